Background: an optimization exercise with open tools, aiming at small area, a short achievable clock period and few clock cycles. Do not read the settings as production practice. Where RTL was checked, it was by simulation tests only, not by an equivalence proof against the original. The runs stand in the order in which they began. Some may have run side by side, so a run need not build on the results above it, and the first need not be the original design. Some runs may be left out. An edit can pass the tests and still lose a function that they never use. For runs 2 to 10, only the layout was checked, not whether the RTL still works.

==> design/flow/design.v <==
module fondant_dec (
    input  wire        clk,
    input  wire        rst,
    input  wire        start,
    output wire        start_ready,
    input  wire [4:0]  s_depth,        
    input  wire [4:0]  s_k,            
    input  wire [3:0]  s_rows_m1,
    input  wire [5:0]  s_cols_m1,
    input  wire [15:0] s_len,          
    input  wire        in_valid,
    output wire        in_ready,
    input  wire [31:0] in_data,
    output reg         pix_valid,
    output reg  [15:0] pix_y,
    output reg         done
);
    localparam [1:0] S_IDLE  = 2'd0,
                     S_SETUP = 2'd1,
                     S_RUN   = 2'd2,
                     S_FIN   = 2'd3;
    reg [1:0] state;
    reg [4:0]  b_r;
    reg [4:0]  k_r;
    reg [3:0]  rows_m1_r;
    reg [5:0]  cols_m1_r;
    reg [5:0]  w_r;           
    reg [16:0] m_r;           
    reg [4:0]  bb_r;          
    reg [15:0] maxv_r;        
    wire [5:0]  w_s     = {k_r, 1'b1};
    wire [16:0] maxv_s  = (17'd1 << b_r) - 17'd1;
    wire [16:0] mq_s    = maxv_s / w_s;             
    wire [16:0] m_s     = mq_s + 17'd1;
    wire [16:0] a0_raw  = (m_s + 17'd32) >> 6;
    reg [4:0] bb_s;
    integer bi;
    always @* begin
        bb_s = 5'd1;
        for (bi = 1; bi < 17; bi = bi + 1)
            if (mq_s[bi - 1]) bb_s = bi[4:0];
    end
    reg [63:0] bbuf;
    reg [6:0]  cnt;
    reg [15:0] wleft;         
    reg [10:0] pleft;         
    assign start_ready = (state == S_IDLE);
    wire   can_fetch   = (state == S_RUN) && (cnt <= 7'd32) && (wleft != 16'd0);
    assign in_ready    = can_fetch;
    wire   fetch       = can_fetch && in_valid;
    wire   dec         = (state == S_RUN) && (pleft != 11'd0) &&
                         ((cnt >= 7'd32) || (wleft == 16'd0));
    reg [15:0] linebuf [0:63];    
    reg [15:0] lreg;              
    reg [15:0] dreg;              
    reg [3:0]  i2;
    reg [5:0]  j2;
    reg [23:0] acnt;              
    reg [5:0]  ncnt;              
    wire        first_px = (i2 == 4'd0) && (j2 == 6'd0);
    wire [15:0] up       = linebuf[j2];
    reg [15:0] pred;
    always @* begin
        if (i2 == 4'd0)
            pred = lreg;
        else if (j2 == 6'd0)
            pred = up;
        else begin
            if (dreg >= lreg && dreg >= up)
                pred = (lreg < up) ? lreg : up;
            else if (dreg <= lreg && dreg <= up)
                pred = (lreg > up) ? lreg : up;
            else
                pred = lreg + up - dreg;
        end
    end
    reg [4:0] rpar;
    reg       rfound;
    integer   ri;
    always @* begin
        rpar   = bb_r - 5'd1;
        rfound = 1'b0;
        for (ri = 0; ri < 16; ri = ri + 1) begin
            if (!rfound && (ri < bb_r) && (({18'd0, ncnt} << ri) >= acnt)) begin
                rpar   = ri[4:0];
                rfound = 1'b1;
            end
        end
    end
    reg [4:0] uval;
    reg       uzero;
    integer   ui;
    always @* begin
        uval  = 5'd16;
        uzero = 1'b0;
        for (ui = 0; ui < 16; ui = ui + 1) begin
            if (!uzero && !bbuf[63 - ui]) begin
                uval  = ui[4:0];
                uzero = 1'b1;
            end
        end
    end
    wire [63:0] after_u  = bbuf << (uval + 5'd1);
    wire [63:0] after_16 = bbuf << 16;
    wire [15:0] rbits    = after_u[63:48] >> (5'd16 - rpar);
    wire [15:0] esc_m    = after_16[63:48] >> (5'd16 - bb_r);
    wire [15:0] first_c  = bbuf[63:48] >> (5'd16 - bb_r);
    reg  [22:0] mval;
    reg  [6:0]  flen;
    always @* begin
        if (first_px) begin
            mval = 23'd0;
            flen = {2'b00, bb_r};
        end else if (uval != 5'd16) begin
            mval = ({18'd0, uval} << rpar) | {7'd0, rbits};
            flen = {2'b00, uval} + 7'd1 + {2'b00, rpar};
        end else begin
            mval = {7'd0, esc_m};
            flen = 7'd16 + {2'b00, bb_r};
        end
    end
    wire signed [24:0] e_s   = mval[0] ? -$signed({2'b00, (mval + 23'd1) >> 1})
                                       :  $signed({2'b00, mval >> 1});
    wire signed [24:0] t_raw = $signed({9'd0, pred}) + e_s;
    reg  signed [24:0] t_red;
    always @* begin
        if (t_raw < 0)
            t_red = t_raw + $signed({8'd0, m_r});
        else if (t_raw >= $signed({8'd0, m_r}))
            t_red = t_raw - $signed({8'd0, m_r});
        else
            t_red = t_raw;
    end
    wire [15:0] code = first_px ? first_c : t_red[15:0];
    wire [21:0] rec_raw = code * w_r + {17'd0, k_r};
    wire [15:0] rec     = (rec_raw > {6'd0, maxv_r}) ? maxv_r : rec_raw[15:0];
    wire [23:0] acnt_add = acnt + {1'b0, mval};
    wire [5:0]  ncnt_inc = ncnt + 6'd1;
    wire [63:0] buf_sh = dec ? (bbuf << flen) : bbuf;
    wire [6:0]  cnt_sh = dec ? ((flen > cnt) ? 7'd0 : cnt - flen) : cnt;
    always @(posedge clk) begin
        if (rst) begin
            state     <= S_IDLE;
            pix_valid <= 1'b0;
            done      <= 1'b0;
        end else begin
            pix_valid <= 1'b0;
            done      <= 1'b0;
            case (state)
                S_IDLE: begin
                    if (start) begin
                        b_r       <= s_depth;
                        k_r       <= s_k;
                        rows_m1_r <= s_rows_m1;
                        cols_m1_r <= s_cols_m1;
                        wleft     <= s_len;
                        state     <= S_SETUP;
                    end
                end
                S_SETUP: begin
                    w_r    <= w_s;
                    m_r    <= m_s;
                    bb_r   <= bb_s;
                    maxv_r <= maxv_s[15:0];
                    acnt   <= (a0_raw < 17'd2) ? 24'd2 : {7'd0, a0_raw};
                    ncnt   <= 6'd1;
                    pleft  <= ({7'd0, rows_m1_r} + 11'd1) * ({5'd0, cols_m1_r} + 11'd1);
                    i2     <= 4'd0;
                    j2     <= 6'd0;
                    bbuf   <= 64'd0;
                    cnt    <= 7'd0;
                    state  <= S_RUN;
                end
                S_RUN: begin
                    if (pleft == 11'd0 && wleft == 16'd0)
                        state <= S_FIN;
                end
                S_FIN: begin
                    done  <= 1'b1;
                    state <= S_IDLE;
                end
                default: state <= S_IDLE;
            endcase
            if (state == S_RUN) begin
                if (fetch) begin
                    bbuf  <= buf_sh | ({in_data, 32'd0} >> cnt_sh);
                    cnt   <= cnt_sh + 7'd32;
                    wleft <= wleft - 16'd1;
                end else begin
                    bbuf <= buf_sh;
                    cnt  <= cnt_sh;
                end
            end
            if (dec) begin
                pleft       <= pleft - 11'd1;
                pix_valid   <= 1'b1;
                pix_y       <= rec;
                linebuf[j2] <= code;
                lreg        <= code;
                dreg        <= up;
                if (j2 == cols_m1_r) begin
                    j2 <= 6'd0;
                    i2 <= i2 + 4'd1;
                end else begin
                    j2 <= j2 + 6'd1;
                end
                if (!first_px) begin
                    if (ncnt_inc == 6'd32) begin
                        acnt <= acnt_add >> 1;
                        ncnt <= 6'd16;
                    end else begin
                        acnt <= acnt_add;
                        ncnt <= ncnt_inc;
                    end
                end
            end
        end
    end
endmodule
==> design/flow/run.sh <==
#!/bin/bash
# synth_recipe.tcl (not shown) runs the flow's synth.tcl, then flattens the netlist and writes it again
# the make line also repeats each setting of config.mk as NAME=value (left out here)
make -C /OpenROAD-flow-scripts/flow DESIGN_CONFIG=/design/flow/config.mk WORK_HOME=/design/flow/orfs CLKGATE_MAP_FILE= SYNTH_SCRIPT=/design/flow/synth_recipe.tcl finish
==> design/flow/config.mk <==
export PLATFORM = sky130hd
export DESIGN_NAME = fondant_dec
export DESIGN_NICKNAME = fondant_dec
export VERILOG_FILES = /design/flow/design.v
export SDC_FILE = /design/flow/constraint.sdc
export NUM_CORES = 4
export LEC_CHECK = 0
export CAP_MARGIN = 20
export CORE_MARGIN = 2
export CORE_UTILIZATION = 40
export PLACE_DENSITY = 0.6
export SLEW_MARGIN = 20
==> design/flow/constraint.sdc <==
create_clock -name core_clock -period 36.0 [get_ports {clk}]
set_input_delay 7.2000 -clock core_clock [delete_from_list [all_inputs] [get_ports {clk}]]
set_output_delay 7.2000 -clock core_clock [all_outputs]
set_load 0.01 [all_outputs]
==> results of run 1 <==
==> cell usage after synthesis (all sizes together) (130+ instances only) <==
| cell type | instances | area, sq um |
|---|---|---|
| nor2 | 524 | 1980 |
| xnor2 | 187 | 1670 |
| ha | 422 | 5280 |
| mux4 | 359 | 8090 |
| mux2i | 420 | 4240 |
| o21ai | 315 | 1590 |
| inv | 375 | 1410 |
| nand2 | 562 | 2110 |
| clkbuf | 269 | 1010 |
| a21o | 130 | 976 |
| a21oi | 396 | 2010 |
| edfxtp | 1273 | 38200 |
==> metrics by stage <==
stage	util	std cells	instance area, sq um
finish	0.452	9762	91500
global route	0.452	9762	91500
CTS	0.450	9742	91100
detailed placement	0.428	9483	86600
global placement	0.427	9482	86600
floorplan	-	6862	81700
==> final cells by class <==
| type | count | area share |
|---|---|---|
| clock inverters | 84 | 0.00914 |
| well taps | 2672 | 0.0366 |
| multi-input cells | 4845 | 0.449 |
| inverters | 379 | 0.0156 |
| flip-flops and latches | 1283 | 0.420 |
| repair buffers | 324 | 0.0295 |
| clock buffers | 175 | 0.0404 |
==> what timing repair did <==
| action | in CTS | in global routing |
|---|---|---|
| resized for setup | 0 | 37 |
| setup buffers | 0 | 20 |
| endpoints found under the setup margin | 0 | 28 |
==> cell usage in the layout, fill, tap and decap left out, types with 18 or more instances in the layout <==
master,n
and3_1,32
mux2_2,83
nor2_1,508
a221oi_1,33
clkinv_1,37
a211oi_1,64
clkbuf_1,31
xnor2_1,177
clkdlybuf4s50_1,91
mux4_2,359
xor2_1,76
o21bai_1,40
o211ai_1,34
nand2b_1,56
fa_1,95
and2_1,81
o21ai_0,287
nand3_1,125
mux2i_1,416
clkinv_2,18
or3_1,31
buf_4,230
edfxtp_1,1273
inv_1,370
o221ai_1,26
o31ai_1,21
a21oi_1,381
a31oi_1,43
a22oi_1,45
a21o_1,129
nand2_1,559
nand4_1,42
nor3_1,109
o22ai_1,45
or2_2,28
o21a_1,51
clkbuf_16,142
ha_1,420
nor2b_1,83
==> registers in the layout, summed over array words and instances (netlist names), 6 cells and up, named ones only <==
signal     cells
ncnt           6
j2             6
wleft         16
bbuf          64
m_r           17
maxv_r        16
pix_y         16
cols_m1_r      6
acnt          24
lreg          16
dreg          16
cnt            7
linebuf     1024
pleft         11
==> worst max-delay path: cells and delay by family (launching register included) <==
kind,cells,cell delay (ns)
AO/OA/AOI/OAI,62,12.81
AND/OR/NAND/NOR,51,9.81
adder cells (fa/ha/maj),17,5.08
multiplexers,8,2.37
buffers and inverters,14,2.05
XOR/XNOR,5,0.84
flip-flops,1,0.53
==> how the worst min path moves through the flow <==
stage	from	end	slack (ns)	cells past startpoint
6_report	wleft[6]	wleft[6]	0.56	2
5_1_grt	k_r[0]	w_r[1]	0.57	0
4_1_cts	wleft[6]	wleft[6]	0.56	2
3_5_place_dp	k_r[1]	w_r[2]	0.52	0
3_3_place_gp	k_r[0]	w_r[1]	0.50	0
2_1_floorplan	k_r[4]	w_r[5]	0.45	0
==> cell families after synthesis <==
kind of cell             after synthesis
adder cells (fa/ha/maj)              518
XOR/XNOR                             265
multiplexers                         863
flip-flops                          1283
AO/OA/AOI/OAI                       1433
AND/OR/NAND/NOR                     1766
buffers and inverters                734
==> metal layers <==
layer | wire length, microns | GRT usage | vias up
li1 | - | - | 26265
met5 | 0 | 0 | -
met1 | 107000 | 0.325 | 28979
met2 | 111000 | 0.359 | 2147
met3 | 16500 | 0.0312 | 330
met4 | 6200 | 0.0590 | 0
==> out/qor.yml, run 1 <==
layout:
  drive_above_1_share: 0.148
  multi_input_area_sq_mm: 0.0410
  regArea_sq_mm: 0.0384
  fillCellCount: 18342
  antennaDiodeCount: 0
  nNetsFinal: 7563
  syn2layout_area_growth_pct: 12.0
detailed_routing:
  ant_nets: 0
  routed_wl_microns: 240000
  drtIter0Drc: 5692
  num_vias: 57721
  avgViaCountPerCell: 5.91
  drtPass1Iterations: 6
  wl_per_cell_microns: 24.6
  post-route-drc-count: 0
global_routing:
  antenna_found_initial: 5
  grt_max_degree: 93
  grt_overflow: 0
  grt_pass1_vias: 56499
  grt_pass1_wl_microns: 362000
  grt_use_total: 0.226
setup_path:
  crit_start: "b_r[1]"
  cp_slowest_cell: "or4_1"
  path_class: "flip-flop to flip-flop"
  crit_required_ns: 36.48
  r2r_cells: 157
  crit_end: "acnt[0]"
  slowest_delay_ns: 0.57
  r2r-start: "b_r[1]"
  critPathArrivalTime_ns: 34.32
  cpMostUsedCell: "ha_1"
  reg2reg_slack_ns: 2.16
  startpoint_type: "flip-flop"
  worst-path-max-fanout: 15
  crit_path_end_kind: "flip-flop"
  timing.rr.end: "acnt[0]"
place:
  dp_hpwl_microns: 168000
  gp_congestion: 0.944
  io_buffers: 91
  place_ws_ns: 0.299
clocking:
  tritoncts: "done"
  clk_pin_slew_ns: 0.06
  clock_path_buffers: 3
  ctsHoldBuffers: 0
  cts-htree-levels: 4
  cts_buffers: 141
  clock-root-buffer: "clkbuf_16"
  clkLatencyLatePin_ns: 0.79
  cts.sinks: 1283
floorplanning:
  die_x_microns: 456
  dieHeight_microns: 456
  ios: 92
  core_area_sq_mm: 0.203
  row_count: 165
  fp.dieArea_sq_mm: 0.208
  start_util: 0.403
timing:
  maxSlewViolCount: 0
  finalHoldViolations: 0
  slew_headroom: 0.273
  timing.final.crit_share: 0.940
  timing.fmax_mhz: 29.5
  worst_clock_skew_ns: 0.0682
  setup_violations: 0
  layout_setup_ws_ns: 2.16
  tightestPinTransition_ns: 1.08
  holdWs_ns: 0.557
  final.setup.tns_ns: 0
  post-route-min-period_ns: 33.84
synthesis:
  synth_edf_count: 1273
  yosysWarningCount: 1
  synthMuxAreaShare: 0.162
  synthAdderAreaFrac: 0.0880
  ys_ff_latch: 1283
  synthFlopType: "edfxtp_1"
  syn_area_per_cell_sq_um: 11.9
  synth_nets: 7451
  synth_comb_area_leader: "multiplexers"
  yosysUniqueCellTypes: 125
  ys_seq_area_frac: 0.470
  synth_xor_area_frac: 0.0288
  synth_area_sq_mm: 0.0817
  syn_inst: 6862
  synthSimpleGateAreaFrac: 0.101
  ys_async_sr_fraction: 0
  synth_compound_area_frac: 0.115
run_status:
  status: "no timing/DRC/antenna violations"
worst_hold_path:
  hold_class: "flip-flop to flip-flop"
job:
  drv_cap: 0
Testbench counts, summed over its fixed seeds: cycles 361,887.
Power of run 1 is not shown: default switching activity piles up to over one toggle a cycle in this logic, so the estimate is an artifact.
==> run 2, diff against run 1 <==
==> design/flow/design.v (replaced) <==
module fondant_dec (
    input  wire        clk,
    input  wire        rst,
    input  wire        start,
    output wire        start_ready,
    input  wire [4:0]  s_depth,        
    input  wire [4:0]  s_k,            
    input  wire [3:0]  s_rows_m1,
    input  wire [5:0]  s_cols_m1,
    input  wire [15:0] s_len,          
    input  wire        in_valid,
    output wire        in_ready,
    input  wire [31:0] in_data,
    output reg         pix_valid,
    output reg  [15:0] pix_y,
    output reg         done
);
    localparam [1:0] S_IDLE  = 2'd0,
                     S_DIV   = 2'd1,
                     S_RUN   = 2'd2,
                     S_DRAIN = 2'd3;
    reg [1:0] state;
    reg       start_ready_r;
    reg       in_ready_r;
    assign start_ready = start_ready_r;
    assign in_ready    = in_ready_r;
    wire take_start = start & start_ready_r;
    reg [4:0]  b_r;
    reg [4:0]  k_r;
    reg [3:0]  rows_m1_r;
    reg [5:0]  cols_m1_r;
    reg [15:0] wleft;             
    wire [5:0] w6 = {k_r, 1'b1};
    wire [2:0] kbl = k_r[4] ? 3'd5 : k_r[3] ? 3'd4 : k_r[2] ? 3'd3 :
                     k_r[1] ? 3'd2 : k_r[0] ? 3'd1 : 3'd0;
    wire [4:0] bb  = b_r - {2'b00, kbl};
    reg [5:0]  dr;                
    reg [15:0] q;                 
    reg [3:0]  dcnt;
    wire       d_bit1 = ~((dcnt == 4'd0) & b_r[0]);
    wire [6:0] d_t1   = {dr, d_bit1};
    wire       d_q1   = (d_t1 >= {1'b0, w6});
    wire [5:0] d_r1   = d_q1 ? (d_t1[5:0] - w6) : d_t1[5:0];
    wire [6:0] d_t2   = {d_r1, 1'b1};
    wire       d_q2   = (d_t2 >= {1'b0, w6});
    wire [5:0] d_r2   = d_q2 ? (d_t2[5:0] - w6) : d_t2[5:0];
    wire [3:0] d_n    = b_r[4:1] + {3'd0, b_r[0]};      
    wire       d_last = (dcnt + 4'd1 == d_n);
    wire [16:0] a0_sum = {1'b0, q} + 17'd33;
    wire [20:0] a0     = (a0_sum[16:6] < 11'd2) ? 21'd2 : {10'd0, a0_sum[16:6]};
    reg [31:0] q0, q1, q2, q3;
    reg        v0, v1, v2, v3;
    reg [31:0] win;               
    reg        wv;
    reg [4:0]  pos;               
    reg [20:0] acc;               
    reg [4:0]  ncnt;              
    reg [3:0]  rpar;              
    reg [14:0] rmask;             
    reg        first;
    reg [3:0]  pi;                
    reg [5:0]  pj;                
    reg        pv;
    reg [15:0] pm;
    reg        pfirst, prow0, pcol0, plast;
    reg [5:0]  pcol;
    reg [4:0] u;
    integer   ui;
    always @* begin
        u = 5'd16;
        for (ui = 15; ui >= 0; ui = ui - 1)
            if (!win[31 - ui]) u = ui[4:0];
    end
    wire esc = u[4];
    wire [31:0] pre_r  = win >> (5'd16 - {1'b0, rpar});
    wire [31:0] fld_r  = pre_r >> (~u[3:0]);
    wire [15:0] low_r  = fld_r[15:0] & {1'b0, rmask};
    wire [18:0] u_sh   = {15'd0, u[3:0]} << rpar;
    wire [15:0] m_reg  = u_sh[15:0] | low_r;
    wire [15:0] fsrc   = first ? win[31:16] : win[15:0];
    wire [15:0] fld_b  = fsrc >> (5'd16 - bb);
    wire [15:0] mv     = (first | esc) ? fld_b : m_reg;
    wire [5:0]  flen   = first ? {1'b0, bb} :
                         esc   ? ({1'b0, bb} + 6'd16) :
                                 ({2'b00, rpar} + {1'b0, u} + 6'd1);
    wire [20:0] xsum   = acc + {5'd0, mv};
    wire        halve  = (ncnt == 5'd31);
    wire [20:0] a_nx   = first ? a0 : (halve ? {1'b0, xsum[20:1]} : xsum);
    wire [4:0]  n_nx   = first ? 5'd1 : (halve ? 5'd16 : ncnt + 5'd1);
    reg [15:0] rc;
    reg [3:0]  r_nx;
    integer    si;
    always @* begin
        for (si = 0; si < 16; si = si + 1)
            rc[si] = (a_nx <= ({16'd0, n_nx} << si)) || (si + 1 >= bb);
        r_nx = 4'd15;
        for (si = 15; si >= 0; si = si - 1)
            if (rc[si]) r_nx = si[3:0];
    end
    reg  [5:0] sc;                
    wire       ctake = pv & (pfirst | (pcol == sc));
    wire       pfree = ~pv | ctake;
    wire       dec   = (state == S_RUN) & wv & pfree;
    wire       p_last = (pi == rows_m1_r) & (pj == cols_m1_r);
    wire [5:0] pn    = {1'b0, pos} + (dec ? flen : 6'd0);
    wire       pop   = pn[5];
    wire [95:0] qcat = {q0, q1, q2};
    wire [95:0] qsh  = qcat << pn;
    wire [31:0] win_nx = qsh[95:64];
    wire allin = (wleft == 16'd0);
    wire ok0 = v0 | (allin & ~(v0 | v1 | v2 | v3));
    wire ok1 = v1 | (allin & ~(v1 | v2 | v3));
    wire ok2 = v2 | (allin & ~(v2 | v3));
    wire need0 = ~pn[5];
    wire need2 = pn[5] & (pn[4:0] != 5'd0);
    wire need1 = (pn != 6'd0);
    wire wv_nx = (~need0 | ok0) & (~need1 | ok1) & (~need2 | ok2);
    wire mv0 = ~v0 | pop;
    wire mv1 = ~v1 | mv0;
    wire mv2 = ~v2 | mv1;
    wire mv3 = ~v3 | mv2;
    wire acc_w = in_valid & in_ready_r;
    wire v0n = mv0 ? v1 : v0;
    wire v1n = mv1 ? v2 : v1;
    wire v2n = mv2 ? v3 : v2;
    wire v3n = in_ready_r ? in_valid : (mv3 ? 1'b0 : v3);
    wire [15:0] wleft_nx = wleft - {15'd0, acc_w};
    reg [15:0] ring [0:63];
    reg [15:0] cr;                
    reg [15:0] dreg;              
    wire [15:0] lc = cr;
    wire [15:0] uc = ring[63];
    wire [15:0] dc = dreg;
    wire [15:0] mx_lu = (lc > uc) ? lc : uc;
    wire [15:0] mn_lu = (lc > uc) ? uc : lc;
    wire [16:0] grad  = {1'b0, lc} + {1'b0, uc} - {1'b0, dc};
    reg  [16:0] pred;
    always @* begin
        if (prow0)
            pred = {1'b0, lc};
        else if (pcol0)
            pred = {1'b0, uc};
        else if (dc >= mx_lu)
            pred = {1'b0, mn_lu};
        else if (dc <= mn_lu)
            pred = {1'b0, mx_lu};
        else
            pred = grad;
    end
    wire [17:0] e18  = {18{pm[0]}} ^ {3'b000, pm[15:1]};
    wire [17:0] t0   = {1'b0, pred} + e18;
    wire [17:0] tp   = t0 + {2'b00, q} + 18'd1;
    wire [17:0] tm   = t0 + {2'b11, ~q};
    wire [15:0] code = pfirst ? pm :
                       t0[17] ? tp[15:0] :
                       (~tm[17]) ? tm[15:0] : t0[15:0];
    reg yv, ylast;
    wire [21:0] yraw = cr * w6 + {17'd0, k_r};
    wire [21:0] hmask = ~((22'd1 << b_r) - 22'd1);
    wire        yover = |(yraw & hmask);
    wire [15:0] maxv  = (17'd1 << b_r) - 17'd1;
    always @(posedge clk) begin
        if (rst) begin
            state         <= S_IDLE;
            start_ready_r <= 1'b1;
            in_ready_r    <= 1'b0;
            v0 <= 1'b0; v1 <= 1'b0; v2 <= 1'b0; v3 <= 1'b0;
            wv            <= 1'b0;
            pv            <= 1'b0;
            yv            <= 1'b0;
            pix_valid     <= 1'b0;
            done          <= 1'b0;
        end else begin
            pix_valid <= yv;
            done      <= yv & ylast;
            yv        <= ctake;
            if (dec)
                pv <= 1'b1;
            else if (ctake)
                pv <= 1'b0;
            case (state)
                S_IDLE: begin
                    v0 <= 1'b0; v1 <= 1'b0; v2 <= 1'b0; v3 <= 1'b0;
                    wv <= 1'b0;
                    if (take_start) begin
                        state         <= S_DIV;
                        start_ready_r <= 1'b0;
                        in_ready_r    <= 1'b1;
                    end
                end
                default: begin
                    v0 <= v0n; v1 <= v1n; v2 <= v2n; v3 <= v3n;
                    wv <= wv_nx;
                    in_ready_r <= ~(v0n & v1n & v2n & v3n) & (wleft_nx != 16'd0);
                    if (state == S_DIV && d_last)
                        state <= S_RUN;
                    if (dec && p_last)
                        state <= S_DRAIN;
                    if (state == S_DRAIN && !pv && !ctake) begin
                        state         <= S_IDLE;
                        start_ready_r <= 1'b1;
                    end
                end
            endcase
        end
    end
    always @(posedge clk) begin
        if (start_ready_r) begin
            b_r       <= s_depth;
            k_r       <= s_k;
            rows_m1_r <= s_rows_m1;
            cols_m1_r <= s_cols_m1;
            wleft     <= s_len;
        end else begin
            wleft     <= wleft_nx;
        end
        if (state == S_IDLE) begin
            dr   <= 6'd0;
            q    <= 16'd0;
            dcnt <= 4'd0;
        end else if (state == S_DIV) begin
            dr   <= d_r2;
            q    <= {q[13:0], d_q1, d_q2};
            dcnt <= dcnt + 4'd1;
        end
        if (mv0) q0 <= q1;
        if (mv1) q1 <= q2;
        if (mv2) q2 <= q3;
        if (in_ready_r) q3 <= in_data;
        win <= win_nx;
        pos <= (state == S_IDLE) ? 5'd0 : pn[4:0];
        if (state == S_IDLE) begin
            first <= 1'b1;
            pi    <= 4'd0;
            pj    <= 6'd0;
        end else if (dec) begin
            first <= 1'b0;
            acc   <= a_nx;
            ncnt  <= n_nx;
            rpar  <= r_nx;
            rmask <= ~rc[14:0];
            if (pj == cols_m1_r) begin
                pj <= 6'd0;
                pi <= pi + 4'd1;
            end else begin
                pj <= pj + 6'd1;
            end
        end
        if (dec) begin
            pm     <= mv;
            pfirst <= first;
            prow0  <= (pi == 4'd0);
            pcol0  <= (pj == 6'd0);
            plast  <= p_last;
            pcol   <= pj;
        end
        begin : ring_shift
            integer ri;
            for (ri = 63; ri > 0; ri = ri - 1)
                ring[ri] <= ring[ri - 1];
            ring[0] <= ctake ? code : ring[63];
        end
        sc <= (ctake & pfirst) ? 6'd1 : sc + 6'd1;
        if (ctake) begin
            cr    <= code;
            dreg  <= uc;
            ylast <= plast;
        end
        if (yv)
            pix_y <= yover ? maxv : yraw[15:0];
    end
endmodule
--- a/design/flow/config.mk
+++ b/design/flow/config.mk
@@ -5,6 +5,7 @@
 export SDC_FILE = /design/flow/constraint.sdc
 export NUM_CORES = 4
 export LEC_CHECK = 0
+export ABC_CLOCK_PERIOD_IN_PS = 8000
 export CAP_MARGIN = 20
 export CORE_MARGIN = 2
 export CORE_UTILIZATION = 40
==> out/qor.yml, run 2 <==
setup_path:
  r2r-start: "cr[2]"  # was b_r[1]
  reg2reg_slack_ns: 25.41  # was 2.16 ns
  r2r_cells: 40  # was 157
  startpoint_type: "flip-flop"  # unchanged
  critPathArrivalTime_ns: 11.07  # was 34.32 ns
  crit_required_ns: 36.48  # about the same
  crit_path_end_kind: "flip-flop"  # unchanged
  worst-path-max-fanout: 34  # was 15
  cp_slowest_cell: "nor2_1"  # was or4_1
  timing.rr.end: "cr[12]"  # was acnt[0]
  slowest_delay_ns: 0.66  # was 0.57 ns
  cpMostUsedCell: "a21o_1"  # was ha_1
  path_class: "flip-flop to flip-flop"  # unchanged
synthesis:
  netlist.area_leader.share: 0.401  # was 0.468
  synth_edf_count: 268  # was 1273
  synth_nets: 5435  # was 7451
  synthTopCellsByCount: "1133 x dfxtp_1, 415 x nand2_1, 313 x nor2_1"  # was 1273 x edfxtp_1, 561 x nand2_1, 521 x nor2_1
  synth_area_leader_cell: "dfxtp_1"  # was edfxtp_1
  synthFlopType: "dfxtp_1"  # was edfxtp_1
  synth_area_leaders: "dfxtp_1 40%, edfxtp_1 14%, ha_1 6.7%"  # was edfxtp_1 47%, mux4_2 9.9%, ha_1 6.5%
  synth_area_sq_mm: 0.0565  # was 0.0817 sq mm
  ys_async_sr_fraction: 0  # unchanged
  syn_inst: 4976  # was 6862
  syn_area_per_cell_sq_um: 11.4  # was 11.9 sq um
  yosysUniqueCellTypes: 90  # was 125
  yosysWarningCount: 2  # was 1
  ys_seq_area_frac: 0.544  # was 0.470
  ys_ff_latch: 1401  # was 1283
  yosysMostFrequentCell: "dfxtp_1"  # was edfxtp_1
layout:
  final_cell_mix: "1130 x dfxtp_1, 415 x nand2_1, 313 x nor2_1"  # was 1273 x edfxtp_1, 559 x nand2_1, 508 x nor2_1
  nNetsFinal: 5509  # was 7563
  multi_input_area_sq_mm: 0.0241  # was 0.0410 sq mm
  largest_register_ffs: 1024  # unchanged
  final_common_cell: "dfxtp_1"  # was edfxtp_1
  antennaDiodeCount: 0  # unchanged
  final_area_sq_mm: 0.0643  # was 0.0915 sq mm
  drive_above_1_share: 0.104  # was 0.148
  fillCellCount: 12856  # was 18.3k
  largest-register: "ring"  # was linebuf
  syn2layout_area_growth_pct: 13.8  # was 12.0%
  regArea_sq_mm: 0.0307  # was 0.0384 sq mm
clocking:
  cts.sinks: 1401  # was 1283
  clock_path_buffers: 3  # unchanged
  cts_buffers: 139  # was 141
  cts-htree-levels: 4  # unchanged
  cts_resized: 0  # unchanged
  cts_setup_buffers: 0  # unchanged
  ctsHoldBuffers: 0  # unchanged
  clkLatencyLatePin_ns: 0.77  # was 0.79 ns
  clk_pin_slew_ns: 0.06  # about the same
  tritoncts: "done"  # unchanged
  clock-root-buffer: "clkbuf_16"  # unchanged
job:
  drv_cap: 0  # unchanged
timing:
  setup_violations: 0  # unchanged
  timing.fmax_mhz: 94.5  # was 29.5 MHz
  slew_headroom: 0.189  # was 0.273
  timing.final.crit_share: 0.294  # was 0.940
  worst_clock_skew_ns: 0.0842  # was 0.0682 ns
  tightestPinTransition_ns: 1.21  # was 1.08 ns
  final.setup.tns_ns: 0  # unchanged
  holdWs_ns: 0.303  # was 0.557 ns
  finalHoldViolations: 0  # unchanged
  post-route-min-period_ns: 10.59  # was 33.84 ns
  rsz0062_at_grt: "false"
  maxSlewViolCount: 0  # unchanged
global_routing:
  grt_max_degree: 81  # was 93
  antenna_found_initial: 1  # was 5
  grt_pass1_wl_microns: 209000  # was 362000 microns
  grt_use_total: 0.181  # was 0.226
  grt_pass1_vias: 36612  # was 56.5k
  grt_overflow: 0  # unchanged
worst_hold_path:
  worstHoldStart: "ring[1][1]"  # was wleft[6]
  min_to: "ring[2][1]"  # was wleft[6]
  hold_class: "flip-flop to flip-flop"  # unchanged
  whs_path_depth: 0  # was 2
floorplanning:
  start_util: 0.404  # was 0.403
  die_x_microns: 380  # was 456 microns
  ios: 92  # unchanged
  row_count: 137  # was 165
  core_area_sq_mm: 0.140  # was 0.203 sq mm
  dieHeight_microns: 380  # was 456 microns
  fp.dieArea_sq_mm: 0.144  # was 0.208 sq mm
place:
  io_buffers: 91  # unchanged
  placed_cell_area_sq_mm: 0.0595  # was 0.0866 sq mm
  gp_congestion: 0.912  # was 0.944
  dp_hpwl_microns: 94500  # was 168000 microns
detailed_routing:
  drtPass1Iterations: 5  # was 6
  post-route-drc-count: 0  # unchanged
  ant_nets: 0  # unchanged
  avgViaCountPerCell: 5.28  # was 5.91
  num_vias: 37096  # was 57.7k
  routed_wl_microns: 131000  # was 240000 microns
  wl_per_cell_microns: 18.7  # was 24.6 microns
  drtIter0Drc: 2695  # was 5692
run_status:
  status: "no timing/DRC/antenna violations"  # unchanged
-- run 2: changes by cell type after synthesis, moves of 115 or more --
cell | previous run | this run
a21oi_1 | 392 | 277
dfxtp_1 | 10 | 1133
edfxtp_1 | 1273 | 268
ha_1 | 422 | 303
inv_1 | 373 | 248
mux2i_1 | 417 | 179
mux4_2 | 359 | 97
nand2_1 | 561 | 415
nor2_1 | 521 | 313
-- run 2: per-stage QoR --
stage / utilization / cells / setup slack, ns
floorplan: - / 4976 / 26.79
global placement: 0.425 / 6785 / 25.66
detailed placement: 0.425 / 6785 / 25.53
finish: 0.460 / 7032 / 25.41
CTS: 0.460 / 7032 / 25.47
global route: 0.460 / 7032 / 24.71
-- run 2: critical path: cells and delay by family, from the launching register on --
kind,cells,cell delay (ns)
muxes,1,0.28
DFF,1,0.54
adders and majority gates,4,1.23
and+or+nand+nor,7,1.85
buffers and inverters,2,0.43
AOI/OAI and AO/OA,26,5.96
-- run 2: worst max path at each step --
stage	start	to	slack (ns)	depth (start not counted)
after floorplan	cr[2]	cr[11]	26.79	45
after global placement	cr[2]	cr[12]	25.66	38
after detailed placement	cr[2]	cr[12]	25.53	38
after CTS	cr[2]	cr[12]	25.47	38
after global routing	cr[2]	cr[12]	24.71	39
final	cr[2]	cr[12]	25.41	40
-- run 2: final cells by class --
type	instances	share of cell area
clock buffers	187	0.0607
well taps	1876	0.0365
repair buffers	144	0.0203
multi-input cells	3106	0.375
clock inverters	60	0.0147
flip-flops and latches	1401	0.478
inverters	258	0.0151
-- run 2: metal layers --
| metal | track usage | vias to the layer above | wire (microns) |
|---|---|---|---|
| li1 | - | 17912 | - |
| met1 | 0.252 | 17980 | 61200 |
| met2 | 0.285 | 979 | 59300 |
| met3 | 0.0294 | 225 | 7160 |
| met4 | 0.0592 | 0 | 3790 |
| met5 | 0 | - | 0 |
-- run 2: cells by family (layout without fill, tap and decap cells) --
group | count (synthesis) | after routing | synth area share
AOI/OAI and AO/OA | 1021 | 1021 | 0.120
xor gates and xnor gates | 166 | 166 | 0.0257
adders and majority gates | 387 | 387 | 0.0969
buffers and inverters | 469 | 649 | 0.0319
DFF | 1401 | 1401 | 0.544
muxes | 349 | 349 | 0.0849
and+or+nand+nor | 1183 | 1183 | 0.0971
Power of run 2 is not shown: the default activity estimate is doubtful for this run.
==> run 3, diff against run 2 <==
--- a/design/flow/design.v
+++ b/design/flow/design.v
@@ -29,11 +29,16 @@
     reg [4:0]  k_r;
     reg [3:0]  rows_m1_r;
     reg [5:0]  cols_m1_r;
-    reg [15:0] wleft;             
+    reg [15:0] len_r;             
+    reg [15:0] wcnt;              
     wire [5:0] w6 = {k_r, 1'b1};
     wire [2:0] kbl = k_r[4] ? 3'd5 : k_r[3] ? 3'd4 : k_r[2] ? 3'd3 :
                      k_r[1] ? 3'd2 : k_r[0] ? 3'd1 : 3'd0;
-    wire [4:0] bb  = b_r - {2'b00, kbl};
+    wire [4:0] bb_c = b_r - {2'b00, kbl};
+    reg [4:0]  bb;                
+    reg [4:0]  bsh;               
+    reg [5:0]  flen_esc;          
+    reg [15:0] rcap;              
     reg [5:0]  dr;                
     reg [15:0] q;                 
     reg [3:0]  dcnt;
@@ -55,8 +60,6 @@
     reg [4:0]  pos;               
     reg [20:0] acc;               
     reg [4:0]  ncnt;              
-    reg [3:0]  rpar;              
-    reg [14:0] rmask;             
     reg        first;
     reg [3:0]  pi;                
     reg [5:0]  pj;                
@@ -64,6 +67,28 @@
     reg [15:0] pm;
     reg        pfirst, prow0, pcol0, plast;
     reg [5:0]  pcol;
+    reg [15:0] rc;
+    reg [3:0]  rpar;
+    reg [21:0] a_hz;              
+    reg [20:0] a_lz;              
+    reg [4:0]  a_mid;
+    integer    si;
+    always @* begin
+        a_hz[21] = 1'b1;
+        for (si = 20; si >= 0; si = si - 1)
+            a_hz[si] = a_hz[si + 1] & ~acc[si];
+        a_lz[0] = 1'b1;
+        for (si = 1; si < 21; si = si + 1)
+            a_lz[si] = a_lz[si - 1] & ~acc[si - 1];
+        for (si = 0; si < 16; si = si + 1) begin
+            a_mid  = acc[si +: 5];
+            rc[si] = (a_hz[si + 5] & ((a_mid < ncnt) | ((a_mid == ncnt) & a_lz[si]))) | rcap[si];
+        end
+        rpar = 4'd15;
+        for (si = 15; si >= 0; si = si - 1)
+            if (rc[si]) rpar = si[3:0];
+    end
+    wire [14:0] rmask = ~rc[14:0];
     reg [4:0] u;
     integer   ui;
     always @* begin
@@ -72,31 +97,21 @@
             if (!win[31 - ui]) u = ui[4:0];
     end
     wire esc = u[4];
-    wire [31:0] pre_r  = win >> (5'd16 - {1'b0, rpar});
-    wire [31:0] fld_r  = pre_r >> (~u[3:0]);
-    wire [15:0] low_r  = fld_r[15:0] & {1'b0, rmask};
+    wire [31:0] pre_u  = win >> (~u[3:0]);
+    wire [46:0] fld_r  = {15'd0, pre_u} << rpar;
+    wire [15:0] low_r  = fld_r[31:16] & {1'b0, rmask};
     wire [18:0] u_sh   = {15'd0, u[3:0]} << rpar;
     wire [15:0] m_reg  = u_sh[15:0] | low_r;
     wire [15:0] fsrc   = first ? win[31:16] : win[15:0];
-    wire [15:0] fld_b  = fsrc >> (5'd16 - bb);
+    wire [15:0] fld_b  = fsrc >> bsh;
     wire [15:0] mv     = (first | esc) ? fld_b : m_reg;
     wire [5:0]  flen   = first ? {1'b0, bb} :
-                         esc   ? ({1'b0, bb} + 6'd16) :
+                         esc   ? flen_esc :
                                  ({2'b00, rpar} + {1'b0, u} + 6'd1);
     wire [20:0] xsum   = acc + {5'd0, mv};
     wire        halve  = (ncnt == 5'd31);
     wire [20:0] a_nx   = first ? a0 : (halve ? {1'b0, xsum[20:1]} : xsum);
     wire [4:0]  n_nx   = first ? 5'd1 : (halve ? 5'd16 : ncnt + 5'd1);
-    reg [15:0] rc;
-    reg [3:0]  r_nx;
-    integer    si;
-    always @* begin
-        for (si = 0; si < 16; si = si + 1)
-            rc[si] = (a_nx <= ({16'd0, n_nx} << si)) || (si + 1 >= bb);
-        r_nx = 4'd15;
-        for (si = 15; si >= 0; si = si - 1)
-            if (rc[si]) r_nx = si[3:0];
-    end
     reg  [5:0] sc;                
     wire       ctake = pv & (pfirst | (pcol == sc));
     wire       pfree = ~pv | ctake;
@@ -107,7 +122,7 @@
     wire [95:0] qcat = {q0, q1, q2};
     wire [95:0] qsh  = qcat << pn;
     wire [31:0] win_nx = qsh[95:64];
-    wire allin = (wleft == 16'd0);
+    wire allin = (wcnt == len_r);
     wire ok0 = v0 | (allin & ~(v0 | v1 | v2 | v3));
     wire ok1 = v1 | (allin & ~(v1 | v2 | v3));
     wire ok2 = v2 | (allin & ~(v2 | v3));
@@ -124,33 +139,44 @@
     wire v1n = mv1 ? v2 : v1;
     wire v2n = mv2 ? v3 : v2;
     wire v3n = in_ready_r ? in_valid : (mv3 ? 1'b0 : v3);
-    wire [15:0] wleft_nx = wleft - {15'd0, acc_w};
+    wire [15:0] wcnt_p1  = wcnt + 16'd1;
+    wire        wl_more  = acc_w ? (wcnt_p1 != len_r) : ~allin;
+    wire [2:0]  vsum     = {2'b00, v0} + {2'b00, v1} + {2'b00, v2} + {2'b00, v3};
+    wire        q_full   = (v0 & v1 & v2 & v3) | (acc_w & (vsum == 3'd3));
     reg [15:0] ring [0:63];
     reg [15:0] cr;                
     reg [15:0] dreg;              
     wire [15:0] lc = cr;
     wire [15:0] uc = ring[63];
     wire [15:0] dc = dreg;
-    wire [15:0] mx_lu = (lc > uc) ? lc : uc;
-    wire [15:0] mn_lu = (lc > uc) ? uc : lc;
-    wire [16:0] grad  = {1'b0, lc} + {1'b0, uc} - {1'b0, dc};
-    reg  [16:0] pred;
+    reg         ud_ge, ud_le;
+    reg  [17:0] umd;
+    wire        l_ge_u = (lc >= uc);
+    wire        l_le_u = (lc <= uc);
+    wire        l_ge_d = (lc >= dc);
+    wire        l_le_d = (lc <= dc);
+    wire        p_min  = l_le_d & ud_ge;       
+    wire        p_max  = l_ge_d & ud_le;       
+    wire [17:0] grad   = {2'b00, lc} + umd;
+    reg  [17:0] pred;
     always @* begin
         if (prow0)
-            pred = {1'b0, lc};
+            pred = {2'b00, lc};
         else if (pcol0)
-            pred = {1'b0, uc};
-        else if (dc >= mx_lu)
-            pred = {1'b0, mn_lu};
-        else if (dc <= mn_lu)
-            pred = {1'b0, mx_lu};
+            pred = {2'b00, uc};
+        else if (p_min)
+            pred = l_le_u ? {2'b00, lc} : {2'b00, uc};
+        else if (p_max)
+            pred = l_ge_u ? {2'b00, lc} : {2'b00, uc};
         else
             pred = grad;
     end
     wire [17:0] e18  = {18{pm[0]}} ^ {3'b000, pm[15:1]};
-    wire [17:0] t0   = {1'b0, pred} + e18;
-    wire [17:0] tp   = t0 + {2'b00, q} + 18'd1;
-    wire [17:0] tm   = t0 + {2'b11, ~q};
+    wire [17:0] ep   = e18 + {2'b00, q} + 18'd1;
+    wire [17:0] em   = e18 + {2'b11, ~q};
+    wire [17:0] t0   = pred + e18;
+    wire [17:0] tp   = pred + ep;
+    wire [17:0] tm   = pred + em;
     wire [15:0] code = pfirst ? pm :
                        t0[17] ? tp[15:0] :
                        (~tm[17]) ? tm[15:0] : t0[15:0];
@@ -191,7 +217,7 @@
                 default: begin
                     v0 <= v0n; v1 <= v1n; v2 <= v2n; v3 <= v3n;
                     wv <= wv_nx;
-                    in_ready_r <= ~(v0n & v1n & v2n & v3n) & (wleft_nx != 16'd0);
+                    in_ready_r <= ~q_full & wl_more;
                     if (state == S_DIV && d_last)
                         state <= S_RUN;
                     if (dec && p_last)
@@ -205,20 +231,28 @@
         end
     end
     always @(posedge clk) begin
-        if (start_ready_r) begin
+        if (state == S_IDLE) begin
             b_r       <= s_depth;
             k_r       <= s_k;
             rows_m1_r <= s_rows_m1;
             cols_m1_r <= s_cols_m1;
-            wleft     <= s_len;
-        end else begin
-            wleft     <= wleft_nx;
+            len_r     <= s_len;
+            wcnt      <= 16'd0;
+        end else if (acc_w) begin
+            wcnt      <= wcnt_p1;
         end
         if (state == S_IDLE) begin
             dr   <= 6'd0;
             q    <= 16'd0;
             dcnt <= 4'd0;
         end else if (state == S_DIV) begin
+            if (dcnt == 4'd0) begin
+                bb       <= bb_c;
+                bsh      <= 5'd16 - bb_c;
+                flen_esc <= {1'b0, bb_c} + 6'd16;
+                for (si = 0; si < 16; si = si + 1)
+                    rcap[si] <= (si + 1 >= bb_c);
+            end
             dr   <= d_r2;
             q    <= {q[13:0], d_q1, d_q2};
             dcnt <= dcnt + 4'd1;
@@ -226,7 +260,7 @@
         if (mv0) q0 <= q1;
         if (mv1) q1 <= q2;
         if (mv2) q2 <= q3;
-        if (in_ready_r) q3 <= in_data;
+        if (mv3) q3 <= in_data;
         win <= win_nx;
         pos <= (state == S_IDLE) ? 5'd0 : pn[4:0];
         if (state == S_IDLE) begin
@@ -237,8 +271,6 @@
             first <= 1'b0;
             acc   <= a_nx;
             ncnt  <= n_nx;
-            rpar  <= r_nx;
-            rmask <= ~rc[14:0];
             if (pj == cols_m1_r) begin
                 pj <= 6'd0;
                 pi <= pi + 4'd1;
@@ -262,6 +294,9 @@
         end
         sc <= (ctake & pfirst) ? 6'd1 : sc + 6'd1;
         if (ctake) begin
+            ud_ge <= (ring[63] >= ring[62]);
+            ud_le <= (ring[63] <= ring[62]);
+            umd   <= {2'b00, ring[62]} - {2'b00, ring[63]};
             cr    <= code;
             dreg  <= uc;
             ylast <= plast;
==> out/qor.yml, run 3 <==
run_status:
  status: "no timing/DRC/antenna violations"  # unchanged
floorplanning:
  ios: 92  # unchanged
  fp.dieArea_sq_mm: 0.147  # was 0.144 sq mm
  start_util: 0.402  # was 0.404
  core_area_sq_mm: 0.143  # was 0.140 sq mm
  die_x_microns: 384  # was 380 microns
  row_count: 139  # was 137
  dieHeight_microns: 384  # was 380 microns
setup_path:
  path_class: "flip-flop to output port"  # was flip-flop to flip-flop
  worst-path-max-fanout: 5  # was 34
  path_cells: "clkdlybuf4s50_1"
  startpoint_type: "flip-flop"  # unchanged
  critPathArrivalTime_ns: 1.73  # was 11.07 ns
  crit_path_end_kind: "output port"  # was flip-flop
  critPathBufInv: 1  # was 2
  cp_slowest_cell: "clkdlybuf4s50_1"  # was nor2_1
  cp_top_family: "buffers and inverters"  # was compound AO/OA/AOI/OAI gates
  slowest_delay_ns: 0.59  # was 0.66 ns
  crit_required_ns: 28.80  # was 36.48 ns
clocking:
  cts_resized: 0  # unchanged
  clkLatencyLatePin_ns: 0.78  # was 0.77 ns
  cts.sinks: 1442  # was 1401
  tritoncts: "done"  # unchanged
  cts-htree-levels: 4  # unchanged
  cts_buffers: 141  # was 139
  ctsHoldBuffers: 0  # unchanged
  clock-root-buffer: "clkbuf_16"  # unchanged
  clk_pin_slew_ns: 0.06  # about the same
  cts_setup_buffers: 0  # unchanged
  clock_path_buffers: 3  # unchanged
synthesis:
  yosysUniqueCellTypes: 107  # was 90
  synth_comb_area_leader: "compound AO/OA/AOI/OAI gates"  # unchanged
  synthFlopType: "dfxtp_1"  # unchanged
  synthSimpleGateAreaFrac: 0.103  # was 0.0971
  syn_area_per_cell_sq_um: 11.4  # about the same
  ys_seq_area_frac: 0.555  # was 0.544
  synthMuxAreaShare: 0.0626  # was 0.0849
  synth_area_leaders: "dfxtp_1 39%, edfxtp_1 16%, ha_1 6.6%"  # was dfxtp_1 40%, edfxtp_1 14%, ha_1 6.7%
  synth_xor_area_frac: 0.0345  # was 0.0257
  synth_area_sq_mm: 0.0576  # was 0.0565 sq mm
  synth_area_leader_cell: "dfxtp_1"  # unchanged
  yosysWarningCount: 2  # unchanged
  ys_async_sr_fraction: 0  # unchanged
  syn_inst: 5070  # was 4976
  synthTopCellsByCount: "1133 x dfxtp_1, 441 x nand2_1, 320 x nor2_1"  # was 1133 x dfxtp_1, 415 x nand2_1, 313 x nor2_1
  synth_nets: 5548  # was 5435
  synth_edf_count: 309  # was 268
  ys_ff_latch: 1442  # was 1401
  synth_compound_area_frac: 0.111  # was 0.120
  yosysMostFrequentCell: "dfxtp_1"  # unchanged
  synthAdderAreaFrac: 0.101  # was 0.0969
  netlist.area_leader.share: 0.394  # was 0.401
global_routing:
  grt_pass1_vias: 36091  # was 36.6k
  grt_use_total: 0.172  # was 0.181
  grt_overflow: 0  # unchanged
  antenna_found_initial: 3  # was 1
  grt_pass1_wl_microns: 202000  # was 209000 microns
  grt_max_degree: 79  # was 81
layout:
  nNetsFinal: 5629  # was 5509
  syn2layout_area_growth_pct: 13.5  # was 13.8%
  largest-register: "ring"  # unchanged
  fin_util: 0.456  # was 0.460
  final_area_sq_mm: 0.0654  # was 0.0643 sq mm
  largest_register_ffs: 1024  # unchanged
  fin_cells: 7168  # was 7032
  fillCellCount: 13254  # was 12.9k
  antennaDiodeCount: 0  # unchanged
  drive_above_1_share: 0.0881  # was 0.104
  final_cell_mix: "1132 x dfxtp_1, 441 x nand2_1, 319 x nor2_1"  # was 1130 x dfxtp_1, 415 x nand2_1, 313 x nor2_1
  final_common_cell: "dfxtp_1"  # unchanged
detailed_routing:
  drtIter0Drc: 2998  # was 2695
  routed_wl_microns: 126000  # was 131000 microns
  ant_nets: 0  # unchanged
  drtPass1Iterations: 7  # was 5
  post-route-drc-count: 0  # unchanged
  avgViaCountPerCell: 5.15  # was 5.28
  wl_per_cell_microns: 17.6  # was 18.7 microns
  num_vias: 36890  # was 37.1k
timing:
  tightestPinTransition_ns: 1.00  # was 1.21 ns
  slew_headroom: 0.322  # was 0.189
  finalHoldViolations: 0  # unchanged
  maxSlewViolCount: 0  # unchanged
  final.setup.tns_ns: 0  # unchanged
  post-route-min-period_ns: 8.93  # was 10.59 ns
  rsz0062_at_grt: "false"  # unchanged
  worst_clock_skew_ns: 0.0570  # was 0.0842 ns
  timing.final.crit_share: 0.248  # was 0.294
  setup_violations: 0  # unchanged
  timing.fmax_mhz: 112  # was 94.5 MHz
worst_hold_path:
  hold_class: "flip-flop to flip-flop"  # unchanged
place:
  gp_congestion: 0.919  # was 0.912
  place_inst: 6911  # was 6785
  placed_cell_area_sq_mm: 0.0606  # was 0.0595 sq mm
  io_buffers: 91  # unchanged
  dp_hpwl_microns: 89100  # was 94500 microns
job:
  drv_cap: 0  # unchanged
==> run 3: area by class of cell <==
class                           instances  area [sq um]  share of cell area
Inverter                              288          1080              0.0166
Clock inverter                         62           841              0.0129
Clock buffer                          195          4010              0.0613
Multi-Input combinational cell       3143         23900               0.365
Sequential cell                      1442         32000               0.489
Timing Repair Buffer                  135          1260              0.0193
Tap cell                             1903          2380              0.0364
==> run 3: stage by stage <==
stage               hold WS [ns]  setup WS, ns
floorplan                  0.310         27.26
global placement           0.310         26.61
detailed placement         0.312         26.58
CTS                        0.300         26.99
global route               0.299         26.80
finish                     0.297         27.07
==> run 3: final timing paths <==
path,to,startpoint,slack (ns),cells past startpoint
worst max register to register,acc[17],ncnt[3],27.38,28
worst min-delay path,ring[6][0],ring[5][0],0.30,0
worst min register to register,ring[6][0],ring[5][0],0.30,0
worst max-delay path,start_ready,start_ready_r,27.07,1
==> run 3: cell families after synthesis <==
kind of cell	count (synthesis)
DFF	1442
and+or+nand+nor	1266
AOI/OAI and AO/OA	977
buffers and inverters	485
adders and majority gates	406
muxes	271
xor gates and xnor gates	223
==> run 3: layer usage <==
layer	track usage	vias up	wire length [microns]	share of wire
met1	0.242	17680	60300	0.48
met2	0.269	965	56400	0.45
met4	0.0505	2	2950	0.023
li1	-	18056	-	-
met3	0.0305	187	6610	0.052
met5	0	-	13	0.00010
Power of run 3 is not shown: the default activity estimate is doubtful for this run.
==> run 4, diff against run 3 <==
--- a/design/flow/design.v
+++ b/design/flow/design.v
@@ -29,8 +29,7 @@
     reg [4:0]  k_r;
     reg [3:0]  rows_m1_r;
     reg [5:0]  cols_m1_r;
-    reg [15:0] len_r;             
-    reg [15:0] wcnt;              
+    reg [15:0] wrem;              
     wire [5:0] w6 = {k_r, 1'b1};
     wire [2:0] kbl = k_r[4] ? 3'd5 : k_r[3] ? 3'd4 : k_r[2] ? 3'd3 :
                      k_r[1] ? 3'd2 : k_r[0] ? 3'd1 : 3'd0;
@@ -39,6 +38,11 @@
     reg [4:0]  bsh;               
     reg [5:0]  flen_esc;          
     reg [15:0] rcap;              
+    integer    ci;
+    always @* begin
+        for (ci = 0; ci < 16; ci = ci + 1)
+            rcap[ci] = (ci + 1 >= bb);
+    end
     reg [5:0]  dr;                
     reg [15:0] q;                 
     reg [3:0]  dcnt;
@@ -122,7 +126,11 @@
     wire [95:0] qcat = {q0, q1, q2};
     wire [95:0] qsh  = qcat << pn;
     wire [31:0] win_nx = qsh[95:64];
-    wire allin = (wcnt == len_r);
+    wire wr_hi0 = (wrem[15:2] == 14'd0);
+    wire wr_is0 = wr_hi0 & (wrem[1:0] == 2'd0);
+    wire wr_is1 = wr_hi0 & (wrem[1:0] == 2'd1);
+    wire wr_is2 = wr_hi0 & (wrem[1:0] == 2'd2);
+    wire allin  = wr_is0;
     wire ok0 = v0 | (allin & ~(v0 | v1 | v2 | v3));
     wire ok1 = v1 | (allin & ~(v1 | v2 | v3));
     wire ok2 = v2 | (allin & ~(v2 | v3));
@@ -135,14 +143,15 @@
     wire mv2 = ~v2 | mv1;
     wire mv3 = ~v3 | mv2;
     wire acc_w = in_valid & in_ready_r;
+    reg  acc_d;
     wire v0n = mv0 ? v1 : v0;
     wire v1n = mv1 ? v2 : v1;
     wire v2n = mv2 ? v3 : v2;
     wire v3n = in_ready_r ? in_valid : (mv3 ? 1'b0 : v3);
-    wire [15:0] wcnt_p1  = wcnt + 16'd1;
-    wire        wl_more  = acc_w ? (wcnt_p1 != len_r) : ~allin;
-    wire [2:0]  vsum     = {2'b00, v0} + {2'b00, v1} + {2'b00, v2} + {2'b00, v3};
-    wire        q_full   = (v0 & v1 & v2 & v3) | (acc_w & (vsum == 3'd3));
+    wire        wl_more  = ~((in_ready_r & acc_d) ? wr_is2 :
+                             (in_ready_r | acc_d) ? wr_is1 : wr_is0);
+    wire [2:0]  vsum     = {2'b00, v0} + {2'b00, v1} + {2'b00, v2} + {2'b00, v3} + {2'b00, in_ready_r};
+    wire        q_full   = vsum[2];
     reg [15:0] ring [0:63];
     reg [15:0] cr;                
     reg [15:0] dreg;              
@@ -151,10 +160,13 @@
     wire [15:0] dc = dreg;
     reg         ud_ge, ud_le;
     reg  [17:0] umd;
-    wire        l_ge_u = (lc >= uc);
-    wire        l_le_u = (lc <= uc);
-    wire        l_ge_d = (lc >= dc);
-    wire        l_le_d = (lc <= dc);
+    wire [17:0] umd_nx = {2'b00, ring[62]} - {2'b00, ring[63]};
+    wire [16:0] d_lu   = {1'b0, lc} - {1'b0, uc};
+    wire [16:0] d_ld   = {1'b0, lc} - {1'b0, dc};
+    wire        l_ge_u = ~d_lu[16];
+    wire        l_le_u = d_lu[16] | (lc == uc);
+    wire        l_ge_d = ~d_ld[16];
+    wire        l_le_d = d_ld[16] | (lc == dc);
     wire        p_min  = l_le_d & ud_ge;       
     wire        p_max  = l_ge_d & ud_le;       
     wire [17:0] grad   = {2'b00, lc} + umd;
@@ -174,12 +186,11 @@
     wire [17:0] e18  = {18{pm[0]}} ^ {3'b000, pm[15:1]};
     wire [17:0] ep   = e18 + {2'b00, q} + 18'd1;
     wire [17:0] em   = e18 + {2'b11, ~q};
-    wire [17:0] t0   = pred + e18;
-    wire [17:0] tp   = pred + ep;
-    wire [17:0] tm   = pred + em;
-    wire [15:0] code = pfirst ? pm :
-                       t0[17] ? tp[15:0] :
-                       (~tm[17]) ? tm[15:0] : t0[15:0];
+    wire [17:0] ea   = pm[0] ? ep : e18;
+    wire [17:0] eb   = pm[0] ? e18 : em;
+    wire [17:0] s1   = pred + ea;
+    wire [17:0] s2   = pred + eb;
+    wire [15:0] code = pfirst ? pm : (s2[17] ? s1[15:0] : s2[15:0]);
     reg yv, ylast;
     wire [21:0] yraw = cr * w6 + {17'd0, k_r};
     wire [21:0] hmask = ~((22'd1 << b_r) - 22'd1);
@@ -196,8 +207,10 @@
             yv            <= 1'b0;
             pix_valid     <= 1'b0;
             done          <= 1'b0;
+            acc_d         <= 1'b0;
         end else begin
             pix_valid <= yv;
+            acc_d     <= acc_w & (state != S_IDLE);
             done      <= yv & ylast;
             yv        <= ctake;
             if (dec)
@@ -236,10 +249,9 @@
             k_r       <= s_k;
             rows_m1_r <= s_rows_m1;
             cols_m1_r <= s_cols_m1;
-            len_r     <= s_len;
-            wcnt      <= 16'd0;
-        end else if (acc_w) begin
-            wcnt      <= wcnt_p1;
+            wrem      <= s_len;
+        end else if (acc_d) begin
+            wrem      <= wrem - 16'd1;
         end
         if (state == S_IDLE) begin
             dr   <= 6'd0;
@@ -250,8 +262,6 @@
                 bb       <= bb_c;
                 bsh      <= 5'd16 - bb_c;
                 flen_esc <= {1'b0, bb_c} + 6'd16;
-                for (si = 0; si < 16; si = si + 1)
-                    rcap[si] <= (si + 1 >= bb_c);
             end
             dr   <= d_r2;
             q    <= {q[13:0], d_q1, d_q2};
@@ -294,14 +304,13 @@
         end
         sc <= (ctake & pfirst) ? 6'd1 : sc + 6'd1;
         if (ctake) begin
-            ud_ge <= (ring[63] >= ring[62]);
-            ud_le <= (ring[63] <= ring[62]);
-            umd   <= {2'b00, ring[62]} - {2'b00, ring[63]};
+            ud_ge <= umd_nx[17] | (ring[62] == ring[63]);
+            ud_le <= ~umd_nx[17];
+            umd   <= umd_nx;
             cr    <= code;
             dreg  <= uc;
             ylast <= plast;
         end
-        if (yv)
-            pix_y <= yover ? maxv : yraw[15:0];
+        pix_y <= yover ? maxv : yraw[15:0];
     end
 endmodule
==> design/flow/config.mk (replaced) <==
export PLATFORM = sky130hd
export DESIGN_NAME = fondant_dec
export DESIGN_NICKNAME = fondant_dec
export VERILOG_FILES = /design/flow/design.v
export SDC_FILE = /design/flow/constraint.sdc
export NUM_CORES = 4
export LEC_CHECK = 0
export ABC_AREA = 1
export CAP_MARGIN = 20
export CORE_MARGIN = 2
export CORE_UTILIZATION = 65
export PLACE_DENSITY = 0.75
export SLEW_MARGIN = 20
==> out/qor.yml, run 4 <==
run_status:
  status: "no timing/DRC/antenna violations"  # unchanged
detailed_routing:
  drtIter0Drc: 3931  # was 2998
  avgViaCountPerCell: 5.62  # was 5.15
  ant_nets: 0  # unchanged
  routed_wl_microns: 140000  # was 126000 microns
  drtPass1Iterations: 8  # was 7
  post-route-drc-count: 0  # unchanged
  wl_per_cell_microns: 19.3  # was 17.6 microns
  num_vias: 40687  # was 36.9k
floorplanning:
  die_x_microns: 298  # was 384 microns
  core_area_sq_mm: 0.0853  # was 0.143 sq mm
  ios: 92  # unchanged
  fp.dieArea_sq_mm: 0.0886  # was 0.147 sq mm
  start_util: 0.657  # was 0.402
  dieHeight_microns: 298  # was 384 microns
  row_count: 107  # was 139
synthesis:
  yosysWarningCount: 2  # unchanged
  yosysUniqueCellTypes: 70  # was 107
  ys_ff_latch: 1412  # was 1442
  synth_edf_count: 278  # was 309
  syn_area_per_cell_sq_um: 9.43  # was 11.4 sq um
  synthTopCellsByCount: "1230 x nand2_1, 1134 x dfxtp_1, 569 x inv_1"  # was 1133 x dfxtp_1, 441 x nand2_1, 320 x nor2_1
  synth_area_sq_mm: 0.0560  # was 0.0576 sq mm
  synth_area_leaders: "dfxtp_1 41%, edfxtp_1 15%, nand2_1 8.2%"  # was dfxtp_1 39%, edfxtp_1 16%, ha_1 6.6%
  ys_async_sr_fraction: 0  # unchanged
  synth_area_leader_cell: "dfxtp_1"  # unchanged
  netlist.area_leader.share: 0.405  # was 0.394
  synth_nets: 6403  # was 5548
  yosysMostFrequentCell: "nand2_1"  # was dfxtp_1
  ys_seq_area_frac: 0.554  # was 0.555
  synthFlopType: "dfxtp_1"  # unchanged
  syn_inst: 5942  # was 5070
global_routing:
  grt_overflow: 0  # unchanged
  antenna_found_initial: 3  # unchanged
  grt_use_total: 0.314  # was 0.172
  grt_max_degree: 95  # was 79
  grt_pass1_vias: 39997  # was 36.1k
  grt_pass1_wl_microns: 218000  # was 202000 microns
layout:
  nNetsFinal: 6448  # was 5629
  final_common_cell: "nand2_1"  # was dfxtp_1
  drive_above_1_share: 0.0545  # was 0.0881
  largest_register_ffs: 1024  # unchanged
  syn2layout_area_growth_pct: 11.5  # was 13.5%
  fin_util: 0.733  # was 0.456
  final_cell_mix: "1230 x nand2_1, 1134 x dfxtp_1, 566 x inv_1"  # was 1132 x dfxtp_1, 441 x nand2_1, 319 x nor2_1
  largest-register: "ring"  # unchanged
clocking:
  ctsHoldBuffers: 0  # unchanged
  tritoncts: "done"  # unchanged
  clk_pin_slew_ns: 0.06  # about the same
  clock_path_buffers: 3  # unchanged
  clkLatencyLatePin_ns: 0.76  # was 0.78 ns
  cts_setup_buffers: 0  # unchanged
  cts_resized: 0  # unchanged
  cts-htree-levels: 4  # unchanged
  cts.sinks: 1412  # was 1442
  clock-root-buffer: "clkbuf_16"  # unchanged
  cts_buffers: 132  # was 141
timing:
  post-route-min-period_ns: 9.09  # was 8.93 ns
  tightestPinTransition_ns: 1.19  # was 1.00 ns
  slew_headroom: 0.199  # was 0.322
  setup_violations: 0  # unchanged
  maxSlewViolCount: 0  # unchanged
  rsz0062_at_grt: "false"  # unchanged
  final.setup.tns_ns: 0  # unchanged
  worst_clock_skew_ns: 0.0481  # was 0.0570 ns
  finalHoldViolations: 0  # unchanged
  timing.fmax_mhz: 110  # was 112 MHz
  timing.final.crit_share: 0.253  # was 0.248
setup_path:
  critPathBufInv: 1  # unchanged
  crit_path_end_kind: "output port"  # unchanged
  cp_top_family: "buffers and inverters"  # unchanged
  critPathArrivalTime_ns: 1.89  # was 1.73 ns
  path_cells: "clkdlybuf4s50_1"  # unchanged
  slowest_delay_ns: 0.63  # was 0.59 ns
  cp_slowest_cell: "clkdlybuf4s50_1"  # unchanged
  worst-path-max-fanout: 7  # was 5
  path_class: "flip-flop to output port"  # unchanged
  crit_required_ns: 28.80  # about the same
  startpoint_type: "flip-flop"  # unchanged
place:
  gp_congestion: 0.962  # was 0.919
  io_buffers: 91  # unchanged
  dp_hpwl_microns: 95500  # was 89100 microns
job:
  drv_cap: 0  # unchanged
worst_hold_path:
  hold_class: "flip-flop to flip-flop"  # unchanged
run 4: cell count changes after synthesis, moves of 51 or more:
cell      change
a211oi_1     -59
a21o_1       -51
inv_1       +290
mux2i_1     -103
mux4_2       -66
nand2_1     +789
nand3_1     +255
nor2b_1      -64
o21ai_0     +274
xnor2_1      -65
run 4: path summary, 6_finish.rpt:
kind | startpoint | end | slack (ns) | cells past startpoint
max | in_ready_r | in_ready | 26.91 | 1
min | ring[7][0] | ring[8][0] | 0.31 | 0
max reg2reg | ncnt[3] | q2[12] | 27.83 | 38
min reg2reg | ring[7][0] | ring[8][0] | 0.31 | 0
run 4: final cells by class:
cell class	instances	area, sq um
fill	5975	22800
inverter	585	2200
clock buffer	177	3790
tap	1144	1430
sequential	1412	31000
multi-input combinational	3727	22000
antenna	3	7.51
timing repair buffer	129	1200
clock inverter	63	830
run 4: layer usage:
| layer | GRT usage | vias to the layer above | part of all wire |
|---|---|---|---|
| met5 | 0 | - | 0 |
| met4 | 0.154 | 0 | 0.047 |
| met3 | 0.0439 | 342 | 0.065 |
| met2 | 0.522 | 1502 | 0.47 |
| met1 | 0.405 | 19058 | 0.41 |
| li1 | - | 19785 | - |
run 4: cell families after synthesis:
group,Yosys count,share of synthesized area
compound gates,1057,0.105
xor+xnor,175,0.0274
fa+ha+maj,389,0.0965
buf+inv,803,0.0553
flops,1412,0.554
mux,53,0.00947
simple gates,2053,0.152
run 4: metrics by stage:
| step | instance area [sq um] | hold WS, ns | setup WS [ns] | std cells |
|---|---|---|---|---|
| 3_3_place_gp | 57800 | 0.310 | 27.43 | 6996 |
| 4_1_cts | 62500 | 0.311 | 26.87 | 7237 |
| 5_1_grt | 62500 | 0.313 | 26.84 | 7237 |
| 6_report | 62500 | 0.312 | 26.91 | 7240 |
| 2_1_floorplan | 56000 | 0.310 | 28.15 | 5942 |
| 3_5_place_dp | 57900 | 0.312 | 27.43 | 6997 |
Power of run 4 is not shown: the default activity estimate is doubtful for this run.
==> run 5, diff against run 4 <==
==> design/flow/flow/run.sh (new file) <==
#!/bin/bash
# The standard layout, with a stronger buffer (buf_4) on every input and
# output port than the default choice. Each step's output goes to its own
# log under orfs/logs; make's own output goes to make.log here.
set -euo pipefail
export BUFFER_PORTS_ARGS="-buffer_cell sky130_fd_sc_hd__buf_4"
bash standard.sh > make.log 2>&1
==> design/flow/standard.sh (new file) <==
#!/bin/bash
# synth_recipe.tcl (not shown) runs the flow's synth.tcl, then flattens the netlist and writes it again
# the make line also repeats each setting of config.mk as NAME=value (left out here)
make -C /OpenROAD-flow-scripts/flow DESIGN_CONFIG=/design/flow/config.mk WORK_HOME=/design/flow/orfs CLKGATE_MAP_FILE= SYNTH_SCRIPT=/design/flow/synth_recipe.tcl "${@:-finish}"
removed: design/flow/run.sh
==> out/qor.yml, run 5 <==
place:
  place_ws_ns: 27.86  # was 27.43 ns
  gp_congestion: 0.997  # was 0.962
  dp_hpwl_microns: 96800  # was 95500 microns
  io_buffers: 91  # unchanged
  placed_cell_area_sq_mm: 0.0576  # was 0.0579 sq mm
synthesis:
  synthFlopType: "dfxtp_1"  # unchanged
  ys_seq_area_frac: 0.554  # unchanged
  yosysUniqueCellTypes: 70  # unchanged
  synth_area_leaders: "dfxtp_1 41%, edfxtp_1 15%, nand2_1 8.2%"  # unchanged
  synthTopCellsByCount: "1230 x nand2_1, 1134 x dfxtp_1, 569 x inv_1"  # unchanged
  ys_async_sr_fraction: 0  # unchanged
  synth_area_leader_cell: "dfxtp_1"  # unchanged
  yosysWarningCount: 2  # unchanged
  syn_area_per_cell_sq_um: 9.43  # unchanged
  ys_ff_latch: 1412  # unchanged
  yosysMostFrequentCell: "nand2_1"  # unchanged
  synth_edf_count: 278  # unchanged
  syn_inst: 5942  # unchanged
  netlist.area_leader.share: 0.405  # unchanged
  synth_nets: 6403  # unchanged
  synth_area_sq_mm: 0.0560  # unchanged
setup_path:
  worst-path-max-fanout: 7  # unchanged
  path_cells: "buf_4"  # was clkdlybuf4s50_1
  path_class: "flip-flop to output port"  # unchanged
  crit_required_ns: 28.80  # about the same
  crit_path_end_kind: "output port"  # unchanged
  cp_top_family: "flip-flops"  # was buffers and inverters
  critPathArrivalTime_ns: 1.45  # was 1.89 ns
  cp_slowest_cell: "dfxtp_1"  # was clkdlybuf4s50_1
  slowest_delay_ns: 0.49  # was 0.63 ns
  startpoint_type: "flip-flop"  # unchanged
  critPathBufInv: 1  # unchanged
global_routing:
  grt_overflow: 0  # unchanged
  antenna_found_initial: 10  # was 3
  grt_pass1_vias: 40320  # was 40.0k
  grt_max_degree: 99  # was 95
  grt_pass1_wl_microns: 221000  # was 218000 microns
  grt_use_total: 0.320  # was 0.314
timing:
  setup_violations: 0  # unchanged
  tightestPinTransition_ns: 1.29  # was 1.19 ns
  timing.final.crit_share: 0.240  # was 0.253
  post-route-min-period_ns: 8.65  # was 9.09 ns
  finalHoldViolations: 0  # unchanged
  maxSlewViolCount: 0  # unchanged
  timing.fmax_mhz: 116  # was 110 MHz
  worst_clock_skew_ns: 0.0396  # was 0.0481 ns
  rsz0062_at_grt: "false"  # unchanged
  final.setup.tns_ns: 0  # unchanged
  slew_headroom: 0.133  # was 0.199
  layout_setup_ws_ns: 27.35  # was 26.91 ns
clocking:
  cts.sinks: 1412  # unchanged
  tritoncts: "done"  # unchanged
  clkLatencyLatePin_ns: 0.78  # was 0.76 ns
  clock-root-buffer: "clkbuf_16"  # unchanged
  cts-htree-levels: 4  # unchanged
  cts_resized: 0  # unchanged
  ctsHoldBuffers: 0  # unchanged
  cts_buffers: 132  # unchanged
  clk_pin_slew_ns: 0.07  # was 0.06 ns
  cts_setup_buffers: 0  # unchanged
  clock_path_buffers: 3  # unchanged
detailed_routing:
  ant_nets: 0  # unchanged
  drtPass1Iterations: 6  # was 8
  drtIter0Drc: 3501  # was 3931
  post-route-drc-count: 0  # unchanged
  wl_per_cell_microns: 19.6  # was 19.3 microns
  routed_wl_microns: 141000  # was 140000 microns
  avgViaCountPerCell: 5.64  # was 5.62
  num_vias: 40817  # was 40.7k
job:
  drv_cap: 0  # unchanged
layout:
  nNetsFinal: 6444  # was 6448
  final_area_sq_mm: 0.0623  # was 0.0625 sq mm
  fillCellCount: 6037  # was 5975
  largest_register_ffs: 1024  # unchanged
  final_cell_mix: "1229 x nand2_1, 1134 x dfxtp_1, 565 x inv_1"  # was 1230 x nand2_1, 1134 x dfxtp_1, 566 x inv_1
  syn2layout_area_growth_pct: 11.2  # was 11.5%
  drive_above_1_share: 0.0685  # was 0.0545
  final_common_cell: "nand2_1"  # unchanged
  largest-register: "ring"  # unchanged
worst_hold_path:
  hold_class: "flip-flop to flip-flop"  # unchanged
floorplanning:
  fp.dieArea_sq_mm: 0.0886  # unchanged
  die_x_microns: 298  # unchanged
  start_util: 0.657  # unchanged
  core_area_sq_mm: 0.0853  # unchanged
  dieHeight_microns: 298  # unchanged
  ios: 92  # unchanged
  row_count: 107  # unchanged
run_status:
  status: "no timing/DRC/antenna violations"  # unchanged
-- run 5: per-layer routing --
metal	wire, microns	global-route usage	share of wire	vias up
li1	-	-	-	19729
met2	67200	0.529	0.48	1642
met4	6000	0.142	0.042	0
met3	9950	0.0548	0.070	315
met1	58300	0.413	0.41	19131
met5	0	0	0	-
-- run 5: area by class of cell --
type / instances / area, sq um / area share
sequential: 1412 / 31000 / 0.498
clock inverter: 57 / 892 / 0.0143
antenna: 1 / 2.50 / 0.0000401
clock buffer: 184 / 3840 / 0.0616
timing repair buffer: 125 / 946 / 0.0152
multi-input combinational: 3727 / 22000 / 0.353
inverter: 585 / 2200 / 0.0352
tap: 1144 / 1430 / 0.0230
-- run 5: per-stage QoR --
| step | utilization | std cells | hold slack, ns |
|---|---|---|---|
| floorplan | - | 5942 | 0.310 |
| global placement | 0.675 | 6992 | 0.310 |
| detailed placement | 0.675 | 6992 | 0.312 |
| CTS | 0.731 | 7233 | 0.284 |
| global route | 0.731 | 7234 | 0.289 |
| finish | 0.731 | 7235 | 0.293 |
-- run 5: path summary, 6_finish.rpt --
path | cells after the start | startpoint | endpoint | slack (ns)
setup / recovery | 1 | in_ready_r | in_ready | 27.35
hold / removal | 0 | ring[37][10] | ring[38][10] | 0.29
setup reg to reg | 33 | ncnt[3] | win[4] | 27.70
hold reg to reg | 0 | ring[37][10] | ring[38][10] | 0.29
-- run 5: logic make-up after synthesis --
logic type,after synthesis,synth area share
adders and majority gates,389,0.0965
muxes,53,0.00947
buffers and inverters,803,0.0553
AOI/OAI and AO/OA,1057,0.105
DFF,1412,0.554
xor gates and xnor gates,175,0.0274
and+or+nand+nor,2053,0.152
Power of run 5 is not shown: the default activity estimate is doubtful for this run.
==> run 6, diff against run 5 <==
--- a/design/flow/design.v
+++ b/design/flow/design.v
@@ -35,8 +35,8 @@
                      k_r[1] ? 3'd2 : k_r[0] ? 3'd1 : 3'd0;
     wire [4:0] bb_c = b_r - {2'b00, kbl};
     reg [4:0]  bb;                
-    reg [4:0]  bsh;               
-    reg [5:0]  flen_esc;          
+    wire [4:0] bsh      = 5'd16 - bb;              
+    wire [5:0] flen_esc = {1'b0, bb} + 6'd16;      
     reg [15:0] rcap;              
     integer    ci;
     always @* begin
@@ -88,11 +88,16 @@
             a_mid  = acc[si +: 5];
             rc[si] = (a_hz[si + 5] & ((a_mid < ncnt) | ((a_mid == ncnt) & a_lz[si]))) | rcap[si];
         end
-        rpar = 4'd15;
-        for (si = 15; si >= 0; si = si - 1)
-            if (rc[si]) rpar = si[3:0];
     end
     wire [14:0] rmask = ~rc[14:0];
+    wire [14:0] rt    = rmask;
+    always @* begin
+        rpar[3] = rt[7];
+        rpar[2] = (rt[3] & ~rt[7]) | rt[11];
+        rpar[1] = (rt[1] & ~rt[3]) | (rt[5] & ~rt[7]) | (rt[9] & ~rt[11]) | rt[13];
+        rpar[0] = (rt[0] & ~rt[1]) | (rt[2] & ~rt[3]) | (rt[4] & ~rt[5]) | (rt[6] & ~rt[7]) |
+                  (rt[8] & ~rt[9]) | (rt[10] & ~rt[11]) | (rt[12] & ~rt[13]) | rt[14];
+    end
     reg [4:0] u;
     integer   ui;
     always @* begin
@@ -184,13 +189,11 @@
             pred = grad;
     end
     wire [17:0] e18  = {18{pm[0]}} ^ {3'b000, pm[15:1]};
-    wire [17:0] ep   = e18 + {2'b00, q} + 18'd1;
-    wire [17:0] em   = e18 + {2'b11, ~q};
-    wire [17:0] ea   = pm[0] ? ep : e18;
-    wire [17:0] eb   = pm[0] ? e18 : em;
-    wire [17:0] s1   = pred + ea;
-    wire [17:0] s2   = pred + eb;
-    wire [15:0] code = pfirst ? pm : (s2[17] ? s1[15:0] : s2[15:0]);
+    wire [17:0] ec   = e18 + (pm[0] ? {2'b00, q} : {2'b11, ~q}) + {17'd0, pm[0]};
+    wire [17:0] s1   = pred + e18;
+    wire [17:0] s2   = pred + ec;
+    wire        use2 = pm[0] ? s1[17] : ~s2[17];
+    wire [15:0] code = pfirst ? pm : (use2 ? s2[15:0] : s1[15:0]);
     reg yv, ylast;
     wire [21:0] yraw = cr * w6 + {17'd0, k_r};
     wire [21:0] hmask = ~((22'd1 << b_r) - 22'd1);
@@ -260,8 +263,6 @@
         end else if (state == S_DIV) begin
             if (dcnt == 4'd0) begin
                 bb       <= bb_c;
-                bsh      <= 5'd16 - bb_c;
-                flen_esc <= {1'b0, bb_c} + 6'd16;
             end
             dr   <= d_r2;
             q    <= {q[13:0], d_q1, d_q2};
==> design/flow/flow/run.sh (replaced) <==
#!/bin/bash
# The standard layout, with a stronger buffer (buf_4) on every input and
# output port than the default choice, and ORFS's timing repair asked to
# leave 28 ns of setup slack at the design's period (36 ns), so that it
# shortens the slowest paths. The constraints are the design's own.
# Each step's output goes to its own log under orfs/logs; make's own output
# goes to make.log here.
set -euo pipefail
export BUFFER_PORTS_ARGS="-buffer_cell sky130_fd_sc_hd__buf_4"
export SETUP_SLACK_MARGIN=28
bash standard.sh > make.log 2>&1
==> out/qor.yml, run 6 <==
place:
  io_buffers: 91  # unchanged
  gp_congestion: 0.993  # was 0.997
  dp_hpwl_microns: 94100  # was 96800 microns
  place_inst: 6950  # was 6992
synthesis:
  syn_area_per_cell_sq_um: 9.45  # was 9.43 sq um
  ys_ff_latch: 1407  # was 1412
  synth_nets: 6332  # was 6403
  synth_edf_count: 273  # was 278
  netlist.area_leader.share: 0.408  # was 0.405
  synth_area_leader_cell: "dfxtp_1"  # unchanged
  synthTopCellsByCount: "1250 x nand2_1, 1134 x dfxtp_1, 562 x inv_1"  # was 1230 x nand2_1, 1134 x dfxtp_1, 569 x inv_1
  synth_xor_area_frac: 0.0280  # was 0.0274
  yosysUniqueCellTypes: 69  # was 70
  synthSimpleGateAreaFrac: 0.165  # was 0.152
  yosysMostFrequentCell: "nand2_1"  # unchanged
  synth_area_sq_mm: 0.0556  # was 0.0560 sq mm
  synthMuxAreaShare: 0.00738  # was 0.00947
  syn_inst: 5887  # was 5942
  synthFlopType: "dfxtp_1"  # unchanged
  ys_seq_area_frac: 0.555  # was 0.554
  synth_area_leaders: "dfxtp_1 41%, edfxtp_1 15%, nand2_1 8.4%"  # was dfxtp_1 41%, edfxtp_1 15%, nand2_1 8.2%
  synth_compound_area_frac: 0.0946  # was 0.105
  ys_async_sr_fraction: 0  # unchanged
  synth_comb_area_leader: "simple AND/OR/NAND/NOR gates"  # unchanged
  synthAdderAreaFrac: 0.0952  # was 0.0965
  yosysWarningCount: 2  # unchanged
floorplanning:
  dieHeight_microns: 297  # was 298 microns
  fp.dieArea_sq_mm: 0.0879  # was 0.0886 sq mm
  start_util: 0.654  # was 0.657
  row_count: 107  # unchanged
  ios: 92  # unchanged
  core_area_sq_mm: 0.0850  # was 0.0853 sq mm
  die_x_microns: 297  # was 298 microns
global_routing:
  grt_max_degree: 104  # was 99
  grt_overflow: 0  # unchanged
  antenna_found_initial: 7  # was 10
  grt_pass1_vias: 39723  # was 40.3k
  grt_use_total: 0.325  # was 0.320
  grt_pass1_wl_microns: 220000  # was 221000 microns
worst_hold_path:
  min_to: "ring[3][5]"  # was ring[38][10]
  whs_path_depth: 0  # unchanged
  hold_class: "flip-flop to flip-flop"  # unchanged
  worstHoldStart: "ring[2][5]"  # was ring[37][10]
clocking:
  cts-htree-levels: 4  # unchanged
  ctsHoldBuffers: 0  # unchanged
  clock_path_buffers: 3  # unchanged
  clock-root-buffer: "clkbuf_16"  # unchanged
  tritoncts: "done"  # unchanged
  clkLatencyLatePin_ns: 0.76  # was 0.78 ns
  clk_pin_slew_ns: 0.07  # about the same
  cts_buffers: 133  # was 132
  cts.sinks: 1407  # was 1412
setup_path:
  reg2reg_slack_ns: 28.41  # was 27.70 ns
  path_cells: "buf_6"  # was buf_4
  critPathArrivalTime_ns: 1.29  # was 1.45 ns
  slowest_delay_ns: 0.40  # was 0.49 ns
  timing.rr.end: "q2[4]"  # was win[4]
  cp_slowest_cell: "dfxtp_4"  # was dfxtp_1
  worst-path-max-fanout: 1  # was 7
  startpoint_type: "flip-flop"  # unchanged
  crit_path_end_kind: "output port"  # unchanged
  r2r_cells: 34  # was 33
  r2r-start: "ncnt[3]"  # unchanged
  path_class: "flip-flop to output port"  # unchanged
  cp_top_family: "flip-flops"  # unchanged
  critPathBufInv: 1  # unchanged
  crit_required_ns: 28.80  # about the same
job:
  drv_cap: 0  # unchanged
layout:
  drive_above_1_share: 0.0746  # was 0.0685
  final_common_cell: "nand2_1"  # unchanged
  final_cell_mix: "1247 x nand2_1, 1116 x dfxtp_1, 556 x inv_1"  # was 1229 x nand2_1, 1134 x dfxtp_1, 565 x inv_1
  multi_input_area_sq_mm: 0.0218  # was 0.0220 sq mm
  regArea_sq_mm: 0.0309  # was 0.0310 sq mm
  fillCellCount: 6011  # was 6037
  largest-register: "ring"  # unchanged
  largest_register_ffs: 1024  # unchanged
  fin_cells: 7202  # was 7235
  syn2layout_area_growth_pct: 11.3  # was 11.2%
  nNetsFinal: 6394  # was 6444
  fin_util: 0.729  # was 0.731
detailed_routing:
  num_vias: 40861  # was 40.8k
  post-route-drc-count: 0  # unchanged
  avgViaCountPerCell: 5.67  # was 5.64
  wl_per_cell_microns: 19.6  # about the same
  ant_nets: 0  # unchanged
  drtIter0Drc: 4194  # was 3501
  routed_wl_microns: 141000  # about the same
  drtPass1Iterations: 14  # was 6
timing:
  finalHoldViolations: 0  # unchanged
  final.setup.tns_ns: 0  # unchanged
  setup_violations: 0  # unchanged
  tightestPinTransition_ns: 1.09  # was 1.29 ns
  post-route-min-period_ns: 8.49  # was 8.65 ns
  slew_headroom: 0.273  # was 0.133
  worst_clock_skew_ns: 0.0459  # was 0.0396 ns
  timing.final.crit_share: 0.236  # was 0.240
  timing.fmax_mhz: 118  # was 116 MHz
  maxSlewViolCount: 0  # unchanged
  rsz0062_at_grt: "true"  # was false
run_status:
  status: "no timing/DRC/antenna violations"  # unchanged
-- run 6: cell types whose count changed in the layout (fill, tap and decap cells not counted), moves of 22 or more --
cell     delta
buf_6      +22
a21oi_1    -37
ha_1       -28
o21ai_0    -47
nor2_1     -62
nand3_1   +112
-- run 6: worst max path at each step --
stage / startpoint / end / slack (ns) / depth (start not counted)
5_1_grt: done / done / 27.50 / 1
3_3_place_gp: bb[0] / q2[1] / 27.90 / 30
2_1_floorplan: rst / wv / 28.05 / 4
6_report: done / done / 27.51 / 1
3_5_place_dp: bb[0] / q2[1] / 27.92 / 31
4_1_cts: done / done / 27.48 / 1
-- run 6: routing by layer --
layer | track usage | vias up | wire length [microns]
met4 | 0.148 | 2 | 6370
met1 | 0.427 | 19014 | 58000
met5 | 0 | - | 13
met2 | 0.530 | 1778 | 66000
li1 | - | 19666 | -
met3 | 0.0528 | 401 | 10700
-- run 6: cell type report --
cell class / instances / share of cell area
tap: 1144 / 0.0231
clock inverter: 54 / 0.00911
timing repair inverter: 2 / 0.000162
clock buffer: 187 / 0.0634
antenna: 3 / 0.000121
multi-input combinational: 3693 / 0.352
inverter: 581 / 0.0355
timing repair buffer: 131 / 0.0173
sequential: 1407 / 0.499
-- run 6: cells by family after synthesis --
logic type | count (synthesis)
compound gates | 940
xor+xnor | 178
fa+ha+maj | 373
buf+inv | 789
flops | 1407
mux | 41
simple gates | 2159
-- run 6: per-stage QoR --
step / setup slack (ns) / hold slack (ns) / cell area (sq um)
after floorplan: 28.05 / 0.310 / 55600
after global placement: 27.90 / 0.309 / 57200
after detailed placement: 27.92 / 0.312 / 57200
after CTS: 27.48 / 0.303 / 61900
after global routing: 27.50 / 0.315 / 61900
final: 27.51 / 0.299 / 61900
-- run 6: what timing repair did --
| item | in CTS | in global routing |
|---|---|---|
| resized for setup | 39 | 16 |
| cloned | 1 | 3 |
| hold endpoints to repair | 0 | 0 |
| setup buffers | 2 | 2 |
| endpoints found under the setup margin | 46 | 156 |
| pin swaps | 0 | 1 |
Power of run 6 is not shown: the default activity estimate is doubtful for this run.
==> run 7, diff against run 6 <==
==> design/flow/flow/run.sh (replaced) <==
#!/bin/bash
# The standard layout, with a stronger buffer (buf_4) on every input and
# output port than the default choice. Each step's output goes to its own
# log under orfs/logs; make's own output goes to make.log here.
set -euo pipefail
export BUFFER_PORTS_ARGS="-buffer_cell sky130_fd_sc_hd__buf_4"
bash standard.sh > make.log 2>&1
==> out/qor.yml, run 7 <==
run_status:
  status: "no timing/DRC/antenna violations"  # unchanged
detailed_routing:
  drtIter0Drc: 4202  # was 4194
  drtPass1Iterations: 11  # was 14
  met1Wirelength_microns: 58200  # was 58000 microns
  avgViaCountPerCell: 5.67  # about the same
  ant_nets: 0  # unchanged
  num_vias: 40756  # was 40.9k
  post-route-drc-count: 0  # unchanged
  wl_met3_microns: 10400  # was 10700 microns
  routed_wl_microns: 141000  # about the same
  highest_layer: "met5"  # unchanged
  wl_met2_microns: 65800  # was 66000 microns
  wl_per_cell_microns: 19.6  # about the same
global_routing:
  grt_pass1_wl_microns: 220000  # about the same
  grt_pass1_vias: 39691  # about the same
  grt_use_total: 0.324  # was 0.325
  antenna_found_initial: 7  # unchanged
  grt_max_degree: 104  # unchanged
  grt_overflow: 0  # unchanged
synthesis:
  syn_inst: 5887  # unchanged
  synth_xor_area_frac: 0.0280  # unchanged
  synthSimpleGateAreaFrac: 0.165  # unchanged
  synth_edf_count: 273  # unchanged
  netlist.area_leader.share: 0.408  # unchanged
  synthAdderAreaFrac: 0.0952  # unchanged
  yosysMostFrequentCell: "nand2_1"  # unchanged
  syn_area_per_cell_sq_um: 9.45  # unchanged
  ys_ff_latch: 1407  # unchanged
  synth_area_leaders: "dfxtp_1 41%, edfxtp_1 15%, nand2_1 8.4%"  # unchanged
  yosysUniqueCellTypes: 69  # unchanged
  synthTopCellsByCount: "1250 x nand2_1, 1134 x dfxtp_1, 562 x inv_1"  # unchanged
  synthFlopType: "dfxtp_1"  # unchanged
  synth_compound_area_frac: 0.0946  # unchanged
  synthMuxAreaShare: 0.00738  # unchanged
  synth_nets: 6332  # unchanged
  yosysWarningCount: 2  # unchanged
  synth_area_sq_mm: 0.0556  # unchanged
  ys_async_sr_fraction: 0  # unchanged
  ys_seq_area_frac: 0.555  # unchanged
  synth_area_leader_cell: "dfxtp_1"  # unchanged
  synth_comb_area_leader: "simple AND/OR/NAND/NOR gates"  # unchanged
timing:
  final.setup.tns_ns: 0  # unchanged
  rsz0062_at_grt: "false"  # was true
  maxSlewViolCount: 0  # unchanged
  holdWs_ns: 0.298  # was 0.299 ns
  finalHoldViolations: 0  # unchanged
  timing.fmax_mhz: 115  # was 118 MHz
  layout_setup_ws_ns: 27.34  # was 27.51 ns
  worst_clock_skew_ns: 0.0459  # about the same
  timing.final.crit_share: 0.241  # was 0.236
  setup_violations: 0  # unchanged
  post-route-min-period_ns: 8.66  # was 8.49 ns
  slew_headroom: 0.264  # was 0.273
  tightestPinTransition_ns: 1.10  # was 1.09 ns
setup_path:
  critPathArrivalTime_ns: 1.46  # was 1.29 ns
  path_cells: "buf_4"  # was buf_6
  startpoint_type: "flip-flop"  # unchanged
  cp_top_family: "flip-flops"  # unchanged
  reg2reg_slack_ns: 27.75  # was 28.41 ns
  crit_required_ns: 28.80  # about the same
  slowest_delay_ns: 0.49  # was 0.40 ns
  cp_slowest_cell: "dfxtp_1"  # was dfxtp_4
  critPathBufInv: 1  # unchanged
  crit_path_end_kind: "output port"  # unchanged
  worst-path-max-fanout: 1  # unchanged
  path_class: "flip-flop to output port"  # unchanged
layout:
  largest-register: "ring"  # unchanged
  syn2layout_area_growth_pct: 11.0  # was 11.3%
  drive_above_1_share: 0.0691  # was 0.0746
  largest_register_ffs: 1024  # unchanged
  multi_input_area_sq_mm: 0.0218  # about the same
  nNetsFinal: 6386  # was 6394
  final_cell_mix: "1250 x nand2_1, 1134 x dfxtp_1, 560 x inv_1"  # was 1247 x nand2_1, 1116 x dfxtp_1, 556 x inv_1
  regArea_sq_mm: 0.0309  # about the same
  final_common_cell: "nand2_1"  # unchanged
  fillCellCount: 6033  # was 6011
clocking:
  cts_resized: 0  # was 39
  cts.sinks: 1407  # unchanged
  ctsHoldBuffers: 0  # unchanged
  cts_buffers: 133  # unchanged
  clock_path_buffers: 3  # unchanged
  clkLatencyLatePin_ns: 0.76  # about the same
  tritoncts: "done"  # unchanged
  clk_pin_slew_ns: 0.07  # about the same
  clock-root-buffer: "clkbuf_16"  # unchanged
  cts-htree-levels: 4  # unchanged
  cts_setup_buffers: 0  # was 2
floorplanning:
  dieHeight_microns: 297  # unchanged
  die_x_microns: 297  # unchanged
  ios: 92  # unchanged
  row_count: 107  # unchanged
  start_util: 0.654  # unchanged
  core_area_sq_mm: 0.0850  # unchanged
  fp.dieArea_sq_mm: 0.0879  # unchanged
place:
  io_buffers: 91  # unchanged
  gp_congestion: 0.993  # unchanged
  place_ws_ns: 27.92  # unchanged
  dp_hpwl_microns: 94100  # unchanged
job:
  drv_cap: 0  # unchanged
worst_hold_path:
  hold_class: "flip-flop to flip-flop"  # unchanged
==> run 7: cell counts after synthesis <==
No cell type changed its count.
==> run 7: path summary, 6_finish.rpt <==
kind,startpoint,depth (start not counted),end
hold / removal,ring[2][5],0,ring[3][5]
setup / recovery,done,1,done
hold reg to reg,ring[2][5],0,ring[3][5]
setup reg to reg,bb[0],30,acc[18]
==> run 7: layer usage <==
metal / vias up / GRT usage
li1: 19651 / -
met1: 18965 / 0.427
met2: 1750 / 0.529
met3: 388 / 0.0520
met4: 2 / 0.149
met5: - / 0
==> run 7: layout make-up <==
type | instances | area share
multi-input combinational | 3691 | 0.353
clock inverter | 54 | 0.00914
antenna | 2 | 0.0000811
sequential | 1407 | 0.500
timing repair buffer | 127 | 0.0156
inverter | 581 | 0.0354
clock buffer | 187 | 0.0636
tap | 1144 | 0.0232
==> run 7: logic make-up (layout without fill, tap and decap cells) <==
| group | count (synthesis) | count (layout) |
|---|---|---|
| multiplexers | 41 | 41 |
| flip-flops | 1407 | 1407 |
| buffers and inverters | 789 | 949 |
| adder cells (fa/ha/maj) | 373 | 373 |
| other | 0 | 2 |
| XOR/XNOR | 178 | 178 |
| AND/OR/NAND/NOR | 2159 | 2159 |
| AO/OA/AOI/OAI | 940 | 940 |
==> run 7: through the flow <==
step,std cells,utilization,instance area (sq um)
floorplan,5887,-,55600
detailed placement,6950,0.673,57200
CTS,7191,0.726,61700
global placement,6949,0.673,57200
global route,7193,0.726,61700
finish,7193,0.726,61700
==> run 7: worst register-to-register path, delay by kind of cell, from the launching register on <==
| family | cells | cell delay (ns) |
|---|---|---|
| AO/OA/AOI/OAI | 11 | 2.90 |
| flip-flops | 1 | 0.57 |
| buffers and inverters | 6 | 1.95 |
| AND/OR/NAND/NOR | 9 | 1.34 |
| XOR/XNOR | 1 | 0.21 |
| adder cells (fa/ha/maj) | 3 | 1.01 |
Power of run 7 is not shown: the default activity estimate is doubtful for this run.
==> run 8, diff against run 7 <==
--- a/design/flow/design.v
+++ b/design/flow/design.v
@@ -21,10 +21,11 @@
                      S_DRAIN = 2'd3;
     reg [1:0] state;
     reg       start_ready_r;
-    reg       in_ready_r;
+    reg       in_ready_r;        
+    reg       rdy;               
     assign start_ready = start_ready_r;
     assign in_ready    = in_ready_r;
-    wire take_start = start & start_ready_r;
+    wire take_start = start & (state == S_IDLE);
     reg [4:0]  b_r;
     reg [4:0]  k_r;
     reg [3:0]  rows_m1_r;
@@ -147,16 +148,20 @@
     wire mv1 = ~v1 | mv0;
     wire mv2 = ~v2 | mv1;
     wire mv3 = ~v3 | mv2;
-    wire acc_w = in_valid & in_ready_r;
+    wire acc_w = in_valid & rdy;
     reg  acc_d;
     wire v0n = mv0 ? v1 : v0;
     wire v1n = mv1 ? v2 : v1;
     wire v2n = mv2 ? v3 : v2;
-    wire v3n = in_ready_r ? in_valid : (mv3 ? 1'b0 : v3);
-    wire        wl_more  = ~((in_ready_r & acc_d) ? wr_is2 :
-                             (in_ready_r | acc_d) ? wr_is1 : wr_is0);
-    wire [2:0]  vsum     = {2'b00, v0} + {2'b00, v1} + {2'b00, v2} + {2'b00, v3} + {2'b00, in_ready_r};
+    wire v3n = rdy ? in_valid : (mv3 ? 1'b0 : v3);
+    wire        wl_more  = ~((rdy & acc_d) ? wr_is2 :
+                             (rdy | acc_d) ? wr_is1 : wr_is0);
+    wire [2:0]  vsum     = {2'b00, v0} + {2'b00, v1} + {2'b00, v2} + {2'b00, v3} + {2'b00, rdy};
     wire        q_full   = vsum[2];
+    wire        wl_more_o = ~((in_ready_r & acc_d) ? wr_is2 :
+                              (in_ready_r | acc_d) ? wr_is1 : wr_is0);
+    wire [2:0]  vsum_o    = {2'b00, v0} + {2'b00, v1} + {2'b00, v2} + {2'b00, v3} + {2'b00, in_ready_r};
+    wire        q_full_o  = vsum_o[2];
     reg [15:0] ring [0:63];
     reg [15:0] cr;                
     reg [15:0] dreg;              
@@ -195,15 +200,15 @@
     wire        use2 = pm[0] ? s1[17] : ~s2[17];
     wire [15:0] code = pfirst ? pm : (use2 ? s2[15:0] : s1[15:0]);
     reg yv, ylast;
-    wire [21:0] yraw = cr * w6 + {17'd0, k_r};
-    wire [21:0] hmask = ~((22'd1 << b_r) - 22'd1);
-    wire        yover = |(yraw & hmask);
+    wire [15:0] yraw  = cr * {10'd0, w6} + {11'd0, k_r};
+    wire        yover = (cr == q) & ({1'b0, k_r} > dr);
     wire [15:0] maxv  = (17'd1 << b_r) - 17'd1;
     always @(posedge clk) begin
         if (rst) begin
             state         <= S_IDLE;
             start_ready_r <= 1'b1;
             in_ready_r    <= 1'b0;
+            rdy           <= 1'b0;
             v0 <= 1'b0; v1 <= 1'b0; v2 <= 1'b0; v3 <= 1'b0;
             wv            <= 1'b0;
             pv            <= 1'b0;
@@ -228,12 +233,14 @@
                         state         <= S_DIV;
                         start_ready_r <= 1'b0;
                         in_ready_r    <= 1'b1;
+                        rdy           <= 1'b1;
                     end
                 end
                 default: begin
                     v0 <= v0n; v1 <= v1n; v2 <= v2n; v3 <= v3n;
                     wv <= wv_nx;
-                    in_ready_r <= ~q_full & wl_more;
+                    in_ready_r <= ~q_full_o & wl_more_o;
+                    rdy        <= ~q_full & wl_more;
                     if (state == S_DIV && d_last)
                         state <= S_RUN;
                     if (dec && p_last)
==> design/flow/flow/run.sh (replaced) <==
#!/bin/bash
# The standard layout, with a stronger buffer (buf_4) on every input and
# output port than the default choice, and ORFS's timing repair asked to
# leave 28 ns of setup slack at the design's period (36 ns), so that it
# shortens the slowest paths. The constraints are the design's own.
# Each step's output goes to its own log under orfs/logs; make's own output
# goes to make.log here.
set -euo pipefail
export BUFFER_PORTS_ARGS="-buffer_cell sky130_fd_sc_hd__buf_4"
export SETUP_SLACK_MARGIN=28
bash standard.sh > make.log 2>&1
--- a/design/flow/config.mk
+++ b/design/flow/config.mk
@@ -9,5 +9,8 @@
 export CAP_MARGIN = 20
 export CORE_MARGIN = 2
 export CORE_UTILIZATION = 65
+export CTS_BUF_LIST = sky130_fd_sc_hd__clkbuf_16
+export CTS_CLUSTER_DIAMETER = 100
+export CTS_CLUSTER_SIZE = 30
 export PLACE_DENSITY = 0.75
 export SLEW_MARGIN = 20
==> out/qor.yml, run 8 <==
layout:
  largest-register: "ring"  # unchanged
  syn2layout_area_growth_pct: 6.67  # was 11.0%
  fin_cells: 6948  # was 7193
  drive_above_1_share: 0.0561  # was 0.0691
  largest_register_ffs: 1024  # unchanged
  nNetsFinal: 6204  # was 6386
  final_cell_mix: "1235 x nand2_1, 1118 x dfxtp_1, 537 x inv_1"  # was 1250 x nand2_1, 1134 x dfxtp_1, 560 x inv_1
  final_common_cell: "nand2_1"  # unchanged
global_routing:
  grt_use_total: 0.304  # was 0.324
  grt_max_degree: 89  # was 104
  grt_pass1_vias: 36936  # was 39.7k
  grt_pass1_wl_microns: 205000  # was 220000 microns
  grt_overflow: 0  # unchanged
  antenna_found_initial: 6  # was 7
clocking:
  cts.sinks: 1408  # was 1407
  clock_path_buffers: 3  # unchanged
  cts-htree-levels: 2  # was 4
  clkLatencyLatePin_ns: 0.70  # was 0.76 ns
  ctsHoldBuffers: 0  # unchanged
  tritoncts: "done"  # unchanged
  clk_pin_slew_ns: 0.11  # was 0.07 ns
  cts_buffers: 58  # was 133
  clock-root-buffer: "clkbuf_16"  # unchanged
synthesis:
  netlist.area_leader.share: 0.413  # was 0.408
  synthSimpleGateAreaFrac: 0.163  # was 0.165
  synth_compound_area_frac: 0.0941  # was 0.0946
  synth_edf_count: 273  # unchanged
  synth_nets: 6209  # was 6332
  yosysWarningCount: 2  # unchanged
  synth_comb_area_leader: "simple AND/OR/NAND/NOR gates"  # unchanged
  synth_area_leader_cell: "dfxtp_1"  # unchanged
  synthTopCellsByCount: "1237 x nand2_1, 1135 x dfxtp_1, 531 x inv_1"  # was 1250 x nand2_1, 1134 x dfxtp_1, 562 x inv_1
  ys_async_sr_fraction: 0  # unchanged
  syn_area_per_cell_sq_um: 9.50  # was 9.45 sq um
  ys_seq_area_frac: 0.562  # was 0.555
  ys_ff_latch: 1408  # was 1407
  synthMuxAreaShare: 0.00928  # was 0.00738
  synth_area_leaders: "dfxtp_1 41%, edfxtp_1 15%, nand2_1 8.4%"  # unchanged
  syn_inst: 5787  # was 5887
  yosysMostFrequentCell: "nand2_1"  # unchanged
  synth_xor_area_frac: 0.0279  # was 0.0280
  synth_area_sq_mm: 0.0550  # was 0.0556 sq mm
  yosysUniqueCellTypes: 75  # was 69
  synthAdderAreaFrac: 0.0895  # was 0.0952
  synthFlopType: "dfxtp_1"  # unchanged
timing:
  post-route-min-period_ns: 8.36  # was 8.66 ns
  tightestPinTransition_ns: 1.02  # was 1.10 ns
  rsz0062_at_grt: "true"  # was false
  slew_headroom: 0.318  # was 0.264
  timing.final.crit_share: 0.232  # was 0.241
  maxSlewViolCount: 0  # unchanged
  setup_violations: 0  # unchanged
  worst_clock_skew_ns: 0.0455  # was 0.0459 ns
  finalHoldViolations: 0  # unchanged
  final.setup.tns_ns: 0  # unchanged
  timing.fmax_mhz: 120  # was 115 MHz
detailed_routing:
  post-route-drc-count: 0  # unchanged
  wl_per_cell_microns: 19.2  # was 19.6 microns
  num_vias: 39349  # was 40.8k
  routed_wl_microns: 133000  # was 141000 microns
  drtPass1Iterations: 6  # was 11
  avgViaCountPerCell: 5.66  # was 5.67
  ant_nets: 0  # unchanged
  drtIter0Drc: 3927  # was 4202
setup_path:
  path_class: "flip-flop to output port"  # unchanged
  path_cells: "buf_6"  # was buf_4
  slowest_delay_ns: 0.34  # was 0.49 ns
  startpoint_type: "flip-flop"  # unchanged
  worst-path-max-fanout: 2  # was 1
  crit_path_end_kind: "output port"  # unchanged
  crit_required_ns: 28.80  # about the same
  critPathArrivalTime_ns: 1.16  # was 1.46 ns
  cp_slowest_cell: "dfxtp_2"  # was dfxtp_1
  cp_top_family: "flip-flops"  # unchanged
  critPathBufInv: 1  # unchanged
floorplanning:
  dieHeight_microns: 295  # was 297 microns
  start_util: 0.657  # was 0.654
  row_count: 106  # was 107
  core_area_sq_mm: 0.0837  # was 0.0850 sq mm
  ios: 92  # unchanged
  fp.dieArea_sq_mm: 0.0869  # was 0.0879 sq mm
  die_x_microns: 295  # was 297 microns
place:
  place_inst: 6831  # was 6950
  dp_hpwl_microns: 94000  # was 94100 microns
  gp_congestion: 0.969  # was 0.993
  io_buffers: 91  # unchanged
job:
  drv_cap: 0  # unchanged
worst_hold_path:
  hold_class: "flip-flop to flip-flop"  # unchanged
run_status:
  status: "no timing/DRC/antenna violations"  # unchanged
## run 8: cell count changes after synthesis, sizes merged, moves of 8 or more
cell,previous run,this run
a21oi,240,259
fa,84,72
o21ai,463,449
nand2,1255,1246
ha,289,278
inv,572,543
clkbuf,149,157
o211ai,48,32
nand3,481,468
mux2i,41,51
## run 8: layout make-up
| cell class | count | area, sq um |
|---|---|---|
| clock buffers | 58 | 1450 |
| fillers | 6283 | 25000 |
| inverters | 548 | 2080 |
| well taps | 1134 | 1420 |
| repair buffers | 145 | 1160 |
| repair inverters | 1 | 5.00 |
| flip-flops and latches | 1408 | 30900 |
| clock inverters | 32 | 375 |
| multi-input cells | 3620 | 21200 |
| diodes | 2 | 5.00 |
## run 8: repair_timing
action	4_1_cts	5_1_grt
setup endpoints to repair	26	184
cloned	0	2
gates resized for setup	31	17
setup buffers	1	22
pin swaps	0	1
## run 8: metrics by stage
| stage | area (sq um) | hold WS, ns | setup slack [ns] | util |
|---|---|---|---|---|
| 6_report | 58700 | 0.311 | 27.64 | 0.701 |
| 4_1_cts | 58400 | 0.310 | 27.61 | 0.698 |
| 3_5_place_dp | 56500 | 0.312 | 27.84 | 0.675 |
| 2_1_floorplan | 55000 | 0.310 | 28.22 | - |
| 5_1_grt | 58700 | 0.310 | 27.61 | 0.701 |
| 3_3_place_gp | 56500 | 0.309 | 27.87 | 0.675 |
## run 8: layer usage
layer | vias up | track usage | routed length [microns]
li1 | 19102 | - | -
met1 | 18300 | 0.411 | 56100
met2 | 1650 | 0.494 | 61200
met3 | 293 | 0.0402 | 9950
met4 | 4 | 0.123 | 5860
met5 | - | 0 | 26
## run 8: final timing paths
kind	startpoint	end	slack (ns)	depth (start not counted)
min reg2reg	ring[46][13]	ring[47][13]	0.31	0
max reg2reg	cr[1]	ring[0][15]	28.54	33
min	ring[46][13]	ring[47][13]	0.31	0
max	start_ready_r	start_ready	27.64	1
## run 8: cells by family (layout without fill, tap and decap cells)
logic type / Yosys count / count (layout)
simple gates: 2120 / 2121
flops: 1408 / 1408
compound gates: 923 / 923
buf+inv: 760 / 784
fa+ha+maj: 350 / 350
xor+xnor: 175 / 175
mux: 51 / 51
other cells: 0 / 2
Power of run 8 is not shown: the default activity estimate is doubtful for this run.
==> run 9, diff against run 8 <==
--- a/design/flow/config.mk
+++ b/design/flow/config.mk
@@ -9,8 +9,8 @@
 export CAP_MARGIN = 20
 export CORE_MARGIN = 2
 export CORE_UTILIZATION = 65
-export CTS_BUF_LIST = sky130_fd_sc_hd__clkbuf_16
-export CTS_CLUSTER_DIAMETER = 100
-export CTS_CLUSTER_SIZE = 30
+export CTS_BUF_LIST = sky130_fd_sc_hd__clkbuf_8
+export CTS_CLUSTER_DIAMETER = 60
+export CTS_CLUSTER_SIZE = 16
 export PLACE_DENSITY = 0.75
 export SLEW_MARGIN = 20
==> out/qor.yml, run 9 <==
run_status:
  status: "no timing/DRC/antenna violations"  # unchanged
timing:
  setup_violations: 0  # unchanged
  post-route-min-period_ns: 8.50  # was 8.36 ns
  tightestPinTransition_ns: 1.03  # was 1.02 ns
  maxSlewViolCount: 0  # unchanged
  rsz0062_at_grt: "true"  # unchanged
  slew_headroom: 0.311  # was 0.318
  final.setup.tns_ns: 0  # unchanged
  timing.final.crit_share: 0.236  # was 0.232
  worst_clock_skew_ns: 0.0619  # was 0.0455 ns
  timing.fmax_mhz: 118  # was 120 MHz
  finalHoldViolations: 0  # unchanged
synthesis:
  netlist.area_leader.share: 0.413  # unchanged
  syn_area_per_cell_sq_um: 9.50  # unchanged
  synthFlopType: "dfxtp_1"  # unchanged
  synth_edf_count: 273  # unchanged
  synth_area_sq_mm: 0.0550  # unchanged
  yosysWarningCount: 2  # unchanged
  synth_area_leader_cell: "dfxtp_1"  # unchanged
  yosysMostFrequentCell: "nand2_1"  # unchanged
  syn_inst: 5787  # unchanged
  ys_seq_area_frac: 0.562  # unchanged
  synth_nets: 6209  # unchanged
  synth_area_leaders: "dfxtp_1 41%, edfxtp_1 15%, nand2_1 8.4%"  # unchanged
  synthTopCellsByCount: "1237 x nand2_1, 1135 x dfxtp_1, 531 x inv_1"  # unchanged
  yosysUniqueCellTypes: 75  # unchanged
  ys_async_sr_fraction: 0  # unchanged
  ys_ff_latch: 1408  # unchanged
setup_path:
  crit_required_ns: 28.80  # about the same
  r2r_cells: 35  # was 33
  path_class: "flip-flop to output port"  # unchanged
  slowest_delay_ns: 0.36  # was 0.34 ns
  crit_path_end_kind: "output port"  # unchanged
  critPathBufInv: 1  # unchanged
  startpoint_type: "flip-flop"  # unchanged
  cp_slowest_cell: "dfxtp_4"  # was dfxtp_2
  timing.rr.end: "ring[0][13]"  # was ring[0][15]
  r2r-start: "cr[1]"  # unchanged
  cp_top_family: "flip-flops"  # unchanged
  path_cells: "buf_6"  # unchanged
  critPathArrivalTime_ns: 1.30  # was 1.16 ns
  reg2reg_slack_ns: 28.56  # was 28.54 ns
  worst-path-max-fanout: 2  # unchanged
floorplanning:
  die_x_microns: 295  # unchanged
  row_count: 106  # unchanged
  dieHeight_microns: 295  # unchanged
  start_util: 0.657  # unchanged
  core_area_sq_mm: 0.0837  # unchanged
  ios: 92  # unchanged
  fp.dieArea_sq_mm: 0.0869  # unchanged
global_routing:
  grt_pass1_vias: 37006  # was 36.9k
  grtUsageMet3: 0.0514  # was 0.0402
  grt_max_degree: 89  # unchanged
  grt.busiest_layer: "met2"  # unchanged
  grt_use_total: 0.300  # was 0.304
  grtUsageMet1: 0.410  # was 0.411
  grt_pass1_wl_microns: 202000  # was 205000 microns
  grt_util_met2: 0.469  # was 0.494
  antenna_found_initial: 6  # unchanged
  grt_overflow: 0  # unchanged
detailed_routing:
  post-route-drc-count: 0  # unchanged
  ant_nets: 0  # unchanged
  drtIter0Drc: 4193  # was 3927
  drtPass1Iterations: 7  # was 6
  num_vias: 39476  # was 39.3k
  avgViaCountPerCell: 5.62  # was 5.66
  wl_per_cell_microns: 18.6  # was 19.2 microns
  routed_wl_microns: 131000  # was 133000 microns
job:
  drv_cap: 0  # unchanged
layout:
  final_cell_mix: "1235 x nand2_1, 1118 x dfxtp_1, 543 x inv_1"  # was 1235 x nand2_1, 1118 x dfxtp_1, 537 x inv_1
  largest-register: "ring"  # unchanged
  fillCellCount: 6299  # was 6283
  regArea_sq_mm: 0.0309  # unchanged
  syn2layout_area_growth_pct: 6.99  # was 6.67%
  multi_input_area_sq_mm: 0.0212  # unchanged
  drive_above_1_share: 0.0671  # was 0.0561
  final_common_cell: "nand2_1"  # unchanged
  largest_register_ffs: 1024  # unchanged
  nNetsFinal: 6257  # was 6204
clocking:
  clock_path_buffers: 3  # unchanged
  clk_pin_slew_ns: 0.12  # was 0.11 ns
  tritoncts: "done"  # unchanged
  cts.sinks: 1408  # unchanged
  clkLatencyLatePin_ns: 0.83  # was 0.70 ns
  clock-root-buffer: "clkbuf_8"  # was clkbuf_16
  cts-htree-levels: 3  # was 2
  cts_buffers: 109  # was 58
place:
  dp_hpwl_microns: 94000  # unchanged
  io_buffers: 91  # unchanged
  gp_congestion: 0.969  # unchanged
worst_hold_path:
  min_to: "ring[27][4]"  # was ring[47][13]
  whs_path_depth: 0  # unchanged
  hold_class: "flip-flop to flip-flop"  # unchanged
  worstHoldStart: "ring[26][4]"  # was ring[46][13]
## run 9: cell types whose count changed in the layout (fill, tap and decap cells not counted), moves of 2 or more
| cell | change |
|---|---|
| clkinv_4 | +2 |
| inv_1 | +6 |
| clkbuf_8 | +110 |
| buf_4 | +2 |
| diode_2 | +2 |
| clkinv_8 | +2 |
| clkbuf_16 | -58 |
| inv_6 | +6 |
| clkinv_16 | -4 |
| clkinvlp_4 | +2 |
| inv_12 | +2 |
| inv_4 | +3 |
## run 9: area by class of cell
cell class                 instances  area share
sequential                      1408       0.526
inverter                         548      0.0354
tap                             1134      0.0241
clock buffer                     110      0.0257
clock inverter                    52     0.00797
timing repair inverter             1   0.0000851
antenna                            4    0.000170
timing repair buffer             147      0.0200
multi-input combinational       3620       0.361
## run 9: how the worst max path moves through the flow
stage	start	end	slack, ns	cells after the start
detailed placement	rst	wv	27.84	4
global placement	bb[0]	q2[2]	27.87	32
CTS	start_ready_r	start_ready	27.44	1
finish	in_ready_r	in_ready	27.50	1
floorplan	rst	wv	28.22	3
global route	pix_y[10]	pix_y[10]	27.42	1
## run 9: cells by family (layout without fill, tap and decap cells)
kind of cell    Yosys count  in the layout  synth area share
other cells               0              4                 0
fa+ha+maj               350            350            0.0895
flops                  1408           1408             0.562
compound gates          923            923            0.0941
buf+inv                 760            858            0.0537
simple gates           2120           2121             0.163
mux                      51             51           0.00928
xor+xnor                175            175            0.0279
## run 9: stage by stage
step / cells / util / hold WS, ns / setup slack (ns) / instance area [sq um]
floorplan: 5787 / - / 0.310 / 28.22 / 55000
global placement: 6831 / 0.675 / 0.309 / 27.87 / 56500
detailed placement: 6831 / 0.675 / 0.312 / 27.84 / 56500
CTS: 6994 / 0.700 / 0.300 / 27.44 / 58600
global route: 7023 / 0.703 / 0.311 / 27.42 / 58800
finish: 7024 / 0.703 / 0.297 / 27.50 / 58800
## run 9: metal layers
layer  vias up  share of wire
li1      19215              -
met1     18376           0.43
met2      1587           0.45
met3       294          0.077
met4         4          0.046
met5         -        0.00021
## run 9: what timing repair did
action	in CTS	in global routing
setup endpoints to repair	44	186
hold buffers	0	0
gates cloned	0	2
resized for setup	31	17
pin swaps	0	1
setup buffers	1	24
Power of run 9 is not shown: the default activity estimate is doubtful for this run.
==> run 10, diff against run 9 <==
--- a/design/flow/design.v
+++ b/design/flow/design.v
@@ -30,13 +30,12 @@
     reg [4:0]  k_r;
     reg [3:0]  rows_m1_r;
     reg [5:0]  cols_m1_r;
-    reg [15:0] wrem;              
+    reg [10:0] wrem;              
     wire [5:0] w6 = {k_r, 1'b1};
     wire [2:0] kbl = k_r[4] ? 3'd5 : k_r[3] ? 3'd4 : k_r[2] ? 3'd3 :
                      k_r[1] ? 3'd2 : k_r[0] ? 3'd1 : 3'd0;
     wire [4:0] bb_c = b_r - {2'b00, kbl};
     reg [4:0]  bb;                
-    wire [4:0] bsh      = 5'd16 - bb;              
     wire [5:0] flen_esc = {1'b0, bb} + 6'd16;      
     reg [15:0] rcap;              
     integer    ci;
@@ -112,6 +111,7 @@
     wire [15:0] low_r  = fld_r[31:16] & {1'b0, rmask};
     wire [18:0] u_sh   = {15'd0, u[3:0]} << rpar;
     wire [15:0] m_reg  = u_sh[15:0] | low_r;
+    wire [4:0]  bsh    = 5'd16 - bb;
     wire [15:0] fsrc   = first ? win[31:16] : win[15:0];
     wire [15:0] fld_b  = fsrc >> bsh;
     wire [15:0] mv     = (first | esc) ? fld_b : m_reg;
@@ -132,7 +132,7 @@
     wire [95:0] qcat = {q0, q1, q2};
     wire [95:0] qsh  = qcat << pn;
     wire [31:0] win_nx = qsh[95:64];
-    wire wr_hi0 = (wrem[15:2] == 14'd0);
+    wire wr_hi0 = (wrem[10:2] == 9'd0);
     wire wr_is0 = wr_hi0 & (wrem[1:0] == 2'd0);
     wire wr_is1 = wr_hi0 & (wrem[1:0] == 2'd1);
     wire wr_is2 = wr_hi0 & (wrem[1:0] == 2'd2);
@@ -157,11 +157,11 @@
     wire        wl_more  = ~((rdy & acc_d) ? wr_is2 :
                              (rdy | acc_d) ? wr_is1 : wr_is0);
     wire [2:0]  vsum     = {2'b00, v0} + {2'b00, v1} + {2'b00, v2} + {2'b00, v3} + {2'b00, rdy};
-    wire        q_full   = vsum[2];
+    wire        q_full   = vsum[2] & ~pop;
     wire        wl_more_o = ~((in_ready_r & acc_d) ? wr_is2 :
                               (in_ready_r | acc_d) ? wr_is1 : wr_is0);
     wire [2:0]  vsum_o    = {2'b00, v0} + {2'b00, v1} + {2'b00, v2} + {2'b00, v3} + {2'b00, in_ready_r};
-    wire        q_full_o  = vsum_o[2];
+    wire        q_full_o  = vsum_o[2] & ~pop;
     reg [15:0] ring [0:63];
     reg [15:0] cr;                
     reg [15:0] dreg;              
@@ -169,8 +169,8 @@
     wire [15:0] uc = ring[63];
     wire [15:0] dc = dreg;
     reg         ud_ge, ud_le;
-    reg  [17:0] umd;
-    wire [17:0] umd_nx = {2'b00, ring[62]} - {2'b00, ring[63]};
+    reg  [15:0] umd;              
+    wire [16:0] umd_nx = {1'b0, ring[62]} - {1'b0, ring[63]};
     wire [16:0] d_lu   = {1'b0, lc} - {1'b0, uc};
     wire [16:0] d_ld   = {1'b0, lc} - {1'b0, dc};
     wire        l_ge_u = ~d_lu[16];
@@ -179,7 +179,8 @@
     wire        l_le_d = d_ld[16] | (lc == dc);
     wire        p_min  = l_le_d & ud_ge;       
     wire        p_max  = l_ge_d & ud_le;       
-    wire [17:0] grad   = {2'b00, lc} + umd;
+    wire [15:0] grad16 = lc + umd;
+    wire [17:0] grad   = {2'b00, grad16};
     reg  [17:0] pred;
     always @* begin
         if (prow0)
@@ -259,9 +260,9 @@
             k_r       <= s_k;
             rows_m1_r <= s_rows_m1;
             cols_m1_r <= s_cols_m1;
-            wrem      <= s_len;
+            wrem      <= s_len[10:0];
         end else if (acc_d) begin
-            wrem      <= wrem - 16'd1;
+            wrem      <= wrem - 11'd1;
         end
         if (state == S_IDLE) begin
             dr   <= 6'd0;
@@ -312,9 +313,9 @@
         end
         sc <= (ctake & pfirst) ? 6'd1 : sc + 6'd1;
         if (ctake) begin
-            ud_ge <= umd_nx[17] | (ring[62] == ring[63]);
-            ud_le <= ~umd_nx[17];
-            umd   <= umd_nx;
+            ud_ge <= umd_nx[16] | (ring[62] == ring[63]);
+            ud_le <= ~umd_nx[16];
+            umd   <= umd_nx[15:0];
             cr    <= code;
             dreg  <= uc;
             ylast <= plast;
--- a/design/flow/config.mk
+++ b/design/flow/config.mk
@@ -9,8 +9,8 @@
 export CAP_MARGIN = 20
 export CORE_MARGIN = 2
 export CORE_UTILIZATION = 65
-export CTS_BUF_LIST = sky130_fd_sc_hd__clkbuf_8
-export CTS_CLUSTER_DIAMETER = 60
-export CTS_CLUSTER_SIZE = 16
+export CTS_BUF_LIST = sky130_fd_sc_hd__clkbuf_16
+export CTS_CLUSTER_DIAMETER = 80
+export CTS_CLUSTER_SIZE = 25
 export PLACE_DENSITY = 0.75
 export SLEW_MARGIN = 20
==> out/qor.yml, run 10 <==
synthesis:
  syn_area_per_cell_sq_um: 9.51  # was 9.50 sq um
  synth_area_sq_mm: 0.0543  # was 0.0550 sq mm
  syn_inst: 5709  # was 5787
  synth_area_leaders: "dfxtp_1 42%, edfxtp_1 15%, nand2_1 8.7%"  # was dfxtp_1 41%, edfxtp_1 15%, nand2_1 8.4%
  synth_area_leader_cell: "dfxtp_1"  # unchanged
  synth_xor_area_frac: 0.0287  # was 0.0279
  synth_compound_area_frac: 0.0881  # was 0.0941
  ys_async_sr_fraction: 0  # unchanged
  yosysWarningCount: 2  # unchanged
  synthMuxAreaShare: 0.0118  # was 0.00928
  synthTopCellsByCount: "1266 x nand2_1, 1135 x dfxtp_1, 522 x inv_1"  # was 1237 x nand2_1, 1135 x dfxtp_1, 531 x inv_1
  synthAdderAreaFrac: 0.0901  # was 0.0895
  netlist.area_leader.share: 0.418  # was 0.413
  ys_ff_latch: 1402  # was 1408
  synth_comb_area_leader: "simple AND/OR/NAND/NOR gates"  # unchanged
  synthSimpleGateAreaFrac: 0.163  # about the same
  ys_seq_area_frac: 0.566  # was 0.562
  yosysUniqueCellTypes: 66  # was 75
  synthFlopType: "dfxtp_1"  # unchanged
  yosysMostFrequentCell: "nand2_1"  # unchanged
  synth_nets: 6129  # was 6209
  synth_edf_count: 267  # was 273
global_routing:
  grt_overflow: 0  # unchanged
  grt_max_degree: 97  # was 89
  antenna_found_initial: 1  # was 6
  grtUsageMet3: 0.0505  # was 0.0514
  grt.busiest_layer: "met2"  # unchanged
  grt_util_met2: 0.456  # was 0.469
  grt_pass1_wl_microns: 193000  # was 202000 microns
  grt_use_total: 0.283  # was 0.300
  grt_pass1_vias: 36712  # was 37.0k
  grtUsageMet1: 0.380  # was 0.410
layout:
  fillCellCount: 6268  # was 6299
  syn2layout_area_growth_pct: 7.58  # was 6.99%
  final_cell_mix: "1259 x nand2_1, 1116 x dfxtp_1, 528 x inv_1"  # was 1235 x nand2_1, 1118 x dfxtp_1, 543 x inv_1
  nNetsFinal: 6145  # was 6257
  largest-register: "ring"  # unchanged
  regArea_sq_mm: 0.0308  # was 0.0309 sq mm
  final_common_cell: "nand2_1"  # unchanged
  drive_above_1_share: 0.0556  # was 0.0671
  largest_register_ffs: 1024  # unchanged
  multi_input_area_sq_mm: 0.0209  # was 0.0212 sq mm
floorplanning:
  core_area_sq_mm: 0.0832  # was 0.0837 sq mm
  dieHeight_microns: 293  # was 295 microns
  row_count: 106  # unchanged
  fp.dieArea_sq_mm: 0.0859  # was 0.0869 sq mm
  die_x_microns: 293  # was 295 microns
  ios: 92  # unchanged
  start_util: 0.653  # was 0.657
timing:
  timing.fmax_mhz: 120  # was 118 MHz
  post-route-min-period_ns: 8.33  # was 8.50 ns
  finalHoldViolations: 0  # unchanged
  maxSlewViolCount: 0  # unchanged
  worst_clock_skew_ns: 0.0617  # was 0.0619 ns
  timing.final.crit_share: 0.231  # was 0.236
  setup_violations: 0  # unchanged
  slew_headroom: 0.296  # was 0.311
  rsz0062_at_grt: "true"  # unchanged
  final.setup.tns_ns: 0  # unchanged
  tightestPinTransition_ns: 1.06  # was 1.03 ns
detailed_routing:
  routed_wl_microns: 122000  # was 131000 microns
  drtIter0Drc: 3662  # was 4193
  drtPass1Iterations: 6  # was 7
  avgViaCountPerCell: 5.62  # about the same
  ant_nets: 0  # unchanged
  wl_per_cell_microns: 17.9  # was 18.6 microns
  num_vias: 38440  # was 39.5k
  post-route-drc-count: 0  # unchanged
setup_path:
  critPathBufInv: 1  # unchanged
  startpoint_type: "flip-flop"  # unchanged
  cp_slowest_cell: "dfxtp_4"  # unchanged
  critPathArrivalTime_ns: 1.13  # was 1.30 ns
  slowest_delay_ns: 0.36  # about the same
  cp_top_family: "flip-flops"  # unchanged
  path_cells: "buf_6"  # unchanged
  path_class: "flip-flop to output port"  # unchanged
  r2r_cells: 30  # was 35
  crit_path_end_kind: "output port"  # unchanged
  worst-path-max-fanout: 2  # unchanged
  crit_required_ns: 28.80  # about the same
  crit_cells: 1  # unchanged
worst_hold_path:
  hold_class: "flip-flop to flip-flop"  # unchanged
  whs_path_depth: 0  # unchanged
clocking:
  clock_path_buffers: 3  # unchanged
  tritoncts: "done"  # unchanged
  clk_pin_slew_ns: 0.10  # was 0.12 ns
  cts_buffers: 71  # was 109
  clock-root-buffer: "clkbuf_16"  # was clkbuf_8
  cts-htree-levels: 3  # unchanged
  clkLatencyLatePin_ns: 0.67  # was 0.83 ns
  cts.sinks: 1402  # was 1408
run_status:
  status: "no timing/DRC/antenna violations"  # unchanged
place:
  io_buffers: 86  # was 91
  dp_hpwl_microns: 85100  # was 94000 microns
  gp_congestion: 0.949  # was 0.969
job:
  drv_cap: 0  # unchanged
## run 10: cell types whose count changed after synthesis, moves of 11 or more
cell	change
xnor2_1	+14
a21oi_1	-14
mux2i_1	+13
nor2_1	-23
nand2_1	+29
xor2_1	-11
o21ai_0	-24
nand3_1	+24
o21ai_1	-11
## run 10: cell families after synthesis
family	count (synthesis)
and+or+nand+nor	2118
muxes	64
AOI/OAI and AO/OA	856
xor gates and xnor gates	178
buffers and inverters	743
DFF	1402
adders and majority gates	348
## run 10: timing repair
| action | in CTS | in global routing |
|---|---|---|
| cloned | 2 | 1 |
| setup buffers | 6 | 17 |
| pin swaps | 1 | 1 |
| gates resized for setup | 48 | 22 |
| hold buffers | 0 | 0 |
| endpoints found under the setup margin | 198 | 183 |
## run 10: area by class of cell
type                       instances  area share
antenna                            1   0.0000428
clock buffer                      74      0.0317
clock inverter                    30     0.00548
inverter                         541      0.0355
multi-input combinational       3566       0.357
sequential                      1402       0.527
tap                             1080      0.0231
timing repair buffer             142      0.0202
timing repair inverter             1   0.0000857
## run 10: path summary, 6_finish.rpt
| kind | startpoint | endpoint | slack, ns |
|---|---|---|---|
| hold / removal | ring[55][12] | ring[56][12] | 0.30 |
| setup reg to reg | bb[0] | q2[8] | 28.44 |
| hold reg to reg | ring[55][12] | ring[56][12] | 0.30 |
| setup / recovery | in_ready_r | in_ready | 27.67 |
## run 10: through the flow
stage                     hold WS, ns  setup slack (ns)  area [sq um]  instances   util
after global placement          0.310             26.27         55800       6704  0.671
final                           0.300             27.67         58400       6837  0.703
after floorplan                 0.310             28.28         54300       5709      -
after CTS                       0.310             27.65         58200       6817  0.700
after detailed placement        0.312             26.51         55800       6705  0.671
after global routing            0.308             27.64         58400       6836  0.703
## run 10: routing by layer
metal / up-vias / share of wire / wire (microns)
met2: 1389 / 0.46 / 55700
met1: 17910 / 0.43 / 52100
li1: 18867 / - / -
met5: - / 0 / 0
met4: 0 / 0.040 / 4880
met3: 274 / 0.077 / 9450
Power of run 10 is not shown: the default activity estimate is doubtful for this run.
==> run 11, diff against run 10 <==
--- a/design/flow/design.v
+++ b/design/flow/design.v
@@ -129,9 +129,12 @@
     wire       p_last = (pi == rows_m1_r) & (pj == cols_m1_r);
     wire [5:0] pn    = {1'b0, pos} + (dec ? flen : 6'd0);
     wire       pop   = pn[5];
-    wire [95:0] qcat = {q0, q1, q2};
-    wire [95:0] qsh  = qcat << pn;
-    wire [31:0] win_nx = qsh[95:64];
+    wire [63:0] fs5 = pn[5] ? {q1, q2} : {q0, q1};
+    wire [47:0] fs4 = pn[4] ? fs5[47:0] : fs5[63:16];
+    wire [39:0] fs3 = pn[3] ? fs4[39:0] : fs4[47:8];
+    wire [35:0] fs2 = pn[2] ? fs3[35:0] : fs3[39:4];
+    wire [33:0] fs1 = pn[1] ? fs2[33:0] : fs2[35:2];
+    wire [31:0] win_nx = pn[0] ? fs1[32:1] : fs1[33:2];
     wire wr_hi0 = (wrem[10:2] == 9'd0);
     wire wr_is0 = wr_hi0 & (wrem[1:0] == 2'd0);
     wire wr_is1 = wr_hi0 & (wrem[1:0] == 2'd1);
@@ -203,7 +206,12 @@
     reg yv, ylast;
     wire [15:0] yraw  = cr * {10'd0, w6} + {11'd0, k_r};
     wire        yover = (cr == q) & ({1'b0, k_r} > dr);
-    wire [15:0] maxv  = (17'd1 << b_r) - 17'd1;
+    reg  [15:0] maxv;             
+    integer     mi;
+    always @* begin
+        for (mi = 0; mi < 16; mi = mi + 1)
+            maxv[mi] = (b_r > mi);
+    end
     always @(posedge clk) begin
         if (rst) begin
             state         <= S_IDLE;
@@ -246,7 +254,7 @@
                         state <= S_RUN;
                     if (dec && p_last)
                         state <= S_DRAIN;
-                    if (state == S_DRAIN && !pv && !ctake) begin
+                    if (state == S_DRAIN && (!pv || ctake)) begin
                         state         <= S_IDLE;
                         start_ready_r <= 1'b1;
                     end
==> out/qor.yml, run 11 <==
run_status:
  status: "no timing/DRC/antenna violations"  # unchanged
timing:
  final.setup.tns_ns: 0  # unchanged
  finalHoldViolations: 0  # unchanged
  worst_clock_skew_ns: 0.0490  # was 0.0617 ns
  tightestPinTransition_ns: 1.04  # was 1.06 ns
  timing.final.crit_share: 0.231  # about the same
  setup_violations: 0  # unchanged
  timing.fmax_mhz: 120  # about the same
  rsz0062_at_grt: "true"  # unchanged
  maxSlewViolCount: 0  # unchanged
  post-route-min-period_ns: 8.33  # about the same
  slew_headroom: 0.308  # was 0.296
synthesis:
  ys_seq_area_frac: 0.586  # was 0.566
  synth_nets: 5625  # was 6129
  yosysUniqueCellTypes: 67  # was 66
  ys_async_sr_fraction: 0  # unchanged
  netlist.area_leader.share: 0.434  # was 0.418
  synth_area_sq_mm: 0.0524  # was 0.0543 sq mm
  yosysWarningCount: 2  # unchanged
  ys_ff_latch: 1402  # unchanged
  synth_edf_count: 267  # unchanged
  synth_area_leader_cell: "dfxtp_1"  # unchanged
  synthFlopType: "dfxtp_1"  # unchanged
  yosysMostFrequentCell: "dfxtp_1"  # was nand2_1
  synthTopCellsByCount: "1135 x dfxtp_1, 853 x nand2_1, 633 x nand3_1"  # was 1266 x nand2_1, 1135 x dfxtp_1, 522 x inv_1
  syn_inst: 5208  # was 5709
  syn_area_per_cell_sq_um: 10.1  # was 9.51 sq um
  synth_area_leaders: "dfxtp_1 43%, edfxtp_1 15%, ha_1 6.5%"  # was dfxtp_1 42%, edfxtp_1 15%, nand2_1 8.7%
worst_hold_path:
  worstHoldStart: "ring[59][15]"  # was ring[55][12]
  hold_class: "flip-flop to flip-flop"  # unchanged
  min_to: "ring[60][15]"  # was ring[56][12]
  whs_path_depth: 0  # unchanged
layout:
  fin_cells: 6359  # was 6837
  drive_above_1_share: 0.0681  # was 0.0556
  multi_input_area_sq_mm: 0.0190  # was 0.0209 sq mm
  regArea_sq_mm: 0.0308  # unchanged
  final_cell_mix: "1116 x dfxtp_1, 849 x nand2_1, 633 x nand3_1"  # was 1259 x nand2_1, 1116 x dfxtp_1, 528 x inv_1
  final_common_cell: "dfxtp_1"  # was nand2_1
  largest-register: "ring"  # unchanged
  syn2layout_area_growth_pct: 7.73  # was 7.58%
  fillCellCount: 5878  # was 6268
  fin_util: 0.704  # was 0.703
  final_area_sq_mm: 0.0565  # was 0.0584 sq mm
  largest_register_ffs: 1024  # unchanged
  nNetsFinal: 5684  # was 6145
floorplanning:
  dieHeight_microns: 288  # was 293 microns
  fp.dieArea_sq_mm: 0.0829  # was 0.0859 sq mm
  core_area_sq_mm: 0.0802  # was 0.0832 sq mm
  start_util: 0.654  # was 0.653
  die_x_microns: 288  # was 293 microns
  row_count: 104  # was 106
  ios: 92  # unchanged
place:
  place_inst: 6218  # was 6705
  dp_hpwl_microns: 79200  # was 85100 microns
  gp_congestion: 0.950  # was 0.949
  io_buffers: 86  # unchanged
  placed_cell_area_sq_mm: 0.0539  # was 0.0558 sq mm
global_routing:
  grt_pass1_wl_microns: 185000  # was 193000 microns
  grt_max_degree: 94  # was 97
  antenna_found_initial: 1  # unchanged
  grt_overflow: 0  # unchanged
  grt_pass1_vias: 34800  # was 36.7k
  grt_use_total: 0.282  # was 0.283
setup_path:
  critPathBufInv: 1  # unchanged
  crit_path_end_kind: "output port"  # unchanged
  crit_required_ns: 28.80  # about the same
  startpoint_type: "flip-flop"  # unchanged
  path_class: "flip-flop to output port"  # unchanged
  r2r-start: "cr[9]"  # was bb[0]
  crit_cells: 1  # unchanged
  cp_top_family: "flip-flops"  # unchanged
  reg2reg_slack_ns: 28.45  # was 28.44 ns
  worst-path-max-fanout: 2  # unchanged
  path_cells: "buf_6"  # unchanged
  timing.rr.end: "ring[0][7]"  # was q2[8]
  cp_slowest_cell: "dfxtp_2"  # was dfxtp_4
  slowest_delay_ns: 0.36  # about the same
  critPathArrivalTime_ns: 1.13  # about the same
  r2r_cells: 34  # was 30
clocking:
  ctsHoldBuffers: 0  # unchanged
  clkLatencyLatePin_ns: 0.69  # was 0.67 ns
  cts.sinks: 1402  # unchanged
  cts_buffers: 70  # was 71
  clock-root-buffer: "clkbuf_16"  # unchanged
  clock_path_buffers: 3  # unchanged
  tritoncts: "done"  # unchanged
  clk_pin_slew_ns: 0.09  # was 0.10 ns
  cts-htree-levels: 3  # unchanged
detailed_routing:
  num_vias: 35917  # was 38.4k
  routed_wl_microns: 117000  # was 122000 microns
  drtPass1Iterations: 6  # unchanged
  wl_per_cell_microns: 18.3  # was 17.9 microns
  post-route-drc-count: 0  # unchanged
  ant_nets: 0  # unchanged
  drtIter0Drc: 3676  # was 3662
  avgViaCountPerCell: 5.65  # was 5.62
job:
  drv_cap: 0  # unchanged
[run 11: final cells by class]
cell class,count,share of cell area
Antenna cell,1,0.0000443
Clock buffer,71,0.0315
Clock inverter,32,0.00583
Inverter,533,0.0359
Multi-Input combinational cell,3106,0.336
Sequential cell,1402,0.545
Tap cell,1060,0.0235
Timing Repair Buffer,153,0.0218
Timing Repair inverter,1,0.0000886
[run 11: cell families after synthesis]
kind of cell    count (synthesis)  synth area share
compound gates                710            0.0802
xor+xnor                      159            0.0266
buf+inv                       702            0.0525
fa+ha+maj                     345            0.0927
simple gates                 1877             0.159
mux                            13           0.00248
flops                        1402             0.586
[run 11: metrics by stage]
step | setup WS, ns | hold WS, ns
CTS | 27.64 | 0.307
floorplan | 28.08 | 0.310
finish | 27.67 | 0.305
detailed placement | 26.71 | 0.312
global route | 27.65 | 0.313
global placement | 26.77 | 0.310
[run 11: routing by layer]
| layer | routed length (microns) | part of all wire | GRT usage | vias to the layer above |
|---|---|---|---|---|
| met4 | 4590 | 0.039 | 0.109 | 0 |
| met3 | 6860 | 0.059 | 0.0326 | 261 |
| met1 | 49600 | 0.42 | 0.376 | 16878 |
| met2 | 55700 | 0.48 | 0.474 | 1279 |
| li1 | - | - | - | 17499 |
| met5 | 0 | 0 | 0 | - |
[run 11: how the worst max path moves through the flow]
| stage | startpoint | end | slack, ns |
|---|---|---|---|
| after detailed placement | bb[0] | q3[18] | 26.71 |
| after floorplan | rst | wv | 28.08 |
| after CTS | in_ready_r | in_ready | 27.64 |
| after global routing | in_ready_r | in_ready | 27.65 |
| after global placement | bb[0] | q3[18] | 26.77 |
| final | start_ready_r | start_ready | 27.67 |
[run 11: what timing repair did]
item	in CTS	in global routing
setup buffers	5	29
pin swaps	2	0
cloned	3	0
setup endpoints to repair	203	189
resized for setup	45	14
Testbench counts for the RTL of run 11, summed over its fixed seeds: cycles 330,320.
Power of run 11 is not shown: the default activity estimate is doubtful for this run.
==> run 12, diff against run 11 <==
==> design/flow/flow/run.sh (replaced) <==
#!/bin/bash
# The standard layout, with a stronger buffer (buf_1) on every input and
# output port than the default choice, and ORFS's timing repair asked to
# leave 28 ns of setup slack at the design's period (36 ns), so that it
# shortens the slowest paths. The constraints are the design's own.
# Each step's output goes to its own log under orfs/logs; make's own output
# goes to make.log here.
set -euo pipefail
export BUFFER_PORTS_ARGS="-buffer_cell sky130_fd_sc_hd__buf_1"
export SETUP_SLACK_MARGIN=28
bash standard.sh > make.log 2>&1
==> out/qor.yml, run 12 <==
setup_path:
  reg2reg_slack_ns: 28.39  # was 28.45 ns
  crit_path_end_kind: "output port"  # unchanged
  cp_slowest_cell: "dfxtp_2"  # unchanged
  critPathArrivalTime_ns: 1.13  # about the same
  slowest_delay_ns: 0.34  # was 0.36 ns
  path_class: "flip-flop to output port"  # unchanged
  cp_top_family: "flip-flops"  # unchanged
  crit_end: "pix_valid"  # was start_ready
  r2r_cells: 36  # was 34
  critPathBufInv: 1  # unchanged
  worst-path-max-fanout: 1  # was 2
  startpoint_type: "flip-flop"  # unchanged
  timing.rr.end: "ring[0][7]"  # unchanged
  crit_required_ns: 28.80  # about the same
  crit_cells: 1  # unchanged
  r2r-start: "cr[4]"  # was cr[9]
  path_cells: "buf_6"  # unchanged
  crit_start: "pix_valid"  # was start_ready_r
floorplanning:
  dieHeight_microns: 288  # unchanged
  start_util: 0.654  # unchanged
  row_count: 104  # unchanged
  ios: 92  # unchanged
  die_x_microns: 288  # unchanged
  fp.dieArea_sq_mm: 0.0829  # unchanged
  core_area_sq_mm: 0.0802  # unchanged
synthesis:
  ys_ff_latch: 1402  # unchanged
  synth_area_leader_cell: "dfxtp_1"  # unchanged
  synth_area_leaders: "dfxtp_1 43%, edfxtp_1 15%, ha_1 6.5%"  # unchanged
  synth_area_sq_mm: 0.0524  # unchanged
  synth_nets: 5625  # unchanged
  synth_edf_count: 267  # unchanged
  synthFlopType: "dfxtp_1"  # unchanged
  yosysWarningCount: 2  # unchanged
  syn_inst: 5208  # unchanged
  synthTopCellsByCount: "1135 x dfxtp_1, 853 x nand2_1, 633 x nand3_1"  # unchanged
  ys_seq_area_frac: 0.586  # unchanged
  yosysUniqueCellTypes: 67  # unchanged
  syn_area_per_cell_sq_um: 10.1  # unchanged
  netlist.area_leader.share: 0.434  # unchanged
  ys_async_sr_fraction: 0  # unchanged
  yosysMostFrequentCell: "dfxtp_1"  # unchanged
detailed_routing:
  wl_per_cell_microns: 18.4  # was 18.3 microns
  post-route-drc-count: 0  # unchanged
  drtPass1Iterations: 5  # was 6
  drtIter0Drc: 3560  # was 3676
  ant_nets: 0  # unchanged
  avgViaCountPerCell: 5.68  # was 5.65
  routed_wl_microns: 117000  # about the same
  num_vias: 36103  # was 35.9k
global_routing:
  grt_max_degree: 94  # unchanged
  grt_pass1_wl_microns: 185000  # about the same
  antenna_found_initial: 6  # was 1
  grt_use_total: 0.282  # about the same
  grt_pass1_vias: 34645  # was 34.8k
  grt_overflow: 0  # unchanged
place:
  gp_congestion: 0.949  # was 0.950
  dp_hpwl_microns: 79200  # about the same
  io_buffers: 86  # unchanged
  place_ws_ns: 26.65  # was 26.71 ns
timing:
  maxSlewViolCount: 0  # unchanged
  setup_violations: 0  # unchanged
  tightestPinTransition_ns: 1.05  # was 1.04 ns
  layout_setup_ws_ns: 27.67  # about the same
  final.setup.tns_ns: 0  # unchanged
  slew_headroom: 0.301  # was 0.308
  rsz0062_at_grt: "true"  # unchanged
  finalHoldViolations: 0  # unchanged
  timing.fmax_mhz: 120  # about the same
  timing.final.crit_share: 0.231  # about the same
  worst_clock_skew_ns: 0.0365  # was 0.0490 ns
  post-route-min-period_ns: 8.33  # about the same
clocking:
  clock-root-buffer: "clkbuf_16"  # unchanged
  tritoncts: "done"  # unchanged
  ctsHoldBuffers: 0  # unchanged
  clkLatencyLatePin_ns: 0.68  # was 0.69 ns
  cts_buffers: 71  # was 70
  cts-htree-levels: 3  # unchanged
  clk_pin_slew_ns: 0.10  # was 0.09 ns
  cts.sinks: 1402  # unchanged
  clock_path_buffers: 3  # unchanged
layout:
  nNetsFinal: 5683  # was 5684
  largest_register_ffs: 1024  # unchanged
  syn2layout_area_growth_pct: 7.21  # was 7.73%
  final_cell_mix: "1125 x dfxtp_1, 848 x nand2_1, 633 x nand3_1"  # was 1116 x dfxtp_1, 849 x nand2_1, 633 x nand3_1
  final_common_cell: "dfxtp_1"  # unchanged
  antennaDiodeCount: 0  # was 1
  largest-register: "ring"  # unchanged
  drive_above_1_share: 0.0542  # was 0.0681
job:
  drv_cap: 0  # unchanged
run_status:
  status: "no timing/DRC/antenna violations"  # unchanged
worst_hold_path:
  hold_class: "flip-flop to flip-flop"  # unchanged
-- run 12: worst min path at each step --
stage          cells past startpoint         start  slack (ns)      endpoint
2_1_floorplan                      0    ring[9][0]        0.31   ring[10][0]
3_3_place_gp                       0  ring[43][13]        0.31  ring[44][13]
3_5_place_dp                       0    ring[9][4]        0.31   ring[10][4]
4_1_cts                            0    ring[0][3]        0.31    ring[1][3]
5_1_grt                            0    ring[0][3]        0.32    ring[1][3]
6_report                           0    ring[0][3]        0.31    ring[1][3]
-- run 12: timing repair --
item,in CTS,in global routing
setup endpoints to repair,215,188
gates cloned,3,0
hold endpoints to repair,0,0
pin swaps,2,0
setup buffers,5,26
resized for setup,46,21
-- run 12: area by class of cell --
class                      count  area, sq um
clock buffer                  72         1800
inverter                     533         2030
multi-input combinational   3106        19000
sequential                  1402        30800
tap                         1060         1330
clock inverter                34          342
timing repair inverter         1         5.00
fill                        5869        24000
timing repair buffer         151          931
-- run 12: cell families (layout without fill, tap and decap cells) --
family	count (synthesis)	after routing	synth area share
flip-flops	1402	1402	0.586
XOR/XNOR	159	159	0.0266
adder cells (fa/ha/maj)	345	345	0.0927
AO/OA/AOI/OAI	710	710	0.0802
multiplexers	13	13	0.00248
buffers and inverters	702	791	0.0525
AND/OR/NAND/NOR	1877	1879	0.159
-- run 12: stage by stage --
step,utilization,instance area (sq um),cells,hold slack [ns]
2_1_floorplan,-,52400,5208,0.310
3_3_place_gp,0.669,53600,6218,0.309
3_5_place_dp,0.669,53600,6219,0.312
4_1_cts,0.698,55900,6333,0.312
5_1_grt,0.701,56200,6359,0.317
6_report,0.701,56200,6359,0.309
-- run 12: layer usage --
layer | routed length (microns) | part of all wire | track usage | up-vias
met5 | 27 | 0.00023 | 0 | -
met4 | 4690 | 0.040 | 0.107 | 4
met3 | 7410 | 0.063 | 0.0387 | 242
met2 | 55900 | 0.48 | 0.474 | 1342
met1 | 49000 | 0.42 | 0.372 | 17044
li1 | - | - | - | 17471
Power of run 12 is not shown: the default activity estimate is doubtful for this run.
==> run 13, diff against run 12 <==
--- a/design/flow/design.v
+++ b/design/flow/design.v
@@ -106,15 +106,23 @@
             if (!win[31 - ui]) u = ui[4:0];
     end
     wire esc = u[4];
-    wire [31:0] pre_u  = win >> (~u[3:0]);
-    wire [46:0] fld_r  = {15'd0, pre_u} << rpar;
-    wire [15:0] low_r  = fld_r[31:16] & {1'b0, rmask};
+    wire        fb     = first | esc;
+    wire [4:0]  sh_reg = {1'b0, ~u[3:0]} + (5'd16 - {1'b0, rpar});
+    wire [4:0]  sh     = first ? (5'd0 - bb) : esc ? (5'd16 - bb) : sh_reg;
+    wire [31:0] fw4    = sh[4] ? {16'd0, win[31:16]} : win;
+    wire [22:0] fw3    = sh[3] ? fw4[30:8] : fw4[22:0];
+    wire [18:0] fw2    = sh[2] ? fw3[22:4] : fw3[18:0];
+    wire [16:0] fw1    = sh[1] ? fw2[18:2] : fw2[16:0];
+    wire [15:0] fw0    = sh[0] ? fw1[16:1] : fw1[15:0];
+    reg  [15:0] bmask;            
+    integer     bi;
+    always @* begin
+        for (bi = 0; bi < 16; bi = bi + 1)
+            bmask[bi] = (bb > bi);
+    end
+    wire [15:0] low    = fw0 & (fb ? bmask : {1'b0, rmask});
     wire [18:0] u_sh   = {15'd0, u[3:0]} << rpar;
-    wire [15:0] m_reg  = u_sh[15:0] | low_r;
-    wire [4:0]  bsh    = 5'd16 - bb;
-    wire [15:0] fsrc   = first ? win[31:16] : win[15:0];
-    wire [15:0] fld_b  = fsrc >> bsh;
-    wire [15:0] mv     = (first | esc) ? fld_b : m_reg;
+    wire [15:0] mv     = (fb ? 16'd0 : u_sh[15:0]) | low;
     wire [5:0]  flen   = first ? {1'b0, bb} :
                          esc   ? flen_esc :
                                  ({2'b00, rpar} + {1'b0, u} + 6'd1);
@@ -171,9 +179,9 @@
     wire [15:0] lc = cr;
     wire [15:0] uc = ring[63];
     wire [15:0] dc = dreg;
-    reg         ud_ge, ud_le;
-    reg  [15:0] umd;              
-    wire [16:0] umd_nx = {1'b0, ring[62]} - {1'b0, ring[63]};
+    wire [16:0] d_du   = {1'b0, dc} - {1'b0, uc};
+    wire        ud_ge  = ~d_du[16];
+    wire        ud_le  = d_du[16] | (dc == uc);
     wire [16:0] d_lu   = {1'b0, lc} - {1'b0, uc};
     wire [16:0] d_ld   = {1'b0, lc} - {1'b0, dc};
     wire        l_ge_u = ~d_lu[16];
@@ -182,7 +190,7 @@
     wire        l_le_d = d_ld[16] | (lc == dc);
     wire        p_min  = l_le_d & ud_ge;       
     wire        p_max  = l_ge_d & ud_le;       
-    wire [15:0] grad16 = lc + umd;
+    wire [15:0] grad16 = lc + uc - dc;    
     wire [17:0] grad   = {2'b00, grad16};
     reg  [17:0] pred;
     always @* begin
@@ -321,9 +329,6 @@
         end
         sc <= (ctake & pfirst) ? 6'd1 : sc + 6'd1;
         if (ctake) begin
-            ud_ge <= umd_nx[16] | (ring[62] == ring[63]);
-            ud_le <= ~umd_nx[16];
-            umd   <= umd_nx[15:0];
             cr    <= code;
             dreg  <= uc;
             ylast <= plast;
==> design/flow/flow/run.sh (replaced) <==
#!/bin/bash
set -euo pipefail
export BUFFER_PORTS_ARGS="-buffer_cell sky130_fd_sc_hd__buf_1"
export SETUP_SLACK_MARGIN=28
bash standard.sh > make.log 2>&1
==> out/qor.yml, run 13 <==
run_status:
  status: "no timing/DRC/antenna violations"  # unchanged
detailed_routing:
  post-route-drc-count: 0  # unchanged
  num_vias: 33586  # was 36.1k
  ant_nets: 0  # unchanged
  routed_wl_microns: 108000  # was 117000 microns
  drtPass1Iterations: 6  # was 5
  avgViaCountPerCell: 5.48  # was 5.68
  drtIter0Drc: 2945  # was 3560
  wl_per_cell_microns: 17.6  # was 18.4 microns
setup_path:
  timing.rr.end: "acc[18]"  # was ring[0][7]
  startpoint_type: "flip-flop"  # unchanged
  crit_path_end_kind: "output port"  # unchanged
  critPathArrivalTime_ns: 1.12  # was 1.13 ns
  crit_required_ns: 28.80  # about the same
  cp_top_family: "flip-flops"  # unchanged
  path_class: "flip-flop to output port"  # unchanged
  r2r_cells: 41  # was 36
  cp_slowest_cell: "dfxtp_1"  # was dfxtp_2
  crit_cells: 1  # unchanged
  path_cells: "buf_2"  # was buf_6
  critPathBufInv: 1  # unchanged
  reg2reg_slack_ns: 28.38  # was 28.39 ns
  crit_end: "pix_y[11]"  # was pix_valid
  slowest_delay_ns: 0.32  # was 0.34 ns
  worst-path-max-fanout: 1  # unchanged
  r2r-start: "ncnt[3]"  # was cr[4]
  crit_start: "pix_y[11]"  # was pix_valid
global_routing:
  grt_overflow: 0  # unchanged
  grt_use_total: 0.265  # was 0.282
  grt_max_degree: 79  # was 94
  antenna_found_initial: 2  # was 6
  grt_pass1_wl_microns: 171000  # was 185000 microns
  grt_pass1_vias: 32573  # was 34.6k
timing:
  timing.fmax_mhz: 120  # about the same
  finalHoldViolations: 0  # unchanged
  rsz0062_at_grt: "true"  # unchanged
  slew_headroom: 0.290  # was 0.301
  timing.final.crit_share: 0.231  # about the same
  layout_setup_ws_ns: 27.68  # was 27.67 ns
  tightestPinTransition_ns: 1.06  # was 1.05 ns
  setup_violations: 0  # unchanged
  maxSlewViolCount: 0  # unchanged
  worst_clock_skew_ns: 0.0528  # was 0.0365 ns
  post-route-min-period_ns: 8.32  # was 8.33 ns
  final.setup.tns_ns: 0  # unchanged
clocking:
  cts.sinks: 1384  # was 1402
  tritoncts: "done"  # unchanged
  clkLatencyLatePin_ns: 0.68  # about the same
  clock_path_buffers: 3  # unchanged
  clock-root-buffer: "clkbuf_16"  # unchanged
  cts-htree-levels: 3  # unchanged
  cts_buffers: 72  # was 71
  clk_pin_slew_ns: 0.09  # was 0.10 ns
synthesis:
  yosysMostFrequentCell: "dfxtp_1"  # unchanged
  yosysWarningCount: 2  # unchanged
  netlist.area_leader.share: 0.447  # was 0.434
  syn_area_per_cell_sq_um: 10.2  # was 10.1 sq um
  synth_area_leader_cell: "dfxtp_1"  # unchanged
  ys_async_sr_fraction: 0  # unchanged
  synth_nets: 5412  # was 5625
  synth_edf_count: 249  # was 267
  syn_inst: 4975  # was 5208
  ys_seq_area_frac: 0.594  # was 0.586
  ys_ff_latch: 1384  # was 1402
  synth_area_sq_mm: 0.0509  # was 0.0524 sq mm
  synth_area_leaders: "dfxtp_1 45%, edfxtp_1 15%, ha_1 6.9%"  # was dfxtp_1 43%, edfxtp_1 15%, ha_1 6.5%
  synthFlopType: "dfxtp_1"  # unchanged
  yosysUniqueCellTypes: 72  # was 67
  synthTopCellsByCount: "1135 x dfxtp_1, 761 x nand2_1, 593 x nand3_1"  # was 1135 x dfxtp_1, 853 x nand2_1, 633 x nand3_1
floorplanning:
  die_x_microns: 284  # was 288 microns
  fp.dieArea_sq_mm: 0.0805  # was 0.0829 sq mm
  dieHeight_microns: 284  # was 288 microns
  row_count: 102  # was 104
  start_util: 0.657  # was 0.654
  ios: 92  # unchanged
  core_area_sq_mm: 0.0775  # was 0.0802 sq mm
layout:
  drive_above_1_share: 0.0500  # was 0.0542
  final_cell_mix: "1129 x dfxtp_1, 761 x nand2_1, 593 x nand3_1"  # was 1125 x dfxtp_1, 848 x nand2_1, 633 x nand3_1
  final_common_cell: "dfxtp_1"  # unchanged
  antennaDiodeCount: 0  # unchanged
  largest-register: "ring"  # unchanged
  fin_util: 0.707  # was 0.701
  nNetsFinal: 5489  # was 5683
  syn2layout_area_growth_pct: 7.69  # was 7.21%
  fillCellCount: 5690  # was 5869
  largest_register_ffs: 1024  # unchanged
place:
  gp_congestion: 0.960  # was 0.949
  place_ws_ns: 27.67  # was 26.65 ns
  io_buffers: 86  # unchanged
  dp_hpwl_microns: 73500  # was 79200 microns
job:
  drv_cap: 0  # unchanged
worst_hold_path:
  hold_class: "flip-flop to flip-flop"  # unchanged
==> run 13: what timing repair did <==
item,CTS,global route
gates resized for setup,35,18
hold buffers,0,0
setup buffers,1,28
endpoints found under the setup margin,118,159
gates cloned,0,4
pin swaps,0,1
==> run 13: cells by family (layout without fill, tap and decap cells) <==
family | count (synthesis) | count (layout) | share of synthesized area
and+or+nand+nor | 1732 | 1734 | 0.153
muxes | 2 | 2 | 0.000443
AOI/OAI and AO/OA | 627 | 627 | 0.0705
buffers and inverters | 716 | 824 | 0.0544
xor gates and xnor gates | 149 | 149 | 0.0257
adders and majority gates | 365 | 365 | 0.102
DFF | 1384 | 1384 | 0.594
==> run 13: worst min path at each step <==
stage          cells after the start  slack [ns]          from            to
5_1_grt                            0        0.33    ring[5][3]    ring[6][3]
3_5_place_dp                       0        0.31  ring[17][12]  ring[18][12]
2_1_floorplan                      0        0.31    ring[9][0]   ring[10][0]
6_report                           0        0.32   ring[45][9]   ring[46][9]
3_3_place_gp                       0        0.31   ring[47][9]   ring[48][9]
4_1_cts                            0        0.31  ring[34][11]  ring[35][11]
==> run 13: metal layers <==
metal | track usage | part of all wire | vias to the layer above
met5 | 0 | 0 | -
met4 | 0.0821 | 0.031 | 0
met3 | 0.0289 | 0.060 | 179
met2 | 0.438 | 0.46 | 1040
met1 | 0.368 | 0.44 | 15750
li1 | - | - | 16617
==> run 13: cell type report <==
class | instances | area [sq um] | area share
Clock buffer | 73 | 1830 | 0.0333
Clock inverter | 34 | 430 | 0.00786
Inverter | 580 | 2210 | 0.0404
Multi-Input combinational cell | 2877 | 18000 | 0.329
Sequential cell | 1384 | 30200 | 0.551
Tap cell | 1040 | 1300 | 0.0238
Timing Repair Buffer | 135 | 793 | 0.0145
Timing Repair inverter | 2 | 10.0 | 0.000183
==> run 13: metrics by stage <==
| stage | hold slack (ns) | instances | instance area [sq um] |
|---|---|---|---|
| global route | 0.325 | 6125 | 54800 |
| global placement | 0.310 | 5983 | 52100 |
| floorplan | 0.310 | 4975 | 50900 |
| finish | 0.316 | 6125 | 54800 |
| detailed placement | 0.312 | 5983 | 52100 |
| CTS | 0.314 | 6091 | 54400 |
Testbench counts for the RTL of run 13, summed over its fixed seeds: cycles 330,320.
Power of run 13 is not shown: the default activity estimate is doubtful for this run.
==> run 14, diff against run 13 <==
--- a/design/flow/design.v
+++ b/design/flow/design.v
@@ -179,18 +179,12 @@
     wire [15:0] lc = cr;
     wire [15:0] uc = ring[63];
     wire [15:0] dc = dreg;
-    wire [16:0] d_du   = {1'b0, dc} - {1'b0, uc};
-    wire        ud_ge  = ~d_du[16];
-    wire        ud_le  = d_du[16] | (dc == uc);
-    wire [16:0] d_lu   = {1'b0, lc} - {1'b0, uc};
-    wire [16:0] d_ld   = {1'b0, lc} - {1'b0, dc};
-    wire        l_ge_u = ~d_lu[16];
-    wire        l_le_u = d_lu[16] | (lc == uc);
-    wire        l_ge_d = ~d_ld[16];
-    wire        l_le_d = d_ld[16] | (lc == dc);
-    wire        p_min  = l_le_d & ud_ge;       
-    wire        p_max  = l_ge_d & ud_le;       
-    wire [15:0] grad16 = lc + uc - dc;    
+    wire        lt_du  = (dc < uc);
+    wire        lt_lu  = (lc < uc);
+    wire        lt_ld  = (lc < dc);
+    wire        p_min  = lt_ld & ~lt_du;       
+    wire        p_max  = ~lt_ld & lt_du;       
+    wire [15:0] grad16 = lc + uc - dc;         
     wire [17:0] grad   = {2'b00, grad16};
     reg  [17:0] pred;
     always @* begin
@@ -199,9 +193,9 @@
         else if (pcol0)
             pred = {2'b00, uc};
         else if (p_min)
-            pred = l_le_u ? {2'b00, lc} : {2'b00, uc};
+            pred = lt_lu ? {2'b00, lc} : {2'b00, uc};
         else if (p_max)
-            pred = l_ge_u ? {2'b00, lc} : {2'b00, uc};
+            pred = lt_lu ? {2'b00, uc} : {2'b00, lc};
         else
             pred = grad;
     end
==> out/qor.yml, run 14 <==
run_status:
  status: "no timing/DRC/antenna violations"  # unchanged
place:
  place_inst: 6007  # was 5983
  dp_hpwl_microns: 73600  # was 73500 microns
  gp_congestion: 0.957  # was 0.960
  placed_cell_area_sq_mm: 0.0522  # was 0.0521 sq mm
  io_buffers: 86  # unchanged
clocking:
  cts-htree-levels: 3  # unchanged
  clock_path_buffers: 3  # unchanged
  cts.sinks: 1384  # unchanged
  clock-root-buffer: "clkbuf_16"  # unchanged
  tritoncts: "done"  # unchanged
  cts_buffers: 71  # was 72
  clk_pin_slew_ns: 0.10  # was 0.09 ns
  clkLatencyLatePin_ns: 0.65  # was 0.68 ns
floorplanning:
  ios: 92  # unchanged
  fp.dieArea_sq_mm: 0.0807  # was 0.0805 sq mm
  start_util: 0.657  # about the same
  die_x_microns: 284  # about the same
  row_count: 102  # unchanged
  dieHeight_microns: 284  # about the same
  core_area_sq_mm: 0.0776  # was 0.0775 sq mm
setup_path:
  slowest_delay_ns: 0.36  # was 0.32 ns
  crit_required_ns: 28.80  # about the same
  critPathBufInv: 1  # unchanged
  path_cells: "buf_6"  # was buf_2
  worst-path-max-fanout: 2  # was 1
  cp_slowest_cell: "dfxtp_2"  # was dfxtp_1
  startpoint_type: "flip-flop"  # unchanged
  critPathArrivalTime_ns: 1.11  # was 1.12 ns
  cp_top_family: "flip-flops"  # unchanged
  crit_path_end_kind: "output port"  # unchanged
  path_class: "flip-flop to output port"  # unchanged
layout:
  syn2layout_area_growth_pct: 7.37  # was 7.69%
  fin_cells: 6143  # was 6125
  nNetsFinal: 5504  # was 5489
  final_area_sq_mm: 0.0547  # was 0.0548 sq mm
  final_cell_mix: "1127 x dfxtp_1, 792 x nand2_1, 578 x inv_1"  # was 1129 x dfxtp_1, 761 x nand2_1, 593 x nand3_1
  drive_above_1_share: 0.0512  # was 0.0500
  largest_register_ffs: 1024  # unchanged
  final_common_cell: "dfxtp_1"  # unchanged
  largest-register: "ring"  # unchanged
timing:
  tightestPinTransition_ns: 1.07  # was 1.06 ns
  slew_headroom: 0.284  # was 0.290
  final.setup.tns_ns: 0  # unchanged
  rsz0062_at_grt: "true"  # unchanged
  maxSlewViolCount: 0  # unchanged
  post-route-min-period_ns: 8.31  # was 8.32 ns
  setup_violations: 0  # unchanged
  finalHoldViolations: 0  # unchanged
  timing.final.crit_share: 0.231  # about the same
  worst_clock_skew_ns: 0.0271  # was 0.0528 ns
  timing.fmax_mhz: 120  # about the same
detailed_routing:
  wl_met2_microns: 50000  # about the same
  num_vias: 33798  # was 33.6k
  drtPass1Iterations: 6  # unchanged
  post-route-drc-count: 0  # unchanged
  wl_per_cell_microns: 17.5  # was 17.6 microns
  highest_layer: "met4"  # unchanged
  wl_met3_microns: 6620  # was 6450 microns
  ant_nets: 0  # unchanged
  drtIter0Drc: 2634  # was 2945
  avgViaCountPerCell: 5.50  # was 5.48
  met1Wirelength_microns: 47500  # was 47800 microns
  routed_wl_microns: 108000  # about the same
synthesis:
  yosysMostFrequentCell: "dfxtp_1"  # unchanged
  yosysWarningCount: 2  # unchanged
  ys_seq_area_frac: 0.593  # was 0.594
  synth_edf_count: 249  # unchanged
  synth_area_leaders: "dfxtp_1 45%, edfxtp_1 15%, ha_1 6.8%"  # was dfxtp_1 45%, edfxtp_1 15%, ha_1 6.9%
  syn_area_per_cell_sq_um: 10.2  # about the same
  synth_nets: 5434  # was 5412
  ys_async_sr_fraction: 0  # unchanged
  synthTopCellsByCount: "1135 x dfxtp_1, 793 x nand2_1, 569 x inv_1"  # was 1135 x dfxtp_1, 761 x nand2_1, 593 x nand3_1
  netlist.area_leader.share: 0.446  # was 0.447
  yosysUniqueCellTypes: 71  # was 72
  ys_ff_latch: 1384  # unchanged
  syn_inst: 4999  # was 4975
  synth_area_leader_cell: "dfxtp_1"  # unchanged
  synth_area_sq_mm: 0.0510  # was 0.0509 sq mm
  synthFlopType: "dfxtp_1"  # unchanged
worst_hold_path:
  hold_class: "flip-flop to flip-flop"  # unchanged
global_routing:
  grt_max_degree: 79  # unchanged
  antenna_found_initial: 2  # unchanged
  grt_pass1_wl_microns: 170000  # was 171000 microns
  grt_pass1_vias: 32286  # was 32.6k
  grt_use_total: 0.264  # was 0.265
  grt_overflow: 0  # unchanged
job:
  drv_cap: 0  # unchanged
[run 14: changes by cell type in the layout (fill, tap and decap cells not counted), sizes merged, moves of 5 or more]
| cell | before | now |
|---|---|---|
| nand2 | 774 | 807 |
| nand3 | 597 | 573 |
| o211ai | 41 | 18 |
| o21ai | 226 | 245 |
| inv | 591 | 607 |
| a21oi | 223 | 238 |
| or2 | 23 | 15 |
| o311ai | 7 | 2 |
| xor2 | 87 | 92 |
[run 14: area by class of cell]
class	count	area, sq um
clock inverter	34	344
timing repair buffer	137	828
timing repair inverter	1	5.00
fill	5774	22900
inverter	592	2250
clock buffer	72	1800
tap	1040	1300
multi-input combinational	2882	18000
sequential	1384	30200
antenna	1	2.50
[run 14: logic make-up after synthesis]
family / after synthesis / synth area share
and+or+nand+nor: 1727 / 0.152
DFF: 1384 / 0.593
buffers and inverters: 734 / 0.0565
AOI/OAI and AO/OA: 640 / 0.0708
adders and majority gates: 363 / 0.102
xor gates and xnor gates: 151 / 0.0261
[run 14: layer usage]
metal	global-route usage	vias up
met5	0	-
met4	0.0855	0
met3	0.0411	213
met2	0.430	1020
met1	0.363	15985
li1	-	16580
[run 14: timing repair]
| action | in CTS | in global routing |
|---|---|---|
| hold buffers | 0 | 0 |
| gates cloned | 0 | 2 |
| resized for setup | 36 | 20 |
| setup buffers | 4 | 22 |
| pin swaps | 0 | 0 |
| setup endpoints to repair | 121 | 149 |
[run 14: through the flow]
| step | hold slack (ns) | setup WS [ns] | util |
|---|---|---|---|
| CTS | 0.308 | 27.66 | 0.701 |
| global placement | 0.310 | 27.84 | 0.672 |
| floorplan | 0.310 | 28.08 | - |
| finish | 0.306 | 27.69 | 0.705 |
| global route | 0.313 | 27.66 | 0.705 |
| detailed placement | 0.312 | 27.81 | 0.672 |
[run 14: final timing paths]
| check | start | end | slack [ns] | cells after the start |
|---|---|---|---|---|
| max | in_ready_r | in_ready | 27.69 | 1 |
| min | ring[21][5] | ring[22][5] | 0.31 | 0 |
| max reg2reg | ncnt[3] | acc[18] | 28.48 | 47 |
| min reg2reg | ring[21][5] | ring[22][5] | 0.31 | 0 |
Testbench counts for the RTL of run 14, summed over its fixed seeds: cycles 330,320.
Power of run 14 is not shown: the default activity estimate is doubtful for this run.
==> run 15, diff against run 14 <==
--- a/design/flow/config.mk
+++ b/design/flow/config.mk
@@ -9,7 +9,7 @@
 export CAP_MARGIN = 20
 export CORE_MARGIN = 2
 export CORE_UTILIZATION = 65
-export CTS_BUF_LIST = sky130_fd_sc_hd__clkbuf_16
+export CTS_BUF_LIST = sky130_fd_sc_hd__clkbuf_8 sky130_fd_sc_hd__clkbuf_16
 export CTS_CLUSTER_DIAMETER = 80
 export CTS_CLUSTER_SIZE = 25
 export PLACE_DENSITY = 0.75
==> out/qor.yml, run 15 <==
setup_path:
  r2r_cells: 47  # unchanged
  cp_top_family: "flip-flops"  # unchanged
  crit_path_end_kind: "output port"  # unchanged
  path_cells: "buf_6"  # unchanged
  critPathArrivalTime_ns: 1.11  # about the same
  worst-path-max-fanout: 2  # unchanged
  cp_slowest_cell: "dfxtp_2"  # unchanged
  path_class: "flip-flop to output port"  # unchanged
  crit_cells: 1  # unchanged
  crit_required_ns: 28.80  # about the same
  critPathBufInv: 1  # unchanged
  startpoint_type: "flip-flop"  # unchanged
  slowest_delay_ns: 0.36  # about the same
layout:
  fillCellCount: 5774  # unchanged
  drive_above_1_share: 0.0512  # unchanged
  largest-register: "ring"  # unchanged
  syn2layout_area_growth_pct: 7.37  # unchanged
  regArea_sq_mm: 0.0302  # unchanged
  fin_cells: 6143  # unchanged
  final_area_sq_mm: 0.0547  # unchanged
  largest_register_ffs: 1024  # unchanged
  nNetsFinal: 5504  # unchanged
  multi_input_area_sq_mm: 0.0180  # unchanged
  final_common_cell: "dfxtp_1"  # unchanged
  final_cell_mix: "1127 x dfxtp_1, 792 x nand2_1, 578 x inv_1"  # unchanged
detailed_routing:
  avgViaCountPerCell: 5.50  # unchanged
  ant_nets: 0  # unchanged
  drtIter0Drc: 2634  # unchanged
  post-route-drc-count: 0  # unchanged
  routed_wl_microns: 108000  # unchanged
  drtPass1Iterations: 6  # unchanged
  num_vias: 33798  # unchanged
  wl_per_cell_microns: 17.5  # unchanged
timing:
  setup_violations: 0  # unchanged
  worst_clock_skew_ns: 0.0271  # unchanged
  rsz0062_at_grt: "true"  # unchanged
  tightestPinTransition_ns: 1.07  # unchanged
  final.setup.tns_ns: 0  # unchanged
  maxSlewViolCount: 0  # unchanged
  slew_headroom: 0.284  # unchanged
  timing.fmax_mhz: 120  # unchanged
  timing.final.crit_share: 0.231  # unchanged
  post-route-min-period_ns: 8.31  # unchanged
  layout_setup_ws_ns: 27.69  # unchanged
  finalHoldViolations: 0  # unchanged
clocking:
  cts_buffers: 71  # unchanged
  clkLatencyLatePin_ns: 0.65  # about the same
  tritoncts: "done"  # unchanged
  cts-htree-levels: 3  # unchanged
  clk_pin_slew_ns: 0.10  # about the same
  cts.sinks: 1384  # unchanged
  clock_path_buffers: 3  # unchanged
  ctsHoldBuffers: 0  # unchanged
  clock-root-buffer: "clkbuf_16"  # unchanged
synthesis:
  yosysWarningCount: 2  # unchanged
  ys_ff_latch: 1384  # unchanged
  synth_area_sq_mm: 0.0510  # unchanged
  synthAdderAreaFrac: 0.102  # unchanged
  syn_area_per_cell_sq_um: 10.2  # unchanged
  synth_area_leaders: "dfxtp_1 45%, edfxtp_1 15%, ha_1 6.8%"  # unchanged
  syn_inst: 4999  # unchanged
  synth_xor_area_frac: 0.0261  # unchanged
  synth_compound_area_frac: 0.0708  # unchanged
  synthSimpleGateAreaFrac: 0.152  # unchanged
  synth_edf_count: 249  # unchanged
  yosysMostFrequentCell: "dfxtp_1"  # unchanged
  synth_comb_area_leader: "simple AND/OR/NAND/NOR gates"  # unchanged
  ys_seq_area_frac: 0.593  # unchanged
  netlist.area_leader.share: 0.446  # unchanged
  yosysUniqueCellTypes: 71  # unchanged
  synth_nets: 5434  # unchanged
  synthMuxAreaShare: 0  # unchanged
  synthTopCellsByCount: "1135 x dfxtp_1, 793 x nand2_1, 569 x inv_1"  # unchanged
  ys_async_sr_fraction: 0  # unchanged
  synthFlopType: "dfxtp_1"  # unchanged
  synth_area_leader_cell: "dfxtp_1"  # unchanged
floorplanning:
  ios: 92  # unchanged
  dieHeight_microns: 284  # unchanged
  core_area_sq_mm: 0.0776  # unchanged
  row_count: 102  # unchanged
  die_x_microns: 284  # unchanged
  fp.dieArea_sq_mm: 0.0807  # unchanged
  start_util: 0.657  # unchanged
global_routing:
  antenna_found_initial: 2  # unchanged
  grt_max_degree: 79  # unchanged
  grt_pass1_wl_microns: 170000  # unchanged
  grt_pass1_vias: 32286  # unchanged
  grt_overflow: 0  # unchanged
  grt_use_total: 0.264  # unchanged
worst_hold_path:
  whs_path_depth: 0  # unchanged
  hold_class: "flip-flop to flip-flop"  # unchanged
place:
  placed_cell_area_sq_mm: 0.0522  # unchanged
  dp_hpwl_microns: 73600  # unchanged
  gp_congestion: 0.957  # unchanged
  place_ws_ns: 27.81  # unchanged
  io_buffers: 86  # unchanged
  place_inst: 6007  # unchanged
run_status:
  status: "no timing/DRC/antenna violations"  # unchanged
job:
  drv_cap: 0  # unchanged
[run 15: cell counts after synthesis]
No cell type changed its count.
[run 15: path summary, 6_finish.rpt]
path,from,end,slack (ns)
min,ring[21][5],ring[22][5],0.31
max reg2reg,ncnt[3],acc[18],28.48
min reg2reg,ring[21][5],ring[22][5],0.31
max,in_ready_r,in_ready,27.69
[run 15: area by class of cell]
class                           instances  share of cell area
Inverter                              592              0.0411
Tap cell                             1040              0.0238
Antenna cell                            1           0.0000457
Timing Repair inverter                  1           0.0000915
Timing Repair Buffer                  137              0.0151
Multi-Input combinational cell       2882               0.329
Sequential cell                      1384               0.552
Clock inverter                         34             0.00629
Clock buffer                           72              0.0329
[run 15: per-stage QoR]
step / hold slack, ns / util
after CTS: 0.308 / 0.701
after global placement: 0.310 / 0.672
after global routing: 0.313 / 0.705
after detailed placement: 0.312 / 0.672
final: 0.306 / 0.705
after floorplan: 0.310 / -
[run 15: cell families after synthesis]
logic type,count (synthesis)
AO/OA/AOI/OAI,640
XOR/XNOR,151
adder cells (fa/ha/maj),363
buffers and inverters,734
flip-flops,1384
AND/OR/NAND/NOR,1727
[run 15: metal layers]
layer	share of wire	GRT usage	vias up	routed length, microns
met5	0	0	-	0
met4	0.032	0.0855	0	3490
li1	-	-	16580	-
met1	0.44	0.363	15985	47500
met2	0.46	0.430	1020	50000
met3	0.062	0.0411	213	6620
[run 15: what timing repair did]
action / 4_1_cts / 5_1_grt
hold endpoints to repair: 0 / 0
setup buffers: 4 / 22
endpoints found under the setup margin: 121 / 149
cloned: 0 / 2
resized for setup: 36 / 20
Power of run 15 is not shown: the default activity estimate is doubtful for this run.
==> run 16, diff against run 15 <==
==> design/flow/flow/run.sh (replaced) <==
#!/bin/bash
set -euo pipefail
export BUFFER_PORTS_ARGS="-buffer_cell sky130_fd_sc_hd__buf_1"
export SETUP_SLACK_MARGIN=27.75
bash standard.sh > make.log 2>&1
--- a/design/flow/config.mk
+++ b/design/flow/config.mk
@@ -9,7 +9,7 @@
 export CAP_MARGIN = 20
 export CORE_MARGIN = 2
 export CORE_UTILIZATION = 65
-export CTS_BUF_LIST = sky130_fd_sc_hd__clkbuf_8 sky130_fd_sc_hd__clkbuf_16
+export CTS_BUF_LIST = sky130_fd_sc_hd__clkbuf_16
 export CTS_CLUSTER_DIAMETER = 80
 export CTS_CLUSTER_SIZE = 25
 export PLACE_DENSITY = 0.75
==> out/qor.yml, run 16 <==
layout:
  syn2layout_area_growth_pct: 7.38  # was 7.37%
  drive_above_1_share: 0.0513  # was 0.0512
  fillCellCount: 5764  # was 5774
  largest-register: "ring"  # unchanged
  largest_register_ffs: 1024  # unchanged
  final_common_cell: "dfxtp_1"  # unchanged
  multi_input_area_sq_mm: 0.0180  # about the same
  final_cell_mix: "1127 x dfxtp_1, 793 x nand2_1, 578 x inv_1"  # was 1127 x dfxtp_1, 792 x nand2_1, 578 x inv_1
  fin_util: 0.705  # about the same
  regArea_sq_mm: 0.0302  # unchanged
  nNetsFinal: 5508  # was 5504
synthesis:
  synth_edf_count: 249  # unchanged
  synthFlopType: "dfxtp_1"  # unchanged
  ys_ff_latch: 1384  # unchanged
  ys_seq_area_frac: 0.593  # unchanged
  yosysWarningCount: 2  # unchanged
  synth_nets: 5434  # unchanged
  synthTopCellsByCount: "1135 x dfxtp_1, 793 x nand2_1, 569 x inv_1"  # unchanged
  yosysMostFrequentCell: "dfxtp_1"  # unchanged
  synth_area_sq_mm: 0.0510  # unchanged
  netlist.area_leader.share: 0.446  # unchanged
  synth_area_leader_cell: "dfxtp_1"  # unchanged
  synth_area_leaders: "dfxtp_1 45%, edfxtp_1 15%, ha_1 6.8%"  # unchanged
  syn_area_per_cell_sq_um: 10.2  # unchanged
  ys_async_sr_fraction: 0  # unchanged
  syn_inst: 4999  # unchanged
  yosysUniqueCellTypes: 71  # unchanged
setup_path:
  slowest_delay_ns: 0.36  # about the same
  critPathArrivalTime_ns: 1.11  # about the same
  cp_top_family: "flip-flops"  # unchanged
  cp_slowest_cell: "dfxtp_2"  # unchanged
  timing.rr.end: "acc[18]"  # unchanged
  startpoint_type: "flip-flop"  # unchanged
  r2r-start: "bb[2]"  # was ncnt[3]
  crit_end: "in_ready"  # unchanged
  reg2reg_slack_ns: 28.13  # was 28.48 ns
  worst-path-max-fanout: 2  # unchanged
  crit_start: "in_ready_r"  # unchanged
  critPathBufInv: 1  # unchanged
  crit_path_end_kind: "output port"  # unchanged
  r2r_cells: 43  # was 47
  crit_cells: 1  # unchanged
  crit_required_ns: 28.80  # about the same
  path_cells: "buf_6"  # unchanged
  path_class: "flip-flop to output port"  # unchanged
global_routing:
  grt_pass1_wl_microns: 170000  # about the same
  grt_overflow: 0  # unchanged
  antenna_found_initial: 2  # unchanged
  grt_use_total: 0.263  # was 0.264
  grt_max_degree: 79  # unchanged
  grt_pass1_vias: 32255  # about the same
detailed_routing:
  wl_per_cell_microns: 17.5  # about the same
  drtPass1Iterations: 6  # unchanged
  num_vias: 33850  # was 33.8k
  routed_wl_microns: 108000  # about the same
  avgViaCountPerCell: 5.51  # was 5.50
  ant_nets: 0  # unchanged
  drtIter0Drc: 2704  # was 2634
  post-route-drc-count: 0  # unchanged
place:
  io_buffers: 86  # unchanged
  gp_congestion: 0.957  # unchanged
  dp_hpwl_microns: 73600  # unchanged
clocking:
  clock_path_buffers: 3  # unchanged
  tritoncts: "done"  # unchanged
  clock-root-buffer: "clkbuf_16"  # unchanged
  clkLatencyLatePin_ns: 0.65  # about the same
  cts-htree-levels: 3  # unchanged
  clk_pin_slew_ns: 0.10  # about the same
  cts_buffers: 71  # unchanged
  ctsHoldBuffers: 0  # unchanged
  cts.sinks: 1384  # unchanged
floorplanning:
  start_util: 0.657  # unchanged
  fp.dieArea_sq_mm: 0.0807  # unchanged
  dieHeight_microns: 284  # unchanged
  die_x_microns: 284  # unchanged
  ios: 92  # unchanged
  row_count: 102  # unchanged
  core_area_sq_mm: 0.0776  # unchanged
run_status:
  status: "no timing/DRC/antenna violations"  # unchanged
timing:
  timing.final.crit_share: 0.231  # about the same
  slew_headroom: 0.255  # was 0.284
  timing.fmax_mhz: 120  # about the same
  finalHoldViolations: 0  # unchanged
  final.setup.tns_ns: 0  # unchanged
  setup_violations: 0  # unchanged
  rsz0062_at_grt: "true"  # unchanged
  post-route-min-period_ns: 8.31  # about the same
  tightestPinTransition_ns: 1.12  # was 1.07 ns
  worst_clock_skew_ns: 0.0280  # was 0.0271 ns
  maxSlewViolCount: 0  # unchanged
job:
  drv_cap: 0  # unchanged
worst_hold_path:
  hold_class: "flip-flop to flip-flop"  # unchanged
run 16: changes by cell type in the layout (fill, tap and decap cells not counted), moves of 2 or more:
cell,delta
buf_4,+6
buf_6,-2
inv_6,-2
nand2_4,+2
run 16: area by class of cell:
type                       count  area share
clock inverter                34     0.00629
sequential                  1384       0.552
timing repair buffer         141      0.0155
antenna                        2   0.0000914
tap                         1040      0.0238
inverter                     592      0.0410
clock buffer                  72      0.0329
multi-input combinational   2883       0.328
run 16: logic make-up after synthesis:
| kind of cell | share of synthesized area |
|---|---|
| XOR/XNOR | 0.0261 |
| adder cells (fa/ha/maj) | 0.102 |
| flip-flops | 0.593 |
| AND/OR/NAND/NOR | 0.152 |
| buffers and inverters | 0.0565 |
| AO/OA/AOI/OAI | 0.0708 |
run 16: per-layer routing:
layer,track usage,share of wire,up-vias
met2,0.430,0.46,1095
met5,0,0,-
li1,-,-,16592
met1,0.363,0.44,15966
met3,0.0411,0.068,197
met4,0.0851,0.032,0
run 16: per-stage QoR:
step / setup slack (ns) / hold slack (ns) / std cells / instance area (sq um)
finish: 27.69 / 0.305 / 6148 / 54700
global route: 27.66 / 0.313 / 6146 / 54700
CTS: 27.66 / 0.308 / 6114 / 54400
detailed placement: 27.81 / 0.312 / 6007 / 52200
global placement: 27.84 / 0.310 / 6006 / 52100
floorplan: 28.08 / 0.310 / 4999 / 51000
run 16: how the worst min path moves through the flow:
stage                 from     endpoint  slack [ns]  cells past startpoint
2_1_floorplan   ring[9][0]  ring[10][0]        0.31                      0
3_3_place_gp   ring[52][8]  ring[53][8]        0.31                      0
3_5_place_dp   ring[10][9]  ring[11][9]        0.31                      0
4_1_cts         ring[4][2]   ring[5][2]        0.31                      0
5_1_grt        ring[43][6]  ring[44][6]        0.31                      0
6_report       ring[21][5]  ring[22][5]        0.30                      0
run 16: repair_timing:
action | CTS | global route
endpoints found under the setup margin | 71 | 162
cloned | 0 | 2
pin swaps | 0 | 2
setup buffers | 1 | 29
gates resized for setup | 31 | 16
Power of run 16 is not shown: the default activity estimate is doubtful for this run.
==> run 17, diff against run 16 <==
==> design/flow/run.sh (new file) <==
#!/bin/bash
# synth_recipe.tcl (not shown) runs the flow's synth.tcl, then flattens the netlist and writes it again
# the make line also repeats each setting of config.mk as NAME=value (left out here)
make -C /OpenROAD-flow-scripts/flow DESIGN_CONFIG=/design/flow/config.mk WORK_HOME=/design/flow/orfs CLKGATE_MAP_FILE= SYNTH_SCRIPT=/design/flow/synth_recipe.tcl finish
removed: design/flow/flow/run.sh
removed: design/flow/standard.sh
==> out/qor.yml, run 17 <==
layout:
  final_cell_mix: "1135 x dfxtp_1, 793 x nand2_1, 577 x inv_1"  # was 1127 x dfxtp_1, 793 x nand2_1, 578 x inv_1
  syn2layout_area_growth_pct: 7.77  # was 7.38%
  largest-register: "ring"  # unchanged
  nNetsFinal: 5476  # was 5508
  fin_cells: 6113  # was 6148
  final_common_cell: "dfxtp_1"  # unchanged
  drive_above_1_share: 0.0392  # was 0.0513
  largest_register_ffs: 1024  # unchanged
timing:
  layout_setup_ws_ns: 27.18  # was 27.69 ns
  rsz0062_at_grt: "false"  # was true
  post-route-min-period_ns: 8.82  # was 8.31 ns
  finalHoldViolations: 0  # unchanged
  tightestPinTransition_ns: 1.04  # was 1.12 ns
  worst_clock_skew_ns: 0.0375  # was 0.0280 ns
  setup_violations: 0  # unchanged
  timing.final.crit_share: 0.245  # was 0.231
  timing.fmax_mhz: 113  # was 120 MHz
  maxSlewViolCount: 0  # unchanged
  final.setup.tns_ns: 0  # unchanged
  slew_headroom: 0.308  # was 0.255
synthesis:
  synthTopCellsByCount: "1135 x dfxtp_1, 793 x nand2_1, 569 x inv_1"  # unchanged
  synthFlopType: "dfxtp_1"  # unchanged
  yosysUniqueCellTypes: 71  # unchanged
  syn_inst: 4999  # unchanged
  synth_area_sq_mm: 0.0510  # unchanged
  netlist.area_leader.share: 0.446  # unchanged
  synth_edf_count: 249  # unchanged
  ys_ff_latch: 1384  # unchanged
  ys_async_sr_fraction: 0  # unchanged
  synth_area_leaders: "dfxtp_1 45%, edfxtp_1 15%, ha_1 6.8%"  # unchanged
  synth_nets: 5434  # unchanged
  yosysMostFrequentCell: "dfxtp_1"  # unchanged
  ys_seq_area_frac: 0.593  # unchanged
  synth_area_leader_cell: "dfxtp_1"  # unchanged
  yosysWarningCount: 2  # unchanged
  syn_area_per_cell_sq_um: 10.2  # unchanged
place:
  place_ws_ns: 27.49  # was 27.81 ns
  gp_congestion: 0.950  # was 0.957
  dp_hpwl_microns: 73900  # was 73600 microns
  io_buffers: 86  # unchanged
  place_inst: 6005  # was 6007
clocking:
  cts.sinks: 1384  # unchanged
  cts_resized: 0  # was 31
  cts_setup_buffers: 0  # was 1
  ctsHoldBuffers: 0  # unchanged
  clkLatencyLatePin_ns: 0.67  # was 0.65 ns
  tritoncts: "done"  # unchanged
  clk_pin_slew_ns: 0.09  # was 0.10 ns
  clock-root-buffer: "clkbuf_16"  # unchanged
  cts-htree-levels: 3  # unchanged
  cts_buffers: 71  # unchanged
  clock_path_buffers: 3  # unchanged
worst_hold_path:
  whs_path_depth: 0  # unchanged
  hold_class: "flip-flop to flip-flop"  # unchanged
setup_path:
  path_class: "flip-flop to output port"  # unchanged
  cp_slowest_cell: "clkdlybuf4s50_1"  # was dfxtp_2
  crit_path_end_kind: "output port"  # unchanged
  slowest_delay_ns: 0.56  # was 0.36 ns
  critPathBufInv: 1  # unchanged
  startpoint_type: "flip-flop"  # unchanged
  path_cells: "clkdlybuf4s50_1"  # was buf_6
  worst-path-max-fanout: 4  # was 2
  r2r_cells: 38  # was 43
  crit_cells: 1  # unchanged
  crit_required_ns: 28.80  # about the same
  critPathArrivalTime_ns: 1.62  # was 1.11 ns
  cp_top_family: "buffers and inverters"  # was flip-flops
job:
  drv_cap: 0  # unchanged
detailed_routing:
  routed_wl_microns: 107000  # was 108000 microns
  drtIter0Drc: 2651  # was 2704
  post-route-drc-count: 0  # unchanged
  wl_per_cell_microns: 17.5  # about the same
  ant_nets: 0  # unchanged
  drtPass1Iterations: 5  # was 6
  avgViaCountPerCell: 5.46  # was 5.51
  num_vias: 33372  # was 33.9k
floorplanning:
  row_count: 102  # unchanged
  start_util: 0.657  # unchanged
  die_x_microns: 284  # unchanged
  dieHeight_microns: 284  # unchanged
  fp.dieArea_sq_mm: 0.0807  # unchanged
  core_area_sq_mm: 0.0776  # unchanged
  ios: 92  # unchanged
global_routing:
  grt_use_total: 0.265  # was 0.263
  grt_pass1_vias: 32230  # was 32.3k
  grt_overflow: 0  # unchanged
  antenna_found_initial: 3  # was 2
  grt_pass1_wl_microns: 171000  # was 170000 microns
  grt_max_degree: 79  # unchanged
run_status:
  status: "no timing/DRC/antenna violations"  # unchanged
-- run 17: cell counts after synthesis --
No cell type changed its count.
-- run 17: logic make-up after synthesis --
| kind of cell | share of synthesized area |
|---|---|
| adder cells (fa/ha/maj) | 0.102 |
| AND/OR/NAND/NOR | 0.152 |
| XOR/XNOR | 0.0261 |
| AO/OA/AOI/OAI | 0.0708 |
| buffers and inverters | 0.0565 |
| flip-flops | 0.593 |
-- run 17: layer usage --
metal	track usage	share of wire	up-vias
li1	-	-	16530
met1	0.371	0.44	15693
met2	0.434	0.46	966
met3	0.0301	0.061	183
met4	0.0863	0.033	0
met5	0	0	-
-- run 17: final cells by class --
type	count	area (sq um)
clock buffers	72	1800
well taps	1040	1300
diodes	1	2.50
fillers	5839	22700
multi-input cells	2881	17900
inverters	592	2220
repair buffers	111	1100
clock inverters	32	380
flip-flops and latches	1384	30200
-- run 17: per-stage QoR --
stage	utilization	hold WS, ns	instance area [sq um]
floorplan	-	0.310	51000
finish	0.708	0.320	54900
global placement	0.679	0.310	52700
CTS	0.707	0.319	54900
global route	0.708	0.332	54900
detailed placement	0.679	0.312	52700
-- run 17: final timing paths --
| check | startpoint | endpoint | slack (ns) |
|---|---|---|---|
| hold / removal | ring[53][2] | ring[54][2] | 0.32 |
| setup reg to reg | ncnt[2] | acc[18] | 27.53 |
| hold reg to reg | ring[53][2] | ring[54][2] | 0.32 |
| setup / recovery | in_ready_r | in_ready | 27.18 |
Power of run 17 is not shown: the default activity estimate is doubtful for this run.
==> run 18, diff against run 17 <==
==> design/flow/flow/run.sh (new file) <==
#!/bin/bash
set -euo pipefail
export BUFFER_PORTS_ARGS="-buffer_cell sky130_fd_sc_hd__buf_1"
export SETUP_SLACK_MARGIN=28
bash standard.sh > make.log 2>&1
==> design/flow/standard.sh (new file) <==
#!/bin/bash
# synth_recipe.tcl (not shown) runs the flow's synth.tcl, then flattens the netlist and writes it again
# the make line also repeats each setting of config.mk as NAME=value (left out here)
make -C /OpenROAD-flow-scripts/flow DESIGN_CONFIG=/design/flow/config.mk WORK_HOME=/design/flow/orfs CLKGATE_MAP_FILE= SYNTH_SCRIPT=/design/flow/synth_recipe.tcl "${@:-finish}"
--- a/design/flow/config.mk
+++ b/design/flow/config.mk
@@ -10,7 +10,7 @@
 export CORE_MARGIN = 2
 export CORE_UTILIZATION = 65
 export CTS_BUF_LIST = sky130_fd_sc_hd__clkbuf_16
-export CTS_CLUSTER_DIAMETER = 80
-export CTS_CLUSTER_SIZE = 25
+export CTS_CLUSTER_DIAMETER = 90
+export CTS_CLUSTER_SIZE = 28
 export PLACE_DENSITY = 0.75
 export SLEW_MARGIN = 20
removed: design/flow/run.sh
==> out/qor.yml, run 18 <==
setup_path:
  r2r_cells: 47  # was 38
  startpoint_type: "flip-flop"  # unchanged
  slowest_delay_ns: 0.36  # was 0.56 ns
  crit_path_end_kind: "output port"  # unchanged
  crit_cells: 1  # unchanged
  path_cells: "buf_6"  # was clkdlybuf4s50_1
  critPathArrivalTime_ns: 1.15  # was 1.62 ns
  cp_slowest_cell: "dfxtp_2"  # was clkdlybuf4s50_1
  crit_required_ns: 28.80  # about the same
  r2r-start: "ncnt[4]"  # was ncnt[2]
  critPathBufInv: 1  # unchanged
  cp_top_family: "flip-flops"  # was buffers and inverters
  path_class: "flip-flop to output port"  # unchanged
  reg2reg_slack_ns: 28.38  # was 27.53 ns
  worst-path-max-fanout: 2  # was 4
  timing.rr.end: "acc[18]"  # unchanged
timing:
  setup_violations: 0  # unchanged
  timing.final.crit_share: 0.232  # was 0.245
  maxSlewViolCount: 0  # unchanged
  timing.fmax_mhz: 120  # was 113 MHz
  worst_clock_skew_ns: 0.0326  # was 0.0375 ns
  final.setup.tns_ns: 0  # unchanged
  layout_setup_ws_ns: 27.65  # was 27.18 ns
  slew_headroom: 0.265  # was 0.308
  rsz0062_at_grt: "true"  # was false
  tightestPinTransition_ns: 1.10  # was 1.04 ns
  finalHoldViolations: 0  # unchanged
  post-route-min-period_ns: 8.35  # was 8.82 ns
synthesis:
  synthMuxAreaShare: 0  # unchanged
  synthSimpleGateAreaFrac: 0.152  # unchanged
  synth_nets: 5434  # unchanged
  syn_inst: 4999  # unchanged
  synth_comb_area_leader: "simple AND/OR/NAND/NOR gates"  # unchanged
  synth_area_sq_mm: 0.0510  # unchanged
  ys_ff_latch: 1384  # unchanged
  ys_seq_area_frac: 0.593  # unchanged
  synth_compound_area_frac: 0.0708  # unchanged
  synthAdderAreaFrac: 0.102  # unchanged
  synth_xor_area_frac: 0.0261  # unchanged
  syn_area_per_cell_sq_um: 10.2  # unchanged
  yosysUniqueCellTypes: 71  # unchanged
  synth_area_leader_cell: "dfxtp_1"  # unchanged
  netlist.area_leader.share: 0.446  # unchanged
  synthFlopType: "dfxtp_1"  # unchanged
  synth_edf_count: 249  # unchanged
  yosysWarningCount: 2  # unchanged
  synth_area_leaders: "dfxtp_1 45%, edfxtp_1 15%, ha_1 6.8%"  # unchanged
  synthTopCellsByCount: "1135 x dfxtp_1, 793 x nand2_1, 569 x inv_1"  # unchanged
  ys_async_sr_fraction: 0  # unchanged
  yosysMostFrequentCell: "dfxtp_1"  # unchanged
floorplanning:
  row_count: 102  # unchanged
  die_x_microns: 284  # unchanged
  ios: 92  # unchanged
  start_util: 0.657  # unchanged
  dieHeight_microns: 284  # unchanged
  core_area_sq_mm: 0.0776  # unchanged
  fp.dieArea_sq_mm: 0.0807  # unchanged
clocking:
  cts_buffers: 60  # was 71
  clock-root-buffer: "clkbuf_16"  # unchanged
  clkLatencyLatePin_ns: 0.69  # was 0.67 ns
  ctsHoldBuffers: 0  # unchanged
  tritoncts: "done"  # unchanged
  clk_pin_slew_ns: 0.11  # was 0.09 ns
  cts-htree-levels: 2  # was 3
  cts.sinks: 1384  # unchanged
  clock_path_buffers: 3  # unchanged
layout:
  syn2layout_area_growth_pct: 6.59  # was 7.77%
  multi_input_area_sq_mm: 0.0180  # was 0.0179 sq mm
  antennaDiodeCount: 0  # was 1
  final_cell_mix: "1127 x dfxtp_1, 791 x nand2_1, 578 x inv_1"  # was 1135 x dfxtp_1, 793 x nand2_1, 577 x inv_1
  largest-register: "ring"  # unchanged
  drive_above_1_share: 0.0472  # was 0.0392
  regArea_sq_mm: 0.0302  # about the same
  largest_register_ffs: 1024  # unchanged
  nNetsFinal: 5487  # was 5476
  fillCellCount: 5836  # was 5839
  final_common_cell: "dfxtp_1"  # unchanged
global_routing:
  grt_pass1_vias: 31886  # was 32.2k
  grt_pass1_wl_microns: 168000  # was 171000 microns
  grt_max_degree: 79  # unchanged
  grt_use_total: 0.259  # was 0.265
  grt_overflow: 0  # unchanged
  antenna_found_initial: 1  # was 3
detailed_routing:
  met1Wirelength_microns: 47100  # was 47200 microns
  highest_layer: "met4"  # unchanged
  wl_met3_microns: 6920  # was 6540 microns
  avgViaCountPerCell: 5.48  # was 5.46
  post-route-drc-count: 0  # unchanged
  wl_per_cell_microns: 17.4  # was 17.5 microns
  routed_wl_microns: 106000  # was 107000 microns
  num_vias: 33565  # was 33.4k
  wl_met2_microns: 49500  # was 49400 microns
  drtIter0Drc: 2780  # was 2651
  drtPass1Iterations: 6  # was 5
  ant_nets: 0  # unchanged
worst_hold_path:
  whs_path_depth: 0  # unchanged
  min_to: "ring[49][4]"  # was ring[54][2]
  worstHoldStart: "ring[48][4]"  # was ring[53][2]
  hold_class: "flip-flop to flip-flop"  # unchanged
place:
  dp_hpwl_microns: 73600  # was 73900 microns
  io_buffers: 86  # unchanged
  place_ws_ns: 27.81  # was 27.49 ns
  gp_congestion: 0.957  # was 0.950
job:
  drv_cap: 0  # unchanged
run_status:
  status: "no timing/DRC/antenna violations"  # unchanged
-- run 18: area by class of cell --
| type | instances | area share |
|---|---|---|
| inverters | 592 | 0.0414 |
| repair buffers | 131 | 0.0139 |
| multi-input cells | 2883 | 0.331 |
| clock buffers | 60 | 0.0276 |
| clock inverters | 31 | 0.00599 |
| flip-flops and latches | 1384 | 0.556 |
| well taps | 1040 | 0.0240 |
-- run 18: layer usage --
metal | up-vias | GRT usage
li1 | 16559 | -
met1 | 15785 | 0.365
met2 | 1054 | 0.426
met3 | 167 | 0.0316
met4 | 0 | 0.0721
met5 | - | 0
-- run 18: worst max-delay path by stage --
| stage | start | to | slack, ns |
|---|---|---|---|
| finish | in_ready_r | in_ready | 27.65 |
| global route | in_ready_r | in_ready | 27.62 |
| CTS | in_ready_r | in_ready | 27.63 |
| detailed placement | ncnt[2] | q2[10] | 27.81 |
| global placement | rst | wv | 27.84 |
| floorplan | rst | wv | 28.08 |
-- run 18: cell families after synthesis --
| logic type | after synthesis |
|---|---|
| xor+xnor | 151 |
| fa+ha+maj | 363 |
| simple gates | 1727 |
| buf+inv | 734 |
| flops | 1384 |
| compound gates | 640 |
-- run 18: through the flow --
stage               hold slack [ns]  cell area (sq um)  utilization  cells
finish                        0.318              54300        0.700   6121
global route                  0.308              54300        0.700   6121
CTS                           0.322              54100        0.697   6102
detailed placement            0.312              52200        0.672   6007
global placement              0.310              52100        0.672   6006
floorplan                     0.310              51000            -   4999
-- run 18: what timing repair did --
action                                  4_1_cts  5_1_grt
setup buffers                                 4       17
gates cloned                                  0        2
resized for setup                            35       19
endpoints found under the setup margin      121      129
pin swaps                                     0        1
Power of run 18 is not shown: the default activity estimate is doubtful for this run.
==> run 19, diff against run 18 <==
--- a/design/flow/config.mk
+++ b/design/flow/config.mk
@@ -11,6 +11,6 @@
 export CORE_UTILIZATION = 65
 export CTS_BUF_LIST = sky130_fd_sc_hd__clkbuf_16
 export CTS_CLUSTER_DIAMETER = 90
-export CTS_CLUSTER_SIZE = 28
+export CTS_CLUSTER_SIZE = 32
 export PLACE_DENSITY = 0.75
 export SLEW_MARGIN = 20
==> out/qor.yml, run 19 <==
synthesis:
  ys_async_sr_fraction: 0  # unchanged
  netlist.area_leader.share: 0.446  # unchanged
  synthTopCellsByCount: "1135 x dfxtp_1, 793 x nand2_1, 569 x inv_1"  # unchanged
  synth_area_leaders: "dfxtp_1 45%, edfxtp_1 15%, ha_1 6.8%"  # unchanged
  syn_inst: 4999  # unchanged
  synth_nets: 5434  # unchanged
  syn_area_per_cell_sq_um: 10.2  # unchanged
  yosysWarningCount: 2  # unchanged
  ys_seq_area_frac: 0.593  # unchanged
  synth_edf_count: 249  # unchanged
  yosysUniqueCellTypes: 71  # unchanged
  synthFlopType: "dfxtp_1"  # unchanged
  ys_ff_latch: 1384  # unchanged
  synth_area_sq_mm: 0.0510  # unchanged
  yosysMostFrequentCell: "dfxtp_1"  # unchanged
  synth_area_leader_cell: "dfxtp_1"  # unchanged
run_status:
  status: "no timing/DRC/antenna violations"  # unchanged
setup_path:
  cp_slowest_cell: "dfxtp_2"  # unchanged
  critPathBufInv: 1  # unchanged
  critPathArrivalTime_ns: 1.14  # was 1.15 ns
  path_class: "flip-flop to output port"  # unchanged
  crit_path_end_kind: "output port"  # unchanged
  cp_top_family: "flip-flops"  # unchanged
  crit_required_ns: 28.80  # about the same
  slowest_delay_ns: 0.37  # was 0.36 ns
  worst-path-max-fanout: 2  # unchanged
  startpoint_type: "flip-flop"  # unchanged
  path_cells: "buf_6"  # unchanged
layout:
  largest-register: "ring"  # unchanged
  fin_util: 0.701  # was 0.700
  syn2layout_area_growth_pct: 6.66  # was 6.59%
  nNetsFinal: 5489  # was 5487
  fillCellCount: 5811  # was 5836
  final_common_cell: "dfxtp_1"  # unchanged
  drive_above_1_share: 0.0480  # was 0.0472
  final_cell_mix: "1126 x dfxtp_1, 793 x nand2_1, 572 x inv_1"  # was 1127 x dfxtp_1, 791 x nand2_1, 578 x inv_1
  largest_register_ffs: 1024  # unchanged
  fin_cells: 6123  # was 6121
floorplanning:
  row_count: 102  # unchanged
  die_x_microns: 284  # unchanged
  fp.dieArea_sq_mm: 0.0807  # unchanged
  ios: 92  # unchanged
  dieHeight_microns: 284  # unchanged
  core_area_sq_mm: 0.0776  # unchanged
  start_util: 0.657  # unchanged
timing:
  holdWs_ns: 0.300  # was 0.318 ns
  tightestPinTransition_ns: 1.09  # was 1.10 ns
  final.setup.tns_ns: 0  # unchanged
  slew_headroom: 0.276  # was 0.265
  finalHoldViolations: 0  # unchanged
  setup_violations: 0  # unchanged
  timing.final.crit_share: 0.232  # about the same
  timing.fmax_mhz: 120  # about the same
  rsz0062_at_grt: "true"  # unchanged
  worst_clock_skew_ns: 0.0557  # was 0.0326 ns
  post-route-min-period_ns: 8.34  # was 8.35 ns
  maxSlewViolCount: 0  # unchanged
place:
  dp_hpwl_microns: 73600  # unchanged
  gp_congestion: 0.957  # unchanged
  io_buffers: 86  # unchanged
  place_inst: 6007  # unchanged
clocking:
  clock-root-buffer: "clkbuf_16"  # unchanged
  clock_path_buffers: 3  # unchanged
  cts.sinks: 1384  # unchanged
  cts_buffers: 56  # was 60
  ctsHoldBuffers: 0  # unchanged
  clkLatencyLatePin_ns: 0.69  # about the same
  cts-htree-levels: 2  # unchanged
  clk_pin_slew_ns: 0.12  # was 0.11 ns
  tritoncts: "done"  # unchanged
detailed_routing:
  avgViaCountPerCell: 5.47  # was 5.48
  num_vias: 33503  # was 33.6k
  drtPass1Iterations: 6  # unchanged
  post-route-drc-count: 0  # unchanged
  ant_nets: 0  # unchanged
  drtIter0Drc: 2651  # was 2780
  routed_wl_microns: 106000  # about the same
  wl_per_cell_microns: 17.3  # was 17.4 microns
global_routing:
  grt_use_total: 0.256  # was 0.259
  grt_pass1_wl_microns: 166000  # was 168000 microns
  grt_pass1_vias: 31660  # was 31.9k
  grt_overflow: 0  # unchanged
  antenna_found_initial: 3  # was 1
  grt_max_degree: 79  # unchanged
job:
  drv_cap: 0  # unchanged
worst_hold_path:
  hold_class: "flip-flop to flip-flop"  # unchanged
[run 19: repair_timing]
item / in CTS / in global routing
gates cloned: 0 / 2
setup buffers: 1 / 26
endpoints found under the hold margin: 0 / 0
pin swaps: 0 / 1
setup endpoints to repair: 119 / 134
resized for setup: 37 / 17
[run 19: final cells by class]
class	count	area, sq um	share of cell area
sequential	1384	30200	0.556
multi-input combinational	2883	18000	0.331
inverter	592	2250	0.0413
clock buffer	57	1430	0.0262
tap	1040	1300	0.0239
timing repair buffer	137	807	0.0148
clock inverter	28	384	0.00707
antenna	2	5.00	0.0000921
[run 19: cells by family after synthesis]
group	share of synthesized area
buffers and inverters	0.0565
AOI/OAI and AO/OA	0.0708
adders and majority gates	0.102
DFF	0.593
xor gates and xnor gates	0.0261
and+or+nand+nor	0.152
[run 19: layer usage]
| layer | GRT usage | up-vias | part of all wire |
|---|---|---|---|
| li1 | - | 16553 | - |
| met1 | 0.360 | 15781 | 0.45 |
| met2 | 0.418 | 990 | 0.46 |
| met3 | 0.0326 | 179 | 0.064 |
| met4 | 0.0758 | 0 | 0.030 |
| met5 | 0 | - | 0 |
[run 19: final timing paths]
| check | cells after the start | slack, ns | startpoint | endpoint |
|---|---|---|---|---|
| setup / recovery | 1 | 27.66 | in_ready_r | in_ready |
| hold / removal | 0 | 0.30 | ring[4][14] | ring[5][14] |
| setup reg to reg | 39 | 28.45 | ncnt[3] | acc[18] |
| hold reg to reg | 0 | 0.30 | ring[4][14] | ring[5][14] |
[run 19: stage by stage]
| stage | area, sq um | setup slack (ns) |
|---|---|---|
| 2_1_floorplan | 51000 | 28.08 |
| 3_3_place_gp | 52100 | 27.84 |
| 3_5_place_dp | 52200 | 27.81 |
| 4_1_cts | 54100 | 27.63 |
| 5_1_grt | 54400 | 27.62 |
| 6_report | 54400 | 27.66 |
Power of run 19 is not shown: the default activity estimate is doubtful for this run.
==> run 20, diff against run 19 <==
--- a/design/flow/design.v
+++ b/design/flow/design.v
@@ -174,8 +174,8 @@
     wire [2:0]  vsum_o    = {2'b00, v0} + {2'b00, v1} + {2'b00, v2} + {2'b00, v3} + {2'b00, in_ready_r};
     wire        q_full_o  = vsum_o[2] & ~pop;
     reg [15:0] ring [0:63];
-    reg [15:0] cr;                
     reg [15:0] dreg;              
+    wire [15:0] cr = ring[0];     
     wire [15:0] lc = cr;
     wire [15:0] uc = ring[63];
     wire [15:0] dc = dreg;
@@ -323,7 +323,6 @@
         end
         sc <= (ctake & pfirst) ? 6'd1 : sc + 6'd1;
         if (ctake) begin
-            cr    <= code;
             dreg  <= uc;
             ylast <= plast;
         end
--- a/design/flow/config.mk
+++ b/design/flow/config.mk
@@ -11,6 +11,6 @@
 export CORE_UTILIZATION = 65
 export CTS_BUF_LIST = sky130_fd_sc_hd__clkbuf_16
 export CTS_CLUSTER_DIAMETER = 90
-export CTS_CLUSTER_SIZE = 32
+export CTS_CLUSTER_SIZE = 28
 export PLACE_DENSITY = 0.75
 export SLEW_MARGIN = 20
==> out/qor.yml, run 20 <==
synthesis:
  ys_seq_area_frac: 0.591  # was 0.593
  synthTopCellsByCount: "1135 x dfxtp_1, 696 x nand2_1, 580 x nand3_1"  # was 1135 x dfxtp_1, 793 x nand2_1, 569 x inv_1
  yosysWarningCount: 2  # unchanged
  yosysMostFrequentCell: "dfxtp_1"  # unchanged
  synth_area_leader_cell: "dfxtp_1"  # unchanged
  ys_async_sr_fraction: 0  # unchanged
  synth_area_sq_mm: 0.0503  # was 0.0510 sq mm
  netlist.area_leader.share: 0.452  # was 0.446
  syn_inst: 4927  # was 4999
  synth_nets: 5362  # was 5434
  ys_ff_latch: 1368  # was 1384
  yosysUniqueCellTypes: 70  # was 71
  syn_area_per_cell_sq_um: 10.2  # about the same
  synth_area_leaders: "dfxtp_1 45%, edfxtp_1 14%, ha_1 6.9%"  # was dfxtp_1 45%, edfxtp_1 15%, ha_1 6.8%
  synthFlopType: "dfxtp_1"  # unchanged
  synth_edf_count: 233  # was 249
global_routing:
  grt_overflow: 0  # unchanged
  grt_pass1_vias: 30909  # was 31.7k
  grt_use_total: 0.252  # was 0.256
  grtUsageMet1: 0.350  # was 0.360
  grt.busiest_layer: "met2"  # unchanged
  grt_max_degree: 75  # was 79
  grt_util_met2: 0.418  # about the same
  antenna_found_initial: 1  # was 3
  grt_pass1_wl_microns: 160000  # was 166000 microns
  grtUsageMet3: 0.0282  # was 0.0326
detailed_routing:
  post-route-drc-count: 0  # unchanged
  ant_nets: 0  # unchanged
  drtPass1Iterations: 6  # unchanged
  avgViaCountPerCell: 5.43  # was 5.47
  num_vias: 32878  # was 33.5k
  routed_wl_microns: 101000  # was 106000 microns
  drtIter0Drc: 2571  # was 2651
  wl_per_cell_microns: 16.7  # was 17.3 microns
clocking:
  tritoncts: "done"  # unchanged
  cts_buffers: 58  # was 56
  clkLatencyLatePin_ns: 0.69  # about the same
  ctsHoldBuffers: 0  # unchanged
  clock-root-buffer: "clkbuf_16"  # unchanged
  cts.sinks: 1368  # was 1384
  clock_path_buffers: 3  # unchanged
  clk_pin_slew_ns: 0.10  # was 0.12 ns
  cts-htree-levels: 2  # unchanged
setup_path:
  crit_path_end_kind: "output port"  # unchanged
  crit_required_ns: 28.80  # about the same
  crit_cells: 1  # unchanged
  path_cells: "buf_6"  # unchanged
  r2r-start: "ncnt[2]"  # was ncnt[3]
  critPathArrivalTime_ns: 1.15  # was 1.14 ns
  cp_top_family: "flip-flops"  # unchanged
  r2r_cells: 38  # was 39
  crit_end: "start_ready"  # was in_ready
  critPathBufInv: 1  # unchanged
  reg2reg_slack_ns: 28.50  # was 28.45 ns
  slowest_delay_ns: 0.37  # about the same
  timing.rr.end: "acc[18]"  # unchanged
  startpoint_type: "flip-flop"  # unchanged
  path_class: "flip-flop to output port"  # unchanged
  crit_start: "start_ready_r"  # was in_ready_r
  worst-path-max-fanout: 2  # unchanged
  cp_slowest_cell: "dfxtp_2"  # unchanged
timing:
  final.setup.tns_ns: 0  # unchanged
  timing.final.crit_share: 0.232  # about the same
  maxSlewViolCount: 0  # unchanged
  timing.fmax_mhz: 120  # about the same
  worst_clock_skew_ns: 0.0458  # was 0.0557 ns
  post-route-min-period_ns: 8.35  # was 8.34 ns
  slew_headroom: 0.284  # was 0.276
  finalHoldViolations: 0  # unchanged
  rsz0062_at_grt: "true"  # unchanged
  tightestPinTransition_ns: 1.07  # was 1.09 ns
  setup_violations: 0  # unchanged
place:
  io_buffers: 86  # unchanged
  gp_congestion: 0.939  # was 0.957
  dp_hpwl_microns: 70900  # was 73600 microns
layout:
  drive_above_1_share: 0.0495  # was 0.0480
  largest_register_ffs: 1024  # unchanged
  nNetsFinal: 5416  # was 5489
  largest-register: "ring"  # unchanged
  final_common_cell: "dfxtp_1"  # unchanged
  syn2layout_area_growth_pct: 6.78  # was 6.66%
  final_cell_mix: "1121 x dfxtp_1, 695 x nand2_1, 580 x nand3_1"  # was 1126 x dfxtp_1, 793 x nand2_1, 572 x inv_1
job:
  drv_cap: 0  # unchanged
floorplanning:
  ios: 92  # unchanged
  die_x_microns: 282  # was 284 microns
  start_util: 0.652  # was 0.657
  row_count: 102  # unchanged
  core_area_sq_mm: 0.0771  # was 0.0776 sq mm
  dieHeight_microns: 282  # was 284 microns
  fp.dieArea_sq_mm: 0.0796  # was 0.0807 sq mm
worst_hold_path:
  hold_class: "flip-flop to flip-flop"  # unchanged
run_status:
  status: "no timing/DRC/antenna violations"  # unchanged
==> run 20: cell types whose count changed after synthesis, sizes merged, moves of 11 or more <==
cell / before / now
a21oi: 238 / 227
buf: 60 / 47
clkbuf: 82 / 94
edfxtp: 249 / 233
inv: 587 / 576
nand2: 807 / 721
nand3b: 15 / 28
nor2: 214 / 255
o211ai: 18 / 35
o21ai: 245 / 226
==> run 20: through the flow <==
stage               cells  area [sq um]   util  worst slack [ns]  hold WS (ns)
CTS                  6028         53500  0.693             27.61         0.320
global placement     5938         51500  0.668             27.47         0.310
global route         6049         53700  0.697             27.61         0.323
detailed placement   5939         51500  0.669             27.48         0.312
floorplan            4927         50300      -             28.17         0.310
finish               6050         53700  0.697             27.65         0.316
==> run 20: logic make-up (layout without fill, tap and decap cells) <==
family	after synthesis	after routing	synth area share
buffers and inverters	721	803	0.0559
muxes	2	2	0.000398
AOI/OAI and AO/OA	635	635	0.0724
and+or+nand+nor	1689	1689	0.151
xor gates and xnor gates	149	149	0.0261
other	0	1	0
DFF	1368	1368	0.591
adders and majority gates	363	363	0.103
==> run 20: repair_timing <==
item,in CTS,in global routing
resized for setup,56,18
setup buffers,1,20
endpoints found under the setup margin,92,95
==> run 20: area by class of cell <==
type,count,area (sq um)
clock buffers,59,1480
well taps,1040,1300
flip-flops and latches,1368,29700
diodes,1,2.50
multi-input cells,2838,17800
fillers,5873,23400
clock inverters,29,290
repair buffers,135,851
inverters,580,2200
==> run 20: worst min path at each step <==
stage / startpoint / end / slack [ns] / cells after the start
4_1_cts: ring[3][4] / ring[4][4] / 0.32 / 0
3_5_place_dp: ring[11][9] / ring[12][9] / 0.31 / 0
3_3_place_gp: ring[5][5] / ring[6][5] / 0.31 / 0
2_1_floorplan: ring[9][0] / ring[10][0] / 0.31 / 0
5_1_grt: ring[52][14] / ring[53][14] / 0.32 / 0
6_report: ring[53][0] / ring[54][0] / 0.32 / 0
==> run 20: metal layers <==
layer / up-vias / routed length [microns]
met5: - / 0
met4: 0 / 2810
met3: 146 / 5310
met2: 898 / 46700
met1: 15472 / 46000
li1: 16362 / -
Testbench counts for the RTL of run 20, summed over its fixed seeds: cycles 330,320.
Power of run 20 is not shown: the default activity estimate is doubtful for this run.

==> static timing again, ports no longer ideal <==
Ports are ideal in the flow. The routed layouts listed here were re-timed in OpenROAD. Step 1: set_driving_cell puts a clkbuf_16 on clk and a buf_2 on each other input, an assumption about the parent block. Step 2, shift: input delay + t, output delay - t, t = (earliest + latest rising clock arrival at the registers) / 2. This alone moves slack from input paths to output paths. a / b / c = ideal ports / drivers / drivers and shift; a / b = the first two.
| run | t (ns) | setup WS [ns] | hold WS [ns] | worst setup path at the end | worst register clock-pin slew, ns |
|---|---|---|---|---|---|
| run 1 | 0.839 | 2.157 / 2.157 / 2.157 | 0.557 / 0.557 / 0.557 | register to register | 0.07 / 0.07 |
| run 2 | 0.803 | 25.414 / 25.414 / 25.414 | 0.303 / 0.303 / 0.303 | register to register | 0.07 / 0.07 |
| run 3 | 0.823 | 27.072 / 26.999 / 26.548 | 0.297 / 0.297 / 0.297 | input to register | 0.07 / 0.07 |
| run 4 | 0.816 | 26.906 / 26.833 / 27.367 | 0.312 / 0.312 / 0.312 | input to register | 0.08 / 0.08 |
| run 5 | 0.828 | 27.353 / 27.285 / 27.699 | 0.293 / 0.293 / 0.293 | register to register | 0.08 / 0.08 |
| run 6 | 0.812 | 27.514 / 27.444 / 27.922 | 0.299 / 0.299 / 0.299 | input to register | 0.08 / 0.08 |
| run 7 | 0.814 | 27.340 / 27.270 / 27.748 | 0.298 / 0.298 / 0.298 | register to register | 0.08 / 0.08 |
| run 8 | 0.754 | 27.637 / 27.567 / 27.802 | 0.311 / 0.311 / 0.311 | input to register | 0.13 / 0.13 |
| run 9 | 0.866 | 27.497 / 27.432 / 27.843 | 0.297 / 0.297 / 0.297 | input to register | 0.12 / 0.12 |
| run 10 | 0.706 | 27.669 / 27.601 / 27.979 | 0.300 / 0.300 / 0.300 | input to register | 0.10 / 0.10 |
| run 11 | 0.728 | 27.668 / 27.601 / 27.946 | 0.305 / 0.305 / 0.305 | input to register | 0.10 / 0.10 |
| run 12 | 0.728 | 27.673 / 27.605 / 27.628 | 0.309 / 0.309 / 0.309 | input to register | 0.10 / 0.10 |
| run 13 | 0.720 | 27.683 / 27.617 / 27.555 | 0.316 / 0.316 / 0.316 | input to register | 0.10 / 0.10 |
| run 14 | 0.703 | 27.687 / 27.622 / 27.859 | 0.306 / 0.306 / 0.306 | input to register | 0.10 / 0.10 |
| run 15 | 0.703 | 27.687 / 27.622 / 27.859 | 0.306 / 0.306 / 0.306 | input to register | 0.10 / 0.10 |
| run 16 | 0.703 | 27.692 / 27.627 / 27.854 | 0.305 / 0.305 / 0.305 | input to register | 0.10 / 0.10 |
| run 17 | 0.717 | 27.181 / 27.112 / 27.465 | 0.320 / 0.320 / 0.320 | input to register | 0.10 / 0.10 |
| run 18 | 0.742 | 27.651 / 27.584 / 27.864 | 0.318 / 0.318 / 0.318 | input to register | 0.11 / 0.11 |
| run 19 | 0.726 | 27.662 / 27.599 / 27.863 | 0.300 / 0.300 / 0.300 | input to register | 0.12 / 0.12 |
| run 20 | 0.734 | 27.648 / 27.579 / 27.672 | 0.316 / 0.316 / 0.316 | input to register | 0.11 / 0.11 |
After both steps every run listed still meets setup and hold. For run 3, which loses most, drivers alone change the setup slack by -0.073 ns; drivers and shift together by -0.524 ns.
